Context: an optimization exercise on an open-source flow, tuned for small area and a short achievable clock period. The choices shown serve that exercise and are no tape-out recipe.
RTL that was checked went through simulation tests only; none was proved equivalent to the original.
Runs are listed by start time; runs that overlapped did not see each other's results, and the first one shown may already differ from the original design.
The series may have gaps, and a smaller design here may also do less where the tests do not look.
For runs 4 to 7, only the layout was checked, not whether the RTL still works.

--- design/flow/config.mk ---
export PLATFORM = sky130hd
export DESIGN_NAME = strand_codec
export DESIGN_NICKNAME = strand_codec
export VERILOG_FILES = /design/flow/design.v
export SDC_FILE = /design/flow/constraint.sdc
export NUM_CORES = 4
export LEC_CHECK = 0
export CAP_MARGIN = 20
export CORE_MARGIN = 2
export CORE_UTILIZATION = 40
export PLACE_DENSITY = 0.6
export SLEW_MARGIN = 20
--- design/flow/constraint.sdc ---
create_clock -name core_clock -period 40.0 [get_ports {clk}]
set_input_delay 8.0000 -clock core_clock [delete_from_list [all_inputs] [get_ports {clk}]]
set_output_delay 8.0000 -clock core_clock [all_outputs]
set_load 0.01 [all_outputs]
--- design/flow/design.v ---
module strand_codec (
    input  wire         clk,
    input  wire         rst,
    input  wire         enc_in_valid,
    input  wire [255:0] enc_in_data,
    output reg          enc_out_valid,
    output reg  [31:0]  enc_out_check,
    input  wire         dec_in_valid,
    input  wire [287:0] dec_in_lanes,
    input  wire         dec_in_policy,      
    input  wire         dec_in_erasure,     
    input  wire [5:0]   dec_in_dead_lane,   
    output reg          dec_out_valid,
    output reg  [2:0]   dec_out_kind,
    output reg  [255:0] dec_out_data,
    output reg  [31:0]  dec_out_syn,
    output reg  [5:0]   dec_out_lane,
    output reg  [7:0]   dec_out_value
);
    localparam [2:0] K_CLEAN     = 3'd0;
    localparam [2:0] K_CORRECTED = 3'd1;
    localparam [2:0] K_ERASURE   = 3'd2;
    localparam [2:0] K_UNCORR    = 3'd3;
    localparam [2:0] K_POISON    = 3'd4;
    localparam [31:0] POISON_SYN = 32'h7355_0F00;
    localparam [5:0]  NO_LANE    = 6'h3F;
    function [7:0] gf_mul(input [7:0] a, input [7:0] b);
        reg [7:0] a1, a2, a3, a4, a5, a6, a7;
        begin
            a1 = {a[6:0],  1'b0} ^ (8'h1D & {8{a[7]}});
            a2 = {a1[6:0], 1'b0} ^ (8'h1D & {8{a1[7]}});
            a3 = {a2[6:0], 1'b0} ^ (8'h1D & {8{a2[7]}});
            a4 = {a3[6:0], 1'b0} ^ (8'h1D & {8{a3[7]}});
            a5 = {a4[6:0], 1'b0} ^ (8'h1D & {8{a4[7]}});
            a6 = {a5[6:0], 1'b0} ^ (8'h1D & {8{a5[7]}});
            a7 = {a6[6:0], 1'b0} ^ (8'h1D & {8{a6[7]}});
            gf_mul = (a  & {8{b[0]}}) ^ (a1 & {8{b[1]}}) ^ (a2 & {8{b[2]}}) ^
                     (a3 & {8{b[3]}}) ^ (a4 & {8{b[4]}}) ^ (a5 & {8{b[5]}}) ^
                     (a6 & {8{b[6]}}) ^ (a7 & {8{b[7]}});
        end
    endfunction
    localparam [255*8-1:0] ALPHA_TAB = 2040'h8e47add86c361b83cfe9fa7db0582c160b8bcbebfbf3f7f5f47a3d90482412098a45ac562b9bc3eff9f279b259a251a653a7dde070381c0e078dc86432198241ae57a5dc6e3795c46231964babdbe3fff1f67bb3d7e5fc7e3f91c663bfd1e673b7d5e472399249aa55a452299a4da8542a158442219e4fa9da6db85c2e1785cc663397c5ec763b93c7edf87c3e1f81ce67bdd068341a0d884422118643afd9e271b65ba3dfe1fe7fb1d66bbbd3e7fdf0783c1e0f89ca65bc5e2f99c261be5fa1de6fb9d269ba5da05028140a058c46239fc1ee77b5d46a35944a259c4e279dc06030180c06038fc9ea75b45a2d984c261387cde8743a1d8040201008040201;
    function [7:0] gf_alpha(input integer n);
        gf_alpha = ALPHA_TAB[8*(n % 255) +: 8];
    endfunction
    function [7:0] gf_alpha_pos(input [5:0] q);
        integer i;
        reg [7:0] r;
        begin
            r = 8'h00;
            for (i = 0; i < 36; i = i + 1)
                if (q == i) r = gf_alpha(i);
            gf_alpha_pos = r;
        end
    endfunction
    function [7:0] gf_inv(input [7:0] a);
        integer i;
        reg [7:0] sq, r;
        begin
            r  = 8'h01;
            sq = a;
            for (i = 1; i < 8; i = i + 1) begin
                sq = gf_mul(sq, sq);
                r  = gf_mul(r, sq);
            end
            gf_inv = r;
        end
    endfunction
    function [5:0] pos_of_lane(input [5:0] lane);
        pos_of_lane = (lane >= 6'd32) ? lane - 6'd32 : lane + 6'd4;
    endfunction
    function [5:0] lane_of_pos(input [5:0] pos);
        lane_of_pos = (pos < 6'd4) ? pos + 6'd32 : pos - 6'd4;
    endfunction
    function [31:0] encode(input [255:0] data);
        integer l;
        reg [7:0] r0, r1, r2, r3, fb;
        begin
            r0 = 8'h00; r1 = 8'h00; r2 = 8'h00; r3 = 8'h00;
            for (l = 31; l >= 0; l = l - 1) begin
                fb = data[8*l +: 8] ^ r3;
                r3 = r2 ^ gf_mul(fb, 8'h0F);
                r2 = r1 ^ gf_mul(fb, 8'h36);
                r1 = r0 ^ gf_mul(fb, 8'h78);
                r0 = gf_mul(fb, 8'h40);
            end
            encode = {r3, r2, r1, r0};
        end
    endfunction
    reg         enc_v1;
    reg [255:0] enc_d1;
    always @(posedge clk) begin
        if (rst) begin
            enc_v1        <= 1'b0;
            enc_out_valid <= 1'b0;
        end else begin
            enc_v1        <= enc_in_valid;
            enc_out_valid <= enc_v1;
        end
        enc_d1        <= enc_in_data;
        enc_out_check <= encode(enc_d1);
    end
    function [31:0] syndromes(input [287:0] lanes);
        integer i, j;
        reg [31:0] s;
        reg [7:0]  c;
        begin
            s = 32'h0;
            for (i = 0; i < 36; i = i + 1) begin
                c = (i < 4) ? lanes[8*(32+i) +: 8] : lanes[8*(i-4) +: 8];
                for (j = 0; j < 4; j = j + 1)
                    s[8*j +: 8] = s[8*j +: 8] ^ gf_mul(c, gf_alpha(i * j));
            end
            syndromes = s;
        end
    endfunction
    reg         dec_v1;
    reg [287:0] dec_w1;
    reg         dec_pol1, dec_era1;
    reg [5:0]   dec_dl1;
    reg         dec_v2;
    reg [287:0] dec_w2;
    reg         dec_pol2, dec_era2;
    reg [5:0]   dec_dl2;
    reg [31:0]  dec_s2;
    always @(posedge clk) begin
        if (rst) begin
            dec_v1 <= 1'b0;
            dec_v2 <= 1'b0;
        end else begin
            dec_v1 <= dec_in_valid;
            dec_v2 <= dec_v1;
        end
        dec_w1   <= dec_in_lanes;
        dec_pol1 <= dec_in_policy;
        dec_era1 <= dec_in_erasure;
        dec_dl1  <= dec_in_dead_lane;
        dec_w2   <= dec_w1;
        dec_pol2 <= dec_pol1;
        dec_era2 <= dec_era1;
        dec_dl2  <= dec_dl1;
        dec_s2   <= syndromes(dec_w1);
    end
    wire [7:0] s0 = dec_s2[7:0];
    wire [7:0] s1 = dec_s2[15:8];
    wire [7:0] s2 = dec_s2[23:16];
    wire [7:0] s3 = dec_s2[31:24];
    wire [5:0] q   = pos_of_lane(dec_dl2);
    wire [7:0] aq  = gf_alpha_pos(q);
    wire [7:0] aq2 = gf_mul(aq, aq);
    wire [7:0] aq3 = gf_mul(aq2, aq);
    wire [7:0] d0 = s0 ^ POISON_SYN[7:0];
    wire [7:0] d1 = s1 ^ POISON_SYN[15:8];
    wire [7:0] d2 = s2 ^ POISON_SYN[23:16];
    wire [7:0] d3 = s3 ^ POISON_SYN[31:24];
    wire [7:0] t0 = s1 ^ gf_mul(aq, s0);
    wire [7:0] t1 = s2 ^ gf_mul(aq, s1);
    wire [7:0] t2 = s3 ^ gf_mul(aq, s2);
    wire [35:0] cons_s, cons_t;
    genvar gk;
    generate
        for (gk = 0; gk < 36; gk = gk + 1) begin : g_pos
            assign cons_s[gk] = (s0 != 8'h00) &&
                                (s1 == gf_mul(gf_alpha(gk), s0)) &&
                                (s2 == gf_mul(gf_alpha(gk), s1)) &&
                                (s3 == gf_mul(gf_alpha(gk), s2));
            assign cons_t[gk] = (t0 != 8'h00) && (q != gk) &&
                                (t1 == gf_mul(gf_alpha(gk), t0)) &&
                                (t2 == gf_mul(gf_alpha(gk), t1));
        end
    endgenerate
    function [5:0] first_set(input [35:0] v);
        integer i;
        begin
            first_set = 6'd0;
            for (i = 35; i >= 0; i = i - 1)
                if (v[i]) first_set = i;
        end
    endfunction
    wire       hit_s  = |cons_s;
    wire       hit_t  = |cons_t;
    wire [5:0] p_s    = first_set(cons_s);
    wire [5:0] p_t    = first_set(cons_t);
    wire       s_zero    = (dec_s2 == 32'h0);
    wire       s_poison  = (dec_s2 == POISON_SYN);
    wire       er_poison = (d1 == gf_mul(aq, d0)) && (d2 == gf_mul(aq2, d0)) &&
                           (d3 == gf_mul(aq3, d0));
    wire       t_zero    = (t0 == 8'h00) && (t1 == 8'h00) && (t2 == 8'h00);
    wire [7:0] e_t = gf_mul(t0, gf_inv(gf_alpha_pos(p_t) ^ aq));
    wire [7:0] f_t = s0 ^ e_t;
    reg [2:0] kind;
    always @(*) begin
        if (s_zero)
            kind = K_CLEAN;
        else if (s_poison)
            kind = K_POISON;
        else if (dec_pol2)
            kind = K_UNCORR;
        else if (!dec_era2)
            kind = hit_s ? K_CORRECTED : K_UNCORR;
        else if (er_poison)
            kind = K_POISON;
        else if (t_zero)
            kind = K_ERASURE;
        else
            kind = hit_t ? K_CORRECTED : K_UNCORR;
    end
    wire       corr   = (kind == K_CORRECTED);
    wire       fill   = (kind == K_ERASURE) || (corr && dec_era2);
    wire [5:0] p      = dec_era2 ? p_t : p_s;
    wire [7:0] e      = dec_era2 ? e_t : s0;
    wire [7:0] f      = (kind == K_ERASURE) ? s0 : f_t;
    wire [5:0] lane   = corr ? lane_of_pos(p) :
                        (kind == K_ERASURE) ? dec_dl2 : NO_LANE;
    wire [7:0] value  = corr ? e : (kind == K_ERASURE) ? s0 : 8'h00;
    wire [255:0] data;
    genvar gl;
    generate
        for (gl = 0; gl < 32; gl = gl + 1) begin : g_byte
            assign data[8*gl +: 8] = dec_w2[8*gl +: 8] ^
                                     ((corr && p == gl + 4) ? e : 8'h00) ^
                                     ((fill && q == gl + 4) ? f : 8'h00);
        end
    endgenerate
    always @(posedge clk) begin
        if (rst) dec_out_valid <= 1'b0;
        else     dec_out_valid <= dec_v2;
        dec_out_kind  <= kind;
        dec_out_data  <= data;
        dec_out_syn   <= dec_s2;
        dec_out_lane  <= lane;
        dec_out_value <= value;
    end
endmodule
--- design/flow/run.sh ---
#!/bin/bash
# synth_recipe.tcl (not shown) runs the flow's synth.tcl, then flattens the netlist and writes it again
# the make line also repeats each setting of config.mk as NAME=value (left out here)
make -C /OpenROAD-flow-scripts/flow DESIGN_CONFIG=/design/flow/config.mk WORK_HOME=/design/flow/orfs CLKGATE_MAP_FILE= SYNTH_SCRIPT=/design/flow/synth_recipe.tcl finish
==> summary.md, run 1 <==
| Metric | Value |
|---|---|
| Synthesis warning total | `1` |
| CTS H-tree depth | `4` |
| RR Endpoint | `dec_out_data[202]$_DFF_P_` |
| Slew headroom | `0.109` |
| Global route total overflow | `0` |
| Post-CTS Setup Repair Bufs | `0` |
| Area growth, synth to finish | `16.5%` |
| Nets@finish | `between 15,000 and 20,000` |
| Hold-fix buffers, CTS | `0` |
| Initial antenna violation count | `62` |
| WHS Path Cells | `0` |
| Syn Area/Cell | `9.77 µm²` |
| Largest family of logic cells by synthesized area | `XOR/XNOR gates` |
| Initial Util | `0.401` |
| Synth Register Bits | `1,190` |
| Routability cong. | `1.06` |
| CTS clock-pin slew for the worst setup and hold paths | `~0.06 ns` |
| Worst-Skew Late Latency | `0.92 ns` |
| RSZ-0062 raised after global routing | `no` |
| Final Skew | `0.110 ns` |
| Post-synthesis simple-gate area fraction | `0.0978` |
| Dominant cell type by area after synthesis | `xnor2_1` |
| Critical Path RT | `40.71 ns` |
| Fin. max-slew vios | `0` |
| TritonCTS clock tree | `done` |
| Final Hold Vio Count | `0` |
| Asr flop ratio synth | `0` |
| Die width | `587 µm` |
| Fraction of layout cells with a size suffix above 1 | `0.0920` |
| Antenna Violating Nets Remaining | `0` |
| Final setup viols | `0` |
| Hold_ws | `0.331 ns` |
| CP Max Fanout | `32` |
| # resized after CTS | `0` |
| Post-synthesis mux area share | `0.00622` |
| Worst R2R Setup Slack | `2.66 ns` |
| Status | `timing/DRC/antenna clean` |
| Routed vias/inst | `5.65` |
| Num rows | `214` |
| HP Class | `flop to flop` |
| Worst Hold End | `dec_era2$_DFF_P_` |
| Routed vias | `~110k` |
| Top_reg_cell synth | `dfxtp_1` |
| Setup TNS Final | `0 ns` |
| Hold Startpoint | `dec_era1$_DFF_P_` |
| CTS Buffer Depth | `4` |
| Most common cell after layout, fill and taps aside | `xnor2_1` |
| Post-Route WL | `719 mm` |
| Final HPWL DP | `572 mm` |
| Max-cap violations | `0` |
| Post-synthesis sequential area ratio | `0.175` |
| IO Count | `895` |
| Worst Setup End Kind | `flop` |
| Most frequent cells in the layout | `4,690 x xnor2_1, 1,431 x xor2_1, 1,156 x dfxtp_1` |
| WL/cell | `36.9 µm` |
| Post-Syn Area | `around 140,000 µm²` |
| Max Fclk | `approximately 0.027 GHz` |
| Count of mapped cells out of synthesis | `13,928` |
| CP most frequent cell | `xnor2_1` |
| Reg2reg path depth | `118` |
| Final min period | `37.34 ns` |
| Post-synth net total | `14,612` |
| Clock sinks | `1,190` |
| Synth top area cells | `xnor2_1 31%, dfxtp_1 18%, xnor3_1 15%, xor2_1 9.3%, xor3_1 4.1%` |
| Xor/xnor cell area share of the yosys netlist | `0.635` |
| Post-synthesis compound-gate area fraction | `0.0482` |
| Largest net degree at the start of global routing | `52` |
| EDFF count, synth | `0` |
| Distinct cells, synth | `89` |
| DR iter-0 viols | `13,645` |
| Setup CP Type | `flop to flop` |
| Adder-Cell Fraction of Synth Area | `0.0118` |
| Root Buffer | `clkbuf_16` |
| Vias in the first global route | `about 110k` |
| Die Span Y | `587 µm` |
| Synth top area share | `0.307` |
| Inserted Clock Buffers | `142` |
| Worst stage delay on the critical path | `about 0.84 ns` |
| I/O Buffers | `894` |
| Crit share post-route | `0.933` |
| CP startpoint kind | `flop` |
| Global-route wire length before repair | `954 mm` |
| Gr usage total | `0.403` |
| Full die area | `~340,000 µm²` |
| DRC | `0` |
| Slew of the pin with the lowest slew margin | `1.33 ns` |
| Worst Path Arrival | `38.05 ns` |
| Critical-path top delay cell | `ha_1` |
| Core footprint | `around 340,000 µm²` |
| DR pass1 iterations | `14` |
| Reg2reg start | `dec_dl2[3]$_DFF_P_` |
Yosys cell counts, drive strengths merged (34+ instances only):
library cell,number
xnor2,4937
xor2,1503
dfxtp,1190
nor2,1043
xnor3,971
nand2,783
clkbuf,581
a21oi,311
xor3,249
nor3,228
o21ai,204
nand3,200
buf,173
inv,153
ha,128
nand4,128
nor4,112
and3,98
or3,94
mux2i,61
o22ai,58
a31oi,53
nand2b,44
nor2b,43
a2111oi,42
o31ai,40
o211ai,37
and2,35
o2111ai,34
final cells by class:
cell class	count	area (µm²)
diodes	21	52.6
clock buffers	198	4130
clock inverters	47	611
fillers	32392	181000
inverters	175	657
multi-input cells	11809	110000
flip-flops and latches	1190	23900
well taps	4536	5680
repair buffers	1518	13700
critical path: cells and delay by family (launching register included):
kind | cells | cell delay, ns
XOR/XNOR | 42 | 14.17
adder cells (fa/ha/maj) | 16 | 7.25
AND/OR/NAND/NOR | 14 | 4.19
AO/OA/AOI/OAI | 26 | 5.98
multiplexers | 1 | 0.19
flip-flops | 1 | 0.67
buffers and inverters | 19 | 4.52
how the worst max path moves through the flow:
stage	start	to	cells past startpoint
2_1_floorplan	dec_dl2[2]$_DFF_P_	dec_out_data[10]$_DFF_P_	150
3_3_place_gp	dec_dl2[3]$_DFF_P_	dec_out_data[226]$_DFF_P_	119
3_5_place_dp	dec_dl2[3]$_DFF_P_	dec_out_data[58]$_DFF_P_	119
4_1_cts	dec_dl2[3]$_DFF_P_	dec_out_data[202]$_DFF_P_	119
5_1_grt	dec_dl2[3]$_DFF_P_	dec_out_data[178]$_DFF_P_	124
6_report	dec_dl2[3]$_DFF_P_	dec_out_data[202]$_DFF_P_	118
stage by stage:
stage          area (µm²)  utilization  std cells  setup slack (ns)
2_1_floorplan      136000            -      13928              5.81
3_3_place_gp       154000        0.452      19219              3.82
3_5_place_dp       154000        0.453      19225              3.43
4_1_cts            158000        0.467      19470              3.27
5_1_grt            159000        0.467      19477             0.460
6_report           159000        0.467      19494              2.66
registers in the layout, summed over array words and instances (netlist names), 3 cells and up:
signal,flops
dec_dl1,6
dec_dl2,6
dec_out_data,256
dec_out_kind,3
dec_out_lane,6
dec_out_syn,32
dec_out_value,8
dec_s2,32
dec_w1,288
dec_w2,256
enc_d1,256
enc_out_check,32
per-layer routing:
metal	routed length, µm	track usage
met1	276000	0.497
met2	317000	0.631
met3	65100	0.0872
met4	60600	0.275
met5	289	0
logic make-up (layout without fill, tap and decap cells):
| logic type | after synthesis | in the layout |
|---|---|---|
| XOR/XNOR | 7660 | 7660 |
| other | 0 | 21 |
| multiplexers | 82 | 82 |
| flip-flops | 1190 | 1190 |
| buffers and inverters | 929 | 1938 |
| adder cells (fa/ha/maj) | 129 | 129 |
| AO/OA/AOI/OAI | 1021 | 1021 |
| AND/OR/NAND/NOR | 2917 | 2917 |
Power of run 1 is not shown: default switching activity piles up to over one toggle a cycle in this logic, so the estimate is an artifact.
--- run 2: outline of the changes from run 1 ---
design/flow/design.v: 234 -> 1118 lines; modules unchanged: 0
  strand_codec: edited, 234 -> 1118 lines, shown in part
==> module strand_codec, changes in run 2, first 40 of 1227 lines <==
@@ -39,195 +39,1079 @@
                      (a6 & {8{b[6]}}) ^ (a7 & {8{b[7]}});
         end
     endfunction
-    localparam [255*8-1:0] ALPHA_TAB = 2040'h8e47add86c361b83cfe9fa7db0582c160b8bcbebfbf3f7f5f47a3d90482412098a45ac562b9bc3eff9f279b259a251a653a7dde070381c0e078dc86432198241ae57a5dc6e3795c46231964babdbe3fff1f67bb3d7e5fc7e3f91c663bfd1e673b7d5e472399249aa55a452299a4da8542a158442219e4fa9da6db85c2e1785cc663397c5ec763b93c7edf87c3e1f81ce67bdd068341a0d884422118643afd9e271b65ba3dfe1fe7fb1d66bbbd3e7fdf0783c1e0f89ca65bc5e2f99c261be5fa1de6fb9d269ba5da05028140a058c46239fc1ee77b5d46a35944a259c4e279dc06030180c06038fc9ea75b45a2d984c261387cde8743a1d8040201008040201;
-    function [7:0] gf_alpha(input integer n);
-        gf_alpha = ALPHA_TAB[8*(n % 255) +: 8];
+    function [7:0] gf_sq(input [7:0] a);
+        gf_sq = gf_mul(a, a);
     endfunction
-    function [7:0] gf_alpha_pos(input [5:0] q);
+    function [7:0] EXPK(input integer k);
         integer i;
-        reg [7:0] r;
         begin
-            r = 8'h00;
-            for (i = 0; i < 36; i = i + 1)
-                if (q == i) r = gf_alpha(i);
-            gf_alpha_pos = r;
+            EXPK = 8'h01;
+            for (i = 0; i < k; i = i + 1)
+                EXPK = {EXPK[6:0], 1'b0} ^ (8'h1D & {8{EXPK[7]}});
         end
     endfunction
     function [7:0] gf_inv(input [7:0] a);
-        integer i;
-        reg [7:0] sq, r;
-        begin
-            r  = 8'h01;
-            sq = a;
-            for (i = 1; i < 8; i = i + 1) begin
-                sq = gf_mul(sq, sq);
-                r  = gf_mul(r, sq);
-            end
-            gf_inv = r;
-        end
+        case (a)
+            8'd0: gf_inv = 8'h00;
+            8'd1: gf_inv = 8'h01;
+            8'd2: gf_inv = 8'h8e;
==> summary.md, run 2 <==
| Metric | Value |
|---|---|
| Global route total overflow | `0` |
| Fin util | `0.486` |
| DR iter-0 viols | `10,292` |
| Max-cap violations | `0` |
| Initial Util | `0.402` |
| Status | `timing/DRC/antenna clean` |
| Most common cell after layout, fill and taps aside | `xnor2_1` |
| Post-CTS Setup Repair Bufs | `0` |
| HP Class | `flop to flop` |
| Critical-path top delay cell | `a211oi_2` |
| Worst-Skew Late Latency | `0.73 ns` |
| DRC | `0` |
| Post-synthesis sequential area ratio | `0.196` |
| CTS H-tree depth | `3` |
| Most frequent cells in the layout | `2,883 x xnor2_1, 894 x clkdlybuf4s50_1, 811 x xor2_1` |
| Synth Register Bits | `649` |
| Final setup viols | `0` |
| Root Buffer | `clkbuf_16` |
| Final Hold Vio Count | `0` |
| Global-route wire length before repair | `526 mm` |
| Setup TNS Final | `0 ns` |
| Final min period | `~13 ns` |
| Routed vias/inst | `6.02` |
| Worst stage delay on the critical path | `0.97 ns` |
| Routed vias | `approximately 64,000` |
| Area growth, synth to finish | `20.8%` |
| Final HPWL DP | `320 mm` |
| # resized after CTS | `0` |
| Post-Route WL | `397 mm` |
| Top_reg_cell synth | `dfxtp_1` |
| Worst Setup End Kind | `flop` |
| Max Fclk | `0.0773 GHz` |
| Routability cong. | `about 1.1` |
| Gr usage total | `0.451` |
| Crit share post-route | `0.324` |
| Synth top area share | `0.382` |
| EDFF count, synth | `0` |
| Setup CP Type | `flop to flop` |
| Core footprint | `165,000 µm²` |
| Worst Path Arrival | `13.47 ns` |
| CP Max Fanout | `66` |
| Final Skew | `0.0520 ns` |
| Asr flop ratio synth | `0` |
| Num rows | `around 150` |
| Initial antenna violation count | `slightly below 60` |
| WL/cell | `37.1 µm` |
| CP startpoint kind | `flop` |
| Hold-fix buffers, CTS | `0` |
| Most frequent cell after synthesis | `xnor2_1` |
| Die width | `roughly 410 µm` |
| CP most frequent cell | `buf_4` |
| Post-synth net total | `8,449` |
| TritonCTS clock tree | `done` |
| Clock sinks | `649` |
| Nets@finish | `9,045` |
| Synth top area cells | `xnor2_1 38%, dfxtp_1 20%, xor2_1 11%, nand2_1 3.9%, o22ai_1 2.7%` |
| IO Count | `895` |
| RSZ-0062 raised after global routing | `no` |
| DR pass1 iterations | `11` |
| Most frequent cells after synthesis | `2,888 x xnor2_1, 815 x xor2_1, 690 x nand2_1, 649 x dfxtp_1, 391 x clkbuf_1` |
| Fin. max-slew vios | `0` |
| Slew of the pin with the lowest slew margin | `~1.2 ns` |
| Inserted Clock Buffers | `75` |
| Synthesis warning total | `1` |
| Syn Area/Cell | `around 8.5 µm²` |
| Full die area | `approximately 170,000 µm²` |
| Dominant cell type by area after synthesis | `xnor2_1` |
| Post-Syn Area | `~66,000 µm²` |
| Largest net degree at the start of global routing | `76` |
| Die Span Y | `between 400 and 500 µm` |
| CTS clock-pin slew for the worst setup and hold paths | `0.07 ns` |
| Vias in the first global route | `slightly above 60,000` |
| Largest regs | `dec_out_data: 256 flops, w1: 256 flops` |
| Count of mapped cells out of synthesis | `a little under 8,000` |
| CTS Buffer Depth | `3` |
| I/O Buffers | `894` |
| Fraction of layout cells with a size suffix above 1 | `0.0551` |
| Slew headroom | `0.179` |
| Critical Path RT | `40.53 ns` |
| Antenna Violating Nets Remaining | `0` |
| Distinct cells, synth | `roughly 120` |
==> run 2: changes by cell type in the layout (fill, tap and decap cells not counted), sizes merged, moves of 124 or more <==
cell and delta:
buf -437, xnor2 -2041, o22ai +244, nor2 -680, dfxtp -541, a21oi -124
nor3 -140, xnor3 -906, xor2 -680, xor3 -237
==> run 2: path summary, 6_finish.rpt <==
kind                       from                         to  slack (ns)  cells past startpoint
max          a2q1[5]$_SDFF_PP0_   dec_out_data[88]$_DFF_P_       27.06                     30
min reg2reg     w1[132]$_DFF_P_  dec_out_data[132]$_DFF_P_        0.41                      1
min             w1[132]$_DFF_P_  dec_out_data[132]$_DFF_P_        0.41                      1
max reg2reg  a2q1[5]$_SDFF_PP0_   dec_out_data[88]$_DFF_P_       27.06                     30
==> run 2: layout make-up <==
| cell class | count | area [µm²] |
|---|---|---|
| inverter | 84 | 319 |
| clock buffer | 99 | 2120 |
| tap | 2189 | 2740 |
| sequential | 649 | 13000 |
| multi-input combinational | 6520 | 50700 |
| clock inverter | 40 | 603 |
| timing repair buffer | 1081 | 10400 |
| antenna | 25 | 62.6 |
| fill | 15987 | 84700 |
==> run 2: through the flow <==
stage	instances	worst slack [ns]	hold WS, ns	instance area (µm²)
detailed placement	10523	26.84	0.414	77100
CTS	10662	27.58	0.404	79800
global route	10674	26.98	0.413	79900
global placement	10523	26.72	0.413	77100
floorplan	7815	28.69	0.326	66200
finish	10687	27.06	0.406	79900
==> run 2: kinds of logic (layout without fill, tap and decap cells) <==
logic type | Yosys count | after routing | share of synthesized area
XOR/XNOR | 3796 | 3796 | 0.521
buffers and inverters | 646 | 1304 | 0.0423
other | 0 | 25 | 0
flip-flops | 649 | 649 | 0.196
AO/OA/AOI/OAI | 1136 | 1136 | 0.119
adder cells (fa/ha/maj) | 78 | 78 | 0.0147
AND/OR/NAND/NOR | 1428 | 1428 | 0.0941
multiplexers | 82 | 82 | 0.0131
==> run 2: metal layers <==
metal / vias up / share of wire / global-route usage
li1: 26894 / - / -
met1: 31192 / 0.40 / 0.589
met2: 5035 / 0.42 / 0.666
met3: 1156 / 0.12 / 0.117
met4: 14 / 0.072 / 0.265
met5: - / 0.00026 / 0
==> run 2: critical path, delay by kind of cell (launching register included) <==
family                   cells  cell delay, ns
XOR/XNOR                     7            2.88
AND/OR/NAND/NOR              7            2.26
adder cells (fa/ha/maj)      1            0.88
AO/OA/AOI/OAI                9            3.48
buffers and inverters        6            2.79
flip-flops                   1            0.30
Power of run 2 is left out for the same reason.
==> inputs of run 3 (changes only) <==
--- a/design/flow/design.v
+++ b/design/flow/design.v
@@ -451,6 +451,8 @@
     endfunction
     wire [31:0] enc_sd;       
     wire [31:0] enc_check;
+    reg  [31:0] enc_sd1;
+    reg         enc_v1;
     wire [7:0] es_u0;
     assign es_u0[0] = ^{enc_in_data[0], enc_in_data[8], enc_in_data[16], enc_in_data[24], enc_in_data[32], enc_in_data[40], enc_in_data[48], enc_in_data[56], enc_in_data[64], enc_in_data[72], enc_in_data[80], enc_in_data[88], enc_in_data[96], enc_in_data[104], enc_in_data[112], enc_in_data[120], enc_in_data[128], enc_in_data[136], enc_in_data[144], enc_in_data[152], enc_in_data[160], enc_in_data[168], enc_in_data[176], enc_in_data[184], enc_in_data[192], enc_in_data[200], enc_in_data[208], enc_in_data[216], enc_in_data[224], enc_in_data[232], enc_in_data[240], enc_in_data[248]};
     assign es_u0[1] = ^{enc_in_data[1], enc_in_data[9], enc_in_data[17], enc_in_data[25], enc_in_data[33], enc_in_data[41], enc_in_data[49], enc_in_data[57], enc_in_data[65], enc_in_data[73], enc_in_data[81], enc_in_data[89], enc_in_data[97], enc_in_data[105], enc_in_data[113], enc_in_data[121], enc_in_data[129], enc_in_data[137], enc_in_data[145], enc_in_data[153], enc_in_data[161], enc_in_data[169], enc_in_data[177], enc_in_data[185], enc_in_data[193], enc_in_data[201], enc_in_data[209], enc_in_data[217], enc_in_data[225], enc_in_data[233], enc_in_data[241], enc_in_data[249]};
@@ -705,41 +707,47 @@
     assign enc_sd[29] = ^{es_u3[3], es_u3[6], es_u3[8], es_u3[9], es_u3[10], es_u3[17], es_u3[18], es_u3[21], es_u3[24], es_u3[27], es_u3[28], es_u3[30], es_u3[31], es_u3[32], es_u3[35], es_u3[41], es_u3[43], es_u3[45], es_u3[46], es_u3[48], es_u3[49], es_u3[51], es_u3[53], es_u3[54], es_u3[57], es_u3[59], es_u3[60], es_u3[65], es_u3[66], es_u3[67], es_u3[68], es_u3[69], es_u3[71], es_u3[72], es_u3[74], es_u3[75], es_u3[76], es_u3[77], es_u3[79], es_u3[81], es_u3[82], es_u3[83], es_u3[85], es_u3[89], es_u3[94], es_u3[95], es_u3[97], es_u3[98]};
     assign enc_sd[30] = ^{es_u3[0], es_u3[4], es_u3[7], es_u3[9], es_u3[10], es_u3[11], es_u3[18], es_u3[19], es_u3[22], es_u3[25], es_u3[28], es_u3[29], es_u3[31], es_u3[32], es_u3[33], es_u3[36], es_u3[42], es_u3[44], es_u3[46], es_u3[47], es_u3[49], es_u3[50], es_u3[52], es_u3[54], es_u3[55], es_u3[58], es_u3[60], es_u3[61], es_u3[66], es_u3[67], es_u3[68], es_u3[69], es_u3[70], es_u3[72], es_u3[73], es_u3[75], es_u3[76], es_u3[77], es_u3[78], es_u3[80], es_u3[82], es_u3[83], es_u3[84], es_u3[86], es_u3[90], es_u3[95], es_u3[96], es_u3[98], es_u3[99]};
     assign enc_sd[31] = ^{es_u3[0], es_u3[1], es_u3[5], es_u3[8], es_u3[10], es_u3[11], es_u3[12], es_u3[19], es_u3[20], es_u3[23], es_u3[26], es_u3[29], es_u3[30], es_u3[32], es_u3[33], es_u3[34], es_u3[37], es_u3[43], es_u3[45], es_u3[47], es_u3[48], es_u3[50], es_u3[51], es_u3[53], es_u3[55], es_u3[56], es_u3[59], es_u3[61], es_u3[62], es_u3[67], es_u3[68], es_u3[69], es_u3[70], es_u3[71], es_u3[73], es_u3[74], es_u3[76], es_u3[77], es_u3[78], es_u3[79], es_u3[81], es_u3[83], es_u3[84], es_u3[85], es_u3[87], es_u3[91], es_u3[96], es_u3[97], es_u3[99], es_u3[100]};
-    assign enc_check[0] = ^{enc_sd[0], enc_sd[3], enc_sd[5], enc_sd[8], enc_sd[9], enc_sd[11], enc_sd[12], enc_sd[13], enc_sd[15], enc_sd[17], enc_sd[18], enc_sd[19], enc_sd[21], enc_sd[22], enc_sd[23], enc_sd[24], enc_sd[26], enc_sd[27], enc_sd[28], enc_sd[29], enc_sd[30]};
-    assign enc_check[1] = ^{enc_sd[0], enc_sd[1], enc_sd[4], enc_sd[6], enc_sd[8], enc_sd[9], enc_sd[10], enc_sd[12], enc_sd[13], enc_sd[14], enc_sd[18], enc_sd[19], enc_sd[20], enc_sd[22], enc_sd[23], enc_sd[25], enc_sd[27], enc_sd[28], enc_sd[29], enc_sd[30], enc_sd[31]};
-    assign enc_check[2] = ^{enc_sd[1], enc_sd[2], enc_sd[3], enc_sd[7], enc_sd[8], enc_sd[10], enc_sd[12], enc_sd[14], enc_sd[16], enc_sd[17], enc_sd[18], enc_sd[20], enc_sd[22], enc_sd[27], enc_sd[31]};
-    assign enc_check[3] = ^{enc_sd[0], enc_sd[2], enc_sd[4], enc_sd[5], enc_sd[12], enc_sd[22], enc_sd[24], enc_sd[26], enc_sd[27], enc_sd[29], enc_sd[30]};
-    assign enc_check[4] = ^{enc_sd[1], enc_sd[6], enc_sd[8], enc_sd[9], enc_sd[11], enc_sd[12], enc_sd[15], enc_sd[17], enc_sd[18], enc_sd[19], enc_sd[21], enc_sd[22], enc_sd[24], enc_sd[25], enc_sd[26], enc_sd[29], enc_sd[31]};
-    assign enc_check[5] = ^{enc_sd[0], enc_sd[2], enc_sd[7], enc_sd[8], enc_sd[9], enc_sd[10], enc_sd[12], enc_sd[13], enc_sd[16], enc_sd[18], enc_sd[19], enc_sd[20], enc_sd[22], enc_sd[23], enc_sd[24], enc_sd[25], enc_sd[26], enc_sd[27], enc_sd[30]};
-    assign enc_check[6] = ^{enc_sd[1], enc_sd[3], enc_sd[9], enc_sd[10], enc_sd[11], enc_sd[13], enc_sd[14], enc_sd[16], enc_sd[17], enc_sd[19], enc_sd[20], enc_sd[21], enc_sd[23], enc_sd[24], enc_sd[25], enc_sd[26], enc_sd[27], enc_sd[28], enc_sd[31]};
-    assign enc_check[7] = ^{enc_sd[2], enc_sd[4], enc_sd[8], enc_sd[10], enc_sd[11], enc_sd[12], enc_sd[14], enc_sd[15], enc_sd[16], enc_sd[17], enc_sd[18], enc_sd[20], enc_sd[21], enc_sd[22], enc_sd[25], enc_sd[26], enc_sd[27], enc_sd[28], enc_sd[29]};
-    assign enc_check[8] = ^{enc_sd[0], enc_sd[1], enc_sd[3], enc_sd[4], enc_sd[5], enc_sd[7], enc_sd[8], enc_sd[11], enc_sd[15], enc_sd[22], enc_sd[25], enc_sd[28], enc_sd[29], enc_sd[30]};
-    assign enc_check[9] = ^{enc_sd[0], enc_sd[1], enc_sd[2], enc_sd[4], enc_sd[5], enc_sd[6], enc_sd[9], enc_sd[12], enc_sd[23], enc_sd[24], enc_sd[26], enc_sd[29], enc_sd[30], enc_sd[31]};
-    assign enc_check[10] = ^{enc_sd[0], enc_sd[2], enc_sd[4], enc_sd[6], enc_sd[10], enc_sd[11], enc_sd[13], enc_sd[15], enc_sd[16], enc_sd[22], enc_sd[27], enc_sd[28], enc_sd[29], enc_sd[31]};
-    assign enc_check[11] = ^{enc_sd[4], enc_sd[12], enc_sd[14], enc_sd[15], enc_sd[17], enc_sd[22], enc_sd[23], enc_sd[25]};
-    assign enc_check[12] = ^{enc_sd[0], enc_sd[1], enc_sd[3], enc_sd[4], enc_sd[7], enc_sd[11], enc_sd[13], enc_sd[18], enc_sd[22], enc_sd[23], enc_sd[24], enc_sd[25], enc_sd[26], enc_sd[28], enc_sd[29], enc_sd[30]};
-    assign enc_check[13] = ^{enc_sd[0], enc_sd[1], enc_sd[2], enc_sd[4], enc_sd[5], enc_sd[8], enc_sd[12], enc_sd[14], enc_sd[19], enc_sd[23], enc_sd[25], enc_sd[26], enc_sd[27], enc_sd[29], enc_sd[30], enc_sd[31]};
-    assign enc_check[14] = ^{enc_sd[1], enc_sd[2], enc_sd[3], enc_sd[5], enc_sd[6], enc_sd[9], enc_sd[13], enc_sd[15], enc_sd[20], enc_sd[26], enc_sd[27], enc_sd[28], enc_sd[30], enc_sd[31]};
-    assign enc_check[15] = ^{enc_sd[0], enc_sd[2], enc_sd[3], enc_sd[4], enc_sd[6], enc_sd[7], enc_sd[10], enc_sd[14], enc_sd[21], enc_sd[24], enc_sd[27], enc_sd[28], enc_sd[29], enc_sd[31]};
-    assign enc_check[16] = ^{enc_sd[1], enc_sd[2], enc_sd[3], enc_sd[5], enc_sd[6], enc_sd[7], enc_sd[14], enc_sd[16], enc_sd[17], enc_sd[19], enc_sd[22], enc_sd[24], enc_sd[26], enc_sd[29], enc_sd[30], enc_sd[31]};
-    assign enc_check[17] = ^{enc_sd[2], enc_sd[3], enc_sd[4], enc_sd[6], enc_sd[7], enc_sd[15], enc_sd[17], enc_sd[18], enc_sd[20], enc_sd[23], enc_sd[25], enc_sd[27], enc_sd[30], enc_sd[31]};
-    assign enc_check[18] = ^{enc_sd[0], enc_sd[1], enc_sd[2], enc_sd[4], enc_sd[6], enc_sd[8], enc_sd[14], enc_sd[17], enc_sd[18], enc_sd[21], enc_sd[22], enc_sd[28], enc_sd[29], enc_sd[30]};
-    assign enc_check[19] = ^{enc_sd[6], enc_sd[9], enc_sd[14], enc_sd[15], enc_sd[16], enc_sd[17], enc_sd[18], enc_sd[23], enc_sd[24], enc_sd[26]};
-    assign enc_check[20] = ^{enc_sd[1], enc_sd[2], enc_sd[3], enc_sd[5], enc_sd[6], enc_sd[10], enc_sd[14], enc_sd[15], enc_sd[18], enc_sd[22], enc_sd[25], enc_sd[26], enc_sd[27], enc_sd[29], enc_sd[30], enc_sd[31]};
-    assign enc_check[21] = ^{enc_sd[0], enc_sd[2], enc_sd[3], enc_sd[4], enc_sd[6], enc_sd[7], enc_sd[11], enc_sd[15], enc_sd[16], enc_sd[19], enc_sd[23], enc_sd[26], enc_sd[27], enc_sd[28], enc_sd[30], enc_sd[31]};
-    assign enc_check[22] = ^{enc_sd[0], enc_sd[1], enc_sd[3], enc_sd[4], enc_sd[5], enc_sd[7], enc_sd[12], enc_sd[17], enc_sd[20], enc_sd[24], enc_sd[27], enc_sd[28], enc_sd[29], enc_sd[31]};
-    assign enc_check[23] = ^{enc_sd[0], enc_sd[1], enc_sd[2], enc_sd[4], enc_sd[5], enc_sd[6], enc_sd[13], enc_sd[16], enc_sd[18], enc_sd[21], enc_sd[25], enc_sd[28], enc_sd[29], enc_sd[30]};
-    assign enc_check[24] = ^{enc_sd[0], enc_sd[2], enc_sd[3], enc_sd[4], enc_sd[5], enc_sd[6], enc_sd[9], enc_sd[12], enc_sd[13], enc_sd[14], enc_sd[16], enc_sd[18], enc_sd[21], enc_sd[22], enc_sd[23], enc_sd[25], enc_sd[27], enc_sd[29], enc_sd[30], enc_sd[31]};
-    assign enc_check[25] = ^{enc_sd[1], enc_sd[3], enc_sd[4], enc_sd[5], enc_sd[6], enc_sd[7], enc_sd[8], enc_sd[10], enc_sd[13], enc_sd[14], enc_sd[15], enc_sd[17], enc_sd[19], enc_sd[22], enc_sd[23], enc_sd[24], enc_sd[26], enc_sd[28], enc_sd[30], enc_sd[31]};
-    assign enc_check[26] = ^{enc_sd[3], enc_sd[7], enc_sd[11], enc_sd[12], enc_sd[13], enc_sd[15], enc_sd[20], enc_sd[21], enc_sd[22], enc_sd[30]};
-    assign enc_check[27] = ^{enc_sd[0], enc_sd[2], enc_sd[3], enc_sd[5], enc_sd[6], enc_sd[9], enc_sd[16], enc_sd[18], enc_sd[25], enc_sd[27], enc_sd[29], enc_sd[30]};
-    assign enc_check[28] = ^{enc_sd[0], enc_sd[1], enc_sd[2], enc_sd[5], enc_sd[7], enc_sd[8], enc_sd[9], enc_sd[10], enc_sd[12], enc_sd[13], enc_sd[14], enc_sd[17], enc_sd[18], enc_sd[19], enc_sd[21], enc_sd[22], enc_sd[23], enc_sd[25], enc_sd[26], enc_sd[27], enc_sd[28], enc_sd[29]};
-    assign enc_check[29] = ^{enc_sd[0], enc_sd[1], enc_sd[2], enc_sd[3], enc_sd[6], enc_sd[9], enc_sd[10], enc_sd[11], enc_sd[13], enc_sd[14], enc_sd[15], enc_sd[18], enc_sd[19], enc_sd[20], enc_sd[22], enc_sd[23], enc_sd[24], enc_sd[26], enc_sd[27], enc_sd[28], enc_sd[29], enc_sd[30]};
-    assign enc_check[30] = ^{enc_sd[0], enc_sd[1], enc_sd[2], enc_sd[3], enc_sd[4], enc_sd[7], enc_sd[10], enc_sd[11], enc_sd[12], enc_sd[14], enc_sd[15], enc_sd[16], enc_sd[19], enc_sd[20], enc_sd[21], enc_sd[23], enc_sd[25], enc_sd[27], enc_sd[28], enc_sd[29], enc_sd[30], enc_sd[31]};
-    assign enc_check[31] = ^{enc_sd[1], enc_sd[2], enc_sd[3], enc_sd[4], enc_sd[5], enc_sd[8], enc_sd[11], enc_sd[12], enc_sd[13], enc_sd[15], enc_sd[17], enc_sd[20], enc_sd[21], enc_sd[22], enc_sd[24], enc_sd[26], enc_sd[28], enc_sd[29], enc_sd[30], enc_sd[31]};
+    assign enc_check[0] = ^{enc_sd1[0], enc_sd1[3], enc_sd1[5], enc_sd1[8], enc_sd1[9], enc_sd1[11], enc_sd1[12], enc_sd1[13], enc_sd1[15], enc_sd1[17], enc_sd1[18], enc_sd1[19], enc_sd1[21], enc_sd1[22], enc_sd1[23], enc_sd1[24], enc_sd1[26], enc_sd1[27], enc_sd1[28], enc_sd1[29], enc_sd1[30]};
+    assign enc_check[1] = ^{enc_sd1[0], enc_sd1[1], enc_sd1[4], enc_sd1[6], enc_sd1[8], enc_sd1[9], enc_sd1[10], enc_sd1[12], enc_sd1[13], enc_sd1[14], enc_sd1[18], enc_sd1[19], enc_sd1[20], enc_sd1[22], enc_sd1[23], enc_sd1[25], enc_sd1[27], enc_sd1[28], enc_sd1[29], enc_sd1[30], enc_sd1[31]};
+    assign enc_check[2] = ^{enc_sd1[1], enc_sd1[2], enc_sd1[3], enc_sd1[7], enc_sd1[8], enc_sd1[10], enc_sd1[12], enc_sd1[14], enc_sd1[16], enc_sd1[17], enc_sd1[18], enc_sd1[20], enc_sd1[22], enc_sd1[27], enc_sd1[31]};
+    assign enc_check[3] = ^{enc_sd1[0], enc_sd1[2], enc_sd1[4], enc_sd1[5], enc_sd1[12], enc_sd1[22], enc_sd1[24], enc_sd1[26], enc_sd1[27], enc_sd1[29], enc_sd1[30]};
+    assign enc_check[4] = ^{enc_sd1[1], enc_sd1[6], enc_sd1[8], enc_sd1[9], enc_sd1[11], enc_sd1[12], enc_sd1[15], enc_sd1[17], enc_sd1[18], enc_sd1[19], enc_sd1[21], enc_sd1[22], enc_sd1[24], enc_sd1[25], enc_sd1[26], enc_sd1[29], enc_sd1[31]};
+    assign enc_check[5] = ^{enc_sd1[0], enc_sd1[2], enc_sd1[7], enc_sd1[8], enc_sd1[9], enc_sd1[10], enc_sd1[12], enc_sd1[13], enc_sd1[16], enc_sd1[18], enc_sd1[19], enc_sd1[20], enc_sd1[22], enc_sd1[23], enc_sd1[24], enc_sd1[25], enc_sd1[26], enc_sd1[27], enc_sd1[30]};
+    assign enc_check[6] = ^{enc_sd1[1], enc_sd1[3], enc_sd1[9], enc_sd1[10], enc_sd1[11], enc_sd1[13], enc_sd1[14], enc_sd1[16], enc_sd1[17], enc_sd1[19], enc_sd1[20], enc_sd1[21], enc_sd1[23], enc_sd1[24], enc_sd1[25], enc_sd1[26], enc_sd1[27], enc_sd1[28], enc_sd1[31]};
+    assign enc_check[7] = ^{enc_sd1[2], enc_sd1[4], enc_sd1[8], enc_sd1[10], enc_sd1[11], enc_sd1[12], enc_sd1[14], enc_sd1[15], enc_sd1[16], enc_sd1[17], enc_sd1[18], enc_sd1[20], enc_sd1[21], enc_sd1[22], enc_sd1[25], enc_sd1[26], enc_sd1[27], enc_sd1[28], enc_sd1[29]};
+    assign enc_check[8] = ^{enc_sd1[0], enc_sd1[1], enc_sd1[3], enc_sd1[4], enc_sd1[5], enc_sd1[7], enc_sd1[8], enc_sd1[11], enc_sd1[15], enc_sd1[22], enc_sd1[25], enc_sd1[28], enc_sd1[29], enc_sd1[30]};
+    assign enc_check[9] = ^{enc_sd1[0], enc_sd1[1], enc_sd1[2], enc_sd1[4], enc_sd1[5], enc_sd1[6], enc_sd1[9], enc_sd1[12], enc_sd1[23], enc_sd1[24], enc_sd1[26], enc_sd1[29], enc_sd1[30], enc_sd1[31]};
+    assign enc_check[10] = ^{enc_sd1[0], enc_sd1[2], enc_sd1[4], enc_sd1[6], enc_sd1[10], enc_sd1[11], enc_sd1[13], enc_sd1[15], enc_sd1[16], enc_sd1[22], enc_sd1[27], enc_sd1[28], enc_sd1[29], enc_sd1[31]};
+    assign enc_check[11] = ^{enc_sd1[4], enc_sd1[12], enc_sd1[14], enc_sd1[15], enc_sd1[17], enc_sd1[22], enc_sd1[23], enc_sd1[25]};
+    assign enc_check[12] = ^{enc_sd1[0], enc_sd1[1], enc_sd1[3], enc_sd1[4], enc_sd1[7], enc_sd1[11], enc_sd1[13], enc_sd1[18], enc_sd1[22], enc_sd1[23], enc_sd1[24], enc_sd1[25], enc_sd1[26], enc_sd1[28], enc_sd1[29], enc_sd1[30]};
+    assign enc_check[13] = ^{enc_sd1[0], enc_sd1[1], enc_sd1[2], enc_sd1[4], enc_sd1[5], enc_sd1[8], enc_sd1[12], enc_sd1[14], enc_sd1[19], enc_sd1[23], enc_sd1[25], enc_sd1[26], enc_sd1[27], enc_sd1[29], enc_sd1[30], enc_sd1[31]};
+    assign enc_check[14] = ^{enc_sd1[1], enc_sd1[2], enc_sd1[3], enc_sd1[5], enc_sd1[6], enc_sd1[9], enc_sd1[13], enc_sd1[15], enc_sd1[20], enc_sd1[26], enc_sd1[27], enc_sd1[28], enc_sd1[30], enc_sd1[31]};
+    assign enc_check[15] = ^{enc_sd1[0], enc_sd1[2], enc_sd1[3], enc_sd1[4], enc_sd1[6], enc_sd1[7], enc_sd1[10], enc_sd1[14], enc_sd1[21], enc_sd1[24], enc_sd1[27], enc_sd1[28], enc_sd1[29], enc_sd1[31]};
+    assign enc_check[16] = ^{enc_sd1[1], enc_sd1[2], enc_sd1[3], enc_sd1[5], enc_sd1[6], enc_sd1[7], enc_sd1[14], enc_sd1[16], enc_sd1[17], enc_sd1[19], enc_sd1[22], enc_sd1[24], enc_sd1[26], enc_sd1[29], enc_sd1[30], enc_sd1[31]};
+    assign enc_check[17] = ^{enc_sd1[2], enc_sd1[3], enc_sd1[4], enc_sd1[6], enc_sd1[7], enc_sd1[15], enc_sd1[17], enc_sd1[18], enc_sd1[20], enc_sd1[23], enc_sd1[25], enc_sd1[27], enc_sd1[30], enc_sd1[31]};
+    assign enc_check[18] = ^{enc_sd1[0], enc_sd1[1], enc_sd1[2], enc_sd1[4], enc_sd1[6], enc_sd1[8], enc_sd1[14], enc_sd1[17], enc_sd1[18], enc_sd1[21], enc_sd1[22], enc_sd1[28], enc_sd1[29], enc_sd1[30]};
+    assign enc_check[19] = ^{enc_sd1[6], enc_sd1[9], enc_sd1[14], enc_sd1[15], enc_sd1[16], enc_sd1[17], enc_sd1[18], enc_sd1[23], enc_sd1[24], enc_sd1[26]};
+    assign enc_check[20] = ^{enc_sd1[1], enc_sd1[2], enc_sd1[3], enc_sd1[5], enc_sd1[6], enc_sd1[10], enc_sd1[14], enc_sd1[15], enc_sd1[18], enc_sd1[22], enc_sd1[25], enc_sd1[26], enc_sd1[27], enc_sd1[29], enc_sd1[30], enc_sd1[31]};
+    assign enc_check[21] = ^{enc_sd1[0], enc_sd1[2], enc_sd1[3], enc_sd1[4], enc_sd1[6], enc_sd1[7], enc_sd1[11], enc_sd1[15], enc_sd1[16], enc_sd1[19], enc_sd1[23], enc_sd1[26], enc_sd1[27], enc_sd1[28], enc_sd1[30], enc_sd1[31]};
+    assign enc_check[22] = ^{enc_sd1[0], enc_sd1[1], enc_sd1[3], enc_sd1[4], enc_sd1[5], enc_sd1[7], enc_sd1[12], enc_sd1[17], enc_sd1[20], enc_sd1[24], enc_sd1[27], enc_sd1[28], enc_sd1[29], enc_sd1[31]};
+    assign enc_check[23] = ^{enc_sd1[0], enc_sd1[1], enc_sd1[2], enc_sd1[4], enc_sd1[5], enc_sd1[6], enc_sd1[13], enc_sd1[16], enc_sd1[18], enc_sd1[21], enc_sd1[25], enc_sd1[28], enc_sd1[29], enc_sd1[30]};
+    assign enc_check[24] = ^{enc_sd1[0], enc_sd1[2], enc_sd1[3], enc_sd1[4], enc_sd1[5], enc_sd1[6], enc_sd1[9], enc_sd1[12], enc_sd1[13], enc_sd1[14], enc_sd1[16], enc_sd1[18], enc_sd1[21], enc_sd1[22], enc_sd1[23], enc_sd1[25], enc_sd1[27], enc_sd1[29], enc_sd1[30], enc_sd1[31]};
+    assign enc_check[25] = ^{enc_sd1[1], enc_sd1[3], enc_sd1[4], enc_sd1[5], enc_sd1[6], enc_sd1[7], enc_sd1[8], enc_sd1[10], enc_sd1[13], enc_sd1[14], enc_sd1[15], enc_sd1[17], enc_sd1[19], enc_sd1[22], enc_sd1[23], enc_sd1[24], enc_sd1[26], enc_sd1[28], enc_sd1[30], enc_sd1[31]};
+    assign enc_check[26] = ^{enc_sd1[3], enc_sd1[7], enc_sd1[11], enc_sd1[12], enc_sd1[13], enc_sd1[15], enc_sd1[20], enc_sd1[21], enc_sd1[22], enc_sd1[30]};
+    assign enc_check[27] = ^{enc_sd1[0], enc_sd1[2], enc_sd1[3], enc_sd1[5], enc_sd1[6], enc_sd1[9], enc_sd1[16], enc_sd1[18], enc_sd1[25], enc_sd1[27], enc_sd1[29], enc_sd1[30]};
+    assign enc_check[28] = ^{enc_sd1[0], enc_sd1[1], enc_sd1[2], enc_sd1[5], enc_sd1[7], enc_sd1[8], enc_sd1[9], enc_sd1[10], enc_sd1[12], enc_sd1[13], enc_sd1[14], enc_sd1[17], enc_sd1[18], enc_sd1[19], enc_sd1[21], enc_sd1[22], enc_sd1[23], enc_sd1[25], enc_sd1[26], enc_sd1[27], enc_sd1[28], enc_sd1[29]};
+    assign enc_check[29] = ^{enc_sd1[0], enc_sd1[1], enc_sd1[2], enc_sd1[3], enc_sd1[6], enc_sd1[9], enc_sd1[10], enc_sd1[11], enc_sd1[13], enc_sd1[14], enc_sd1[15], enc_sd1[18], enc_sd1[19], enc_sd1[20], enc_sd1[22], enc_sd1[23], enc_sd1[24], enc_sd1[26], enc_sd1[27], enc_sd1[28], enc_sd1[29], enc_sd1[30]};
+    assign enc_check[30] = ^{enc_sd1[0], enc_sd1[1], enc_sd1[2], enc_sd1[3], enc_sd1[4], enc_sd1[7], enc_sd1[10], enc_sd1[11], enc_sd1[12], enc_sd1[14], enc_sd1[15], enc_sd1[16], enc_sd1[19], enc_sd1[20], enc_sd1[21], enc_sd1[23], enc_sd1[25], enc_sd1[27], enc_sd1[28], enc_sd1[29], enc_sd1[30], enc_sd1[31]};
+    assign enc_check[31] = ^{enc_sd1[1], enc_sd1[2], enc_sd1[3], enc_sd1[4], enc_sd1[5], enc_sd1[8], enc_sd1[11], enc_sd1[12], enc_sd1[13], enc_sd1[15], enc_sd1[17], enc_sd1[20], enc_sd1[21], enc_sd1[22], enc_sd1[24], enc_sd1[26], enc_sd1[28], enc_sd1[29], enc_sd1[30], enc_sd1[31]};
     always @(posedge clk) begin
-        if (rst) enc_out_valid <= 1'b0;
-        else     enc_out_valid <= enc_in_valid;
+        if (rst) begin
+            enc_v1        <= 1'b0;
+            enc_out_valid <= 1'b0;
+        end else begin
+            enc_v1        <= enc_in_valid;
+            enc_out_valid <= enc_v1;
+        end
+        enc_sd1       <= enc_sd;
         enc_out_check <= enc_check;
     end
     wire [31:0] dec_syn;
@@ -1053,7 +1061,6 @@
     wire [7:0] x0 = era1 ? t0 : s0;
     wire [7:0] x1 = era1 ? t1 : s1;
     wire [7:0] x2 = era1 ? t2 : s2;
-    wire [7:0] ratio = gf_mul(x1, gf_inv(x0));        
     wire       cons1 = (gf_sq(x1) == gf_mul(x0, x2));
     wire       cons2 = era1 || (gf_sq(s2) == gf_mul(s1, s3));
     wire [35:0] q_hot, p_hot;
@@ -1061,7 +1068,8 @@
     generate
         for (gk = 0; gk < 36; gk = gk + 1) begin : g_pos
             assign q_hot[gk] = (dl1 == lane_of_pos(gk));
-            assign p_hot[gk] = (ratio == EXPK(gk)) && !(era1 && q_hot[gk]);
+            assign p_hot[gk] = (x0 != 8'h00) && (x1 == gf_mul(x0, EXPK(gk))) &&
+                               !(era1 && q_hot[gk]);
         end
     endgenerate
     wire hit = (|p_hot) && cons1 && cons2;
==> summary.md, run 3 <==
| Metric | Value |
|---|---|
| DP Cell Count | `10,729` |
| CTS clock-pin slew for the worst setup and hold paths | `0.10 ns` |
| RSZ-0062 raised after global routing | `no` |
| Final Hold Vio Count | `0` |
| Die width | `420 µm` |
| I/O Buffers | `894` |
| Dominant cell type by area after synthesis | `xnor2_1` |
| Post-CTS Setup Repair Bufs | `0` |
| DR iter-0 viols | `11,166` |
| CP Max Fanout | `5` |
| Multi-input logic area | `53,200 µm²` |
| Register Area | `between 10,000 and 15,000 µm²` |
| Core footprint | `approximately 170,000 µm²` |
| Initial antenna violation count | `66` |
| Cell family with most CP delay | `XOR/XNOR gates` |
| Final Skew | `0.0859 ns` |
| Final min period | `11.13 ns` |
| Final HPWL DP | `346 mm` |
| Most frequent cell after synthesis | `xnor2_1` |
| CP startpoint kind | `input pin` |
| Global route total overflow | `0` |
| Synth top area cells | `xnor2_1 40%, dfxtp_1 20%, xor2_1 9.2%, xnor3_1 4.7%, nand2_1 2.9%` |
| Worst-Skew Late Latency | `0.76 ns` |
| Crit share post-route | `0.278` |
| Asr flop ratio synth | `0` |
| WHS Path Cells | `1` |
| Gr usage total | `0.463` |
| Initial Util | `0.403` |
| Routability cong. | `1.14` |
| Fin util | `0.486` |
| Vias in the first global route | `approximately 60,000` |
| Top_reg_cell synth | `dfxtp_1` |
| Critical Path RT | `between 40 and 50 ns` |
| Worst Path Arrival | `11.68 ns` |
| Status | `timing/DRC/antenna clean` |
| Most frequent cells in the layout | `3,126 x xnor2_1, 894 x clkdlybuf4s50_1, 721 x xor2_1` |
| Reg2reg path depth | `25` |
| Worst Setup End Kind | `flop` |
| Slew of the pin with the lowest slew margin | `about 1.3 ns` |
| HP Class | `flop to flop` |
| Design Area, Final | `roughly 83,000 µm²` |
| CTS H-tree depth | `3` |
| Final setup viols | `0` |
| Layout Cells excl Fill | `10,900` |
| Count of mapped cells out of synthesis | `7,896` |
| Worst-path cell chain | `clkdlybuf4s50_1, xor2_1, xnor2_1, xnor2_1, xnor2_1, xnor2_1, xnor2_1, xnor3_1, xnor3_1` |
| Hold-fix buffers, CTS | `0` |
| Fin. max-slew vios | `0` |
| Critical path buffer and inverter count | `1` |
| Largest regs | `dec_out_data: 256 flops, w1: 256 flops` |
| Antenna Violating Nets Remaining | `0` |
| Post-Route WL | `424 mm` |
| Largest net degree at the start of global routing | `81` |
| Synth Register Bits | `682` |
| Worst stage delay on the critical path | `roughly 0.92 ns` |
| CP most frequent cell | `xnor2_1` |
| # resized after CTS | `0` |
| Root Buffer | `clkbuf_16` |
| Setup CP Type | `input pin to flop` |
| EDFF count, synth | `0` |
| DRC | `0` |
| Post-Syn Area | `slightly below 70,000 µm²` |
| Setup TNS Final | `0 ns` |
| Distinct cells, synth | `108` |
| Synth top area share | `0.396` |
| WL/cell | `38.9 µm` |
| Max Fclk | `0.0899 GHz` |
| Area growth, synth to finish | `20.6%` |
| Post-synthesis sequential area ratio | `0.197` |
| Full die area | `176,000 µm²` |
| Max-cap violations | `0` |
| DR pass1 iterations | `7` |
| IO Count | `895` |
| Global-route wire length before repair | `553 mm` |
| TritonCTS clock tree | `done` |
| Most frequent cells after synthesis | `3,130 x xnor2_1, 728 x xor2_1, 682 x dfxtp_1, 539 x nand2_1, 397 x clkbuf_1` |
| Clock sinks | `slightly below 700` |
| Syn Area/Cell | `8.77 µm²` |
| CTS Buffer Depth | `3` |
| Routed vias/inst | `6.00` |
| Critical-path top delay cell | `xnor2_1` |
| Num rows | `152` |
| FILL cells | `16,624` |
| Most common cell after layout, fill and taps aside | `xnor2_1` |
| Die Span Y | `420 µm` |
| Fraction of layout cells with a size suffix above 1 | `0.0553` |
| Placed standard-cell area | `80,500 µm²` |
| Synthesis warning total | `1` |
| Routed vias | `roughly 65,000` |
| Critical path depth | `9` |
| Inserted Clock Buffers | `78` |
| Nets@finish | `roughly 9,000` |
| Slew headroom | `0.133` |
| Post-synth net total | `8,522` |
run 3: changes by cell type after synthesis, sizes merged, moves of 33 or more:
cell | before | now
dfxtp | 649 | 682
xnor3 | 65 | 145
xor2 | 823 | 733
xnor2 | 2896 | 3148
a22oi | 22 | 123
o22ai | 302 | 124
nand2 | 690 | 540
run 3: cell type report:
| cell class | count | area share |
|---|---|---|
| antenna | 23 | 0.000689 |
| clock inverter | 48 | 0.00866 |
| clock buffer | 95 | 0.0254 |
| inverter | 114 | 0.00513 |
| timing repair buffer | 1087 | 0.124 |
| tap | 2310 | 0.0346 |
| multi-input combinational | 6541 | 0.637 |
| sequential | 682 | 0.164 |
run 3: through the flow:
| step | hold slack (ns) | setup slack [ns] |
|---|---|---|
| after CTS | 0.399 | 29.14 |
| after global placement | 0.413 | 28.41 |
| after detailed placement | 0.415 | 28.48 |
| final | 0.388 | 28.87 |
| after global routing | 0.414 | 28.72 |
| after floorplan | 0.329 | 29.79 |
run 3: path summary, 6_finish.rpt:
kind                         start  slack, ns                        end
hold reg to reg    w1[248]$_DFF_P_       0.39  dec_out_data[248]$_DFF_P_
hold / removal     w1[248]$_DFF_P_       0.39  dec_out_data[248]$_DFF_P_
setup / recovery  dec_in_lanes[50]      28.87           syn1[31]$_DFF_P_
setup reg to reg    aq1[2]$_DFF_P_      29.15  dec_out_data[237]$_DFF_P_
run 3: kinds of logic (layout without fill, tap and decap cells):
| kind of cell | count (synthesis) | in the layout | synth area share |
|---|---|---|---|
| flip-flops | 682 | 682 | 0.197 |
| XOR/XNOR | 4046 | 4046 | 0.548 |
| adder cells (fa/ha/maj) | 70 | 70 | 0.0131 |
| other | 0 | 23 | 0 |
| multiplexers | 86 | 86 | 0.0132 |
| buffers and inverters | 673 | 1344 | 0.0392 |
| AO/OA/AOI/OAI | 1005 | 1005 | 0.101 |
| AND/OR/NAND/NOR | 1334 | 1334 | 0.0876 |
run 3: routing by layer:
layer / part of all wire / track usage
met5: 0.0017 / 0.0220
met4: 0.059 / 0.223
met2: 0.41 / 0.658
met1: 0.40 / 0.611
met3: 0.13 / 0.171
Power of run 3 is left out for the same reason.
==> inputs of run 4 (changes only) <==
--- a/design/flow/design.v
+++ b/design/flow/design.v
@@ -1040,7 +1040,7 @@
         pol1 <= dec_in_policy;
         era1 <= dec_in_erasure;
         dl1  <= dec_in_dead_lane;
-        aq1  <= alpha_lane(dec_in_dead_lane);
+        aq1  <= dec_in_erasure ? alpha_lane(dec_in_dead_lane) : 8'h00;
         a2q1 <= alpha2_lane(dec_in_dead_lane);
         syn1 <= dec_syn;
         w1   <= dec_in_lanes[255:0];
@@ -1058,17 +1058,14 @@
     wire t_zero    = (t0 == 8'h00) && (t1 == 8'h00) && (t2 == 8'h00);
     wire s_zero    = (syn1 == 32'h0);
     wire s_poison  = (syn1 == POISON_SYN);
-    wire [7:0] x0 = era1 ? t0 : s0;
-    wire [7:0] x1 = era1 ? t1 : s1;
-    wire [7:0] x2 = era1 ? t2 : s2;
-    wire       cons1 = (gf_sq(x1) == gf_mul(x0, x2));
-    wire       cons2 = era1 || (gf_sq(s2) == gf_mul(s1, s3));
+    wire       cons1 = (gf_sq(t1) == gf_mul(t0, t2));
+    wire       cons2 = era1 || (gf_sq(s1) == gf_mul(s0, s2));
     wire [35:0] q_hot, p_hot;
     genvar gk;
     generate
         for (gk = 0; gk < 36; gk = gk + 1) begin : g_pos
             assign q_hot[gk] = (dl1 == lane_of_pos(gk));
-            assign p_hot[gk] = (x0 != 8'h00) && (x1 == gf_mul(x0, EXPK(gk))) &&
+            assign p_hot[gk] = (t0 != 8'h00) && (t1 == gf_mul(t0, EXPK(gk))) &&
                                !(era1 && q_hot[gk]);
         end
     endgenerate
==> design/flow/flow/run.sh (new file) <==
#!/bin/bash
# Standard layout, with repair_timing aiming for setup slack of SETUP_SLACK_MARGIN
# (ns) beyond the clock period instead of 0.
bash standard.sh SETUP_SLACK_MARGIN=30 finish > standard.log 2>&1
==> design/flow/standard.sh (new file) <==
#!/bin/bash
# synth_recipe.tcl (not shown) runs the flow's synth.tcl, then flattens the netlist and writes it again
# the make line also repeats each setting of config.mk as NAME=value (left out here)
make -C /OpenROAD-flow-scripts/flow DESIGN_CONFIG=/design/flow/config.mk WORK_HOME=/design/flow/orfs CLKGATE_MAP_FILE= SYNTH_SCRIPT=/design/flow/synth_recipe.tcl "${@:-finish}"
removed: design/flow/run.sh
==> summary.md, run 4 <==
| Metric | Value |
|---|---|
| Status | `timing/DRC/antenna clean` |
| Distinct cells, synth | `between 90 and 100` |
| Inserted Clock Buffers | `81` |
| Critical-path top delay cell | `dlygate4sd2_1` |
| Full die area | `about 180,000 µm²` |
| Synthesis warning total | `1` |
| CTS clock-pin slew for the worst setup and hold paths | `0.06 ns` |
| Post-synth net total | `8,620` |
| Antenna Violating Nets Remaining | `0` |
| Most frequent cell after synthesis | `xnor2_1` |
| Max Fclk | `0.0979 GHz` |
| Clock sinks | `around 700` |
| Final Hold Vio Count | `0` |
| DRC | `0` |
| Vias in the first global route | `around 63,000` |
| Syn Area/Cell | `8.82 µm²` |
| Fraction of layout cells with a size suffix above 1 | `0.129` |
| Area growth, synth to finish | `26.7%` |
| HP Class | `flop to flop` |
| WL/cell | `between 30 and 40 µm` |
| Critical Path RT | `between 40 and 50 ns` |
| Most frequent cells in the layout | `2,850 x xnor2_1, 666 x dfxtp_1, 597 x clkdlybuf4s50_1` |
| CP most frequent cell | `xnor2_1` |
| Count of mapped cells out of synthesis | `7,984` |
| Final setup viols | `0` |
| RSZ-0062 raised after global routing | `yes` |
| Routability cong. | `1.11` |
| Most frequent cells after synthesis | `3,241 x xnor2_1, 685 x dfxtp_1, 582 x xor2_1, 517 x nand2_1, 435 x clkbuf_1` |
| TritonCTS clock tree | `done` |
| Worst-path cell chain | `dlygate4sd2_1, xor2_1, xnor2_2, xnor2_1, xnor2_2, xnor2_1, xnor2_1, xnor2_1, xnor2_1, xor2_1` |
| IO Count | `around 900` |
| Critical path buffer and inverter count | `1` |
| Worst-Skew Late Latency | `0.76 ns` |
| Die Span Y | `424 µm` |
| Routed vias | `67,411` |
| EDFF count, synth | `0` |
| Asr flop ratio synth | `0` |
| Cell family with most CP delay | `XOR/XNOR gates` |
| Design Area, Final | `89,200 µm²` |
| Worst Path Arrival | `roughly 11 ns` |
| Nets@finish | `9,298` |
| Initial antenna violation count | `38` |
| Most common cell after layout, fill and taps aside | `xnor2_1` |
| Root Buffer | `clkbuf_16` |
| CP startpoint kind | `input pin` |
| Routed vias/inst | `6.09` |
| Final Skew | `about 0.077 ns` |
| Worst Setup End Kind | `flop` |
| Setup CP Type | `input pin to flop` |
| Largest regs | `dec_out_data: 256 flops, w1: 256 flops` |
| Slew headroom | `0.128` |
| Die width | `around 420 µm` |
| DP Cell Count | `10,801` |
| Global-route wire length before repair | `between 500 and 600 mm` |
| Post-Syn Area | `70,400 µm²` |
| Top_reg_cell synth | `dfxtp_1` |
| Num rows | `153` |
| Crit share post-route | `0.255` |
| Hold-fix buffers, CTS | `0` |
| DR iter-0 viols | `roughly 11,000` |
| Final HPWL DP | `about 350 mm` |
| Post-synthesis sequential area ratio | `0.195` |
| Core footprint | `~170,000 µm²` |
| Worst stage delay on the critical path | `roughly 0.61 ns` |
| Placed standard-cell area | `81,600 µm²` |
| Post-Route WL | `between 400 and 500 mm` |
| Max-cap violations | `0` |
| Gr usage total | `0.468` |
| Fin. max-slew vios | `0` |
| Synth top area share | `0.403` |
| Dominant cell type by area after synthesis | `xnor2_1` |
| Global route total overflow | `0` |
| CP Max Fanout | `5` |
| DR pass1 iterations | `13` |
| Initial Util | `0.404` |
| Post-placement setup slack | `27.88 ns` |
| Layout Cells excl Fill | `11,070` |
| Slew of the pin with the lowest slew margin | `1.31 ns` |
| I/O Buffers | `approximately 890` |
| CTS H-tree depth | `3` |
| Worst R2R Setup Slack | `30.12 ns` |
| Final worst slack | `29.79 ns` |
| Largest net degree at the start of global routing | `87` |
| Setup TNS Final | `0 ns` |
| Synth top area cells | `xnor2_1 40%, dfxtp_1 19%, xor2_1 7.2%, xnor3_1 5.3%, nand2_1 2.8%` |
| Final min period | `10.21 ns` |
| CTS Buffer Depth | `3` |
| Synth Register Bits | `685` |
run 4: cell count changes after synthesis, sizes merged, moves of 19 or more:
cell,change
a22oi,+101
mux2i,-19
xnor2,+108
xor2,-140
nor3,+30
nand2,-23
inv,-32
o2bb2ai,+43
o22ai,-61
a21oi,-29
xnor3,+24
a22o,+21
clkbuf,+38
a31oi,+22
run 4: repair_timing:
item | 4_1_cts | 5_1_grt
setup buffers | 49 | 52
pin swaps | 46 | 50
endpoints found under the hold margin | 0 | 0
endpoints found under the setup margin | 335 | 276
gates cloned | 2 | 0
resized for setup | 661 | 345
run 4: final cells by class:
| class | count | area (µm²) |
|---|---|---|
| Fill cell | 16550 | 85200 |
| Tap cell | 2325 | 2910 |
| Timing Repair Buffer | 1193 | 11200 |
| Clock inverter | 38 | 543 |
| Multi-Input combinational cell | 6620 | 58100 |
| Clock buffer | 110 | 2280 |
| Inverter | 81 | 313 |
| Sequential cell | 685 | 13700 |
| Antenna cell | 18 | 45.0 |
run 4: layer usage:
layer  vias to the layer above  part of all wire  global-route usage
li1                      27722                 -                   -
met1                     32835              0.38               0.598
met2                      5456              0.41               0.681
met3                      1368              0.12               0.144
met4                        30             0.080               0.297
met5                         -           0.00043                   0
run 4: cell families after synthesis:
family / Yosys count / synth area share
xor+xnor: 4037 / 0.542
simple gates: 1378 / 0.0906
compound gates: 1068 / 0.110
flops: 685 / 0.195
buf+inv: 681 / 0.0397
fa+ha+maj: 80 / 0.0145
mux: 55 / 0.00794
run 4: per-stage QoR:
stage | hold WS [ns] | util
2_1_floorplan | 0.326 | -
3_3_place_gp | 0.416 | 0.468
3_5_place_dp | 0.418 | 0.468
4_1_cts | 0.414 | 0.501
5_1_grt | 0.430 | 0.511
6_report | 0.416 | 0.512
run 4: final timing paths:
path,start,to,cells past startpoint
setup / recovery,dec_in_lanes[159],syn1[26]$_DFF_P_,10
hold / removal,w1[135]$_DFF_P_,dec_out_data[135]$_DFF_P_,1
setup reg to reg,aq1[3]$_SDFF_PN0_,dec_out_data[170]$_DFF_P_,26
hold reg to reg,w1[135]$_DFF_P_,dec_out_data[135]$_DFF_P_,1
Power of run 4 is left out for the same reason.
==> inputs of run 5 (changes only) <==
==> design/flow/flow/run.sh (replaced) <==
#!/bin/bash
# Standard layout, with plain buf_1 port buffers instead of the delay cells
# buffer_ports picks by default.
bash standard.sh "BUFFER_PORTS_ARGS=-buffer_cell sky130_fd_sc_hd__buf_1" finish > standard.log 2>&1
==> summary.md, run 5 <==
| Metric | Value |
|---|---|
| Hold-fix buffers, CTS | `0` |
| Final HPWL DP | `around 360 mm` |
| Global route total overflow | `0` |
| CTS H-tree depth | `3` |
| Core footprint | `174,000 µm²` |
| Synth top area cells | `xnor2_1 40%, dfxtp_1 19%, xor2_1 7.2%, xnor3_1 5.3%, nand2_1 2.8%` |
| # resized after CTS | `0` |
| Worst R2R Setup Slack | `27.36 ns` |
| Synthesis warning total | `1` |
| Critical-path top delay cell | `dfxtp_1` |
| Asr flop ratio synth | `0` |
| Hold Startpoint | `w1[12]$_DFF_P_` |
| Initial antenna violation count | `a little under 60` |
| RSZ-0062 raised after global routing | `no` |
| Critical Path Source | `aq1[6]$_SDFF_PP0_` |
| Worst-Skew Late Latency | `0.78 ns` |
| Setup TNS Final | `0 ns` |
| Largest net degree at the start of global routing | `75` |
| Most common cell after layout, fill and taps aside | `xnor2_1` |
| CTS Buffer Depth | `3` |
| TritonCTS clock tree | `done` |
| Gr usage total | `0.470` |
| Most frequent cell after synthesis | `xnor2_1` |
| Max Fclk | `around 0.079 GHz` |
| Full die area | `179,000 µm²` |
| CTS clock-pin slew for the worst setup and hold paths | `approximately 0.060 ns` |
| Setup CP Type | `flop to flop` |
| EDFF count, synth | `0` |
| Die width | `424 µm` |
| Routed vias | `67,079` |
| CP Max Fanout | `36` |
| Reg2reg start | `aq1[6]$_SDFF_PP0_` |
| Post-Route WL | `440 mm` |
| Clock sinks | `685` |
| Worst Setup End Kind | `flop` |
| Post-synthesis sequential area ratio | `0.195` |
| I/O Buffers | `about 900` |
| Routability cong. | `1.08` |
| Area growth, synth to finish | `12.6%` |
| Crit share post-route | `0.316` |
| Initial Util | `0.404` |
| Routed vias/inst | `6.09` |
| Critical Path RT | `40.55 ns` |
| Final Skew | `0.101 ns` |
| Max-cap violations | `0` |
| Synth top area share | `0.403` |
| Nets@finish | `9,240` |
| DR iter-0 viols | `11,073` |
| Inserted Clock Buffers | `~80` |
| Final Hold Vio Count | `0` |
| Slew headroom | `0.0980` |
| Post-CTS Setup Repair Bufs | `0` |
| HP Class | `flop to flop` |
| Post-Syn Area | `70,400 µm²` |
| Synth Register Bits | `685` |
| Largest regs | `dec_out_data: 256 flops, w1: 256 flops` |
| Most frequent cells in the layout | `3,225 x xnor2_1, 894 x buf_1, 679 x dfxtp_1` |
| Root Buffer | `clkbuf_16` |
| Status | `timing/DRC/antenna clean` |
| Fraction of layout cells with a size suffix above 1 | `0.0612` |
| Final setup viols | `0` |
| WL/cell | `40.0 µm` |
| Syn Area/Cell | `8.82 µm²` |
| IO Count | `about 900` |
| Worst Path Arrival | `13.19 ns` |
| DR pass1 iterations | `9` |
| Distinct cells, synth | `99` |
| Post-synth net total | `8,620` |
| CP startpoint kind | `flop` |
| Final min period | `12.64 ns` |
| Dominant cell type by area after synthesis | `xnor2_1` |
| Global-route wire length before repair | `576 mm` |
| Count of mapped cells out of synthesis | `between 7,000 and 8,000` |
| Slew of the pin with the lowest slew margin | `between 1 and 1.5 ns` |
| Antenna Violating Nets Remaining | `0` |
| Top_reg_cell synth | `dfxtp_1` |
| Die Span Y | `424 µm` |
| CP most frequent cell | `buf_4` |
| Fin. max-slew vios | `0` |
| Most frequent cells after synthesis | `3,241 x xnor2_1, 685 x dfxtp_1, 582 x xor2_1, 517 x nand2_1, 435 x clkbuf_1` |
| Worst stage delay on the critical path | `1.00 ns` |
| Vias in the first global route | `between 60,000 and 70,000` |
| Num rows | `153` |
| DRC | `0` |
-- run 5: changes by cell type in the layout (fill, tap and decap cells not counted), sizes merged, moves of 2 or more --
cell           delta
clkdlybuf4s15    -40
diode             +9
dlymetal6s2s     -71
clkbuf           -42
clkinv            -3
buf             +842
clkinvlp          -2
dlygate4sd2     -147
clkdlybuf4s50   -597
-- run 5: metrics by stage --
step	setup slack (ns)	hold slack (ns)	instances	util	area (µm²)
2_1_floorplan	30.01	0.326	7984	-	70400
3_5_place_dp	27.94	0.418	10849	0.438	76400
3_3_place_gp	28.09	0.414	10849	0.438	76400
4_1_cts	27.83	0.390	10991	0.454	79200
6_report	27.36	0.404	11018	0.455	79300
5_1_grt	27.27	0.431	10994	0.454	79200
-- run 5: area by class of cell --
class                   count  area, µm²
multi-input cells        6618      54300
repair buffers           1140       5200
well taps                2325       2910
clock buffers             108       2300
flip-flops and latches    685      13700
fillers                 17402      95100
diodes                     27       67.6
clock inverters            34        497
inverters                  81        304
-- run 5: cells by family (layout without fill, tap and decap cells) --
group                      Yosys count  count (layout)  share of synthesized area
buffers and inverters              681            1363                     0.0397
other                                0              27                          0
DFF                                685             685                      0.195
xor gates and xnor gates          4037            4037                      0.542
muxes                               55              55                    0.00794
AOI/OAI and AO/OA                 1068            1068                      0.110
adders and majority gates           80              80                     0.0145
and+or+nand+nor                   1378            1378                     0.0906
-- run 5: path summary, 6_finish.rpt --
| kind | endpoint | cells after the start |
|---|---|---|
| worst max-delay path | dec_out_data[147]$_DFF_P_ | 32 |
| worst min-delay path | dec_out_data[12]$_DFF_P_ | 1 |
| worst max register to register | dec_out_data[147]$_DFF_P_ | 32 |
| worst min register to register | dec_out_data[12]$_DFF_P_ | 1 |
-- run 5: worst max-delay path, delay by kind of cell, from the launching register on --
kind / cells / cell delay, ns
DFF: 1 / 1.00
and+or+nand+nor: 9 / 3.23
AOI/OAI and AO/OA: 3 / 0.96
adders and majority gates: 2 / 1.63
buffers and inverters: 8 / 2.25
xor gates and xnor gates: 10 / 3.30
-- run 5: metal layers --
| layer | vias to the layer above | GRT usage | part of all wire |
|---|---|---|---|
| met2 | 5176 | 0.674 | 0.41 |
| met5 | - | 0 | 0.00037 |
| li1 | 27613 | - | - |
| met3 | 1195 | 0.137 | 0.12 |
| met1 | 33069 | 0.617 | 0.40 |
| met4 | 26 | 0.290 | 0.075 |
Power of run 5 is left out for the same reason.
==> inputs of run 6 (changes only) <==
==> design/flow/flow/run.sh (replaced) <==
#!/bin/bash
# The standard layout (standard.sh, ORFS), with two changes to how it
# is made: plain buf_1 port buffers instead of the delay cells buffer_ports
# picks by default, and repair_timing aiming for setup slack of
# SETUP_SLACK_MARGIN ns beyond the (unchanged) clock period instead of 0.
# ORFS writes each step's log under orfs/logs; make's output goes to
# standard.log.
bash standard.sh "BUFFER_PORTS_ARGS=-buffer_cell sky130_fd_sc_hd__buf_1" \
    SETUP_SLACK_MARGIN=30 finish > standard.log 2>&1
==> summary.md, run 6 <==
| Metric | Value |
|---|---|
| Status | `timing/DRC/antenna clean` |
| Die Span Y | `424 µm` |
| Final min period | `10.20 ns` |
| RSZ-0062 raised after global routing | `yes` |
| Die width | `424 µm` |
| Cell family with most CP delay | `XOR/XNOR gates` |
| Root Buffer | `clkbuf_16` |
| Routed vias | `67,344` |
| IO Count | `895` |
| CP most frequent cell | `xnor2_1` |
| CP Max Fanout | `5` |
| Vias in the first global route | `63,000` |
| Area growth, synth to finish | `15.6%` |
| Setup TNS Final | `0 ns` |
| FILL cells | `17,256` |
| Syn Area/Cell | `8.82 µm²` |
| Final Skew | `0.104 ns` |
| Num rows | `153` |
| Most frequent cells after synthesis | `3,241 x xnor2_1, 685 x dfxtp_1, 582 x xor2_1, 517 x nand2_1, 435 x clkbuf_1` |
| Critical Path RT | `40.58 ns` |
| CTS clock-pin slew for the worst setup and hold paths | `~0.080 ns` |
| Fin. max-slew vios | `0` |
| Final Hold Vio Count | `0` |
| Final setup viols | `0` |
| DR pass1 iterations | `10` |
| Slew headroom | `0.168` |
| Distinct cells, synth | `99` |
| Inserted Clock Buffers | `78` |
| Full die area | `179,000 µm²` |
| Routability cong. | `between 1 and 1.5` |
| Worst Setup End Kind | `flop` |
| Most common cell after layout, fill and taps aside | `xnor2_1` |
| Fraction of layout cells with a size suffix above 1 | `0.103` |
| RR Endpoint | `dec_out_data[224]$_DFF_P_` |
| Most frequent cell after synthesis | `xnor2_1` |
| Max-cap violations | `0` |
| Routed vias/inst | `6.10` |
| End point of the critical path | `syn1[16]$_DFF_P_` |
| Final HPWL DP | `~360 mm` |
| Worst Path Arrival | `~11 ns` |
| Nets@finish | `9,265` |
| Top_reg_cell synth | `dfxtp_1` |
| DP Cell Count | `10,849` |
| Post-Syn Area | `70,400 µm²` |
| Setup CP Type | `input pin to flop` |
| Critical path buffer and inverter count | `1` |
| Worst-Skew Late Latency | `0.78 ns` |
| Largest net degree at the start of global routing | `75` |
| Clock sinks | `685` |
| Dominant cell type by area after synthesis | `xnor2_1` |
| Layout Cells excl Fill | `11,037` |
| Core footprint | `174,000 µm²` |
| DR iter-0 viols | `11,112` |
| Global route total overflow | `0` |
| CTS Buffer Depth | `3` |
| Initial antenna violation count | `53` |
| Count of mapped cells out of synthesis | `around 8,000` |
| Max Fclk | `between 0.09 and 0.1 GHz` |
| Global-route wire length before repair | `578 mm` |
| Slew of the pin with the lowest slew margin | `1.25 ns` |
| Critical path depth | `8` |
| Largest regs | `dec_out_data: 256 flops, w1: 256 flops` |
| Initial Util | `0.404` |
| Synth Register Bits | `685` |
| CP startpoint kind | `input pin` |
| Antenna Violating Nets Remaining | `0` |
| TritonCTS clock tree | `done` |
| DRC | `0` |
| WL/cell | `40.0 µm` |
| Hold_ws | `~0.4 ns` |
| Crit share post-route | `0.255` |
| Critical-path top delay cell | `buf_1` |
| Gr usage total | `0.472` |
| Synth top area cells | `xnor2_1 40%, dfxtp_1 19%, xor2_1 7.2%, xnor3_1 5.3%, nand2_1 2.8%` |
| Asr flop ratio synth | `0` |
| Post-Route WL | `442 mm` |
| Worst stage delay on the critical path | `0.77 ns` |
| I/O Buffers | `894` |
| Worst R2R Setup Slack | `29.89 ns` |
| Most frequent cells in the layout | `3,090 x xnor2_1, 751 x buf_1, 675 x dfxtp_1` |
| Synth top area share | `0.403` |
| EDFF count, synth | `0` |
| Hold-fix buffers, CTS | `0` |
| CTS H-tree depth | `3` |
| HP Class | `flop to flop` |
| Reg2reg path depth | `27` |
| Reg2reg start | `syn1[1]$_DFF_P_` |
| Fin util | `0.467` |
| Critical Path Source | `dec_in_lanes[106]` |
| Synthesis warning total | `1` |
| Post-synthesis sequential area ratio | `0.195` |
| Post-synth net total | `8,620` |
| Worst-path cell chain | `buf_1, xnor2_1, xnor2_1, xnor2_1, xnor2_1, xnor2_1, xnor2_1, xnor2_2` |
## run 6: routing by layer
layer,global-route usage,routed length [µm],vias up
li1,-,-,27664
met1,0.614,173000,33080
met2,0.675,179000,5302
met3,0.143,54000,1264
met4,0.298,35000,34
met5,0,342,-
## run 6: timing repair
item,4_1_cts,5_1_grt
setup buffers,11,13
pin swaps,12,12
gates cloned,1,0
gates resized for setup,240,172
endpoints found under the hold margin,0,0
endpoints found under the setup margin,315,265
## run 6: cell type report
cell class	instances	area, µm²	area share
diodes	21	52.6	0.000646
multi-input cells	6619	55800	0.685
clock inverters	34	497	0.00610
flip-flops and latches	685	13700	0.169
repair buffers	1164	5810	0.0714
well taps	2325	2910	0.0357
clock buffers	108	2300	0.0282
inverters	81	318	0.00390
## run 6: how the worst min path moves through the flow
stage / from / endpoint / slack (ns) / depth (start not counted)
after global placement: w1[69]$_DFF_P_ / dec_out_data[69]$_DFF_P_ / 0.41 / 1
after detailed placement: w1[244]$_DFF_P_ / dec_out_data[244]$_DFF_P_ / 0.42 / 1
final: w1[149]$_DFF_P_ / dec_out_data[149]$_DFF_P_ / 0.41 / 1
after CTS: w1[149]$_DFF_P_ / dec_out_data[149]$_DFF_P_ / 0.39 / 1
after global routing: w1[12]$_DFF_P_ / dec_out_data[12]$_DFF_P_ / 0.43 / 1
after floorplan: syn1[0]$_DFF_P_ / dec_out_syn[0]$_DFF_P_ / 0.33 / 0
## run 6: logic make-up (layout without fill, tap and decap cells)
group | count (synthesis) | after routing | share of synthesized area
flip-flops | 685 | 685 | 0.195
XOR/XNOR | 4037 | 4037 | 0.542
adder cells (fa/ha/maj) | 80 | 80 | 0.0145
AO/OA/AOI/OAI | 1068 | 1069 | 0.110
AND/OR/NAND/NOR | 1378 | 1378 | 0.0906
multiplexers | 55 | 55 | 0.00794
other | 0 | 21 | 0
buffers and inverters | 681 | 1387 | 0.0397
## run 6: per-stage QoR
stage	area [µm²]	setup slack (ns)
5_1_grt	81300	29.95
6_report	81400	29.80
3_5_place_dp	76400	27.94
3_3_place_gp	76400	28.09
4_1_cts	80400	29.99
2_1_floorplan	70400	30.01
Power of run 6 is left out for the same reason.
==> inputs of run 7 (changes only) <==
--- a/design/flow/design.v
+++ b/design/flow/design.v
@@ -449,9 +449,10 @@
     function [5:0] lane_of_pos(input integer pos);
         lane_of_pos = (pos < 4) ? pos + 32 : pos - 4;
     endfunction
-    wire [31:0] enc_sd;       
+    wire [31:0] enc_sd_a, enc_sd_b;
     wire [31:0] enc_check;
-    reg  [31:0] enc_sd1;
+    reg  [31:0] enc_sd1_a, enc_sd1_b;
+    wire [31:0] enc_sd1 = enc_sd1_a ^ enc_sd1_b;
     reg         enc_v1;
     wire [7:0] es_u0;
     assign es_u0[0] = ^{enc_in_data[0], enc_in_data[8], enc_in_data[16], enc_in_data[24], enc_in_data[32], enc_in_data[40], enc_in_data[48], enc_in_data[56], enc_in_data[64], enc_in_data[72], enc_in_data[80], enc_in_data[88], enc_in_data[96], enc_in_data[104], enc_in_data[112], enc_in_data[120], enc_in_data[128], enc_in_data[136], enc_in_data[144], enc_in_data[152], enc_in_data[160], enc_in_data[168], enc_in_data[176], enc_in_data[184], enc_in_data[192], enc_in_data[200], enc_in_data[208], enc_in_data[216], enc_in_data[224], enc_in_data[232], enc_in_data[240], enc_in_data[248]};
@@ -462,14 +463,22 @@
     assign es_u0[5] = ^{enc_in_data[5], enc_in_data[13], enc_in_data[21], enc_in_data[29], enc_in_data[37], enc_in_data[45], enc_in_data[53], enc_in_data[61], enc_in_data[69], enc_in_data[77], enc_in_data[85], enc_in_data[93], enc_in_data[101], enc_in_data[109], enc_in_data[117], enc_in_data[125], enc_in_data[133], enc_in_data[141], enc_in_data[149], enc_in_data[157], enc_in_data[165], enc_in_data[173], enc_in_data[181], enc_in_data[189], enc_in_data[197], enc_in_data[205], enc_in_data[213], enc_in_data[221], enc_in_data[229], enc_in_data[237], enc_in_data[245], enc_in_data[253]};
     assign es_u0[6] = ^{enc_in_data[6], enc_in_data[14], enc_in_data[22], enc_in_data[30], enc_in_data[38], enc_in_data[46], enc_in_data[54], enc_in_data[62], enc_in_data[70], enc_in_data[78], enc_in_data[86], enc_in_data[94], enc_in_data[102], enc_in_data[110], enc_in_data[118], enc_in_data[126], enc_in_data[134], enc_in_data[142], enc_in_data[150], enc_in_data[158], enc_in_data[166], enc_in_data[174], enc_in_data[182], enc_in_data[190], enc_in_data[198], enc_in_data[206], enc_in_data[214], enc_in_data[222], enc_in_data[230], enc_in_data[238], enc_in_data[246], enc_in_data[254]};
     assign es_u0[7] = ^{enc_in_data[7], enc_in_data[15], enc_in_data[23], enc_in_data[31], enc_in_data[39], enc_in_data[47], enc_in_data[55], enc_in_data[63], enc_in_data[71], enc_in_data[79], enc_in_data[87], enc_in_data[95], enc_in_data[103], enc_in_data[111], enc_in_data[119], enc_in_data[127], enc_in_data[135], enc_in_data[143], enc_in_data[151], enc_in_data[159], enc_in_data[167], enc_in_data[175], enc_in_data[183], enc_in_data[191], enc_in_data[199], enc_in_data[207], enc_in_data[215], enc_in_data[223], enc_in_data[231], enc_in_data[239], enc_in_data[247], enc_in_data[255]};
-    assign enc_sd[0] = es_u0[0];
-    assign enc_sd[1] = es_u0[1];
-    assign enc_sd[2] = es_u0[2];
-    assign enc_sd[3] = es_u0[3];
-    assign enc_sd[4] = es_u0[4];
-    assign enc_sd[5] = es_u0[5];
-    assign enc_sd[6] = es_u0[6];
-    assign enc_sd[7] = es_u0[7];
+    assign enc_sd_a[0] = es_u0[0];
+    assign enc_sd_b[0] = 1'b0;
+    assign enc_sd_a[1] = es_u0[1];
+    assign enc_sd_b[1] = 1'b0;
+    assign enc_sd_a[2] = es_u0[2];
+    assign enc_sd_b[2] = 1'b0;
+    assign enc_sd_a[3] = es_u0[3];
+    assign enc_sd_b[3] = 1'b0;
+    assign enc_sd_a[4] = es_u0[4];
+    assign enc_sd_b[4] = 1'b0;
+    assign enc_sd_a[5] = es_u0[5];
+    assign enc_sd_b[5] = 1'b0;
+    assign enc_sd_a[6] = es_u0[6];
+    assign enc_sd_b[6] = 1'b0;
+    assign enc_sd_a[7] = es_u0[7];
+    assign enc_sd_b[7] = 1'b0;
     wire [38:0] es_u1;
     assign es_u1[0] = enc_in_data[0];
     assign es_u1[1] = ^{enc_in_data[1], enc_in_data[8]};
@@ -510,14 +519,22 @@
     assign es_u1[36] = ^{enc_in_data[239], enc_in_data[246], enc_in_data[253]};
     assign es_u1[37] = ^{enc_in_data[247], enc_in_data[254]};
     assign es_u1[38] = enc_in_data[255];
-    assign enc_sd[8] = ^{es_u1[4], es_u1[8], es_u1[9], es_u1[10], es_u1[14], es_u1[17], es_u1[19], es_u1[20], es_u1[21], es_u1[28], es_u1[29], es_u1[32], es_u1[35], es_u1[38]};
-    assign enc_sd[9] = ^{es_u1[5], es_u1[9], es_u1[10], es_u1[11], es_u1[15], es_u1[18], es_u1[20], es_u1[21], es_u1[22], es_u1[29], es_u1[30], es_u1[33], es_u1[36]};
-    assign enc_sd[10] = ^{es_u1[4], es_u1[6], es_u1[8], es_u1[9], es_u1[11], es_u1[12], es_u1[14], es_u1[16], es_u1[17], es_u1[20], es_u1[22], es_u1[23], es_u1[28], es_u1[29], es_u1[30], es_u1[31], es_u1[32], es_u1[34], es_u1[35], es_u1[37], es_u1[38]};
-    assign enc_sd[11] = ^{es_u1[4], es_u1[5], es_u1[7], es_u1[8], es_u1[12], es_u1[13], es_u1[14], es_u1[15], es_u1[18], es_u1[19], es_u1[20], es_u1[23], es_u1[24], es_u1[28], es_u1[30], es_u1[31], es_u1[33], es_u1[36]};
-    assign enc_sd[12] = ^{es_u1[0], es_u1[4], es_u1[5], es_u1[6], es_u1[10], es_u1[13], es_u1[15], es_u1[16], es_u1[17], es_u1[24], es_u1[25], es_u1[28], es_u1[31], es_u1[34], es_u1[35], es_u1[37], es_u1[38]};
-    assign enc_sd[13] = ^{es_u1[1], es_u1[5], es_u1[6], es_u1[7], es_u1[11], es_u1[14], es_u1[16], es_u1[17], es_u1[18], es_u1[25], es_u1[26], es_u1[29], es_u1[32], es_u1[35], es_u1[36], es_u1[38]};
-    assign enc_sd[14] = ^{es_u1[2], es_u1[6], es_u1[7], es_u1[8], es_u1[12], es_u1[15], es_u1[17], es_u1[18], es_u1[19], es_u1[26], es_u1[27], es_u1[30], es_u1[33], es_u1[36], es_u1[37]};
-    assign enc_sd[15] = ^{es_u1[3], es_u1[7], es_u1[8], es_u1[9], es_u1[13], es_u1[16], es_u1[18], es_u1[19], es_u1[20], es_u1[27], es_u1[28], es_u1[31], es_u1[34], es_u1[37], es_u1[38]};
+    assign enc_sd_a[8] = ^{es_u1[4], es_u1[8], es_u1[9], es_u1[10], es_u1[14], es_u1[17], es_u1[19]};
+    assign enc_sd_b[8] = ^{es_u1[20], es_u1[21], es_u1[28], es_u1[29], es_u1[32], es_u1[35], es_u1[38]};
+    assign enc_sd_a[9] = ^{es_u1[5], es_u1[9], es_u1[10], es_u1[11], es_u1[15], es_u1[18]};
+    assign enc_sd_b[9] = ^{es_u1[20], es_u1[21], es_u1[22], es_u1[29], es_u1[30], es_u1[33], es_u1[36]};
+    assign enc_sd_a[10] = ^{es_u1[4], es_u1[6], es_u1[8], es_u1[9], es_u1[11], es_u1[12], es_u1[14], es_u1[16], es_u1[17], es_u1[20]};
+    assign enc_sd_b[10] = ^{es_u1[22], es_u1[23], es_u1[28], es_u1[29], es_u1[30], es_u1[31], es_u1[32], es_u1[34], es_u1[35], es_u1[37], es_u1[38]};
+    assign enc_sd_a[11] = ^{es_u1[4], es_u1[5], es_u1[7], es_u1[8], es_u1[12], es_u1[13], es_u1[14], es_u1[15], es_u1[18]};
+    assign enc_sd_b[11] = ^{es_u1[19], es_u1[20], es_u1[23], es_u1[24], es_u1[28], es_u1[30], es_u1[31], es_u1[33], es_u1[36]};
+    assign enc_sd_a[12] = ^{es_u1[0], es_u1[4], es_u1[5], es_u1[6], es_u1[10], es_u1[13], es_u1[15], es_u1[16]};
+    assign enc_sd_b[12] = ^{es_u1[17], es_u1[24], es_u1[25], es_u1[28], es_u1[31], es_u1[34], es_u1[35], es_u1[37], es_u1[38]};
+    assign enc_sd_a[13] = ^{es_u1[1], es_u1[5], es_u1[6], es_u1[7], es_u1[11], es_u1[14], es_u1[16], es_u1[17]};
+    assign enc_sd_b[13] = ^{es_u1[18], es_u1[25], es_u1[26], es_u1[29], es_u1[32], es_u1[35], es_u1[36], es_u1[38]};
+    assign enc_sd_a[14] = ^{es_u1[2], es_u1[6], es_u1[7], es_u1[8], es_u1[12], es_u1[15], es_u1[17]};
+    assign enc_sd_b[14] = ^{es_u1[18], es_u1[19], es_u1[26], es_u1[27], es_u1[30], es_u1[33], es_u1[36], es_u1[37]};
+    assign enc_sd_a[15] = ^{es_u1[3], es_u1[7], es_u1[8], es_u1[9], es_u1[13], es_u1[16], es_u1[18]};
+    assign enc_sd_b[15] = ^{es_u1[19], es_u1[20], es_u1[27], es_u1[28], es_u1[31], es_u1[34], es_u1[37], es_u1[38]};
     wire [69:0] es_u2;
     assign es_u2[0] = enc_in_data[0];
     assign es_u2[1] = enc_in_data[1];
@@ -589,14 +606,22 @@
     assign es_u2[67] = ^{enc_in_data[247], enc_in_data[253]};
     assign es_u2[68] = enc_in_data[254];
     assign es_u2[69] = enc_in_data[255];
-    assign enc_sd[16] = ^{es_u2[0], es_u2[4], es_u2[5], es_u2[6], es_u2[10], es_u2[13], es_u2[15], es_u2[16], es_u2[17], es_u2[24], es_u2[25], es_u2[28], es_u2[31], es_u2[34], es_u2[35], es_u2[37], es_u2[38], es_u2[39], es_u2[42], es_u2[48], es_u2[50], es_u2[52], es_u2[53], es_u2[55], es_u2[56], es_u2[58], es_u2[60], es_u2[61], es_u2[64], es_u2[66], es_u2[67]};
-    assign enc_sd[17] = ^{es_u2[1], es_u2[5], es_u2[6], es_u2[7], es_u2[11], es_u2[14], es_u2[16], es_u2[17], es_u2[18], es_u2[25], es_u2[26], es_u2[29], es_u2[32], es_u2[35], es_u2[36], es_u2[38], es_u2[39], es_u2[40], es_u2[43], es_u2[49], es_u2[51], es_u2[53], es_u2[54], es_u2[56], es_u2[57], es_u2[59], es_u2[61], es_u2[62], es_u2[65], es_u2[67], es_u2[68]};
-    assign enc_sd[18] = ^{es_u2[0], es_u2[2], es_u2[4], es_u2[5], es_u2[7], es_u2[8], es_u2[10], es_u2[12], es_u2[13], es_u2[16], es_u2[18], es_u2[19], es_u2[24], es_u2[25], es_u2[26], es_u2[27], es_u2[28], es_u2[30], es_u2[31], es_u2[33], es_u2[34], es_u2[35], es_u2[36], es_u2[38], es_u2[40], es_u2[41], es_u2[42], es_u2[44], es_u2[48], es_u2[53], es_u2[54], es_u2[56], es_u2[57], es_u2[61], es_u2[62], es_u2[63], es_u2[64], es_u2[67], es_u2[68], es_u2[69]};
-    assign enc_sd[19] = ^{es_u2[0], es_u2[1], es_u2[3], es_u2[4], es_u2[8], es_u2[9], es_u2[10], es_u2[11], es_u2[14], es_u2[15], es_u2[16], es_u2[19], es_u2[20], es_u2[24], es_u2[26], es_u2[27], es_u2[29], es_u2[32], es_u2[36], es_u2[38], es_u2[41], es_u2[43], es_u2[45], es_u2[48], es_u2[49], es_u2[50], es_u2[52], es_u2[53], es_u2[54], es_u2[56], es_u2[57], es_u2[60], es_u2[61], es_u2[62], es_u2[63], es_u2[65], es_u2[66], es_u2[67], es_u2[68], es_u2[69]};
-    assign enc_sd[20] = ^{es_u2[0], es_u2[1], es_u2[2], es_u2[6], es_u2[9], es_u2[11], es_u2[12], es_u2[13], es_u2[20], es_u2[21], es_u2[24], es_u2[27], es_u2[30], es_u2[31], es_u2[33], es_u2[34], es_u2[35], es_u2[38], es_u2[44], es_u2[46], es_u2[48], es_u2[49], es_u2[51], es_u2[52], es_u2[54], es_u2[56], es_u2[57], es_u2[60], es_u2[62], es_u2[63], es_u2[68], es_u2[69]};
-    assign enc_sd[21] = ^{es_u2[1], es_u2[2], es_u2[3], es_u2[7], es_u2[10], es_u2[12], es_u2[13], es_u2[14], es_u2[21], es_u2[22], es_u2[25], es_u2[28], es_u2[31], es_u2[32], es_u2[34], es_u2[35], es_u2[36], es_u2[39], es_u2[45], es_u2[47], es_u2[49], es_u2[50], es_u2[52], es_u2[53], es_u2[55], es_u2[57], es_u2[58], es_u2[61], es_u2[63], es_u2[64], es_u2[69]};
-    assign enc_sd[22] = ^{es_u2[2], es_u2[3], es_u2[4], es_u2[8], es_u2[11], es_u2[13], es_u2[14], es_u2[15], es_u2[22], es_u2[23], es_u2[26], es_u2[29], es_u2[32], es_u2[33], es_u2[35], es_u2[36], es_u2[37], es_u2[40], es_u2[46], es_u2[48], es_u2[50], es_u2[51], es_u2[53], es_u2[54], es_u2[56], es_u2[58], es_u2[59], es_u2[62], es_u2[64], es_u2[65]};
-    assign enc_sd[23] = ^{es_u2[3], es_u2[4], es_u2[5], es_u2[9], es_u2[12], es_u2[14], es_u2[15], es_u2[16], es_u2[23], es_u2[24], es_u2[27], es_u2[30], es_u2[33], es_u2[34], es_u2[36], es_u2[37], es_u2[38], es_u2[41], es_u2[47], es_u2[49], es_u2[51], es_u2[52], es_u2[54], es_u2[55], es_u2[57], es_u2[59], es_u2[60], es_u2[63], es_u2[65], es_u2[66]};
+    assign enc_sd_a[16] = ^{es_u2[0], es_u2[4], es_u2[5], es_u2[6], es_u2[10], es_u2[13], es_u2[15], es_u2[16], es_u2[17], es_u2[24], es_u2[25], es_u2[28], es_u2[31], es_u2[34], es_u2[35]};
+    assign enc_sd_b[16] = ^{es_u2[37], es_u2[38], es_u2[39], es_u2[42], es_u2[48], es_u2[50], es_u2[52], es_u2[53], es_u2[55], es_u2[56], es_u2[58], es_u2[60], es_u2[61], es_u2[64], es_u2[66], es_u2[67]};
+    assign enc_sd_a[17] = ^{es_u2[1], es_u2[5], es_u2[6], es_u2[7], es_u2[11], es_u2[14], es_u2[16], es_u2[17], es_u2[18], es_u2[25], es_u2[26], es_u2[29], es_u2[32], es_u2[35], es_u2[36]};
+    assign enc_sd_b[17] = ^{es_u2[38], es_u2[39], es_u2[40], es_u2[43], es_u2[49], es_u2[51], es_u2[53], es_u2[54], es_u2[56], es_u2[57], es_u2[59], es_u2[61], es_u2[62], es_u2[65], es_u2[67], es_u2[68]};
+    assign enc_sd_a[18] = ^{es_u2[0], es_u2[2], es_u2[4], es_u2[5], es_u2[7], es_u2[8], es_u2[10], es_u2[12], es_u2[13], es_u2[16], es_u2[18], es_u2[19], es_u2[24], es_u2[25], es_u2[26], es_u2[27], es_u2[28], es_u2[30], es_u2[31], es_u2[33]};
+    assign enc_sd_b[18] = ^{es_u2[34], es_u2[35], es_u2[36], es_u2[38], es_u2[40], es_u2[41], es_u2[42], es_u2[44], es_u2[48], es_u2[53], es_u2[54], es_u2[56], es_u2[57], es_u2[61], es_u2[62], es_u2[63], es_u2[64], es_u2[67], es_u2[68], es_u2[69]};
+    assign enc_sd_a[19] = ^{es_u2[0], es_u2[1], es_u2[3], es_u2[4], es_u2[8], es_u2[9], es_u2[10], es_u2[11], es_u2[14], es_u2[15], es_u2[16], es_u2[19], es_u2[20], es_u2[24], es_u2[26], es_u2[27], es_u2[29], es_u2[32], es_u2[36], es_u2[38]};
+    assign enc_sd_b[19] = ^{es_u2[41], es_u2[43], es_u2[45], es_u2[48], es_u2[49], es_u2[50], es_u2[52], es_u2[53], es_u2[54], es_u2[56], es_u2[57], es_u2[60], es_u2[61], es_u2[62], es_u2[63], es_u2[65], es_u2[66], es_u2[67], es_u2[68], es_u2[69]};
+    assign enc_sd_a[20] = ^{es_u2[0], es_u2[1], es_u2[2], es_u2[6], es_u2[9], es_u2[11], es_u2[12], es_u2[13], es_u2[20], es_u2[21], es_u2[24], es_u2[27], es_u2[30], es_u2[31], es_u2[33], es_u2[34]};
+    assign enc_sd_b[20] = ^{es_u2[35], es_u2[38], es_u2[44], es_u2[46], es_u2[48], es_u2[49], es_u2[51], es_u2[52], es_u2[54], es_u2[56], es_u2[57], es_u2[60], es_u2[62], es_u2[63], es_u2[68], es_u2[69]};
+    assign enc_sd_a[21] = ^{es_u2[1], es_u2[2], es_u2[3], es_u2[7], es_u2[10], es_u2[12], es_u2[13], es_u2[14], es_u2[21], es_u2[22], es_u2[25], es_u2[28], es_u2[31], es_u2[32], es_u2[34]};
+    assign enc_sd_b[21] = ^{es_u2[35], es_u2[36], es_u2[39], es_u2[45], es_u2[47], es_u2[49], es_u2[50], es_u2[52], es_u2[53], es_u2[55], es_u2[57], es_u2[58], es_u2[61], es_u2[63], es_u2[64], es_u2[69]};
+    assign enc_sd_a[22] = ^{es_u2[2], es_u2[3], es_u2[4], es_u2[8], es_u2[11], es_u2[13], es_u2[14], es_u2[15], es_u2[22], es_u2[23], es_u2[26], es_u2[29], es_u2[32], es_u2[33], es_u2[35]};
+    assign enc_sd_b[22] = ^{es_u2[36], es_u2[37], es_u2[40], es_u2[46], es_u2[48], es_u2[50], es_u2[51], es_u2[53], es_u2[54], es_u2[56], es_u2[58], es_u2[59], es_u2[62], es_u2[64], es_u2[65]};
+    assign enc_sd_a[23] = ^{es_u2[3], es_u2[4], es_u2[5], es_u2[9], es_u2[12], es_u2[14], es_u2[15], es_u2[16], es_u2[23], es_u2[24], es_u2[27], es_u2[30], es_u2[33], es_u2[34], es_u2[36]};
+    assign enc_sd_b[23] = ^{es_u2[37], es_u2[38], es_u2[41], es_u2[47], es_u2[49], es_u2[51], es_u2[52], es_u2[54], es_u2[55], es_u2[57], es_u2[59], es_u2[60], es_u2[63], es_u2[65], es_u2[66]};
     wire [100:0] es_u3;
     assign es_u3[0] = enc_in_data[0];
     assign es_u3[1] = enc_in_data[1];
@@ -699,14 +724,22 @@
     assign es_u3[98] = enc_in_data[253];
     assign es_u3[99] = enc_in_data[254];
     assign es_u3[100] = enc_in_data[255];
-    assign enc_sd[24] = ^{es_u3[0], es_u3[1], es_u3[2], es_u3[6], es_u3[9], es_u3[11], es_u3[12], es_u3[13], es_u3[20], es_u3[21], es_u3[24], es_u3[27], es_u3[30], es_u3[31], es_u3[33], es_u3[34], es_u3[35], es_u3[38], es_u3[44], es_u3[46], es_u3[48], es_u3[49], es_u3[51], es_u3[52], es_u3[54], es_u3[56], es_u3[57], es_u3[60], es_u3[62], es_u3[63], es_u3[68], es_u3[69], es_u3[70], es_u3[71], es_u3[72], es_u3[74], es_u3[75], es_u3[77], es_u3[78], es_u3[79], es_u3[80], es_u3[82], es_u3[84], es_u3[85], es_u3[86], es_u3[88], es_u3[92], es_u3[97], es_u3[98], es_u3[100]};
-    assign enc_sd[25] = ^{es_u3[1], es_u3[2], es_u3[3], es_u3[7], es_u3[10], es_u3[12], es_u3[13], es_u3[14], es_u3[21], es_u3[22], es_u3[25], es_u3[28], es_u3[31], es_u3[32], es_u3[34], es_u3[35], es_u3[36], es_u3[39], es_u3[45], es_u3[47], es_u3[49], es_u3[50], es_u3[52], es_u3[53], es_u3[55], es_u3[57], es_u3[58], es_u3[61], es_u3[63], es_u3[64], es_u3[69], es_u3[70], es_u3[71], es_u3[72], es_u3[73], es_u3[75], es_u3[76], es_u3[78], es_u3[79], es_u3[80], es_u3[81], es_u3[83], es_u3[85], es_u3[86], es_u3[87], es_u3[89], es_u3[93], es_u3[98], es_u3[99]};
-    assign enc_sd[26] = ^{es_u3[0], es_u3[1], es_u3[3], es_u3[4], es_u3[6], es_u3[8], es_u3[9], es_u3[12], es_u3[14], es_u3[15], es_u3[20], es_u3[21], es_u3[22], es_u3[23], es_u3[24], es_u3[26], es_u3[27], es_u3[29], es_u3[30], es_u3[31], es_u3[32], es_u3[34], es_u3[36], es_u3[37], es_u3[38], es_u3[40], es_u3[44], es_u3[49], es_u3[50], es_u3[52], es_u3[53], es_u3[57], es_u3[58], es_u3[59], es_u3[60], es_u3[63], es_u3[64], es_u3[65], es_u3[68], es_u3[69], es_u3[73], es_u3[75], es_u3[76], es_u3[78], es_u3[81], es_u3[85], es_u3[87], es_u3[90], es_u3[92], es_u3[94], es_u3[97], es_u3[98], es_u3[99]};
-    assign enc_sd[27] = ^{es_u3[0], es_u3[4], es_u3[5], es_u3[6], es_u3[7], es_u3[10], es_u3[11], es_u3[12], es_u3[15], es_u3[16], es_u3[20], es_u3[22], es_u3[23], es_u3[25], es_u3[28], es_u3[32], es_u3[34], es_u3[37], es_u3[39], es_u3[41], es_u3[44], es_u3[45], es_u3[46], es_u3[48], es_u3[49], es_u3[50], es_u3[52], es_u3[53], es_u3[56], es_u3[57], es_u3[58], es_u3[59], es_u3[61], es_u3[62], es_u3[63], es_u3[64], es_u3[65], es_u3[66], es_u3[68], es_u3[71], es_u3[72], es_u3[75], es_u3[76], es_u3[78], es_u3[80], es_u3[84], es_u3[85], es_u3[91], es_u3[92], es_u3[93], es_u3[95], es_u3[97], es_u3[99]};
-    assign enc_sd[28] = ^{es_u3[2], es_u3[5], es_u3[7], es_u3[8], es_u3[9], es_u3[16], es_u3[17], es_u3[20], es_u3[23], es_u3[26], es_u3[27], es_u3[29], es_u3[30], es_u3[31], es_u3[34], es_u3[40], es_u3[42], es_u3[44], es_u3[45], es_u3[47], es_u3[48], es_u3[50], es_u3[52], es_u3[53], es_u3[56], es_u3[58], es_u3[59], es_u3[64], es_u3[65], es_u3[66], es_u3[67], es_u3[68], es_u3[70], es_u3[71], es_u3[73], es_u3[74], es_u3[75], es_u3[76], es_u3[78], es_u3[80], es_u3[81], es_u3[82], es_u3[84], es_u3[88], es_u3[93], es_u3[94], es_u3[96], es_u3[97]};
-    assign enc_sd[29] = ^{es_u3[3], es_u3[6], es_u3[8], es_u3[9], es_u3[10], es_u3[17], es_u3[18], es_u3[21], es_u3[24], es_u3[27], es_u3[28], es_u3[30], es_u3[31], es_u3[32], es_u3[35], es_u3[41], es_u3[43], es_u3[45], es_u3[46], es_u3[48], es_u3[49], es_u3[51], es_u3[53], es_u3[54], es_u3[57], es_u3[59], es_u3[60], es_u3[65], es_u3[66], es_u3[67], es_u3[68], es_u3[69], es_u3[71], es_u3[72], es_u3[74], es_u3[75], es_u3[76], es_u3[77], es_u3[79], es_u3[81], es_u3[82], es_u3[83], es_u3[85], es_u3[89], es_u3[94], es_u3[95], es_u3[97], es_u3[98]};
-    assign enc_sd[30] = ^{es_u3[0], es_u3[4], es_u3[7], es_u3[9], es_u3[10], es_u3[11], es_u3[18], es_u3[19], es_u3[22], es_u3[25], es_u3[28], es_u3[29], es_u3[31], es_u3[32], es_u3[33], es_u3[36], es_u3[42], es_u3[44], es_u3[46], es_u3[47], es_u3[49], es_u3[50], es_u3[52], es_u3[54], es_u3[55], es_u3[58], es_u3[60], es_u3[61], es_u3[66], es_u3[67], es_u3[68], es_u3[69], es_u3[70], es_u3[72], es_u3[73], es_u3[75], es_u3[76], es_u3[77], es_u3[78], es_u3[80], es_u3[82], es_u3[83], es_u3[84], es_u3[86], es_u3[90], es_u3[95], es_u3[96], es_u3[98], es_u3[99]};
-    assign enc_sd[31] = ^{es_u3[0], es_u3[1], es_u3[5], es_u3[8], es_u3[10], es_u3[11], es_u3[12], es_u3[19], es_u3[20], es_u3[23], es_u3[26], es_u3[29], es_u3[30], es_u3[32], es_u3[33], es_u3[34], es_u3[37], es_u3[43], es_u3[45], es_u3[47], es_u3[48], es_u3[50], es_u3[51], es_u3[53], es_u3[55], es_u3[56], es_u3[59], es_u3[61], es_u3[62], es_u3[67], es_u3[68], es_u3[69], es_u3[70], es_u3[71], es_u3[73], es_u3[74], es_u3[76], es_u3[77], es_u3[78], es_u3[79], es_u3[81], es_u3[83], es_u3[84], es_u3[85], es_u3[87], es_u3[91], es_u3[96], es_u3[97], es_u3[99], es_u3[100]};
+    assign enc_sd_a[24] = ^{es_u3[0], es_u3[1], es_u3[2], es_u3[6], es_u3[9], es_u3[11], es_u3[12], es_u3[13], es_u3[20], es_u3[21], es_u3[24], es_u3[27], es_u3[30], es_u3[31], es_u3[33], es_u3[34], es_u3[35], es_u3[38], es_u3[44], es_u3[46], es_u3[48], es_u3[49], es_u3[51], es_u3[52], es_u3[54]};
+    assign enc_sd_b[24] = ^{es_u3[56], es_u3[57], es_u3[60], es_u3[62], es_u3[63], es_u3[68], es_u3[69], es_u3[70], es_u3[71], es_u3[72], es_u3[74], es_u3[75], es_u3[77], es_u3[78], es_u3[79], es_u3[80], es_u3[82], es_u3[84], es_u3[85], es_u3[86], es_u3[88], es_u3[92], es_u3[97], es_u3[98], es_u3[100]};
+    assign enc_sd_a[25] = ^{es_u3[1], es_u3[2], es_u3[3], es_u3[7], es_u3[10], es_u3[12], es_u3[13], es_u3[14], es_u3[21], es_u3[22], es_u3[25], es_u3[28], es_u3[31], es_u3[32], es_u3[34], es_u3[35], es_u3[36], es_u3[39], es_u3[45], es_u3[47], es_u3[49], es_u3[50], es_u3[52], es_u3[53]};
+    assign enc_sd_b[25] = ^{es_u3[55], es_u3[57], es_u3[58], es_u3[61], es_u3[63], es_u3[64], es_u3[69], es_u3[70], es_u3[71], es_u3[72], es_u3[73], es_u3[75], es_u3[76], es_u3[78], es_u3[79], es_u3[80], es_u3[81], es_u3[83], es_u3[85], es_u3[86], es_u3[87], es_u3[89], es_u3[93], es_u3[98], es_u3[99]};
+    assign enc_sd_a[26] = ^{es_u3[0], es_u3[1], es_u3[3], es_u3[4], es_u3[6], es_u3[8], es_u3[9], es_u3[12], es_u3[14], es_u3[15], es_u3[20], es_u3[21], es_u3[22], es_u3[23], es_u3[24], es_u3[26], es_u3[27], es_u3[29], es_u3[30], es_u3[31], es_u3[32], es_u3[34], es_u3[36], es_u3[37], es_u3[38], es_u3[40]};
+    assign enc_sd_b[26] = ^{es_u3[44], es_u3[49], es_u3[50], es_u3[52], es_u3[53], es_u3[57], es_u3[58], es_u3[59], es_u3[60], es_u3[63], es_u3[64], es_u3[65], es_u3[68], es_u3[69], es_u3[73], es_u3[75], es_u3[76], es_u3[78], es_u3[81], es_u3[85], es_u3[87], es_u3[90], es_u3[92], es_u3[94], es_u3[97], es_u3[98], es_u3[99]};
+    assign enc_sd_a[27] = ^{es_u3[0], es_u3[4], es_u3[5], es_u3[6], es_u3[7], es_u3[10], es_u3[11], es_u3[12], es_u3[15], es_u3[16], es_u3[20], es_u3[22], es_u3[23], es_u3[25], es_u3[28], es_u3[32], es_u3[34], es_u3[37], es_u3[39], es_u3[41], es_u3[44], es_u3[45], es_u3[46], es_u3[48], es_u3[49], es_u3[50]};
+    assign enc_sd_b[27] = ^{es_u3[52], es_u3[53], es_u3[56], es_u3[57], es_u3[58], es_u3[59], es_u3[61], es_u3[62], es_u3[63], es_u3[64], es_u3[65], es_u3[66], es_u3[68], es_u3[71], es_u3[72], es_u3[75], es_u3[76], es_u3[78], es_u3[80], es_u3[84], es_u3[85], es_u3[91], es_u3[92], es_u3[93], es_u3[95], es_u3[97], es_u3[99]};
+    assign enc_sd_a[28] = ^{es_u3[2], es_u3[5], es_u3[7], es_u3[8], es_u3[9], es_u3[16], es_u3[17], es_u3[20], es_u3[23], es_u3[26], es_u3[27], es_u3[29], es_u3[30], es_u3[31], es_u3[34], es_u3[40], es_u3[42], es_u3[44], es_u3[45], es_u3[47], es_u3[48], es_u3[50], es_u3[52], es_u3[53]};
+    assign enc_sd_b[28] = ^{es_u3[56], es_u3[58], es_u3[59], es_u3[64], es_u3[65], es_u3[66], es_u3[67], es_u3[68], es_u3[70], es_u3[71], es_u3[73], es_u3[74], es_u3[75], es_u3[76], es_u3[78], es_u3[80], es_u3[81], es_u3[82], es_u3[84], es_u3[88], es_u3[93], es_u3[94], es_u3[96], es_u3[97]};
+    assign enc_sd_a[29] = ^{es_u3[3], es_u3[6], es_u3[8], es_u3[9], es_u3[10], es_u3[17], es_u3[18], es_u3[21], es_u3[24], es_u3[27], es_u3[28], es_u3[30], es_u3[31], es_u3[32], es_u3[35], es_u3[41], es_u3[43], es_u3[45], es_u3[46], es_u3[48], es_u3[49], es_u3[51], es_u3[53], es_u3[54]};
+    assign enc_sd_b[29] = ^{es_u3[57], es_u3[59], es_u3[60], es_u3[65], es_u3[66], es_u3[67], es_u3[68], es_u3[69], es_u3[71], es_u3[72], es_u3[74], es_u3[75], es_u3[76], es_u3[77], es_u3[79], es_u3[81], es_u3[82], es_u3[83], es_u3[85], es_u3[89], es_u3[94], es_u3[95], es_u3[97], es_u3[98]};
+    assign enc_sd_a[30] = ^{es_u3[0], es_u3[4], es_u3[7], es_u3[9], es_u3[10], es_u3[11], es_u3[18], es_u3[19], es_u3[22], es_u3[25], es_u3[28], es_u3[29], es_u3[31], es_u3[32], es_u3[33], es_u3[36], es_u3[42], es_u3[44], es_u3[46], es_u3[47], es_u3[49], es_u3[50], es_u3[52], es_u3[54]};
+    assign enc_sd_b[30] = ^{es_u3[55], es_u3[58], es_u3[60], es_u3[61], es_u3[66], es_u3[67], es_u3[68], es_u3[69], es_u3[70], es_u3[72], es_u3[73], es_u3[75], es_u3[76], es_u3[77], es_u3[78], es_u3[80], es_u3[82], es_u3[83], es_u3[84], es_u3[86], es_u3[90], es_u3[95], es_u3[96], es_u3[98], es_u3[99]};
+    assign enc_sd_a[31] = ^{es_u3[0], es_u3[1], es_u3[5], es_u3[8], es_u3[10], es_u3[11], es_u3[12], es_u3[19], es_u3[20], es_u3[23], es_u3[26], es_u3[29], es_u3[30], es_u3[32], es_u3[33], es_u3[34], es_u3[37], es_u3[43], es_u3[45], es_u3[47], es_u3[48], es_u3[50], es_u3[51], es_u3[53], es_u3[55]};
+    assign enc_sd_b[31] = ^{es_u3[56], es_u3[59], es_u3[61], es_u3[62], es_u3[67], es_u3[68], es_u3[69], es_u3[70], es_u3[71], es_u3[73], es_u3[74], es_u3[76], es_u3[77], es_u3[78], es_u3[79], es_u3[81], es_u3[83], es_u3[84], es_u3[85], es_u3[87], es_u3[91], es_u3[96], es_u3[97], es_u3[99], es_u3[100]};
     assign enc_check[0] = ^{enc_sd1[0], enc_sd1[3], enc_sd1[5], enc_sd1[8], enc_sd1[9], enc_sd1[11], enc_sd1[12], enc_sd1[13], enc_sd1[15], enc_sd1[17], enc_sd1[18], enc_sd1[19], enc_sd1[21], enc_sd1[22], enc_sd1[23], enc_sd1[24], enc_sd1[26], enc_sd1[27], enc_sd1[28], enc_sd1[29], enc_sd1[30]};
     assign enc_check[1] = ^{enc_sd1[0], enc_sd1[1], enc_sd1[4], enc_sd1[6], enc_sd1[8], enc_sd1[9], enc_sd1[10], enc_sd1[12], enc_sd1[13], enc_sd1[14], enc_sd1[18], enc_sd1[19], enc_sd1[20], enc_sd1[22], enc_sd1[23], enc_sd1[25], enc_sd1[27], enc_sd1[28], enc_sd1[29], enc_sd1[30], enc_sd1[31]};
     assign enc_check[2] = ^{enc_sd1[1], enc_sd1[2], enc_sd1[3], enc_sd1[7], enc_sd1[8], enc_sd1[10], enc_sd1[12], enc_sd1[14], enc_sd1[16], enc_sd1[17], enc_sd1[18], enc_sd1[20], enc_sd1[22], enc_sd1[27], enc_sd1[31]};
@@ -747,10 +780,11 @@
             enc_v1        <= enc_in_valid;
             enc_out_valid <= enc_v1;
         end
-        enc_sd1       <= enc_sd;
+        enc_sd1_a     <= enc_sd_a;
+        enc_sd1_b     <= enc_sd_b;
         enc_out_check <= enc_check;
     end
-    wire [31:0] dec_syn;
+    wire [31:0] dec_syn_a, dec_syn_b;
     wire [7:0] ds_u0;
     assign ds_u0[0] = ^{dec_in_lanes[256], dec_in_lanes[264], dec_in_lanes[272], dec_in_lanes[280], dec_in_lanes[0], dec_in_lanes[8], dec_in_lanes[16], dec_in_lanes[24], dec_in_lanes[32], dec_in_lanes[40], dec_in_lanes[48], dec_in_lanes[56], dec_in_lanes[64], dec_in_lanes[72], dec_in_lanes[80], dec_in_lanes[88], dec_in_lanes[96], dec_in_lanes[104], dec_in_lanes[112], dec_in_lanes[120], dec_in_lanes[128], dec_in_lanes[136], dec_in_lanes[144], dec_in_lanes[152], dec_in_lanes[160], dec_in_lanes[168], dec_in_lanes[176], dec_in_lanes[184], dec_in_lanes[192], dec_in_lanes[200], dec_in_lanes[208], dec_in_lanes[216], dec_in_lanes[224], dec_in_lanes[232], dec_in_lanes[240], dec_in_lanes[248]};
     assign ds_u0[1] = ^{dec_in_lanes[257], dec_in_lanes[265], dec_in_lanes[273], dec_in_lanes[281], dec_in_lanes[1], dec_in_lanes[9], dec_in_lanes[17], dec_in_lanes[25], dec_in_lanes[33], dec_in_lanes[41], dec_in_lanes[49], dec_in_lanes[57], dec_in_lanes[65], dec_in_lanes[73], dec_in_lanes[81], dec_in_lanes[89], dec_in_lanes[97], dec_in_lanes[105], dec_in_lanes[113], dec_in_lanes[121], dec_in_lanes[129], dec_in_lanes[137], dec_in_lanes[145], dec_in_lanes[153], dec_in_lanes[161], dec_in_lanes[169], dec_in_lanes[177], dec_in_lanes[185], dec_in_lanes[193], dec_in_lanes[201], dec_in_lanes[209], dec_in_lanes[217], dec_in_lanes[225], dec_in_lanes[233], dec_in_lanes[241], dec_in_lanes[249]};
@@ -760,14 +794,22 @@
     assign ds_u0[5] = ^{dec_in_lanes[261], dec_in_lanes[269], dec_in_lanes[277], dec_in_lanes[285], dec_in_lanes[5], dec_in_lanes[13], dec_in_lanes[21], dec_in_lanes[29], dec_in_lanes[37], dec_in_lanes[45], dec_in_lanes[53], dec_in_lanes[61], dec_in_lanes[69], dec_in_lanes[77], dec_in_lanes[85], dec_in_lanes[93], dec_in_lanes[101], dec_in_lanes[109], dec_in_lanes[117], dec_in_lanes[125], dec_in_lanes[133], dec_in_lanes[141], dec_in_lanes[149], dec_in_lanes[157], dec_in_lanes[165], dec_in_lanes[173], dec_in_lanes[181], dec_in_lanes[189], dec_in_lanes[197], dec_in_lanes[205], dec_in_lanes[213], dec_in_lanes[221], dec_in_lanes[229], dec_in_lanes[237], dec_in_lanes[245], dec_in_lanes[253]};
     assign ds_u0[6] = ^{dec_in_lanes[262], dec_in_lanes[270], dec_in_lanes[278], dec_in_lanes[286], dec_in_lanes[6], dec_in_lanes[14], dec_in_lanes[22], dec_in_lanes[30], dec_in_lanes[38], dec_in_lanes[46], dec_in_lanes[54], dec_in_lanes[62], dec_in_lanes[70], dec_in_lanes[78], dec_in_lanes[86], dec_in_lanes[94], dec_in_lanes[102], dec_in_lanes[110], dec_in_lanes[118], dec_in_lanes[126], dec_in_lanes[134], dec_in_lanes[142], dec_in_lanes[150], dec_in_lanes[158], dec_in_lanes[166], dec_in_lanes[174], dec_in_lanes[182], dec_in_lanes[190], dec_in_lanes[198], dec_in_lanes[206], dec_in_lanes[214], dec_in_lanes[222], dec_in_lanes[230], dec_in_lanes[238], dec_in_lanes[246], dec_in_lanes[254]};
     assign ds_u0[7] = ^{dec_in_lanes[263], dec_in_lanes[271], dec_in_lanes[279], dec_in_lanes[287], dec_in_lanes[7], dec_in_lanes[15], dec_in_lanes[23], dec_in_lanes[31], dec_in_lanes[39], dec_in_lanes[47], dec_in_lanes[55], dec_in_lanes[63], dec_in_lanes[71], dec_in_lanes[79], dec_in_lanes[87], dec_in_lanes[95], dec_in_lanes[103], dec_in_lanes[111], dec_in_lanes[119], dec_in_lanes[127], dec_in_lanes[135], dec_in_lanes[143], dec_in_lanes[151], dec_in_lanes[159], dec_in_lanes[167], dec_in_lanes[175], dec_in_lanes[183], dec_in_lanes[191], dec_in_lanes[199], dec_in_lanes[207], dec_in_lanes[215], dec_in_lanes[223], dec_in_lanes[231], dec_in_lanes[239], dec_in_lanes[247], dec_in_lanes[255]};
-    assign dec_syn[0] = ds_u0[0];
-    assign dec_syn[1] = ds_u0[1];
-    assign dec_syn[2] = ds_u0[2];
-    assign dec_syn[3] = ds_u0[3];
-    assign dec_syn[4] = ds_u0[4];
-    assign dec_syn[5] = ds_u0[5];
-    assign dec_syn[6] = ds_u0[6];
-    assign dec_syn[7] = ds_u0[7];
+    assign dec_syn_a[0] = ds_u0[0];
+    assign dec_syn_b[0] = 1'b0;
+    assign dec_syn_a[1] = ds_u0[1];
+    assign dec_syn_b[1] = 1'b0;
+    assign dec_syn_a[2] = ds_u0[2];
+    assign dec_syn_b[2] = 1'b0;
+    assign dec_syn_a[3] = ds_u0[3];
+    assign dec_syn_b[3] = 1'b0;
+    assign dec_syn_a[4] = ds_u0[4];
+    assign dec_syn_b[4] = 1'b0;
+    assign dec_syn_a[5] = ds_u0[5];
+    assign dec_syn_b[5] = 1'b0;
+    assign dec_syn_a[6] = ds_u0[6];
+    assign dec_syn_b[6] = 1'b0;
+    assign dec_syn_a[7] = ds_u0[7];
+    assign dec_syn_b[7] = 1'b0;
     wire [42:0] ds_u1;
     assign ds_u1[0] = dec_in_lanes[256];
     assign ds_u1[1] = ^{dec_in_lanes[257], dec_in_lanes[264]};
@@ -812,14 +854,22 @@
     assign ds_u1[40] = ^{dec_in_lanes[239], dec_in_lanes[246], dec_in_lanes[253]};
     assign ds_u1[41] = ^{dec_in_lanes[247], dec_in_lanes[254]};
     assign ds_u1[42] = dec_in_lanes[255];
-    assign dec_syn[8] = ^{ds_u1[0], ds_u1[8], ds_u1[12], ds_u1[13], ds_u1[14], ds_u1[18], ds_u1[21], ds_u1[23], ds_u1[24], ds_u1[25], ds_u1[32], ds_u1[33], ds_u1[36], ds_u1[39], ds_u1[42]};
-    assign dec_syn[9] = ^{ds_u1[1], ds_u1[9], ds_u1[13], ds_u1[14], ds_u1[15], ds_u1[19], ds_u1[22], ds_u1[24], ds_u1[25], ds_u1[26], ds_u1[33], ds_u1[34], ds_u1[37], ds_u1[40]};
-    assign dec_syn[10] = ^{ds_u1[2], ds_u1[8], ds_u1[10], ds_u1[12], ds_u1[13], ds_u1[15], ds_u1[16], ds_u1[18], ds_u1[20], ds_u1[21], ds_u1[24], ds_u1[26], ds_u1[27], ds_u1[32], ds_u1[33], ds_u1[34], ds_u1[35], ds_u1[36], ds_u1[38], ds_u1[39], ds_u1[41], ds_u1[42]};
-    assign dec_syn[11] = ^{ds_u1[3], ds_u1[8], ds_u1[9], ds_u1[11], ds_u1[12], ds_u1[16], ds_u1[17], ds_u1[18], ds_u1[19], ds_u1[22], ds_u1[23], ds_u1[24], ds_u1[27], ds_u1[28], ds_u1[32], ds_u1[34], ds_u1[35], ds_u1[37], ds_u1[40]};
-    assign dec_syn[12] = ^{ds_u1[4], ds_u1[8], ds_u1[9], ds_u1[10], ds_u1[14], ds_u1[17], ds_u1[19], ds_u1[20], ds_u1[21], ds_u1[28], ds_u1[29], ds_u1[32], ds_u1[35], ds_u1[38], ds_u1[39], ds_u1[41], ds_u1[42]};
-    assign dec_syn[13] = ^{ds_u1[5], ds_u1[9], ds_u1[10], ds_u1[11], ds_u1[15], ds_u1[18], ds_u1[20], ds_u1[21], ds_u1[22], ds_u1[29], ds_u1[30], ds_u1[33], ds_u1[36], ds_u1[39], ds_u1[40], ds_u1[42]};
-    assign dec_syn[14] = ^{ds_u1[6], ds_u1[10], ds_u1[11], ds_u1[12], ds_u1[16], ds_u1[19], ds_u1[21], ds_u1[22], ds_u1[23], ds_u1[30], ds_u1[31], ds_u1[34], ds_u1[37], ds_u1[40], ds_u1[41]};
-    assign dec_syn[15] = ^{ds_u1[7], ds_u1[11], ds_u1[12], ds_u1[13], ds_u1[17], ds_u1[20], ds_u1[22], ds_u1[23], ds_u1[24], ds_u1[31], ds_u1[32], ds_u1[35], ds_u1[38], ds_u1[41], ds_u1[42]};
+    assign dec_syn_a[8] = ^{ds_u1[0], ds_u1[8], ds_u1[12], ds_u1[13], ds_u1[14], ds_u1[18], ds_u1[21]};
+    assign dec_syn_b[8] = ^{ds_u1[23], ds_u1[24], ds_u1[25], ds_u1[32], ds_u1[33], ds_u1[36], ds_u1[39], ds_u1[42]};
+    assign dec_syn_a[9] = ^{ds_u1[1], ds_u1[9], ds_u1[13], ds_u1[14], ds_u1[15], ds_u1[19], ds_u1[22]};
+    assign dec_syn_b[9] = ^{ds_u1[24], ds_u1[25], ds_u1[26], ds_u1[33], ds_u1[34], ds_u1[37], ds_u1[40]};
+    assign dec_syn_a[10] = ^{ds_u1[2], ds_u1[8], ds_u1[10], ds_u1[12], ds_u1[13], ds_u1[15], ds_u1[16], ds_u1[18], ds_u1[20], ds_u1[21], ds_u1[24]};
+    assign dec_syn_b[10] = ^{ds_u1[26], ds_u1[27], ds_u1[32], ds_u1[33], ds_u1[34], ds_u1[35], ds_u1[36], ds_u1[38], ds_u1[39], ds_u1[41], ds_u1[42]};
+    assign dec_syn_a[11] = ^{ds_u1[3], ds_u1[8], ds_u1[9], ds_u1[11], ds_u1[12], ds_u1[16], ds_u1[17], ds_u1[18], ds_u1[19]};
+    assign dec_syn_b[11] = ^{ds_u1[22], ds_u1[23], ds_u1[24], ds_u1[27], ds_u1[28], ds_u1[32], ds_u1[34], ds_u1[35], ds_u1[37], ds_u1[40]};
+    assign dec_syn_a[12] = ^{ds_u1[4], ds_u1[8], ds_u1[9], ds_u1[10], ds_u1[14], ds_u1[17], ds_u1[19], ds_u1[20]};
+    assign dec_syn_b[12] = ^{ds_u1[21], ds_u1[28], ds_u1[29], ds_u1[32], ds_u1[35], ds_u1[38], ds_u1[39], ds_u1[41], ds_u1[42]};
+    assign dec_syn_a[13] = ^{ds_u1[5], ds_u1[9], ds_u1[10], ds_u1[11], ds_u1[15], ds_u1[18], ds_u1[20], ds_u1[21]};
+    assign dec_syn_b[13] = ^{ds_u1[22], ds_u1[29], ds_u1[30], ds_u1[33], ds_u1[36], ds_u1[39], ds_u1[40], ds_u1[42]};
+    assign dec_syn_a[14] = ^{ds_u1[6], ds_u1[10], ds_u1[11], ds_u1[12], ds_u1[16], ds_u1[19], ds_u1[21]};
+    assign dec_syn_b[14] = ^{ds_u1[22], ds_u1[23], ds_u1[30], ds_u1[31], ds_u1[34], ds_u1[37], ds_u1[40], ds_u1[41]};
+    assign dec_syn_a[15] = ^{ds_u1[7], ds_u1[11], ds_u1[12], ds_u1[13], ds_u1[17], ds_u1[20], ds_u1[22]};
+    assign dec_syn_b[15] = ^{ds_u1[23], ds_u1[24], ds_u1[31], ds_u1[32], ds_u1[35], ds_u1[38], ds_u1[41], ds_u1[42]};
     wire [77:0] ds_u2;
     assign ds_u2[0] = dec_in_lanes[256];
     assign ds_u2[1] = dec_in_lanes[257];
@@ -899,14 +949,22 @@
     assign ds_u2[75] = ^{dec_in_lanes[247], dec_in_lanes[253]};
     assign ds_u2[76] = dec_in_lanes[254];
     assign ds_u2[77] = dec_in_lanes[255];
-    assign dec_syn[16] = ^{ds_u2[0], ds_u2[8], ds_u2[12], ds_u2[13], ds_u2[14], ds_u2[18], ds_u2[21], ds_u2[23], ds_u2[24], ds_u2[25], ds_u2[32], ds_u2[33], ds_u2[36], ds_u2[39], ds_u2[42], ds_u2[43], ds_u2[45], ds_u2[46], ds_u2[47], ds_u2[50], ds_u2[56], ds_u2[58], ds_u2[60], ds_u2[61], ds_u2[63], ds_u2[64], ds_u2[66], ds_u2[68], ds_u2[69], ds_u2[72], ds_u2[74], ds_u2[75]};
-    assign dec_syn[17] = ^{ds_u2[1], ds_u2[9], ds_u2[13], ds_u2[14], ds_u2[15], ds_u2[19], ds_u2[22], ds_u2[24], ds_u2[25], ds_u2[26], ds_u2[33], ds_u2[34], ds_u2[37], ds_u2[40], ds_u2[43], ds_u2[44], ds_u2[46], ds_u2[47], ds_u2[48], ds_u2[51], ds_u2[57], ds_u2[59], ds_u2[61], ds_u2[62], ds_u2[64], ds_u2[65], ds_u2[67], ds_u2[69], ds_u2[70], ds_u2[73], ds_u2[75], ds_u2[76]};
-    assign dec_syn[18] = ^{ds_u2[2], ds_u2[8], ds_u2[10], ds_u2[12], ds_u2[13], ds_u2[15], ds_u2[16], ds_u2[18], ds_u2[20], ds_u2[21], ds_u2[24], ds_u2[26], ds_u2[27], ds_u2[32], ds_u2[33], ds_u2[34], ds_u2[35], ds_u2[36], ds_u2[38], ds_u2[39], ds_u2[41], ds_u2[42], ds_u2[43], ds_u2[44], ds_u2[46], ds_u2[48], ds_u2[49], ds_u2[50], ds_u2[52], ds_u2[56], ds_u2[61], ds_u2[62], ds_u2[64], ds_u2[65], ds_u2[69], ds_u2[70], ds_u2[71], ds_u2[72], ds_u2[75], ds_u2[76], ds_u2[77]};
-    assign dec_syn[19] = ^{ds_u2[3], ds_u2[8], ds_u2[9], ds_u2[11], ds_u2[12], ds_u2[16], ds_u2[17], ds_u2[18], ds_u2[19], ds_u2[22], ds_u2[23], ds_u2[24], ds_u2[27], ds_u2[28], ds_u2[32], ds_u2[34], ds_u2[35], ds_u2[37], ds_u2[40], ds_u2[44], ds_u2[46], ds_u2[49], ds_u2[51], ds_u2[53], ds_u2[56], ds_u2[57], ds_u2[58], ds_u2[60], ds_u2[61], ds_u2[62], ds_u2[64], ds_u2[65], ds_u2[68], ds_u2[69], ds_u2[70], ds_u2[71], ds_u2[73], ds_u2[74], ds_u2[75], ds_u2[76], ds_u2[77]};
-    assign dec_syn[20] = ^{ds_u2[4], ds_u2[8], ds_u2[9], ds_u2[10], ds_u2[14], ds_u2[17], ds_u2[19], ds_u2[20], ds_u2[21], ds_u2[28], ds_u2[29], ds_u2[32], ds_u2[35], ds_u2[38], ds_u2[39], ds_u2[41], ds_u2[42], ds_u2[43], ds_u2[46], ds_u2[52], ds_u2[54], ds_u2[56], ds_u2[57], ds_u2[59], ds_u2[60], ds_u2[62], ds_u2[64], ds_u2[65], ds_u2[68], ds_u2[70], ds_u2[71], ds_u2[76], ds_u2[77]};
-    assign dec_syn[21] = ^{ds_u2[5], ds_u2[9], ds_u2[10], ds_u2[11], ds_u2[15], ds_u2[18], ds_u2[20], ds_u2[21], ds_u2[22], ds_u2[29], ds_u2[30], ds_u2[33], ds_u2[36], ds_u2[39], ds_u2[40], ds_u2[42], ds_u2[43], ds_u2[44], ds_u2[47], ds_u2[53], ds_u2[55], ds_u2[57], ds_u2[58], ds_u2[60], ds_u2[61], ds_u2[63], ds_u2[65], ds_u2[66], ds_u2[69], ds_u2[71], ds_u2[72], ds_u2[77]};
-    assign dec_syn[22] = ^{ds_u2[6], ds_u2[10], ds_u2[11], ds_u2[12], ds_u2[16], ds_u2[19], ds_u2[21], ds_u2[22], ds_u2[23], ds_u2[30], ds_u2[31], ds_u2[34], ds_u2[37], ds_u2[40], ds_u2[41], ds_u2[43], ds_u2[44], ds_u2[45], ds_u2[48], ds_u2[54], ds_u2[56], ds_u2[58], ds_u2[59], ds_u2[61], ds_u2[62], ds_u2[64], ds_u2[66], ds_u2[67], ds_u2[70], ds_u2[72], ds_u2[73]};
-    assign dec_syn[23] = ^{ds_u2[7], ds_u2[11], ds_u2[12], ds_u2[13], ds_u2[17], ds_u2[20], ds_u2[22], ds_u2[23], ds_u2[24], ds_u2[31], ds_u2[32], ds_u2[35], ds_u2[38], ds_u2[41], ds_u2[42], ds_u2[44], ds_u2[45], ds_u2[46], ds_u2[49], ds_u2[55], ds_u2[57], ds_u2[59], ds_u2[60], ds_u2[62], ds_u2[63], ds_u2[65], ds_u2[67], ds_u2[68], ds_u2[71], ds_u2[73], ds_u2[74]};
+    assign dec_syn_a[16] = ^{ds_u2[0], ds_u2[8], ds_u2[12], ds_u2[13], ds_u2[14], ds_u2[18], ds_u2[21], ds_u2[23], ds_u2[24], ds_u2[25], ds_u2[32], ds_u2[33], ds_u2[36], ds_u2[39], ds_u2[42], ds_u2[43]};
+    assign dec_syn_b[16] = ^{ds_u2[45], ds_u2[46], ds_u2[47], ds_u2[50], ds_u2[56], ds_u2[58], ds_u2[60], ds_u2[61], ds_u2[63], ds_u2[64], ds_u2[66], ds_u2[68], ds_u2[69], ds_u2[72], ds_u2[74], ds_u2[75]};
+    assign dec_syn_a[17] = ^{ds_u2[1], ds_u2[9], ds_u2[13], ds_u2[14], ds_u2[15], ds_u2[19], ds_u2[22], ds_u2[24], ds_u2[25], ds_u2[26], ds_u2[33], ds_u2[34], ds_u2[37], ds_u2[40], ds_u2[43], ds_u2[44]};
+    assign dec_syn_b[17] = ^{ds_u2[46], ds_u2[47], ds_u2[48], ds_u2[51], ds_u2[57], ds_u2[59], ds_u2[61], ds_u2[62], ds_u2[64], ds_u2[65], ds_u2[67], ds_u2[69], ds_u2[70], ds_u2[73], ds_u2[75], ds_u2[76]};
+    assign dec_syn_a[18] = ^{ds_u2[2], ds_u2[8], ds_u2[10], ds_u2[12], ds_u2[13], ds_u2[15], ds_u2[16], ds_u2[18], ds_u2[20], ds_u2[21], ds_u2[24], ds_u2[26], ds_u2[27], ds_u2[32], ds_u2[33], ds_u2[34], ds_u2[35], ds_u2[36], ds_u2[38], ds_u2[39]};
+    assign dec_syn_b[18] = ^{ds_u2[41], ds_u2[42], ds_u2[43], ds_u2[44], ds_u2[46], ds_u2[48], ds_u2[49], ds_u2[50], ds_u2[52], ds_u2[56], ds_u2[61], ds_u2[62], ds_u2[64], ds_u2[65], ds_u2[69], ds_u2[70], ds_u2[71], ds_u2[72], ds_u2[75], ds_u2[76], ds_u2[77]};
+    assign dec_syn_a[19] = ^{ds_u2[3], ds_u2[8], ds_u2[9], ds_u2[11], ds_u2[12], ds_u2[16], ds_u2[17], ds_u2[18], ds_u2[19], ds_u2[22], ds_u2[23], ds_u2[24], ds_u2[27], ds_u2[28], ds_u2[32], ds_u2[34], ds_u2[35], ds_u2[37], ds_u2[40], ds_u2[44]};
+    assign dec_syn_b[19] = ^{ds_u2[46], ds_u2[49], ds_u2[51], ds_u2[53], ds_u2[56], ds_u2[57], ds_u2[58], ds_u2[60], ds_u2[61], ds_u2[62], ds_u2[64], ds_u2[65], ds_u2[68], ds_u2[69], ds_u2[70], ds_u2[71], ds_u2[73], ds_u2[74], ds_u2[75], ds_u2[76], ds_u2[77]};
+    assign dec_syn_a[20] = ^{ds_u2[4], ds_u2[8], ds_u2[9], ds_u2[10], ds_u2[14], ds_u2[17], ds_u2[19], ds_u2[20], ds_u2[21], ds_u2[28], ds_u2[29], ds_u2[32], ds_u2[35], ds_u2[38], ds_u2[39], ds_u2[41]};
+    assign dec_syn_b[20] = ^{ds_u2[42], ds_u2[43], ds_u2[46], ds_u2[52], ds_u2[54], ds_u2[56], ds_u2[57], ds_u2[59], ds_u2[60], ds_u2[62], ds_u2[64], ds_u2[65], ds_u2[68], ds_u2[70], ds_u2[71], ds_u2[76], ds_u2[77]};
+    assign dec_syn_a[21] = ^{ds_u2[5], ds_u2[9], ds_u2[10], ds_u2[11], ds_u2[15], ds_u2[18], ds_u2[20], ds_u2[21], ds_u2[22], ds_u2[29], ds_u2[30], ds_u2[33], ds_u2[36], ds_u2[39], ds_u2[40], ds_u2[42]};
+    assign dec_syn_b[21] = ^{ds_u2[43], ds_u2[44], ds_u2[47], ds_u2[53], ds_u2[55], ds_u2[57], ds_u2[58], ds_u2[60], ds_u2[61], ds_u2[63], ds_u2[65], ds_u2[66], ds_u2[69], ds_u2[71], ds_u2[72], ds_u2[77]};
+    assign dec_syn_a[22] = ^{ds_u2[6], ds_u2[10], ds_u2[11], ds_u2[12], ds_u2[16], ds_u2[19], ds_u2[21], ds_u2[22], ds_u2[23], ds_u2[30], ds_u2[31], ds_u2[34], ds_u2[37], ds_u2[40], ds_u2[41]};
+    assign dec_syn_b[22] = ^{ds_u2[43], ds_u2[44], ds_u2[45], ds_u2[48], ds_u2[54], ds_u2[56], ds_u2[58], ds_u2[59], ds_u2[61], ds_u2[62], ds_u2[64], ds_u2[66], ds_u2[67], ds_u2[70], ds_u2[72], ds_u2[73]};
+    assign dec_syn_a[23] = ^{ds_u2[7], ds_u2[11], ds_u2[12], ds_u2[13], ds_u2[17], ds_u2[20], ds_u2[22], ds_u2[23], ds_u2[24], ds_u2[31], ds_u2[32], ds_u2[35], ds_u2[38], ds_u2[41], ds_u2[42]};
+    assign dec_syn_b[23] = ^{ds_u2[44], ds_u2[45], ds_u2[46], ds_u2[49], ds_u2[55], ds_u2[57], ds_u2[59], ds_u2[60], ds_u2[62], ds_u2[63], ds_u2[65], ds_u2[67], ds_u2[68], ds_u2[71], ds_u2[73], ds_u2[74]};
     wire [112:0] ds_u3;
     assign ds_u3[0] = dec_in_lanes[256];
     assign ds_u3[1] = dec_in_lanes[257];
@@ -1021,18 +1079,26 @@
     assign ds_u3[110] = dec_in_lanes[253];
     assign ds_u3[111] = dec_in_lanes[254];
     assign ds_u3[112] = dec_in_lanes[255];
-    assign dec_syn[24] = ^{ds_u3[0], ds_u3[8], ds_u3[12], ds_u3[13], ds_u3[14], ds_u3[18], ds_u3[21], ds_u3[23], ds_u3[24], ds_u3[25], ds_u3[32], ds_u3[33], ds_u3[36], ds_u3[39], ds_u3[42], ds_u3[43], ds_u3[45], ds_u3[46], ds_u3[47], ds_u3[50], ds_u3[56], ds_u3[58], ds_u3[60], ds_u3[61], ds_u3[63], ds_u3[64], ds_u3[66], ds_u3[68], ds_u3[69], ds_u3[72], ds_u3[74], ds_u3[75], ds_u3[80], ds_u3[81], ds_u3[82], ds_u3[83], ds_u3[84], ds_u3[86], ds_u3[87], ds_u3[89], ds_u3[90], ds_u3[91], ds_u3[92], ds_u3[94], ds_u3[96], ds_u3[97], ds_u3[98], ds_u3[100], ds_u3[104], ds_u3[109], ds_u3[110], ds_u3[112]};
-    assign dec_syn[25] = ^{ds_u3[1], ds_u3[9], ds_u3[13], ds_u3[14], ds_u3[15], ds_u3[19], ds_u3[22], ds_u3[24], ds_u3[25], ds_u3[26], ds_u3[33], ds_u3[34], ds_u3[37], ds_u3[40], ds_u3[43], ds_u3[44], ds_u3[46], ds_u3[47], ds_u3[48], ds_u3[51], ds_u3[57], ds_u3[59], ds_u3[61], ds_u3[62], ds_u3[64], ds_u3[65], ds_u3[67], ds_u3[69], ds_u3[70], ds_u3[73], ds_u3[75], ds_u3[76], ds_u3[81], ds_u3[82], ds_u3[83], ds_u3[84], ds_u3[85], ds_u3[87], ds_u3[88], ds_u3[90], ds_u3[91], ds_u3[92], ds_u3[93], ds_u3[95], ds_u3[97], ds_u3[98], ds_u3[99], ds_u3[101], ds_u3[105], ds_u3[110], ds_u3[111]};
-    assign dec_syn[26] = ^{ds_u3[2], ds_u3[8], ds_u3[10], ds_u3[12], ds_u3[13], ds_u3[15], ds_u3[16], ds_u3[18], ds_u3[20], ds_u3[21], ds_u3[24], ds_u3[26], ds_u3[27], ds_u3[32], ds_u3[33], ds_u3[34], ds_u3[35], ds_u3[36], ds_u3[38], ds_u3[39], ds_u3[41], ds_u3[42], ds_u3[43], ds_u3[44], ds_u3[46], ds_u3[48], ds_u3[49], ds_u3[50], ds_u3[52], ds_u3[56], ds_u3[61], ds_u3[62], ds_u3[64], ds_u3[65], ds_u3[69], ds_u3[70], ds_u3[71], ds_u3[72], ds_u3[75], ds_u3[76], ds_u3[77], ds_u3[80], ds_u3[81], ds_u3[85], ds_u3[87], ds_u3[88], ds_u3[90], ds_u3[93], ds_u3[97], ds_u3[99], ds_u3[102], ds_u3[104], ds_u3[106], ds_u3[109], ds_u3[110], ds_u3[111]};
-    assign dec_syn[27] = ^{ds_u3[3], ds_u3[8], ds_u3[9], ds_u3[11], ds_u3[12], ds_u3[16], ds_u3[17], ds_u3[18], ds_u3[19], ds_u3[22], ds_u3[23], ds_u3[24], ds_u3[27], ds_u3[28], ds_u3[32], ds_u3[34], ds_u3[35], ds_u3[37], ds_u3[40], ds_u3[44], ds_u3[46], ds_u3[49], ds_u3[51], ds_u3[53], ds_u3[56], ds_u3[57], ds_u3[58], ds_u3[60], ds_u3[61], ds_u3[62], ds_u3[64], ds_u3[65], ds_u3[68], ds_u3[69], ds_u3[70], ds_u3[71], ds_u3[73], ds_u3[74], ds_u3[75], ds_u3[76], ds_u3[77], ds_u3[78], ds_u3[80], ds_u3[83], ds_u3[84], ds_u3[87], ds_u3[88], ds_u3[90], ds_u3[92], ds_u3[96], ds_u3[97], ds_u3[103], ds_u3[104], ds_u3[105], ds_u3[107], ds_u3[109], ds_u3[111]};
-    assign dec_syn[28] = ^{ds_u3[4], ds_u3[8], ds_u3[9], ds_u3[10], ds_u3[14], ds_u3[17], ds_u3[19], ds_u3[20], ds_u3[21], ds_u3[28], ds_u3[29], ds_u3[32], ds_u3[35], ds_u3[38], ds_u3[39], ds_u3[41], ds_u3[42], ds_u3[43], ds_u3[46], ds_u3[52], ds_u3[54], ds_u3[56], ds_u3[57], ds_u3[59], ds_u3[60], ds_u3[62], ds_u3[64], ds_u3[65], ds_u3[68], ds_u3[70], ds_u3[71], ds_u3[76], ds_u3[77], ds_u3[78], ds_u3[79], ds_u3[80], ds_u3[82], ds_u3[83], ds_u3[85], ds_u3[86], ds_u3[87], ds_u3[88], ds_u3[90], ds_u3[92], ds_u3[93], ds_u3[94], ds_u3[96], ds_u3[100], ds_u3[105], ds_u3[106], ds_u3[108], ds_u3[109]};
-    assign dec_syn[29] = ^{ds_u3[5], ds_u3[9], ds_u3[10], ds_u3[11], ds_u3[15], ds_u3[18], ds_u3[20], ds_u3[21], ds_u3[22], ds_u3[29], ds_u3[30], ds_u3[33], ds_u3[36], ds_u3[39], ds_u3[40], ds_u3[42], ds_u3[43], ds_u3[44], ds_u3[47], ds_u3[53], ds_u3[55], ds_u3[57], ds_u3[58], ds_u3[60], ds_u3[61], ds_u3[63], ds_u3[65], ds_u3[66], ds_u3[69], ds_u3[71], ds_u3[72], ds_u3[77], ds_u3[78], ds_u3[79], ds_u3[80], ds_u3[81], ds_u3[83], ds_u3[84], ds_u3[86], ds_u3[87], ds_u3[88], ds_u3[89], ds_u3[91], ds_u3[93], ds_u3[94], ds_u3[95], ds_u3[97], ds_u3[101], ds_u3[106], ds_u3[107], ds_u3[109], ds_u3[110]};
-    assign dec_syn[30] = ^{ds_u3[6], ds_u3[10], ds_u3[11], ds_u3[12], ds_u3[16], ds_u3[19], ds_u3[21], ds_u3[22], ds_u3[23], ds_u3[30], ds_u3[31], ds_u3[34], ds_u3[37], ds_u3[40], ds_u3[41], ds_u3[43], ds_u3[44], ds_u3[45], ds_u3[48], ds_u3[54], ds_u3[56], ds_u3[58], ds_u3[59], ds_u3[61], ds_u3[62], ds_u3[64], ds_u3[66], ds_u3[67], ds_u3[70], ds_u3[72], ds_u3[73], ds_u3[78], ds_u3[79], ds_u3[80], ds_u3[81], ds_u3[82], ds_u3[84], ds_u3[85], ds_u3[87], ds_u3[88], ds_u3[89], ds_u3[90], ds_u3[92], ds_u3[94], ds_u3[95], ds_u3[96], ds_u3[98], ds_u3[102], ds_u3[107], ds_u3[108], ds_u3[110], ds_u3[111]};
-    assign dec_syn[31] = ^{ds_u3[7], ds_u3[11], ds_u3[12], ds_u3[13], ds_u3[17], ds_u3[20], ds_u3[22], ds_u3[23], ds_u3[24], ds_u3[31], ds_u3[32], ds_u3[35], ds_u3[38], ds_u3[41], ds_u3[42], ds_u3[44], ds_u3[45], ds_u3[46], ds_u3[49], ds_u3[55], ds_u3[57], ds_u3[59], ds_u3[60], ds_u3[62], ds_u3[63], ds_u3[65], ds_u3[67], ds_u3[68], ds_u3[71], ds_u3[73], ds_u3[74], ds_u3[79], ds_u3[80], ds_u3[81], ds_u3[82], ds_u3[83], ds_u3[85], ds_u3[86], ds_u3[88], ds_u3[89], ds_u3[90], ds_u3[91], ds_u3[93], ds_u3[95], ds_u3[96], ds_u3[97], ds_u3[99], ds_u3[103], ds_u3[108], ds_u3[109], ds_u3[111], ds_u3[112]};
+    assign dec_syn_a[24] = ^{ds_u3[0], ds_u3[8], ds_u3[12], ds_u3[13], ds_u3[14], ds_u3[18], ds_u3[21], ds_u3[23], ds_u3[24], ds_u3[25], ds_u3[32], ds_u3[33], ds_u3[36], ds_u3[39], ds_u3[42], ds_u3[43], ds_u3[45], ds_u3[46], ds_u3[47], ds_u3[50], ds_u3[56], ds_u3[58], ds_u3[60], ds_u3[61], ds_u3[63], ds_u3[64]};
+    assign dec_syn_b[24] = ^{ds_u3[66], ds_u3[68], ds_u3[69], ds_u3[72], ds_u3[74], ds_u3[75], ds_u3[80], ds_u3[81], ds_u3[82], ds_u3[83], ds_u3[84], ds_u3[86], ds_u3[87], ds_u3[89], ds_u3[90], ds_u3[91], ds_u3[92], ds_u3[94], ds_u3[96], ds_u3[97], ds_u3[98], ds_u3[100], ds_u3[104], ds_u3[109], ds_u3[110], ds_u3[112]};
+    assign dec_syn_a[25] = ^{ds_u3[1], ds_u3[9], ds_u3[13], ds_u3[14], ds_u3[15], ds_u3[19], ds_u3[22], ds_u3[24], ds_u3[25], ds_u3[26], ds_u3[33], ds_u3[34], ds_u3[37], ds_u3[40], ds_u3[43], ds_u3[44], ds_u3[46], ds_u3[47], ds_u3[48], ds_u3[51], ds_u3[57], ds_u3[59], ds_u3[61], ds_u3[62], ds_u3[64]};
+    assign dec_syn_b[25] = ^{ds_u3[65], ds_u3[67], ds_u3[69], ds_u3[70], ds_u3[73], ds_u3[75], ds_u3[76], ds_u3[81], ds_u3[82], ds_u3[83], ds_u3[84], ds_u3[85], ds_u3[87], ds_u3[88], ds_u3[90], ds_u3[91], ds_u3[92], ds_u3[93], ds_u3[95], ds_u3[97], ds_u3[98], ds_u3[99], ds_u3[101], ds_u3[105], ds_u3[110], ds_u3[111]};
+    assign dec_syn_a[26] = ^{ds_u3[2], ds_u3[8], ds_u3[10], ds_u3[12], ds_u3[13], ds_u3[15], ds_u3[16], ds_u3[18], ds_u3[20], ds_u3[21], ds_u3[24], ds_u3[26], ds_u3[27], ds_u3[32], ds_u3[33], ds_u3[34], ds_u3[35], ds_u3[36], ds_u3[38], ds_u3[39], ds_u3[41], ds_u3[42], ds_u3[43], ds_u3[44], ds_u3[46], ds_u3[48], ds_u3[49], ds_u3[50]};
+    assign dec_syn_b[26] = ^{ds_u3[52], ds_u3[56], ds_u3[61], ds_u3[62], ds_u3[64], ds_u3[65], ds_u3[69], ds_u3[70], ds_u3[71], ds_u3[72], ds_u3[75], ds_u3[76], ds_u3[77], ds_u3[80], ds_u3[81], ds_u3[85], ds_u3[87], ds_u3[88], ds_u3[90], ds_u3[93], ds_u3[97], ds_u3[99], ds_u3[102], ds_u3[104], ds_u3[106], ds_u3[109], ds_u3[110], ds_u3[111]};
+    assign dec_syn_a[27] = ^{ds_u3[3], ds_u3[8], ds_u3[9], ds_u3[11], ds_u3[12], ds_u3[16], ds_u3[17], ds_u3[18], ds_u3[19], ds_u3[22], ds_u3[23], ds_u3[24], ds_u3[27], ds_u3[28], ds_u3[32], ds_u3[34], ds_u3[35], ds_u3[37], ds_u3[40], ds_u3[44], ds_u3[46], ds_u3[49], ds_u3[51], ds_u3[53], ds_u3[56], ds_u3[57], ds_u3[58], ds_u3[60]};
+    assign dec_syn_b[27] = ^{ds_u3[61], ds_u3[62], ds_u3[64], ds_u3[65], ds_u3[68], ds_u3[69], ds_u3[70], ds_u3[71], ds_u3[73], ds_u3[74], ds_u3[75], ds_u3[76], ds_u3[77], ds_u3[78], ds_u3[80], ds_u3[83], ds_u3[84], ds_u3[87], ds_u3[88], ds_u3[90], ds_u3[92], ds_u3[96], ds_u3[97], ds_u3[103], ds_u3[104], ds_u3[105], ds_u3[107], ds_u3[109], ds_u3[111]};
+    assign dec_syn_a[28] = ^{ds_u3[4], ds_u3[8], ds_u3[9], ds_u3[10], ds_u3[14], ds_u3[17], ds_u3[19], ds_u3[20], ds_u3[21], ds_u3[28], ds_u3[29], ds_u3[32], ds_u3[35], ds_u3[38], ds_u3[39], ds_u3[41], ds_u3[42], ds_u3[43], ds_u3[46], ds_u3[52], ds_u3[54], ds_u3[56], ds_u3[57], ds_u3[59], ds_u3[60], ds_u3[62]};
+    assign dec_syn_b[28] = ^{ds_u3[64], ds_u3[65], ds_u3[68], ds_u3[70], ds_u3[71], ds_u3[76], ds_u3[77], ds_u3[78], ds_u3[79], ds_u3[80], ds_u3[82], ds_u3[83], ds_u3[85], ds_u3[86], ds_u3[87], ds_u3[88], ds_u3[90], ds_u3[92], ds_u3[93], ds_u3[94], ds_u3[96], ds_u3[100], ds_u3[105], ds_u3[106], ds_u3[108], ds_u3[109]};
+    assign dec_syn_a[29] = ^{ds_u3[5], ds_u3[9], ds_u3[10], ds_u3[11], ds_u3[15], ds_u3[18], ds_u3[20], ds_u3[21], ds_u3[22], ds_u3[29], ds_u3[30], ds_u3[33], ds_u3[36], ds_u3[39], ds_u3[40], ds_u3[42], ds_u3[43], ds_u3[44], ds_u3[47], ds_u3[53], ds_u3[55], ds_u3[57], ds_u3[58], ds_u3[60], ds_u3[61], ds_u3[63]};
+    assign dec_syn_b[29] = ^{ds_u3[65], ds_u3[66], ds_u3[69], ds_u3[71], ds_u3[72], ds_u3[77], ds_u3[78], ds_u3[79], ds_u3[80], ds_u3[81], ds_u3[83], ds_u3[84], ds_u3[86], ds_u3[87], ds_u3[88], ds_u3[89], ds_u3[91], ds_u3[93], ds_u3[94], ds_u3[95], ds_u3[97], ds_u3[101], ds_u3[106], ds_u3[107], ds_u3[109], ds_u3[110]};
+    assign dec_syn_a[30] = ^{ds_u3[6], ds_u3[10], ds_u3[11], ds_u3[12], ds_u3[16], ds_u3[19], ds_u3[21], ds_u3[22], ds_u3[23], ds_u3[30], ds_u3[31], ds_u3[34], ds_u3[37], ds_u3[40], ds_u3[41], ds_u3[43], ds_u3[44], ds_u3[45], ds_u3[48], ds_u3[54], ds_u3[56], ds_u3[58], ds_u3[59], ds_u3[61], ds_u3[62], ds_u3[64]};
+    assign dec_syn_b[30] = ^{ds_u3[66], ds_u3[67], ds_u3[70], ds_u3[72], ds_u3[73], ds_u3[78], ds_u3[79], ds_u3[80], ds_u3[81], ds_u3[82], ds_u3[84], ds_u3[85], ds_u3[87], ds_u3[88], ds_u3[89], ds_u3[90], ds_u3[92], ds_u3[94], ds_u3[95], ds_u3[96], ds_u3[98], ds_u3[102], ds_u3[107], ds_u3[108], ds_u3[110], ds_u3[111]};
+    assign dec_syn_a[31] = ^{ds_u3[7], ds_u3[11], ds_u3[12], ds_u3[13], ds_u3[17], ds_u3[20], ds_u3[22], ds_u3[23], ds_u3[24], ds_u3[31], ds_u3[32], ds_u3[35], ds_u3[38], ds_u3[41], ds_u3[42], ds_u3[44], ds_u3[45], ds_u3[46], ds_u3[49], ds_u3[55], ds_u3[57], ds_u3[59], ds_u3[60], ds_u3[62], ds_u3[63], ds_u3[65]};
+    assign dec_syn_b[31] = ^{ds_u3[67], ds_u3[68], ds_u3[71], ds_u3[73], ds_u3[74], ds_u3[79], ds_u3[80], ds_u3[81], ds_u3[82], ds_u3[83], ds_u3[85], ds_u3[86], ds_u3[88], ds_u3[89], ds_u3[90], ds_u3[91], ds_u3[93], ds_u3[95], ds_u3[96], ds_u3[97], ds_u3[99], ds_u3[103], ds_u3[108], ds_u3[109], ds_u3[111], ds_u3[112]};
     reg         v1, pol1, era1;
     reg [5:0]   dl1;
     reg [7:0]   aq1, a2q1;
-    reg [31:0]  syn1;
+    reg [31:0]  syn1_a, syn1_b;
     reg [255:0] w1;
     always @(posedge clk) begin
         if (rst) v1 <= 1'b0;
@@ -1042,9 +1108,11 @@
         dl1  <= dec_in_dead_lane;
         aq1  <= dec_in_erasure ? alpha_lane(dec_in_dead_lane) : 8'h00;
         a2q1 <= alpha2_lane(dec_in_dead_lane);
-        syn1 <= dec_syn;
+        syn1_a <= dec_syn_a;
+        syn1_b <= dec_syn_b;
         w1   <= dec_in_lanes[255:0];
     end
+    wire [31:0] syn1 = syn1_a ^ syn1_b;
     wire [7:0] s0 = syn1[7:0];
     wire [7:0] s1 = syn1[15:8];
     wire [7:0] s2 = syn1[23:16];
@@ -1102,13 +1170,15 @@
     end
     wire [5:0] lane  = corr ? p_lane : fillk ? dl1 : NO_LANE;
     wire [7:0] value = corr ? e : fillk ? s0 : 8'h00;
+    wire [7:0] e_c = corr ? e : 8'h00;
+    wire [7:0] f_c = fill ? f : 8'h00;
     wire [255:0] data;
     genvar gl;
     generate
         for (gl = 0; gl < 32; gl = gl + 1) begin : g_byte
             assign data[8*gl +: 8] = w1[8*gl +: 8] ^
-                                     (((corr && p_hot[gl + 4]) ? e : 8'h00) |
-                                      ((fill && q_hot[gl + 4]) ? f : 8'h00));
+                                     ((p_hot[gl + 4] ? e_c : 8'h00) |
+                                      (q_hot[gl + 4] ? f_c : 8'h00));
         end
     endgenerate
     always @(posedge clk) begin
==> design/flow/flow/run.sh (replaced) <==
#!/bin/bash
# The standard layout (standard.sh, ORFS), with three changes to how
# it is made: plain buf_1 port buffers instead of the delay cells buffer_ports
# picks by default; repair_timing aiming for setup slack of SETUP_SLACK_MARGIN
# ns beyond the (unchanged) clock period instead of 0; and repair allowed to
# resize cells to other footprints. ORFS writes each step's log under
# orfs/logs; make's output goes to standard.log.
bash standard.sh "BUFFER_PORTS_ARGS=-buffer_cell sky130_fd_sc_hd__buf_1" \
    SETUP_SLACK_MARGIN=30 MATCH_CELL_FOOTPRINT=0 finish > standard.log 2>&1
==> summary.md, run 7 <==
| Metric | Value |
|---|---|
| Status | `timing/DRC/antenna clean` |
| Syn Area/Cell | `about 9 µm²` |
| Worst stage delay on the critical path | `0.86 ns` |
| EDFF count, synth | `0` |
| Dominant cell type by area after synthesis | `xnor2_1` |
| Initial Util | `0.404` |
| DRC | `0` |
| Setup CP Type | `input pin to flop` |
| Most frequent cell after synthesis | `xnor2_1` |
| Reg2reg path depth | `28` |
| Synth top area cells | `xnor2_1 42%, dfxtp_1 21%, xor2_1 7.9%, xnor3_1 3.8%, nand2_1 2.3%` |
| DR pass1 iterations | `6` |
| Synthesis warning total | `1` |
| Count of mapped cells out of synthesis | `7,735` |
| Die Span Y | `421 µm` |
| Global route total overflow | `0` |
| Critical Path RT | `approximately 41 ns` |
| Antenna Violating Nets Remaining | `0` |
| Area growth, synth to finish | `13.6%` |
| DP Cell Count | `10,616` |
| Met1 Usage GRT | `0.525` |
| Hold-fix buffers, CTS | `0` |
| End point of the critical path | `syn1_b[12]$_DFF_P_` |
| Hold_ws | `0.392 ns` |
| CP Max Fanout | `5` |
| Reg2reg start | `syn1_a[10]$_DFF_P_` |
| Full die area | `around 180,000 µm²` |
| Slew headroom | `0.175` |
| Routed vias/inst | `~5.8` |
| Nets@finish | `between 9,000 and 10,000` |
| I/O Buffers | `894` |
| Max Fclk | `between 0.09 and 0.1 GHz` |
| Final min period | `10.21 ns` |
| Gr usage total | `0.398` |
| Final Hold Vio Count | `0` |
| Most frequent cells in the layout | `3,315 x xnor2_1, 887 x buf_1, 728 x dfxtp_1` |
| Layout Cells excl Fill | `10,836` |
| Worst Setup End Kind | `flop` |
| Inserted Clock Buffers | `84` |
| Vias in the first global route | `~59,000` |
| Post-synth net total | `8,375` |
| Slew of the pin with the lowest slew margin | `~1.2 ns` |
| Met3 Track Usage GR | `0.106` |
| Worst Path Arrival | `10.76 ns` |
| Final Skew | `0.0588 ns` |
| Root Buffer | `clkbuf_16` |
| Asr flop ratio synth | `0` |
| Synth Register Bits | `between 700 and 800` |
| HP Class | `flop to flop` |
| Worst-path cell chain | `buf_1, xnor2_1, xnor2_1, xnor2_1, xnor2_1, xnor2_1` |
| WL/cell | `33.9 µm` |
| Routed vias | `62,364` |
| Critical Path Source | `dec_in_lanes[252]` |
| Fraction of layout cells with a size suffix above 1 | `0.0707` |
| Largest net degree at the start of global routing | `99` |
| CTS H-tree depth | `3` |
| Die width | `421 µm` |
| CP startpoint kind | `input pin` |
| Crit share post-route | `0.255` |
| Clock sinks | `between 700 and 800` |
| Post-synthesis sequential area ratio | `0.211` |
| IO Count | `895` |
| Post-Route WL | `367 mm` |
| TritonCTS clock tree | `done` |
| Final HPWL DP | `around 290 mm` |
| Max-cap violations | `0` |
| Routability cong. | `1.12` |
| DR iter-0 viols | `9,450` |
| Most common cell after layout, fill and taps aside | `xnor2_1` |
| RSZ-0062 raised after global routing | `yes` |
| Global-route wire length before repair | `490 mm` |
| Critical-path top delay cell | `xnor2_1` |
| Largest regs | `dec_out_data: 256 flops, w1: 256 flops` |
| Num rows | `152` |
| Distinct cells, synth | `roughly 120` |
| CTS Buffer Depth | `3` |
| RR Endpoint | `dec_out_data[127]$_DFF_P_` |
| Global routing's busiest layer | `met2` |
| Most frequent cells after synthesis | `3,347 x xnor2_1, 733 x dfxtp_1, 625 x xor2_1, 428 x nand2_1, 406 x nor2_1` |
| Post-Syn Area | `69,500 µm²` |
| Core footprint | `roughly 170,000 µm²` |
| CP most frequent cell | `xnor2_1` |
| WHS Path Cells | `0` |
| Initial antenna violation count | `44` |
| Setup TNS Final | `0 ns` |
| Worst-Skew Late Latency | `0.75 ns` |
| Top_reg_cell synth | `dfxtp_1` |
| GR Layer Usage met2 | `0.582` |
| Worst R2R Setup Slack | `between 30 and 40 ns` |
| CTS clock-pin slew for the worst setup and hold paths | `0.06 ns` |
| Fin. max-slew vios | `0` |
| Final setup viols | `0` |
| Synth top area share | `0.422` |
==> run 7: worst min-delay path by stage <==
stage,startpoint,endpoint,slack [ns]
final,syn1_a[2]$_DFF_P_,dec_out_syn[2]$_DFF_P_,0.39
after global routing,syn1_a[2]$_DFF_P_,dec_out_syn[2]$_DFF_P_,0.40
after CTS,syn1_a[2]$_DFF_P_,dec_out_syn[2]$_DFF_P_,0.40
after detailed placement,syn1_a[2]$_DFF_P_,dec_out_syn[2]$_DFF_P_,0.40
after global placement,syn1_a[2]$_DFF_P_,dec_out_syn[2]$_DFF_P_,0.41
after floorplan,syn1_a[0]$_DFF_P_,dec_out_syn[0]$_DFF_P_,0.33
==> run 7: cells by family (layout without fill, tap and decap cells) <==
logic type      Yosys count  after routing  share of synthesized area
compound gates          875            875                     0.0909
xor+xnor               4146           4146                      0.555
other cells               0             29                          0
fa+ha+maj                84             84                     0.0156
mux                      53             53                    0.00806
simple gates           1256           1257                     0.0823
buf+inv                 588           1349                     0.0366
flops                   733            733                      0.211
==> run 7: worst max-delay path: cells and delay by family <==
kind      cells  cell delay, ns
buf+inv       1            0.50
xor+xnor      5            2.25
==> run 7: final cells by class <==
| type | instances | area [µm²] |
|---|---|---|
| multi-input cells | 6415 | 52900 |
| clock inverters | 51 | 674 |
| well taps | 2310 | 2890 |
| repair buffers | 1107 | 5060 |
| flip-flops and latches | 733 | 14700 |
| diodes | 29 | 72.6 |
| inverters | 85 | 333 |
| fillers | 17031 | 93200 |
| clock buffers | 106 | 2300 |
==> run 7: timing repair <==
item / CTS / global route
gates resized for setup: 38 / 39
setup endpoints to repair: 276 / 231
setup buffers: 22 / 10
cloned: 1 / 0
pin swaps: 13 / 2
==> run 7: stage by stage <==
stage	worst slack [ns]	area (µm²)	util
2_1_floorplan	30.05	69500	-
3_3_place_gp	27.83	75100	0.437
3_5_place_dp	27.97	75200	0.437
4_1_cts	30.00	78600	0.457
5_1_grt	29.97	78900	0.459
6_report	29.79	79000	0.459
==> run 7: per-layer routing <==
metal / vias to the layer above / part of all wire
li1: 26494 / -
met1: 30389 / 0.40
met2: 4487 / 0.42
met3: 986 / 0.12
met4: 8 / 0.069
met5: - / 0.00015
Power of run 7 is left out for the same reason.
==> inputs of run 8 (changes only) <==
--- a/design/flow/design.v
+++ b/design/flow/design.v
@@ -1170,15 +1170,13 @@
     end
     wire [5:0] lane  = corr ? p_lane : fillk ? dl1 : NO_LANE;
     wire [7:0] value = corr ? e : fillk ? s0 : 8'h00;
-    wire [7:0] e_c = corr ? e : 8'h00;
-    wire [7:0] f_c = fill ? f : 8'h00;
     wire [255:0] data;
     genvar gl;
     generate
         for (gl = 0; gl < 32; gl = gl + 1) begin : g_byte
             assign data[8*gl +: 8] = w1[8*gl +: 8] ^
-                                     ((p_hot[gl + 4] ? e_c : 8'h00) |
-                                      (q_hot[gl + 4] ? f_c : 8'h00));
+                                     (((corr && p_hot[gl + 4]) ? e : 8'h00) |
+                                      ((fill && q_hot[gl + 4]) ? f : 8'h00));
         end
     endgenerate
     always @(posedge clk) begin
==> design/flow/flow/run.sh (replaced) <==
#!/bin/bash
# The standard layout (standard.sh, ORFS), with two changes to how it
# is made: plain buf_1 port buffers instead of the delay cells buffer_ports
# picks by default, and repair_timing aiming for setup slack of
# SETUP_SLACK_MARGIN ns beyond the (unchanged) clock period instead of 0.
# ORFS writes each step's log under orfs/logs; make's output goes to
# standard.log.
bash standard.sh "BUFFER_PORTS_ARGS=-buffer_cell sky130_fd_sc_hd__buf_1" \
    SETUP_SLACK_MARGIN=30 finish > standard.log 2>&1
==> summary.md, run 8 <==
| Metric | Value |
|---|---|
| Dominant cell type by area after synthesis | `xnor2_1` |
| WL/cell | `34.3 µm` |
| Post-Route WL | `slightly below 400 mm` |
| Most common cell after layout, fill and taps aside | `xnor2_1` |
| Largest family of logic cells by synthesized area | `XOR/XNOR gates` |
| Final HPWL DP | `307 mm` |
| Xor/xnor cell area share of the yosys netlist | `0.548` |
| Count of mapped cells out of synthesis | `8,143` |
| Critical-path top delay cell | `xnor2_1` |
| Fin. max-slew vios | `0` |
| Routed vias/inst | `5.85` |
| Routed vias | `approximately 66,000` |
| Area growth, synth to finish | `13.0%` |
| Vias in the first global route | `61,569` |
| Root Buffer | `clkbuf_16` |
| Most frequent cells after synthesis | `3,283 x xnor2_1, 733 x dfxtp_1, 731 x xor2_1, 503 x nand2_1, 481 x clkbuf_1` |
| Synth Register Bits | `733` |
| Initial Util | `0.403` |
| Final setup viols | `0` |
| Global-route wire length before repair | `513 mm` |
| Routability cong. | `1.11` |
| Synth top area share | `0.405` |
| CTS H-tree depth | `3` |
| Layout Cells excl Fill | `11,202` |
| Num rows | `around 150` |
| Largest net degree at the start of global routing | `85` |
| Full die area | `181,000 µm²` |
| Worst Setup End Kind | `flop` |
| Synth top area cells | `xnor2_1 40%, dfxtp_1 21%, xor2_1 9.0%, xnor3_1 4.0%, nand2_1 2.7%` |
| Worst-Skew Late Latency | `0.74 ns` |
| TritonCTS clock tree | `done` |
| Post-synthesis mux area share | `0.00685` |
| CP Max Fanout | `6` |
| DR pass1 iterations | `6` |
| Worst Path Arrival | `10.69 ns` |
| Worst stage delay on the critical path | `0.76 ns` |
| FILL cells | `between 15,000 and 20,000` |
| Asr flop ratio synth | `0` |
| CTS clock-pin slew for the worst setup and hold paths | `0.06 ns` |
| I/O Buffers | `a little under 900` |
| Final worst slack | `29.92 ns` |
| Largest regs | `dec_out_data: 256 flops, w1: 256 flops` |
| Placed standard-cell area | `76,900 µm²` |
| Max Fclk | `slightly below 0.1 GHz` |
| Nets@finish | `9,380` |
| Final min period | `10.08 ns` |
| Critical Path RT | `40.61 ns` |
| Design Area, Final | `80,300 µm²` |
| Slew headroom | `0.128` |
| Top_reg_cell synth | `dfxtp_1` |
| Most frequent cell after synthesis | `xnor2_1` |
| Gr usage total | `0.407` |
| Final Hold Vio Count | `0` |
| Clock sinks | `733` |
| Core footprint | `176,000 µm²` |
| Post-synthesis sequential area ratio | `0.207` |
| Distinct cells, synth | `95` |
| Post-synth net total | `8,783` |
| Initial antenna violation count | `85` |
| HP Class | `flop to flop` |
| Setup CP Type | `input pin to flop` |
| IO Count | `slightly below 900` |
| Die width | `425 µm` |
| Syn Area/Cell | `roughly 8.7 µm²` |
| Post-placement setup slack | `28.82 ns` |
| Final Skew | `0.0764 ns` |
| Post-Syn Area | `71,000 µm²` |
| CP most frequent cell | `xnor2_1` |
| Post-synthesis simple-gate area fraction | `0.0944` |
| Adder-Cell Fraction of Synth Area | `0.0152` |
| Worst-path cell chain | `buf_1, xnor2_1, xnor2_1, xnor2_1, xnor2_1, xnor2_1, xnor2_1, xor2_1` |
| Status | `timing/DRC/antenna clean` |
| Inserted Clock Buffers | `80` |
| Die Span Y | `~430 µm` |
| DR iter-0 viols | `9,937` |
| DP Cell Count | `10,987` |
| Crit share post-route | `0.252` |
| Post-synthesis compound-gate area fraction | `0.0901` |
| Fraction of layout cells with a size suffix above 1 | `0.0597` |
| RSZ-0062 raised after global routing | `yes` |
| CP startpoint kind | `input pin` |
| Synthesis warning total | `1` |
| CTS Buffer Depth | `3` |
| EDFF count, synth | `0` |
| Most frequent cells in the layout | `3,262 x xnor2_1, 893 x buf_1, 725 x dfxtp_1` |
| Setup TNS Final | `0 ns` |
| Max-cap violations | `0` |
| Global route total overflow | `0` |
| Antenna Violating Nets Remaining | `0` |
| Hold-fix buffers, CTS | `0` |
| DRC | `0` |
| Slew of the pin with the lowest slew margin | `~1.3 ns` |
## run 8: through the flow
stage	hold slack [ns]	utilization
floorplan	0.326	-
global placement	0.413	0.436
detailed placement	0.415	0.436
CTS	0.420	0.453
global route	0.428	0.455
finish	0.406	0.455
## run 8: area by class of cell
type / count / area (µm²) / share of cell area
Sequential cell: 733 / 14700 / 0.183
Inverter: 95 / 364 / 0.00454
Multi-Input combinational cell: 6717 / 54300 / 0.676
Timing Repair inverter: 1 / 5.00 / 0.0000623
Antenna cell: 55 / 138 / 0.00171
Tap cell: 2340 / 2930 / 0.0365
Clock inverter: 42 / 591 / 0.00736
Timing Repair Buffer: 1112 / 5020 / 0.0625
Clock buffer: 107 / 2280 / 0.0284
## run 8: final timing paths
kind              cells after the start                   endpoint               from  slack [ns]
setup / recovery                      8         syn1_a[18]$_DFF_P_    dec_in_lanes[0]       29.92
hold / removal                        1   dec_out_data[52]$_DFF_P_     w1[52]$_DFF_P_        0.41
setup reg to reg                     28  dec_out_data[242]$_DFF_P_  aq1[7]$_SDFF_PP0_       30.08
hold reg to reg                       1   dec_out_data[52]$_DFF_P_     w1[52]$_DFF_P_        0.41
## run 8: timing repair
item | in CTS | in global routing
endpoints found under the hold margin | 0 | 0
setup buffers | 6 | 2
cloned | 1 | 1
pin swaps | 2 | 4
resized for setup | 29 | 30
endpoints found under the setup margin | 246 | 222
## run 8: metal layers
| layer | part of all wire | wire (µm) | vias to the layer above | GRT usage |
|---|---|---|---|---|
| li1 | - | - | 27749 | - |
| met1 | 0.38 | 146000 | 31660 | 0.518 |
| met2 | 0.42 | 162000 | 4951 | 0.602 |
| met3 | 0.12 | 45100 | 1134 | 0.106 |
| met4 | 0.080 | 30700 | 14 | 0.274 |
| met5 | 0.00022 | 84 | - | 0 |
## run 8: cells by family (layout without fill, tap and decap cells)
kind of cell,after synthesis,after routing
and+or+nand+nor,1470,1470
xor gates and xnor gates,4184,4184
buffers and inverters,694,1357
other,0,55
AOI/OAI and AO/OA,934,935
muxes,44,44
DFF,733,733
adders and majority gates,84,84
## run 8: critical path: cells and delay by family
kind | cells | cell delay [ns]
buffers and inverters | 1 | 0.72
xor gates and xnor gates | 7 | 1.95
Power of run 8 is left out for the same reason.
==> inputs of run 9 (changes only) <==
--- a/design/flow/flow/run.sh
+++ b/design/flow/flow/run.sh
@@ -6,4 +6,4 @@
 # ORFS writes each step's log under orfs/logs; make's output goes to
 # standard.log.
 bash standard.sh "BUFFER_PORTS_ARGS=-buffer_cell sky130_fd_sc_hd__buf_1" \
-    SETUP_SLACK_MARGIN=30 finish > standard.log 2>&1
+    SETUP_SLACK_MARGIN=30.6 finish > standard.log 2>&1
==> summary.md, run 9 <==
| Metric | Value |
|---|---|
| EDFF count, synth | `0` |
| Routed vias/inst | `5.90` |
| Syn Area/Cell | `8.72 µm²` |
| Dominant cell type by area after synthesis | `xnor2_1` |
| Most frequent cells after synthesis | `3,283 x xnor2_1, 733 x dfxtp_1, 731 x xor2_1, 503 x nand2_1, 481 x clkbuf_1` |
| Reg2reg path depth | `28` |
| RSZ-0062 raised after global routing | `yes` |
| Inserted Clock Buffers | `85` |
| Crit share post-route | `0.238` |
| Num rows | `154` |
| IO Count | `895` |
| Global-route wire length before repair | `521 mm` |
| Top_reg_cell synth | `dfxtp_1` |
| Root Buffer | `clkbuf_16` |
| Full die area | `181,000 µm²` |
| Post-synthesis sequential area ratio | `0.207` |
| Count of mapped cells out of synthesis | `8,143` |
| Slew of the pin with the lowest slew margin | `1.20 ns` |
| Antenna Violating Nets Remaining | `0` |
| Synth top area cells | `xnor2_1 40%, dfxtp_1 21%, xor2_1 9.0%, xnor3_1 4.0%, nand2_1 2.7%` |
| Setup TNS Final | `0 ns` |
| Largest net degree at the start of global routing | `85` |
| Final Hold Vio Count | `0` |
| I/O Buffers | `slightly below 900` |
| Final setup viols | `0` |
| End point of the critical path | `syn1_a[3]$_DFF_P_` |
| CTS H-tree depth | `3` |
| Status | `timing/DRC/antenna clean` |
| CP startpoint kind | `input pin` |
| Fraction of layout cells with a size suffix above 1 | `0.144` |
| Asr flop ratio synth | `0` |
| Synth Register Bits | `approximately 730` |
| Final min period | `9.52 ns` |
| Worst R2R Setup Slack | `between 30 and 40 ns` |
| Initial antenna violation count | `90` |
| HP Class | `flop to flop` |
| CTS clock-pin slew for the worst setup and hold paths | `0.06 ns` |
| Area growth, synth to finish | `19.1%` |
| RR Endpoint | `dec_out_data[109]$_DFF_P_` |
| Post-Syn Area | `71,000 µm²` |
| Most common cell after layout, fill and taps aside | `xnor2_1` |
| Largest regs | `dec_out_data: 256 flops, w1: 256 flops` |
| Worst Path Arrival | `10.12 ns` |
| Routed vias | `about 66,000` |
| Setup CP Type | `input pin to flop` |
| Reg2reg start | `syn1_a[0]$_DFF_P_` |
| Max Fclk | `0.105 GHz` |
| Synth top area share | `0.405` |
| Slew headroom | `0.199` |
| Nets@finish | `9,414` |
| Post-Route WL | `just under 400 mm` |
| Most frequent cell after synthesis | `xnor2_1` |
| Max-cap violations | `0` |
| Core footprint | `~180,000 µm²` |
| Most frequent cells in the layout | `2,928 x xnor2_1, 683 x xor2_1, 666 x dfxtp_1` |
| Fin. max-slew vios | `0` |
| Die Span Y | `between 400 and 500 µm` |
| Worst Setup End Kind | `flop` |
| Global route total overflow | `0` |
| Post-synth net total | `8,783` |
| Final Skew | `0.0729 ns` |
| Critical Path Source | `dec_in_lanes[107]` |
| CP Max Fanout | `5` |
| DR iter-0 viols | `between 10,000 and 15,000` |
| Gr usage total | `0.414` |
| Die width | `425 µm` |
| Distinct cells, synth | `95` |
| Worst-Skew Late Latency | `0.75 ns` |
| WL/cell | `34.7 µm` |
| Vias in the first global route | `62,392` |
| DRC | `0` |
| DR pass1 iterations | `6` |
| TritonCTS clock tree | `done` |
| Critical Path RT | `around 41 ns` |
| Synthesis warning total | `1` |
| Final HPWL DP | `312 mm` |
| Routability cong. | `1.09` |
| Hold-fix buffers, CTS | `0` |
| Initial Util | `0.403` |
| CTS Buffer Depth | `3` |
| Clock sinks | `733` |
-- run 9: metrics by stage --
| stage | cell area [µm²] | setup WS, ns | instances | utilization | hold slack (ns) |
|---|---|---|---|---|---|
| after floorplan | 74500 | 30.39 | 8143 | - | 0.326 |
| after global placement | 79000 | 29.11 | 10983 | 0.448 | 0.412 |
| after detailed placement | 79000 | 29.14 | 10984 | 0.448 | 0.415 |
| after CTS | 83300 | 30.59 | 11151 | 0.472 | 0.411 |
| after global routing | 84500 | 30.56 | 11216 | 0.479 | 0.424 |
| final | 84600 | 30.48 | 11240 | 0.480 | 0.415 |
-- run 9: logic make-up (layout without fill, tap and decap cells) --
family,after synthesis,count (layout),share of synthesized area
compound gates,934,934,0.0901
simple gates,1470,1470,0.0944
mux,44,44,0.00685
other cells,0,60,0
buf+inv,694,1390,0.0384
flops,733,733,0.207
fa+ha+maj,84,84,0.0152
xor+xnor,4184,4185,0.548
-- run 9: how the worst min path moves through the flow --
stage	start	end	cells past startpoint
after floorplan	syn1_a[6]$_DFF_P_	dec_out_syn[6]$_DFF_P_	0
after global placement	w1[196]$_DFF_P_	dec_out_data[196]$_DFF_P_	1
after detailed placement	w1[31]$_DFF_P_	dec_out_data[31]$_DFF_P_	1
after CTS	w1[66]$_DFF_P_	dec_out_data[66]$_DFF_P_	1
after global routing	w1[2]$_DFF_P_	dec_out_data[2]$_DFF_P_	1
final	w1[57]$_DFF_P_	dec_out_data[57]$_DFF_P_	1
-- run 9: cell type report --
class / count / area [µm²]
inverter: 95 / 370
timing repair buffer: 1142 / 5850
multi-input combinational: 6717 / 57600
tap: 2340 / 2930
clock buffer: 115 / 2400
antenna: 60 / 150
sequential: 733 / 14800
fill: 17158 / 91700
clock inverter: 38 / 534
-- run 9: routing by layer --
metal	up-vias	share of wire	global-route usage
met2	5022	0.42	0.612
met4	32	0.085	0.292
met5	-	0.00050	0
met1	32212	0.38	0.524
li1	27870	-	-
met3	1235	0.12	0.103
-- run 9: critical path, cell delays in order --
cell,delay (ns)
clkdlybuf4s15_2,0.49
xor2_2,0.33
xnor2_1,0.14
xnor2_1,0.48
xnor2_1,0.16
xnor2_1,0.16
xnor2_1,0.33
-- run 9: repair_timing --
item                                    CTS  global route
pin swaps                                11            21
endpoints found under the setup margin  420           326
setup buffers                            14            28
cloned                                    0             1
resized for setup                       373           230
Power of run 9 is left out for the same reason.
==> inputs of run 10 (changes only) <==
--- a/design/flow/flow/run.sh
+++ b/design/flow/flow/run.sh
@@ -6,4 +6,4 @@
 # ORFS writes each step's log under orfs/logs; make's output goes to
 # standard.log.
 bash standard.sh "BUFFER_PORTS_ARGS=-buffer_cell sky130_fd_sc_hd__buf_1" \
-    SETUP_SLACK_MARGIN=30.6 finish > standard.log 2>&1
+    SETUP_SLACK_MARGIN=30 finish > standard.log 2>&1
--- a/design/flow/config.mk
+++ b/design/flow/config.mk
@@ -7,6 +7,6 @@
 export LEC_CHECK = 0
 export CAP_MARGIN = 20
 export CORE_MARGIN = 2
-export CORE_UTILIZATION = 40
-export PLACE_DENSITY = 0.6
+export CORE_UTILIZATION = 48
+export PLACE_DENSITY = 0.65
 export SLEW_MARGIN = 20
==> summary.md, run 10 <==
| Metric | Value |
|---|---|
| Core footprint | `147,000 µm²` |
| Top_reg_cell synth | `dfxtp_1` |
| HP Class | `flop to flop` |
| Vias in the first global route | `62,330` |
| Fin. max-slew vios | `0` |
| DR pass1 iterations | `7` |
| Most frequent cells in the layout | `3,244 x xnor2_1, 884 x buf_1, 725 x dfxtp_1` |
| Antenna Violating Nets Remaining | `0` |
| Global-route wire length before repair | `518 mm` |
| Critical-path top delay cell | `xnor2_1` |
| Post-synthesis sequential area ratio | `0.207` |
| Max Fclk | `0.0979 GHz` |
| Num rows | `141` |
| Area growth, synth to finish | `12.4%` |
| Full die area | `151,000 µm²` |
| RSZ-0062 raised after global routing | `yes` |
| Gr usage total | `0.492` |
| Slew headroom | `0.122` |
| Initial Util | `0.482` |
| Worst R2R Setup Slack | `30.10 ns` |
| WL/cell | `around 36 µm` |
| CTS H-tree depth | `3` |
| Setup TNS Final | `0 ns` |
| EDFF count, synth | `0` |
| Root Buffer | `clkbuf_16` |
| Most frequent cells after synthesis | `3,283 x xnor2_1, 733 x dfxtp_1, 731 x xor2_1, 503 x nand2_1, 481 x clkbuf_1` |
| Cell family with most CP delay | `XOR/XNOR gates` |
| Synth Register Bits | `733` |
| Die width | `389 µm` |
| Final HPWL DP | `311 mm` |
| CP most frequent cell | `xnor2_1` |
| Global route total overflow | `0` |
| Post-Route WL | `between 300 and 400 mm` |
| Final setup viols | `0` |
| Count of mapped cells out of synthesis | `8,143` |
| Routability cong. | `1.15` |
| Largest net degree at the start of global routing | `a little over 80` |
| Distinct cells, synth | `95` |
| Inserted Clock Buffers | `85` |
| Critical Path RT | `40.55 ns` |
| Critical path buffer and inverter count | `1` |
| TritonCTS clock tree | `done` |
| DR iter-0 viols | `10,518` |
| Asr flop ratio synth | `0` |
| Worst stage delay on the critical path | `0.70 ns` |
| CTS clock-pin slew for the worst setup and hold paths | `about 0.07 ns` |
| Routed vias | `approximately 67,000` |
| Crit share post-route | `0.255` |
| Dominant cell type by area after synthesis | `xnor2_1` |
| Synth top area share | `0.405` |
| Worst Setup End Kind | `flop` |
| Synthesis warning total | `1` |
| Worst Path Arrival | `10.77 ns` |
| Syn Area/Cell | `8.72 µm²` |
| Final min period | `10.22 ns` |
| Post-synth net total | `8,783` |
| CP Max Fanout | `5` |
| Fraction of layout cells with a size suffix above 1 | `0.0601` |
| Final Skew | `0.0787 ns` |
| Nets@finish | `9,361` |
| Worst-Skew Late Latency | `between 0.7 and 0.8 ns` |
| Slew of the pin with the lowest slew margin | `approximately 1.3 ns` |
| Most common cell after layout, fill and taps aside | `xnor2_1` |
| Synth top area cells | `xnor2_1 40%, dfxtp_1 21%, xor2_1 9.0%, xnor3_1 4.0%, nand2_1 2.7%` |
| Worst-path cell chain | `buf_1, xor2_1, xor2_1, xnor2_1, xnor2_1, xnor2_1, xnor2_1` |
| CTS Buffer Depth | `3` |
| DRC | `0` |
| Die Span Y | `389 µm` |
| I/O Buffers | `about 890` |
| Setup CP Type | `input pin to flop` |
| Status | `timing/DRC/antenna clean` |
| Final Hold Vio Count | `0` |
| Most frequent cell after synthesis | `xnor2_1` |
| Initial antenna violation count | `62` |
| Clock sinks | `733` |
| IO Count | `895` |
| Max-cap violations | `0` |
| Largest regs | `dec_out_data: 256 flops, w1: 256 flops` |
| CP startpoint kind | `input pin` |
| Post-Syn Area | `71,000 µm²` |
| Routed vias/inst | `6.21` |
[run 10: cell counts after synthesis]
No cell type changed its count.
[run 10: layout make-up]
class	count	area, µm²
antenna	33	82.6
clock buffer	114	2460
clock inverter	39	608
fill	13841	67500
inverter	95	367
multi-input combinational	6717	54300
sequential	733	14700
tap	1930	2410
timing repair buffer	1089	4870
[run 10: path summary, 6_finish.rpt]
path	endpoint	depth (start not counted)	start
worst max-delay path	syn1_a[6]$_DFF_P_	7	dec_in_lanes[246]
worst min-delay path	dec_out_data[226]$_DFF_P_	1	w1[226]$_DFF_P_
worst min register to register	dec_out_data[226]$_DFF_P_	1	w1[226]$_DFF_P_
worst max register to register	dec_out_data[21]$_DFF_P_	27	syn1_a[5]$_DFF_P_
[run 10: logic make-up (layout without fill, tap and decap cells)]
| kind of cell | Yosys count | count (layout) | share of synthesized area |
|---|---|---|---|
| buffers and inverters | 694 | 1337 | 0.0384 |
| and+or+nand+nor | 1470 | 1470 | 0.0944 |
| muxes | 44 | 44 | 0.00685 |
| adders and majority gates | 84 | 84 | 0.0152 |
| xor gates and xnor gates | 4184 | 4184 | 0.548 |
| DFF | 733 | 733 | 0.207 |
| AOI/OAI and AO/OA | 934 | 935 | 0.0901 |
| other | 0 | 33 | 0 |
[run 10: metrics by stage]
stage	hold WS [ns]	instances	area, µm²	util	setup slack [ns]
after global routing	0.427	10727	79800	0.541	29.95
after detailed placement	0.415	10557	76300	0.518	29.00
final	0.405	10750	79800	0.542	29.78
after CTS	0.401	10710	79400	0.539	29.96
after global placement	0.412	10557	76300	0.518	29.14
after floorplan	0.326	8143	71000	-	30.17
[run 10: metal layers]
metal / GRT usage / wire [µm] / vias up / share of wire
li1: - / - / 27702 / -
met1: 0.624 / 147000 / 32142 / 0.38
met3: 0.161 / 51900 / 1336 / 0.13
met2: 0.712 / 158000 / 5509 / 0.41
met4: 0.316 / 31300 / 34 / 0.081
met5: 0.00766 / 377 / - / 0.00097
[run 10: repair_timing]
| item | 4_1_cts | 5_1_grt |
|---|---|---|
| hold buffers | 0 | 0 |
| setup buffers | 0 | 5 |
| gates resized for setup | 17 | 48 |
| endpoints found under the setup margin | 253 | 273 |
| cloned | 0 | 1 |
| pin swaps | 0 | 3 |
Power of run 10 is left out for the same reason.
==> inputs of run 11 (changes only) <==
--- a/design/flow/config.mk
+++ b/design/flow/config.mk
@@ -7,6 +7,8 @@
 export LEC_CHECK = 0
 export CAP_MARGIN = 20
 export CORE_MARGIN = 2
-export CORE_UTILIZATION = 48
-export PLACE_DENSITY = 0.65
+export CORE_UTILIZATION = 40
+export CTS_CLUSTER_DIAMETER = 100
+export CTS_CLUSTER_SIZE = 30
+export PLACE_DENSITY = 0.6
 export SLEW_MARGIN = 20
==> summary.md, run 11 <==
| Metric | Value |
|---|---|
| DR pass1 iterations | `7` |
| RSZ-0062 raised after global routing | `yes` |
| Critical Path RT | `slightly above 40 ns` |
| Worst Setup End Kind | `flop` |
| Worst-Skew Late Latency | `0.70 ns` |
| Largest net degree at the start of global routing | `85` |
| Final Hold Vio Count | `0` |
| Multi-input logic area | `between 50,000 and 60,000 µm²` |
| End point of the critical path | `syn1_a[30]$_DFF_P_` |
| Post-Syn Area | `71,000 µm²` |
| Top_reg_cell synth | `dfxtp_1` |
| Most common cell after layout, fill and taps aside | `xnor2_1` |
| Initial antenna violation count | `73` |
| Core footprint | `~180,000 µm²` |
| Final Skew | `0.0689 ns` |
| Clock sinks | `733` |
| Largest family of logic cells by synthesized area | `XOR/XNOR gates` |
| I/O Buffers | `894` |
| Setup TNS Final | `0 ns` |
| Fraction of layout cells with a size suffix above 1 | `0.0515` |
| Global route total overflow | `0` |
| Fin. max-slew vios | `0` |
| Root Buffer | `clkbuf_16` |
| EDFF count, synth | `0` |
| Most frequent cells after synthesis | `3,283 x xnor2_1, 733 x dfxtp_1, 731 x xor2_1, 503 x nand2_1, 481 x clkbuf_1` |
| Max Fclk | `0.0991 GHz` |
| Worst R2R Setup Slack | `30.03 ns` |
| Post-synthesis compound-gate area fraction | `0.0901` |
| Post-synthesis sequential area ratio | `0.207` |
| CP Max Fanout | `5` |
| Synth top area share | `0.405` |
| Nets@finish | `9,337` |
| Inserted Clock Buffers | `38` |
| Synthesis warning total | `1` |
| WL/cell | `34.5 µm` |
| DRC | `0` |
| Setup CP Type | `input pin to flop` |
| Slew headroom | `0.150` |
| Final setup viols | `0` |
| HP Class | `flop to flop` |
| Full die area | `around 180,000 µm²` |
| Vias in the first global route | `60,957` |
| Synth top area cells | `xnor2_1 40%, dfxtp_1 21%, xor2_1 9.0%, xnor3_1 4.0%, nand2_1 2.7%` |
| Global-route wire length before repair | `just over 500 mm` |
| Dominant cell type by area after synthesis | `xnor2_1` |
| Antenna Violating Nets Remaining | `0` |
| Reg2reg start | `syn1_a[4]$_DFF_P_` |
| Die Span Y | `approximately 430 µm` |
| Reg2reg path depth | `22` |
| RR Endpoint | `dec_out_data[194]$_DFF_P_` |
| Num rows | `between 150 and 200` |
| Syn Area/Cell | `about 8.7 µm²` |
| FILL cells | `around 18,000` |
| Post-synth net total | `around 8,800` |
| Routability cong. | `1.11` |
| Most frequent cells in the layout | `3,261 x xnor2_1, 892 x buf_1, 725 x dfxtp_1` |
| DR iter-0 viols | `9,794` |
| CTS clock-pin slew for the worst setup and hold paths | `0.12 ns` |
| Largest regs | `dec_out_data: 256 flops, w1: 256 flops` |
| Most frequent cell after synthesis | `xnor2_1` |
| Xor/xnor cell area share of the yosys netlist | `0.548` |
| Die width | `425 µm` |
| Post-Route WL | `383 mm` |
| IO Count | `between 800 and 900` |
| Fin util | `0.446` |
| Post-synthesis mux area share | `0.00685` |
| Synth Register Bits | `733` |
| Area growth, synth to finish | `10.8%` |
| Distinct cells, synth | `95` |
| Final HPWL DP | `307 mm` |
| CP startpoint kind | `input pin` |
| Register Area | `14,700 µm²` |
| CTS H-tree depth | `2` |
| Routed vias/inst | `5.87` |
| Status | `timing/DRC/antenna clean` |
| Max-cap violations | `0` |
| Routed vias | `around 65,000` |
| TritonCTS clock tree | `done` |
| Post-synthesis simple-gate area fraction | `0.0944` |
| Final min period | `between 10 and 15 ns` |
| Adder-Cell Fraction of Synth Area | `0.0152` |
| Worst Path Arrival | `10.66 ns` |
| Count of mapped cells out of synthesis | `8,143` |
| CTS Buffer Depth | `3` |
| Initial Util | `0.403` |
| Critical Path Source | `dec_in_lanes[125]` |
| Slew of the pin with the lowest slew margin | `1.27 ns` |
| Crit share post-route | `0.252` |
| Gr usage total | `0.404` |
| Asr flop ratio synth | `0` |
==> run 11: cell types whose count changed in the layout (fill, tap and decap cells not counted), moves of 7 or more <==
cell       delta
xnor2_2      -18
buf_4        +25
xnor2_1      +17
clkbuf_1      -9
buf_1         +8
diode_2      +14
bufinv_16     -9
clkbuf_8     -18
clkbuf_16    -48
clkinv_4      -7
==> run 11: worst min path at each step <==
stage / from / endpoint / slack [ns] / cells after the start
after floorplan: syn1_a[6]$_DFF_P_ / dec_out_syn[6]$_DFF_P_ / 0.33 / 0
after global placement: w1[40]$_DFF_P_ / dec_out_data[40]$_DFF_P_ / 0.41 / 1
after detailed placement: w1[152]$_DFF_P_ / dec_out_data[152]$_DFF_P_ / 0.42 / 1
after CTS: w1[41]$_DFF_P_ / dec_out_data[41]$_DFF_P_ / 0.42 / 1
after global routing: w1[100]$_DFF_P_ / dec_out_data[100]$_DFF_P_ / 0.43 / 1
final: w1[53]$_DFF_P_ / dec_out_data[53]$_DFF_P_ / 0.40 / 1
==> run 11: cell type report <==
cell class                 count  share of cell area
clock buffer                  39              0.0124
timing repair buffer        1111              0.0635
sequential                   733               0.187
timing repair inverter         1           0.0000636
tap                         2340              0.0372
clock inverter                23             0.00431
multi-input combinational   6717               0.690
antenna                       47             0.00149
inverter                      95             0.00466
==> run 11: cells by family after synthesis <==
kind of cell | Yosys count
xor gates and xnor gates | 4184
adders and majority gates | 84
muxes | 44
and+or+nand+nor | 1470
buffers and inverters | 694
DFF | 733
AOI/OAI and AO/OA | 934
==> run 11: per-layer routing <==
| layer | wire [µm] | vias to the layer above | part of all wire | track usage |
|---|---|---|---|---|
| li1 | - | 27602 | - | - |
| met1 | 146000 | 31578 | 0.38 | 0.519 |
| met2 | 162000 | 4957 | 0.42 | 0.602 |
| met3 | 44500 | 1025 | 0.12 | 0.0976 |
| met4 | 30300 | 14 | 0.079 | 0.265 |
| met5 | 85 | - | 0.00022 | 0 |
==> run 11: through the flow <==
stage	hold slack, ns	cell area, µm²	instances	setup WS [ns]
3_3_place_gp	0.413	76800	10987	28.91
3_5_place_dp	0.415	76900	10987	28.82
2_1_floorplan	0.326	71000	8143	30.17
5_1_grt	0.427	78700	11095	29.98
6_report	0.395	78700	11106	29.91
4_1_cts	0.416	78300	11054	30.00
==> run 11: worst max-delay path: stages <==
cell,delay (ns)
buf_1,0.64
xnor2_1,0.40
xnor2_1,0.25
xnor2_1,0.16
xnor2_1,0.46
xnor2_1,0.15
xnor2_1,0.40
xor2_1,0.18
==> run 11: what timing repair did <==
action / in CTS / in global routing
hold buffers: 0 / 0
gates cloned: 1 / 1
pin swaps: 2 / 4
endpoints found under the setup margin: 246 / 220
setup buffers: 4 / 4
resized for setup: 26 / 37
Power of run 11 is left out for the same reason.
==> inputs of run 12 (changes only) <==
--- a/design/flow/config.mk
+++ b/design/flow/config.mk
@@ -8,7 +8,7 @@
 export CAP_MARGIN = 20
 export CORE_MARGIN = 2
 export CORE_UTILIZATION = 40
-export CTS_CLUSTER_DIAMETER = 100
-export CTS_CLUSTER_SIZE = 30
+export CTS_CLUSTER_DIAMETER = 80
+export CTS_CLUSTER_SIZE = 20
 export PLACE_DENSITY = 0.6
 export SLEW_MARGIN = 20
==> summary.md, run 12 <==
| Metric | Value |
|---|---|
| Status | `timing/DRC/antenna clean` |
| Top_reg_cell synth | `dfxtp_1` |
| Antenna Violating Nets Remaining | `0` |
| Distinct cells, synth | `95` |
| WHS Path Cells | `1` |
| Largest regs | `dec_out_data: 256 flops, w1: 256 flops` |
| Slew of the pin with the lowest slew margin | `1.29 ns` |
| DR pass1 iterations | `9` |
| Synth top area share | `0.405` |
| Final min period | `10.08 ns` |
| EDFF count, synth | `0` |
| Critical Path RT | `40.51 ns` |
| Dominant cell type by area after synthesis | `xnor2_1` |
| Synthesis warning total | `1` |
| Setup CP Type | `input pin to flop` |
| Fin util | `0.449` |
| Post-synthesis simple-gate area fraction | `0.0944` |
| Most frequent cells after synthesis | `3,283 x xnor2_1, 733 x dfxtp_1, 731 x xor2_1, 503 x nand2_1, 481 x clkbuf_1` |
| Gr usage total | `0.405` |
| Core footprint | `176,000 µm²` |
| Final worst slack | `29.92 ns` |
| Worst Hold End | `dec_out_data[0]$_DFF_P_` |
| Crit share post-route | `0.252` |
| Met1 Usage GRT | `0.516` |
| Post-Syn Area | `around 70,000 µm²` |
| Initial Util | `0.403` |
| CP Max Fanout | `3` |
| Initial antenna violation count | `79` |
| Hold_ws | `a little over 0.4 ns` |
| Area growth, synth to finish | `11.3%` |
| Count of mapped cells out of synthesis | `about 8,100` |
| Reg2reg path depth | `23` |
| Hold Startpoint | `w1[0]$_DFF_P_` |
| Worst-Skew Late Latency | `0.72 ns` |
| Post-synthesis sequential area ratio | `0.207` |
| Synth top area cells | `xnor2_1 40%, dfxtp_1 21%, xor2_1 9.0%, xnor3_1 4.0%, nand2_1 2.7%` |
| Worst Setup End Kind | `flop` |
| Routed vias | `65,171` |
| Hold-fix buffers, CTS | `0` |
| Global route total overflow | `0` |
| Inserted Clock Buffers | `51` |
| Largest family of logic cells by synthesized area | `XOR/XNOR gates` |
| TritonCTS clock tree | `done` |
| Vias in the first global route | `around 60,000` |
| Synth Register Bits | `approximately 730` |
| Full die area | `181,000 µm²` |
| Final Skew | `0.0704 ns` |
| Final Hold Vio Count | `0` |
| Global routing's busiest layer | `met2` |
| Routed vias/inst | `~5.9` |
| Slew headroom | `0.135` |
| Setup TNS Final | `0 ns` |
| Syn Area/Cell | `between 8 and 9 µm²` |
| Fin. max-slew vios | `0` |
| WL/cell | `about 34 µm` |
| Global-route wire length before repair | `511 mm` |
| Post-synthesis compound-gate area fraction | `0.0901` |
| Max-cap violations | `0` |
| Post-Route WL | `~380 mm` |
| Most frequent cells in the layout | `3,261 x xnor2_1, 893 x buf_1, 725 x dfxtp_1` |
| Post-synth net total | `8,783` |
| Die Span Y | `425 µm` |
| I/O Buffers | `894` |
| DRC | `0` |
| CTS Buffer Depth | `3` |
| DR iter-0 viols | `9,711` |
| Xor/xnor cell area share of the yosys netlist | `0.548` |
| Fraction of layout cells with a size suffix above 1 | `0.0534` |
| Worst Path Arrival | `10.59 ns` |
| CTS H-tree depth | `2` |
| CTS clock-pin slew for the worst setup and hold paths | `0.09 ns` |
| Met3 Track Usage GR | `0.103` |
| Adder-Cell Fraction of Synth Area | `0.0152` |
| Largest net degree at the start of global routing | `85` |
| HP Class | `flop to flop` |
| Max Fclk | `0.0992 GHz` |
| Asr flop ratio synth | `0` |
| Num rows | `154` |
| Die width | `425 µm` |
| Final HPWL DP | `307 mm` |
| Routability cong. | `1.11` |
| GR Layer Usage met2 | `0.602` |
| IO Count | `a little under 900` |
| Most common cell after layout, fill and taps aside | `xnor2_1` |
| Nets@finish | `~9,400` |
| Clock sinks | `733` |
| FILL cells | `roughly 18,000` |
| Post-placement setup slack | `about 29 ns` |
| Final setup viols | `0` |
| RSZ-0062 raised after global routing | `yes` |
| Worst R2R Setup Slack | `30.16 ns` |
| CP startpoint kind | `input pin` |
| Reg2reg start | `syn1_a[4]$_DFF_P_` |
| RR Endpoint | `dec_out_data[99]$_DFF_P_` |
| Root Buffer | `clkbuf_16` |
| Post-synthesis mux area share | `0.00685` |
| Most frequent cell after synthesis | `xnor2_1` |
run 12: worst max path at each step:
| stage | to | startpoint | slack (ns) |
|---|---|---|---|
| final | syn1_a[0]$_DFF_P_ | dec_in_lanes[256] | 29.92 |
| after floorplan | syn1_b[27]$_DFF_P_ | dec_in_lanes[130] | 30.17 |
| after detailed placement | dec_out_data[229]$_DFF_P_ | aq1[3]$_SDFF_PN0_ | 28.82 |
| after CTS | dec_out_data[45]$_DFF_P_ | syn1_a[4]$_DFF_P_ | 30.03 |
| after global placement | dec_out_data[229]$_DFF_P_ | aq1[7]$_SDFF_PP0_ | 28.91 |
| after global routing | dec_out_data[109]$_DFF_P_ | aq1[7]$_SDFF_PP0_ | 29.99 |
run 12: worst max-delay path, stage by stage:
cell and delay, ns:
buf_1 0.64, xor2_1 0.17, xnor2_1 0.72, xnor2_1 0.24
xnor2_1 0.25, xnor2_1 0.12, xnor2_1 0.45
run 12: final cells by class:
class                           count  area, µm²  area share
Timing Repair Buffer             1114       5030      0.0636
Antenna cell                       50        125     0.00158
Clock inverter                     21        299     0.00378
Timing Repair inverter              1       5.00   0.0000633
Sequential cell                   733      14700       0.186
Tap cell                         2340       2930      0.0370
Clock buffer                       58       1360      0.0172
Inverter                           95        367     0.00464
Multi-Input combinational cell   6717      54300       0.686
run 12: routing by layer:
metal	up-vias	wire, µm
li1	27653	-
met2	4916	162000
met4	14	30100
met3	1044	44700
met1	31544	146000
met5	-	92
run 12: through the flow:
stage                     std cells  area, µm²
after floorplan                8143      71000
after global placement        10987      76800
after detailed placement      10987      76900
after CTS                     11072      78700
after global routing          11119      79100
final                         11129      79100
run 12: what timing repair did:
item                                    4_1_cts  5_1_grt
setup buffers                                 5        6
endpoints found under the setup margin      249      157
gates cloned                                  1        1
gates resized for setup                      30       32
pin swaps                                     2        3
run 12: cells by family after synthesis:
kind of cell               count (synthesis)
muxes                                     44
DFF                                      733
and+or+nand+nor                         1470
adders and majority gates                 84
xor gates and xnor gates                4184
AOI/OAI and AO/OA                        934
buffers and inverters                    694
Power of run 12 is left out for the same reason.
==> inputs of run 13 (changes only) <==
==> design/flow/flow/run.sh (replaced) <==
#!/bin/bash
# The standard layout (standard.sh, ORFS), with two changes to how it
# is made: plain buf_1 port buffers instead of the delay cells buffer_ports
# picks by default, and repair_timing aiming for setup slack of
# SETUP_SLACK_MARGIN ns beyond the (unchanged) clock period instead of 0; and repair allowed to resize cells to other footprints.
# ORFS writes each step's log under orfs/logs; make's output goes to
# standard.log.
bash standard.sh "BUFFER_PORTS_ARGS=-buffer_cell sky130_fd_sc_hd__buf_1" \
    SETUP_SLACK_MARGIN=30 MATCH_CELL_FOOTPRINT=0 finish > standard.log 2>&1
==> summary.md, run 13 <==
| Metric | Value |
|---|---|
| Count of mapped cells out of synthesis | `8,143` |
| CP most frequent cell | `xnor2_1` |
| Top_reg_cell synth | `dfxtp_1` |
| Max Fclk | `0.0992 GHz` |
| Routed vias | `65,171` |
| HP Class | `flop to flop` |
| Status | `timing/DRC/antenna clean` |
| Synth top area cells | `xnor2_1 40%, dfxtp_1 21%, xor2_1 9.0%, xnor3_1 4.0%, nand2_1 2.7%` |
| Gr usage total | `0.405` |
| Inserted Clock Buffers | `51` |
| Setup CP Type | `input pin to flop` |
| Critical Path RT | `40.51 ns` |
| CP Max Fanout | `3` |
| Worst-Skew Late Latency | `0.72 ns` |
| CTS clock-pin slew for the worst setup and hold paths | `0.09 ns` |
| Final min period | `10.08 ns` |
| Syn Area/Cell | `8.72 µm²` |
| I/O Buffers | `894` |
| Die width | `425 µm` |
| Worst Setup End Kind | `flop` |
| Most frequent cells in the layout | `3,261 x xnor2_1, 893 x buf_1, 725 x dfxtp_1` |
| Post-synthesis sequential area ratio | `0.207` |
| Nets@finish | `9,353` |
| Vias in the first global route | `61,118` |
| Post-Syn Area | `71,000 µm²` |
| Design Area, Final | `79,100 µm²` |
| Full die area | `approximately 180,000 µm²` |
| Initial antenna violation count | `79` |
| Antenna Violating Nets Remaining | `0` |
| Critical-path top delay cell | `xnor2_1` |
| Num rows | `around 150` |
| Largest net degree at the start of global routing | `85` |
| TritonCTS clock tree | `done` |
| Most frequent cells after synthesis | `3,283 x xnor2_1, 733 x dfxtp_1, 731 x xor2_1, 503 x nand2_1, 481 x clkbuf_1` |
| Root Buffer | `clkbuf_16` |
| Placed standard-cell area | `76,900 µm²` |
| Fin. max-slew vios | `0` |
| Post-Route WL | `383 mm` |
| Routability cong. | `about 1.1` |
| Area growth, synth to finish | `11.3%` |
| Critical path buffer and inverter count | `1` |
| Synth top area share | `0.405` |
| Worst-path cell chain | `buf_1, xor2_1, xnor2_1, xnor2_1, xnor2_1, xnor2_1, xnor2_1` |
| Cell family with most CP delay | `XOR/XNOR gates` |
| Global-route wire length before repair | `511 mm` |
| Setup TNS Final | `0 ns` |
| Final Hold Vio Count | `0` |
| Global route total overflow | `0` |
| CP startpoint kind | `input pin` |
| Core footprint | `176,000 µm²` |
| CTS H-tree depth | `2` |
| Slew of the pin with the lowest slew margin | `1.29 ns` |
| Routed vias/inst | `5.86` |
| RSZ-0062 raised after global routing | `yes` |
| Post-synth net total | `8,783` |
| WL/cell | `around 34 µm` |
| Synthesis warning total | `1` |
| Worst stage delay on the critical path | `0.72 ns` |
| Slew headroom | `0.135` |
| Final HPWL DP | `roughly 310 mm` |
| Worst R2R Setup Slack | `30.16 ns` |
| CTS Buffer Depth | `3` |
| Final Skew | `0.0704 ns` |
| Dominant cell type by area after synthesis | `xnor2_1` |
| Largest regs | `dec_out_data: 256 flops, w1: 256 flops` |
| Initial Util | `0.403` |
| Die Span Y | `~430 µm` |
| EDFF count, synth | `0` |
| Crit share post-route | `0.252` |
| DRC | `0` |
| DR pass1 iterations | `9` |
| Synth Register Bits | `733` |
| Distinct cells, synth | `95` |
| DR iter-0 viols | `9,711` |
| Final setup viols | `0` |
| Clock sinks | `733` |
| Hold-fix buffers, CTS | `0` |
| Fraction of layout cells with a size suffix above 1 | `0.0534` |
| Worst Path Arrival | `10.59 ns` |
| Most frequent cell after synthesis | `xnor2_1` |
| Most common cell after layout, fill and taps aside | `xnor2_1` |
| Asr flop ratio synth | `0` |
| IO Count | `895` |
| Max-cap violations | `0` |
==> run 13: cell counts after synthesis <==
Identical to the previous run, type by type.
==> run 13: path summary, 6_finish.rpt <==
check                         start                        to  cells past startpoint
setup / recovery  dec_in_lanes[256]         syn1_a[0]$_DFF_P_                      7
hold / removal        w1[0]$_DFF_P_   dec_out_data[0]$_DFF_P_                      1
setup reg to reg  syn1_a[4]$_DFF_P_  dec_out_data[99]$_DFF_P_                     23
hold reg to reg       w1[0]$_DFF_P_   dec_out_data[0]$_DFF_P_                      1
==> run 13: cells by family after synthesis <==
family / share of synthesized area
and+or+nand+nor: 0.0944
AOI/OAI and AO/OA: 0.0901
adders and majority gates: 0.0152
muxes: 0.00685
buffers and inverters: 0.0384
DFF: 0.207
xor gates and xnor gates: 0.548
==> run 13: worst register-to-register path, delay by kind of cell, from the launching register on <==
family | cells | cell delay (ns)
compound gates | 1 | 0.71
fa+ha+maj | 1 | 0.47
flops | 1 | 0.32
buf+inv | 6 | 2.68
simple gates | 8 | 2.76
xor+xnor | 7 | 2.81
==> run 13: repair_timing <==
item                                    in CTS  in global routing
pin swaps                                    2                  3
cloned                                       1                  1
gates resized for setup                     30                 32
setup buffers                                5                  6
endpoints found under the setup margin     249                157
==> run 13: cell type report <==
| cell class | instances | area (µm²) |
|---|---|---|
| Inverter | 95 | 367 |
| Clock inverter | 21 | 299 |
| Sequential cell | 733 | 14700 |
| Fill cell | 17587 | 97200 |
| Clock buffer | 58 | 1360 |
| Multi-Input combinational cell | 6717 | 54300 |
| Timing Repair Buffer | 1114 | 5030 |
| Tap cell | 2340 | 2930 |
| Timing Repair inverter | 1 | 5.00 |
| Antenna cell | 50 | 125 |
==> run 13: metal layers <==
| layer | vias to the layer above | GRT usage | wire (µm) |
|---|---|---|---|
| li1 | 27653 | - | - |
| met1 | 31544 | 0.516 | 146000 |
| met2 | 4916 | 0.602 | 162000 |
| met3 | 1044 | 0.103 | 44700 |
| met4 | 14 | 0.266 | 30100 |
| met5 | - | 0 | 92 |
==> run 13: stage by stage <==
step           worst slack [ns]  instances  utilization  hold WS [ns]
2_1_floorplan             30.17       8143            -         0.326
3_3_place_gp              28.91      10987        0.436         0.413
3_5_place_dp              28.82      10987        0.436         0.415
4_1_cts                   30.03      11072        0.446         0.410
5_1_grt                   29.99      11119        0.448         0.425
6_report                  29.92      11129        0.449         0.414
Power of run 13 is left out for the same reason.

static timing again, ports no longer ideal:
No port has a modelled driver above. Below, the same layouts with a new extraction and two added sets of constraints.
Step 1 assumes that a clkbuf_16 drives the clock port and a buf_2 every other input.
Step 2 adds t to the input delays and takes it off the output delays; t is the mean of the earliest and latest rising clock arrival at the registers after step 1. Input paths then give back, and output paths get back, about the clock's delay inside the block.
a / b / c = no drivers / after step 1 / after step 2; a / b = the first two.
run	t (ns)	setup WS [ns]	clock arrival spread, ns	worst slew at a driven data input, ns
run 1	0.979	2.661 / 2.661 / 2.661	0.112 / 0.112	0.19
run 2	0.810	27.059 / 27.059 / 26.660	0.057 / 0.057	0.29
run 3	0.806	28.870 / 28.902 / 28.096	0.086 / 0.086	0.26
run 4	0.818	29.790 / 29.859 / 29.050	0.076 / 0.076	0.13
run 5	0.837	27.360 / 27.360 / 27.360	0.114 / 0.113	0.14
run 6	0.822	29.798 / 29.866 / 29.044	0.116 / 0.116	0.13
run 7	0.808	29.791 / 29.830 / 29.021	0.059 / 0.059	0.14
run 8	0.782	29.920 / 29.955 / 29.173	0.081 / 0.081	0.23
run 9	0.806	30.475 / 30.489 / 29.698	0.075 / 0.076	0.24
run 10	0.787	29.780 / 29.846 / 29.059	0.083 / 0.082	0.16
run 11	0.746	29.911 / 29.909 / 29.164	0.069 / 0.069	0.24
run 12	0.772	29.916 / 29.957 / 29.184	0.071 / 0.071	0.22
run 13	0.772	29.916 / 29.957 / 29.184	0.071 / 0.071	0.22
After both steps setup and hold are still met in every run listed. The setup slack of run 9, which loses most, moves by +0.014 ns with the drivers and by -0.777 ns with both steps.
